What follows belongs to an exercise in optimizing a design on an open flow for small area; a production flow would make more cautious choices. RTL that was checked went through simulation tests only; none was proved equivalent to the original. Runs are listed by start time; runs that overlapped did not see each other's results, and the first one shown may already differ from the original design. Not every run is shown, and edits may drop behaviour that the tests do not exercise. No functional check of the RTL was part of run 1. Power and IR drop assume default switching activity.

$ cat design/flow/run.sh
#!/bin/bash
# synth_recipe.tcl (not shown) runs the flow's synth.tcl, then flattens the netlist and writes it again
# the make line also repeats each setting of config.mk as NAME=value (left out here)
make -C /OpenROAD-flow-scripts/flow DESIGN_CONFIG=/design/flow/config.mk WORK_HOME=/design/flow/orfs CLKGATE_MAP_FILE= SYNTH_SCRIPT=/design/flow/synth_recipe.tcl finish
$ cat design/flow/config.mk
export PLATFORM = sky130hd
export DESIGN_NAME = slice24
export DESIGN_NICKNAME = slice24
export VERILOG_FILES = /design/flow/design.v
export SDC_FILE = /design/flow/constraint.sdc
export NUM_CORES = 4
export LEC_CHECK = 0
export CAP_MARGIN = 20
export CORE_MARGIN = 2
export CORE_UTILIZATION = 40
export SLEW_MARGIN = 20
$ cat design/flow/constraint.sdc
create_clock -name core_clock -period 22.0 [get_ports {clk}]
set_input_delay 4.4000 -clock core_clock [delete_from_list [all_inputs] [get_ports {clk}]]
set_output_delay 4.4000 -clock core_clock [all_outputs]
set_load 0.01 [all_outputs]
$ cat design/flow/design.v
module slice24 (
    input  wire        clk,
    input  wire        rst,
    input  wire        ce,
    input  wire [11:0] op,
    input  wire [23:0] a,
    input  wire [7:0]  ax,
    input  wire [23:0] b,
    input  wire [7:0]  bx,
    input  wire [23:0] ain,
    input  wire [63:0] acin,
    input  wire        mode,
    input  wire [5:0]  rshift,
    input  wire [2:0]  owid,
    input  wire [3:0]  normk,
    input  wire [15:0] acsmap,
    output reg  [47:0] r,
    output reg  [3:0]  dec,
    output reg         satf,
    output reg         illop,
    output reg  [23:0] aout,
    output wire [63:0] acc_out
);
    localparam [3:0] OPC_NOP    = 4'h0;
    localparam [3:0] OPC_MUL    = 4'h1;
    localparam [3:0] OPC_MAC    = 4'h2;
    localparam [3:0] OPC_MACC   = 4'h3;
    localparam [3:0] OPC_LDA    = 4'h4;
    localparam [3:0] OPC_CWR    = 4'h5;
    localparam [3:0] OPC_AGSET  = 4'h6;
    localparam [3:0] OPC_ACS    = 4'h7;
    localparam [3:0] OPC_MINMAX = 4'h8;
    localparam COEF_WORDS = 16;
    localparam COEF_AW    = 4;
    wire [3:0] opc   = op[3:0];
    wire [1:0] split = op[5:4];
    wire       ysrc  = op[7];
    wire       agadv = op[8];
    wire       asrc  = op[11];
    wire is_arith  = (opc == OPC_MUL) || (opc == OPC_MAC) ||
                     (opc == OPC_MACC) || (opc == OPC_LDA);
    wire illegal   = (opc > OPC_MINMAX) ||
                     (is_arith && (split == 2'b11)) ||
                     ((opc == OPC_MINMAX) && !mode);
    wire do_cwr    = !illegal && (opc == OPC_CWR);
    wire do_agset  = !illegal && (opc == OPC_AGSET);
    wire access    = !illegal && (do_cwr || (ysrc && (opc != OPC_AGSET)));
    wire [23:0] x = asrc ? ain : a;
    reg  [9:0]  ag_base;
    reg  [10:0] ag_len;      
    reg  [9:0]  ag_stride;
    reg  [9:0]  ag_off;
    wire [9:0]  ptr = ag_base + ag_off;
    wire [10:0] new_len  = (a[19:10] == 10'd0) ? 11'd1024 : {1'b0, a[19:10]};
    wire [10:0] new_off  = {1'b0, b[19:10]} % new_len;
    wire [11:0] adv_sum  = {2'b00, ag_off} + {2'b00, ag_stride};
    wire [11:0] adv_off  = adv_sum % {1'b0, ag_len};
    reg  [47:0] coef [0:COEF_WORDS-1];
    wire [47:0] cword = coef[ptr[COEF_AW-1:0]];
    wire [23:0] y  = ysrc ? cword[23:0]  : b;
    wire [7:0]  y3 = ysrc ? cword[31:24] : bx;
    always @(posedge clk) begin
        if (!rst && ce && do_cwr)
            coef[ptr[COEF_AW-1:0]] <= {b, x};
    end
    always @(posedge clk) begin
        if (rst) begin
            ag_off <= 10'd0;
        end else if (ce) begin
            if (do_agset) begin
                ag_base   <= a[9:0];
                ag_len    <= new_len;
                ag_stride <= b[9:0];
                ag_off    <= new_off[9:0];
            end else if (access && agadv) begin
                ag_off    <= adv_off[9:0];
            end
        end
    end
    reg        s1_ill;
    reg [3:0]  s1_opc;
    reg [1:0]  s1_split;
    reg        s1_sat, s1_neg, s1_rnd;
    reg [23:0] s1_x, s1_y;
    reg [7:0]  s1_x3, s1_y3;
    always @(posedge clk) begin
        if (rst) begin
            s1_ill   <= 1'b0;
            s1_opc   <= OPC_NOP;
            s1_split <= 2'b00;
            s1_sat   <= 1'b0;
            s1_neg   <= 1'b0;
            s1_rnd   <= 1'b0;
            s1_x     <= 24'd0;
            s1_y     <= 24'd0;
            s1_x3    <= 8'd0;
            s1_y3    <= 8'd0;
            aout     <= 24'd0;
        end else if (ce) begin
            s1_ill   <= illegal;
            s1_opc   <= illegal ? OPC_NOP : opc;
            s1_split <= split;
            s1_sat   <= op[6];
            s1_neg   <= op[9];
            s1_rnd   <= op[10];
            s1_x     <= x;
            s1_y     <= y;
            s1_x3    <= ax;
            s1_y3    <= y3;
            aout     <= x;
        end
    end
    wire signed [47:0] p48   = $signed(s1_x) * $signed(s1_y);
    wire signed [23:0] p24_0 = $signed(s1_x[11:0])  * $signed(s1_y[11:0]);
    wire signed [23:0] p24_1 = $signed(s1_x[23:12]) * $signed(s1_y[23:12]);
    wire signed [15:0] p16_0 = $signed(s1_x[7:0])   * $signed(s1_y[7:0]);
    wire signed [15:0] p16_1 = $signed(s1_x[15:8])  * $signed(s1_y[15:8]);
    wire signed [15:0] p16_2 = $signed(s1_x[23:16]) * $signed(s1_y[23:16]);
    wire signed [15:0] p16_3 = $signed(s1_x3)       * $signed(s1_y3);
    reg [63:0] prod_sel;
    always @(*) begin
        case (s1_split)
            2'b00:   prod_sel = {{16{p48[47]}}, p48};
            2'b01:   prod_sel = {{8{p24_1[23]}}, p24_1, {8{p24_0[23]}}, p24_0};
            default: prod_sel = {p16_3, p16_2, p16_1, p16_0};
        endcase
    end
    reg        s2_ill;
    reg [3:0]  s2_opc;
    reg [1:0]  s2_split;
    reg        s2_sat, s2_neg, s2_rnd;
    reg [23:0] s2_x, s2_y;
    reg [63:0] s2_prod;
    always @(posedge clk) begin
        if (rst) begin
            s2_ill   <= 1'b0;
            s2_opc   <= OPC_NOP;
            s2_split <= 2'b00;
            s2_sat   <= 1'b0;
            s2_neg   <= 1'b0;
            s2_rnd   <= 1'b0;
            s2_x     <= 24'd0;
            s2_y     <= 24'd0;
            s2_prod  <= 64'd0;
        end else if (ce) begin
            s2_ill   <= s1_ill;
            s2_opc   <= s1_opc;
            s2_split <= s1_split;
            s2_sat   <= s1_sat;
            s2_neg   <= s1_neg;
            s2_rnd   <= s1_rnd;
            s2_x     <= s1_x;
            s2_y     <= s1_y;
            s2_prod  <= prod_sel;
        end
    end
    reg  [63:0] acc;
    reg  [15:0] acs_cnt;
    reg  [9:0]  idxc;
    reg         empty;
    assign acc_out = acc;
    wire [63:0] lane_base = (s2_opc == OPC_MUL)  ? 64'd0 :
                            (s2_opc == OPC_MACC) ? acin  : acc;
    wire [63:0] l64_out;
    wire        l64_clamp;
    wire [63:0] l32_out;
    wire [1:0]  l32_clamp;
    wire [63:0] l16_out;
    wire [3:0]  l16_clamp;
    slice24_lane #(.W(64)) u_l64 (
        .base(lane_base), .prod(s2_prod), .neg(s2_neg), .sat(s2_sat),
        .out(l64_out), .clamp(l64_clamp));
    genvar gi;
    generate
        for (gi = 0; gi < 2; gi = gi + 1) begin : g_l32
            slice24_lane #(.W(32)) u_l32 (
                .base(lane_base[32*gi+31:32*gi]), .prod(s2_prod[32*gi+31:32*gi]),
                .neg(s2_neg), .sat(s2_sat),
                .out(l32_out[32*gi+31:32*gi]), .clamp(l32_clamp[gi]));
        end
        for (gi = 0; gi < 4; gi = gi + 1) begin : g_l16
            slice24_lane #(.W(16)) u_l16 (
                .base(lane_base[16*gi+15:16*gi]), .prod(s2_prod[16*gi+15:16*gi]),
                .neg(s2_neg), .sat(s2_sat),
                .out(l16_out[16*gi+15:16*gi]), .clamp(l16_clamp[gi]));
        end
    endgenerate
    reg [63:0] arith_acc;
    reg        arith_clamp;
    always @(*) begin
        case (s2_split)
            2'b00: begin
                arith_acc   = l64_out;
                arith_clamp = l64_clamp;
            end
            2'b01: begin
                arith_acc   = l32_out;
                arith_clamp = |l32_clamp;
            end
            default: begin
                arith_acc   = l16_out;
                arith_clamp = |l16_clamp;
            end
        endcase
    end
    reg [63:0] lda_acc;
    always @(*) begin
        case (s2_split)
            2'b00:   lda_acc = {{16{s2_y[23]}}, s2_y, s2_x};
            2'b01:   lda_acc = {{8{s2_y[23]}}, s2_y, {8{s2_x[23]}}, s2_x};
            default: lda_acc = {4'd0, s2_y[23:12], 4'd0, s2_y[11:0],
                                4'd0, s2_x[23:12], 4'd0, s2_x[11:0]};
        endcase
    end
    wire [11:0] bm [0:3];
    assign bm[0] = s2_x[11:0];
    assign bm[1] = s2_x[23:12];
    assign bm[2] = s2_y[11:0];
    assign bm[3] = s2_y[23:12];
    reg  [15:0] acs_m   [0:3];
    reg  [3:0]  acs_dec;
    reg  [3:0]  acs_clamp;
    reg  [15:0] acs_min;
    reg  [16:0] acs_cnt_next;
    reg         acs_norm;
    reg  [63:0] acs_acc;
    integer j;
    reg [16:0] ca, cb;
    reg [15:0] ca_f, cb_f;
    reg [1:0]  pa;
    always @(*) begin
        for (j = 0; j < 4; j = j + 1) begin
            pa = (j % 2 == 0) ? 2'd0 : 2'd2;
            ca = {1'b0, acc[16*pa +: 16]}     + {5'd0, bm[acsmap[4*j +: 2]]};
            cb = {1'b0, acc[16*(pa+1) +: 16]} + {5'd0, bm[acsmap[4*j+2 +: 2]]};
            ca_f = (s2_sat && ca[16]) ? 16'hFFFF : ca[15:0];
            cb_f = (s2_sat && cb[16]) ? 16'hFFFF : cb[15:0];
            acs_clamp[j] = s2_sat && (ca[16] || cb[16]);
            acs_dec[j]   = (cb_f < ca_f);
            acs_m[j]     = acs_dec[j] ? cb_f : ca_f;
        end
        acs_min = acs_m[0];
        for (j = 1; j < 4; j = j + 1)
            if (acs_m[j] < acs_min)
                acs_min = acs_m[j];
        acs_cnt_next = {1'b0, acs_cnt} + 17'd1;
        acs_norm     = (acs_cnt_next == (17'd1 << normk));
        if (acs_norm)
            acs_acc = {acs_m[3] - acs_min, acs_m[2] - acs_min,
                       acs_m[1] - acs_min, acs_m[0] - acs_min};
        else
            acs_acc = {acs_m[3], acs_m[2], acs_m[1], acs_m[0]};
    end
    wire signed [23:0] mm_best  = acc[23:0];
    wire        [9:0]  mm_index = acc[33:24];
    wire               mm_take  = empty ||
                                  (s2_neg ? ($signed(s2_x) > mm_best)
                                          : ($signed(s2_x) < mm_best));
    wire [23:0] mm_best_n  = mm_take ? s2_x : mm_best;
    wire [9:0]  mm_index_n = mm_take ? idxc : mm_index;
    reg        s3_ill;
    reg [3:0]  s3_opc;
    reg [1:0]  s3_split;
    reg        s3_sat, s3_rnd;
    reg        s3_satf;
    reg [3:0]  s3_dec;
    always @(posedge clk) begin
        if (rst) begin
            acc      <= 64'd0;
            acs_cnt  <= 16'd0;
            idxc     <= 10'd0;
            empty    <= 1'b1;
            s3_ill   <= 1'b0;
            s3_opc   <= OPC_NOP;
            s3_split <= 2'b00;
            s3_sat   <= 1'b0;
            s3_rnd   <= 1'b0;
            s3_satf  <= 1'b0;
            s3_dec   <= 4'd0;
        end else if (ce) begin
            s3_ill   <= s2_ill;
            s3_opc   <= s2_opc;
            s3_split <= s2_split;
            s3_sat   <= s2_sat;
            s3_rnd   <= s2_rnd;
            s3_satf  <= 1'b0;
            s3_dec   <= 4'd0;
            case (s2_opc)
                OPC_MUL, OPC_MAC, OPC_MACC: begin
                    acc     <= arith_acc;
                    s3_satf <= arith_clamp;
                end
                OPC_LDA: begin
                    acc     <= lda_acc;
                    acs_cnt <= 16'd0;
                    idxc    <= 10'd0;
                    empty   <= 1'b1;
                end
                OPC_ACS: begin
                    acc     <= acs_acc;
                    acs_cnt <= acs_norm ? 16'd0 : acs_cnt_next[15:0];
                    s3_satf <= |acs_clamp;
                    s3_dec  <= acs_dec;
                end
                OPC_MINMAX: begin
                    acc     <= {30'd0, mm_index_n, mm_best_n};
                    empty   <= 1'b0;
                    idxc    <= (idxc == 10'd1023) ? idxc : idxc + 10'd1;
                    s3_satf <= (idxc == 10'd1023);
                end
                default: ;
            endcase
        end
    end
    reg [5:0] v_raw;
    always @(*) begin
        case (owid)
            3'd0:    v_raw = 6'd8;
            3'd1:    v_raw = 6'd12;
            3'd2:    v_raw = 6'd16;
            3'd3:    v_raw = 6'd24;
            3'd4:    v_raw = 6'd32;
            default: v_raw = 6'd48;
        endcase
    end
    wire [5:0] v48 = v_raw;
    wire [5:0] v24 = (v_raw > 6'd24) ? 6'd24 : v_raw;
    wire [5:0] v12 = (v_raw > 6'd12) ? 6'd12 : v_raw;
    wire [47:0] n64_out;
    wire        n64_clamp;
    wire [47:0] n32_out;
    wire [1:0]  n32_clamp;
    wire [47:0] n16_out;
    wire [3:0]  n16_clamp;
    slice24_narrow #(.W(64), .OW(48)) u_n64 (
        .lane(acc), .rshift(rshift), .rnd(s3_rnd), .sat(s3_sat), .v(v48),
        .out(n64_out), .clamp(n64_clamp));
    generate
        for (gi = 0; gi < 2; gi = gi + 1) begin : g_n32
            slice24_narrow #(.W(32), .OW(24)) u_n32 (
                .lane(acc[32*gi+31:32*gi]), .rshift(rshift), .rnd(s3_rnd),
                .sat(s3_sat), .v(v24),
                .out(n32_out[24*gi+23:24*gi]), .clamp(n32_clamp[gi]));
        end
        for (gi = 0; gi < 4; gi = gi + 1) begin : g_n16
            slice24_narrow #(.W(16), .OW(12)) u_n16 (
                .lane(acc[16*gi+15:16*gi]), .rshift(rshift), .rnd(s3_rnd),
                .sat(s3_sat), .v(v12),
                .out(n16_out[12*gi+11:12*gi]), .clamp(n16_clamp[gi]));
        end
    endgenerate
    reg [47:0] narrow_r;
    reg        narrow_clamp;
    always @(*) begin
        case (s3_split)
            2'b00: begin
                narrow_r     = n64_out;
                narrow_clamp = n64_clamp;
            end
            2'b01: begin
                narrow_r     = n32_out;
                narrow_clamp = |n32_clamp;
            end
            default: begin
                narrow_r     = n16_out;
                narrow_clamp = |n16_clamp;
            end
        endcase
    end
    function [11:0] clamp12(input [15:0] m);
        clamp12 = (m > 16'h0FFF) ? 12'hFFF : m[11:0];
    endfunction
    always @(posedge clk) begin
        if (rst) begin
            r     <= 48'd0;
            dec   <= 4'd0;
            satf  <= 1'b0;
            illop <= 1'b0;
        end else if (ce) begin
            dec   <= 4'd0;
            satf  <= 1'b0;
            illop <= s3_ill;
            case (s3_opc)
                OPC_MUL, OPC_MAC, OPC_MACC, OPC_LDA: begin
                    r    <= narrow_r;
                    satf <= s3_satf | narrow_clamp;
                end
                OPC_ACS: begin
                    r    <= {clamp12(acc[63:48]), clamp12(acc[47:32]),
                             clamp12(acc[31:16]), clamp12(acc[15:0])};
                    dec  <= s3_dec;
                    satf <= s3_satf;
                end
                OPC_MINMAX: begin
                    r    <= acc[47:0];
                    satf <= s3_satf;
                end
                default: ;
            endcase
        end
    end
endmodule
module slice24_lane #(
    parameter W = 64
) (
    input  wire [W-1:0] base,
    input  wire [W-1:0] prod,
    input  wire         neg,
    input  wire         sat,
    output wire [W-1:0] out,
    output wire         clamp
);
    wire [W:0] sum = neg ? ({base[W-1], base} - {prod[W-1], prod})
                         : ({base[W-1], base} + {prod[W-1], prod});
    wire ovf = (sum[W] != sum[W-1]);
    wire [W-1:0] lim = sum[W] ? {1'b1, {(W-1){1'b0}}} : {1'b0, {(W-1){1'b1}}};
    assign out   = (sat && ovf) ? lim : sum[W-1:0];
    assign clamp = sat && ovf;
endmodule
module slice24_narrow #(
    parameter W  = 64,
    parameter OW = 48
) (
    input  wire [W-1:0]  lane,
    input  wire [5:0]    rshift,
    input  wire          rnd,
    input  wire          sat,
    input  wire [5:0]    v,
    output reg  [OW-1:0] out,
    output reg           clamp
);
    localparam E = W + 2;
    reg signed [E-1:0] ext;
    reg signed [E-1:0] shifted;
    reg signed [E-1:0] hi;
    reg signed [E-1:0] maxv, minv;
    reg        [OW-1:0] wrapped;
    integer sh;
    always @(*) begin
        ext = {{2{lane[W-1]}}, lane};
        if (rshift > W) begin
            shifted = rnd ? {E{1'b0}} : (ext >>> (E - 1));
        end else begin
            if (rnd && rshift != 6'd0)
                ext = ext + ({{(E-1){1'b0}}, 1'b1} << (rshift - 6'd1));
            shifted = ext >>> rshift;
        end
        maxv = ({{(E-1){1'b0}}, 1'b1} << (v - 6'd1)) - 1;
        minv = -({{(E-1){1'b0}}, 1'b1} << (v - 6'd1));
        sh      = OW - v;
        wrapped = $signed(shifted[OW-1:0] << sh) >>> sh;
        clamp   = 1'b0;
        if (shifted > maxv) begin
            if (sat) begin
                out   = maxv[OW-1:0];
                clamp = 1'b1;
            end else
                out = wrapped;
        end else if (shifted < minv) begin
            if (sat) begin
                out   = minv[OW-1:0];
                clamp = 1'b1;
            end else
                out = wrapped;
        end else
            out = shifted[OW-1:0];
    end
endmodule
==> results of run 1 <==
-- power by group --
part	internal, mW	switching [mW]	leakage [nW]
Sequential	1.86	0.152	7.83
Clock	1.11	0.812	1.81
Combinational	3.59	5.89	63.4
Total	6.56	6.86	73.0
-- through the flow --
stage	setup WS (ns)	hold slack, ns	std cells
after global placement	-0.818	0.439	22915
after floorplan	-0.00750	0.428	17869
after global routing	-0.469	0.474	23187
after CTS	0.0139	0.407	23111
final	0.714	0.421	23284
after detailed placement	-0.846	0.445	22915
-- cell usage in the layout (no fill, tap or decap), drive strengths merged, types with 251 or more instances in the layout --
master and count:
fa 995, a211oi 276, nor2 1569, mux2i 290, a21oi 1261, mux4 251, and2 419, inv 1465
ha 1445, nand2 1621, dfxtp 365, nand3 423, xnor2 491, edfxtp 537, a21o 368, buf 1038
clkdlybuf4s50 322, o21ai 1041, nor3 438
-- sequential cells by signal, indices dropped and copies added (netlist names), 8 cells and up --
register	count
s2_y	24
acs_cnt	16
s1_x3	8
coef	512
aout	24
r	48
ag_stride	10
s2_prod	64
idxc	10
ag_len	11
ag_off	10
s1_y	24
acc	64
s2_x	24
s1_y3	8
-- repair_timing --
item | CTS | global route
resized for setup | 11 | 131
setup buffers | 0 | 51
pin swaps | 3 | 104
endpoints found under the setup margin | 10 | 10
cloned | 0 | 1
-- routing by layer --
metal  global-route usage  part of all wire  vias to the layer above
li1                     -                 -                    65246
met1                0.517              0.37                    75181
met2                0.652              0.42                    10236
met5                    0           0.00024                        -
met4                0.380              0.11                       28
met3                0.124              0.10                     3202
-- path summary, 6_finish.rpt --
kind,startpoint,to,slack (ns)
max reg2reg,ag_stride[0],ag_off[3],0.71
min reg2reg,s2_rnd,s3_rnd,0.42
min,s2_rnd,s3_rnd,0.42
max,ag_stride[0],ag_off[3],0.71
-- cell type report --
cell class	instances	area share
multi-input cells	14415	0.696
flip-flops and latches	902	0.142
repair buffers	1370	0.0682
well taps	4816	0.0364
inverters	1472	0.0335
clock buffers	139	0.0182
clock inverters	57	0.00414
diodes	113	0.00171
-- worst min-delay path: stages, from the launching register on --
cell,delay (ns)
dfxtp_1,0.33
mux2i_1,0.13
nor2_1,0.05
-- Yosys cell counts (88+ instances only) --
library cell	n	area, um^2
buf_1	128	480
nand2_1	1618	6070
a221oi_1	88	771
or3_1	118	738
inv_1	1459	5480
a211oi_1	266	2000
nor4_1	94	588
nor3_1	436	2180
o21ai_0	969	4850
nand3_1	422	2110
mux2_2	131	1480
a21oi_1	1251	6260
nor2_1	1565	5870
clkbuf_1	830	3120
ha_1	1445	18100
nand2b_1	188	1180
and2_1	414	2590
mux4_2	251	5650
o211ai_1	189	1420
dfxtp_1	365	7310
o21bai_1	130	976
xnor2_1	491	4300
nand4_1	192	1200
a21o_1	368	2760
nor2b_1	178	1110
buf_2	101	505
xor2_1	196	1720
a31oi_1	224	1400
fa_1	995	19900
o31ai_1	105	788
edfxtp_1	537	16100
and3_1	125	782
o21a_1	212	1590
mux2i_1	290	2900
-- cell families (layout without fill, tap and decap cells) --
logic type	Yosys count	in the layout
other	2	148
XOR/XNOR	689	689
adder cells (fa/ha/maj)	2440	2440
buffers and inverters	2553	3038
multiplexers	673	673
flip-flops	902	902
AND/OR/NAND/NOR	5631	5631
AO/OA/AOI/OAI	4946	4947
==> impl_metrics.yaml, run 1 <==
placement:
  port_buffers: 338
  dp_hpwl_um: 654000
  place_area_mm2: 0.160
  gp_congestion: 1.08
power:
  ir_worst_vdd_uv: 153
  power_mw: 13.4
  p_leak_nw: 73.0
  power-per-cell-area_mw_per_mm2: 81.1
routing:
  drt_iter0_drc: 20045
  wire_per_inst_um: 36.0
  drt_wl_total_um: 839000
  num_vias: 153893
  firstDrtPassIters: 7
  route.detailed.drc: 0
  antenna_left: 0
  vias_per_cell: 6.61
yosys:
  seq_area_frac_synth: 0.160
  synthAdderAreaFrac: 0.259
  syn-cell-area_mm2: 0.147
  synth_edf_count: 537
  synth-async-reset-ratio: 0
  synth-seq-cells: 902
  netlist-cell-type-count: 136
  synth-xor-area-share: 0.0413
  synthFlopType: "edfxtp_1"
  synth-simple-area-share: 0.181
  avgSynthCellArea_um2: 8.24
  yosysWarnings: 5
  synth.mux.area_fraction: 0.0684
  synth-compound-area-share: 0.224
  synth_comb_area_leader: "adder cells"
  synth_cells: 17836
finish:
  layout.nets: 20905
  fillers: 36573
  regArea_mm2: 0.0235
  postLayoutCellArea_mm2: 0.165
  final_util: 0.453
  multi_input_comb_area_mm2: 0.115
  syn_to_final_growth_pct: 12.6
  final_layout_size_suffix_gt1_frac: 0.114
sta:
  hold_violations: 0
  fmax_mhz: 47.0
  final-setup-viol-count: 0
  slew_viol_final: 0
  grt_setup_unrepaired: "yes"
  tightest_slew_ns: 1.36
  post-route-min-period_ns: 21.29
  fin_skew_ns: 0.150
  setup_tns_ns: 0
  fin_crit_sh: 0.968
  slew-limit-headroom: 0.0835
setup_path:
  critPathBufInv: 8
  critPathArrivalTime_ns: 22.05
  reg2reg_depth: 122
  cp.depth: 122
  crit_type: "flop to flop"
  critPathSlowestCell: "fa_2"
  critPathRequiredTime_ns: 22.77
  cp_common_cell: "o21a_1"
  crit_family: "compound AO/OA/AOI/OAI gates"
  worst_path_largest_cell_delay_ns: 0.37
  worst_setup_path_start_kind: "flop"
  crit_fanout: 4
  cp-end-kind: "flop"
worst_hold_path:
  hold_path.class: "flop to flop"
  hold_depth: 2
floorplan:
  dieArea_mm2: 0.372
  rows: 222
  die_h_um: 610
  start_util: 0.402
  die_w_um: 610
  io_pins: 339
  fp.coreArea_mm2: 0.366
cts:
  numCtsBuffers: 107
  cts.reportedPaths.clkPinSlew_ns: 0.06
  worstSkewPairLatency_ns: 0.92
  cts_hold_buf: 0
  root_buffer: "clkbuf_16"
  clock-sinks: 902
  h-tree-depth: 3
  cts_tree: "done"
  clock_path_buffers: 4
global_routing:
  overflow: 0
  antenna_found_initial: 97
  grt_first_pass_wirelength_um: 1150000
  grt_usage: 0.438
  grt_pass1_vias: 145437
  grt_max_degree: 145
run:
  max_cap_violations: 0
run_status:
  run_status: "finished clean"
==> run 2, diff against run 1 <==
==> design/flow/design.v (replaced) <==
module slice24 (
    input  wire        clk,
    input  wire        rst,
    input  wire        ce,
    input  wire [11:0] op,
    input  wire [23:0] a,
    input  wire [7:0]  ax,
    input  wire [23:0] b,
    input  wire [7:0]  bx,
    input  wire [23:0] ain,
    input  wire [63:0] acin,
    input  wire        mode,
    input  wire [5:0]  rshift,
    input  wire [2:0]  owid,
    input  wire [3:0]  normk,
    input  wire [15:0] acsmap,
    output reg  [47:0] r,
    output reg  [3:0]  dec,
    output reg         satf,
    output reg         illop,
    output reg  [23:0] aout,
    output wire [63:0] acc_out
);
    localparam [2:0] C_NONE = 3'd0;
    localparam [2:0] C_MUL  = 3'd1;
    localparam [2:0] C_MAC  = 3'd2;
    localparam [2:0] C_MACC = 3'd3;
    localparam [2:0] C_LDA  = 3'd4;
    localparam [2:0] C_ACS  = 3'd5;
    localparam [2:0] C_MM   = 3'd6;
    function [16:0] add16(input [15:0] x, input [15:0] y);
        reg [15:0] p, g;
        reg [16:0] c;
        begin
            p = x ^ y;
            g = x & y;
            c[0] = 1'b0;
            c[1] = g[0] | (c[0] & p[0]);
            c[2] = g[1] | (c[1] & p[1]);
            c[3] = g[2] | (c[2] & p[2]);
            c[4] = g[3] | (c[3] & p[3]);
            c[5] = g[4] | (c[4] & p[4]);
            c[6] = g[5] | (c[5] & p[5]);
            c[7] = g[6] | (c[6] & p[6]);
            c[8] = g[7] | (c[7] & p[7]);
            c[9] = g[8] | (c[8] & p[8]);
            c[10] = g[9] | (c[9] & p[9]);
            c[11] = g[10] | (c[10] & p[10]);
            c[12] = g[11] | (c[11] & p[11]);
            c[13] = g[12] | (c[12] & p[12]);
            c[14] = g[13] | (c[13] & p[13]);
            c[15] = g[14] | (c[14] & p[14]);
            c[16] = g[15] | (c[15] & p[15]);
            add16 = {c[16], p ^ c[15:0]};
        end
    endfunction
    function [11:0] add11(input [10:0] x, input [10:0] y);
        reg [10:0] p, g;
        reg [11:0] c;
        begin
            p = x ^ y;
            g = x & y;
            c[0] = 1'b0;
            c[1] = g[0] | (c[0] & p[0]);
            c[2] = g[1] | (c[1] & p[1]);
            c[3] = g[2] | (c[2] & p[2]);
            c[4] = g[3] | (c[3] & p[3]);
            c[5] = g[4] | (c[4] & p[4]);
            c[6] = g[5] | (c[5] & p[5]);
            c[7] = g[6] | (c[6] & p[6]);
            c[8] = g[7] | (c[7] & p[7]);
            c[9] = g[8] | (c[8] & p[8]);
            c[10] = g[9] | (c[9] & p[9]);
            c[11] = g[10] | (c[10] & p[10]);
            add11 = {c[11], p ^ c[10:0]};
        end
    endfunction
    function [15:0] sub16(input [15:0] x, input [15:0] y);
        reg [15:0] yn, p, g, t, co;
        reg [16:0] c;
        reg [3:0] bg, bt;
        reg [4:0] bc;
        reg [4:0]  gz;
        begin
            yn = ~y;
            p = x ^ yn;
            g = x & yn;
            t = x | yn;
            gz[0] = 1'b0;
            gz[1] = g[0] | (t[0] & gz[0]);
            gz[2] = g[1] | (t[1] & gz[1]);
            gz[3] = g[2] | (t[2] & gz[2]);
            gz[4] = g[3] | (t[3] & gz[3]);
            bg[0] = gz[4];
            bt[0] = &t[3:0];
            gz[0] = 1'b0;
            gz[1] = g[4] | (t[4] & gz[0]);
            gz[2] = g[5] | (t[5] & gz[1]);
            gz[3] = g[6] | (t[6] & gz[2]);
            gz[4] = g[7] | (t[7] & gz[3]);
            bg[1] = gz[4];
            bt[1] = &t[7:4];
            gz[0] = 1'b0;
            gz[1] = g[8] | (t[8] & gz[0]);
            gz[2] = g[9] | (t[9] & gz[1]);
            gz[3] = g[10] | (t[10] & gz[2]);
            gz[4] = g[11] | (t[11] & gz[3]);
            bg[2] = gz[4];
            bt[2] = &t[11:8];
            gz[0] = 1'b0;
            gz[1] = g[12] | (t[12] & gz[0]);
            gz[2] = g[13] | (t[13] & gz[1]);
            gz[3] = g[14] | (t[14] & gz[2]);
            gz[4] = g[15] | (t[15] & gz[3]);
            bg[3] = gz[4];
            bt[3] = &t[15:12];
            bc[0] = 1'b1;
            bc[1] = bg[0] | (bt[0] & bc[0]);
            bc[2] = bg[1] | (bt[1] & bc[1]);
            bc[3] = bg[2] | (bt[2] & bc[2]);
            c[0] = bc[0];
            co[0] = g[0] | (c[0] & p[0]);
            c[1] = co[0];
            co[1] = g[1] | (c[1] & p[1]);
            c[2] = co[1];
            co[2] = g[2] | (c[2] & p[2]);
            c[3] = co[2];
            co[3] = g[3] | (c[3] & p[3]);
            c[4] = bc[1];
            co[4] = g[4] | (c[4] & p[4]);
            c[5] = co[4];
            co[5] = g[5] | (c[5] & p[5]);
            c[6] = co[5];
            co[6] = g[6] | (c[6] & p[6]);
            c[7] = co[6];
            co[7] = g[7] | (c[7] & p[7]);
            c[8] = bc[2];
            co[8] = g[8] | (c[8] & p[8]);
            c[9] = co[8];
            co[9] = g[9] | (c[9] & p[9]);
            c[10] = co[9];
            co[10] = g[10] | (c[10] & p[10]);
            c[11] = co[10];
            co[11] = g[11] | (c[11] & p[11]);
            c[12] = bc[3];
            co[12] = g[12] | (c[12] & p[12]);
            c[13] = co[12];
            co[13] = g[13] | (c[13] & p[13]);
            c[14] = co[13];
            co[14] = g[14] | (c[14] & p[14]);
            c[15] = co[14];
            co[15] = g[15] | (c[15] & p[15]);
            sub16 = p ^ c[15:0];
        end
    endfunction
    function lt16(input [15:0] x, input [15:0] y);
        reg [15:0] d;
        reg l;
        begin
            d = x ^ y;
            l = 1'b0;
            l = d[0] ? x[0] : l;
            l = d[1] ? x[1] : l;
            l = d[2] ? x[2] : l;
            l = d[3] ? x[3] : l;
            l = d[4] ? x[4] : l;
            l = d[5] ? x[5] : l;
            l = d[6] ? x[6] : l;
            l = d[7] ? x[7] : l;
            l = d[8] ? x[8] : l;
            l = d[9] ? x[9] : l;
            l = d[10] ? x[10] : l;
            l = d[11] ? x[11] : l;
            l = d[12] ? x[12] : l;
            l = d[13] ? x[13] : l;
            l = d[14] ? x[14] : l;
            l = d[15] ? x[15] : l;
            lt16 = l;
        end
    endfunction
    function [1:0] cmp24(input [23:0] x, input [23:0] y);
        reg [23:0] d;
        reg l, g;
        begin
            d = x ^ y;
            l = 1'b0;
            g = 1'b0;
            l = d[0] ? y[0] : l;
            g = d[0] ? x[0] : g;
            l = d[1] ? y[1] : l;
            g = d[1] ? x[1] : g;
            l = d[2] ? y[2] : l;
            g = d[2] ? x[2] : g;
            l = d[3] ? y[3] : l;
            g = d[3] ? x[3] : g;
            l = d[4] ? y[4] : l;
            g = d[4] ? x[4] : g;
            l = d[5] ? y[5] : l;
            g = d[5] ? x[5] : g;
            l = d[6] ? y[6] : l;
            g = d[6] ? x[6] : g;
            l = d[7] ? y[7] : l;
            g = d[7] ? x[7] : g;
            l = d[8] ? y[8] : l;
            g = d[8] ? x[8] : g;
            l = d[9] ? y[9] : l;
            g = d[9] ? x[9] : g;
            l = d[10] ? y[10] : l;
            g = d[10] ? x[10] : g;
            l = d[11] ? y[11] : l;
            g = d[11] ? x[11] : g;
            l = d[12] ? y[12] : l;
            g = d[12] ? x[12] : g;
            l = d[13] ? y[13] : l;
            g = d[13] ? x[13] : g;
            l = d[14] ? y[14] : l;
            g = d[14] ? x[14] : g;
            l = d[15] ? y[15] : l;
            g = d[15] ? x[15] : g;
            l = d[16] ? y[16] : l;
            g = d[16] ? x[16] : g;
            l = d[17] ? y[17] : l;
            g = d[17] ? x[17] : g;
            l = d[18] ? y[18] : l;
            g = d[18] ? x[18] : g;
            l = d[19] ? y[19] : l;
            g = d[19] ? x[19] : g;
            l = d[20] ? y[20] : l;
            g = d[20] ? x[20] : g;
            l = d[21] ? y[21] : l;
            g = d[21] ? x[21] : g;
            l = d[22] ? y[22] : l;
            g = d[22] ? x[22] : g;
            l = d[23] ? x[23] : l;
            g = d[23] ? y[23] : g;
            cmp24 = {g, l};
        end
    endfunction
    function [10:0] mod11(input [10:0] d, input [10:0] l);
        reg [10:0] rm;
        reg [12:0] l3;
        reg [12:0] l2;
        reg [3:0] a8, b8, c8;
        reg [5:0] a6, b6, c6;
        reg [7:0] a4, b4, c4;
        reg [9:0] a2, b2, c2;
        reg [11:0] a0, b0, c0;
        begin
            rm = d;
            l2 = {1'b0, l, 1'b0};
            l3 = {2'b00, l} + l2;
            a8 = {1'b0, rm[10:8]} - {1'b0, l[2:0]};
            b8 = {1'b0, rm[10:8]} - {1'b0, l2[2:0]};
            c8 = {1'b0, rm[10:8]} - {1'b0, l3[2:0]};
            if ((l3[12:3] == 0) && !c8[3])
                rm[10:8] = c8[2:0];
            else if ((l2[12:3] == 0) && !b8[3])
                rm[10:8] = b8[2:0];
            else if ((l[10:3] == 0) && !a8[3])
                rm[10:8] = a8[2:0];
            a6 = {1'b0, rm[10:6]} - {1'b0, l[4:0]};
            b6 = {1'b0, rm[10:6]} - {1'b0, l2[4:0]};
            c6 = {1'b0, rm[10:6]} - {1'b0, l3[4:0]};
            if ((l3[12:5] == 0) && !c6[5])
                rm[10:6] = c6[4:0];
            else if ((l2[12:5] == 0) && !b6[5])
                rm[10:6] = b6[4:0];
            else if ((l[10:5] == 0) && !a6[5])
                rm[10:6] = a6[4:0];
            a4 = {1'b0, rm[10:4]} - {1'b0, l[6:0]};
            b4 = {1'b0, rm[10:4]} - {1'b0, l2[6:0]};
            c4 = {1'b0, rm[10:4]} - {1'b0, l3[6:0]};
            if ((l3[12:7] == 0) && !c4[7])
                rm[10:4] = c4[6:0];
            else if ((l2[12:7] == 0) && !b4[7])
                rm[10:4] = b4[6:0];
            else if ((l[10:7] == 0) && !a4[7])
                rm[10:4] = a4[6:0];
            a2 = {1'b0, rm[10:2]} - {1'b0, l[8:0]};
            b2 = {1'b0, rm[10:2]} - {1'b0, l2[8:0]};
            c2 = {1'b0, rm[10:2]} - {1'b0, l3[8:0]};
            if ((l3[12:9] == 0) && !c2[9])
                rm[10:2] = c2[8:0];
            else if ((l2[12:9] == 0) && !b2[9])
                rm[10:2] = b2[8:0];
            else if ((l[10:9] == 0) && !a2[9])
                rm[10:2] = a2[8:0];
            a0 = {1'b0, rm[10:0]} - {1'b0, l[10:0]};
            b0 = {1'b0, rm[10:0]} - {1'b0, l2[10:0]};
            c0 = {1'b0, rm[10:0]} - {1'b0, l3[10:0]};
            if ((l3[12:11] == 0) && !c0[11])
                rm[10:0] = c0[10:0];
            else if ((l2[12:11] == 0) && !b0[11])
                rm[10:0] = b0[10:0];
            else if (1'b1 && !a0[11])
                rm[10:0] = a0[10:0];
            mod11 = (l == 11'd1) ? 11'd0 : rm;
        end
    endfunction
    function [67:0] lane_add(input [63:0] x, input [63:0] y, input cin,
                             input m16, input m32);
        reg [63:0] p, g, t;
        reg [64:0] c;    
        reg [63:0] co;   
        reg [7:0]  bg, bt;
        reg [8:0]  bc;   
        reg [8:0]  gz;   
        begin
            p = x ^ y;
            g = x & y;
            t = x | y;
            gz[0] = 1'b0;
            gz[1] = g[0] | (t[0] & gz[0]);
            gz[2] = g[1] | (t[1] & gz[1]);
            gz[3] = g[2] | (t[2] & gz[2]);
            gz[4] = g[3] | (t[3] & gz[3]);
            gz[5] = g[4] | (t[4] & gz[4]);
            gz[6] = g[5] | (t[5] & gz[5]);
            gz[7] = g[6] | (t[6] & gz[6]);
            gz[8] = g[7] | (t[7] & gz[7]);
            bg[0] = gz[8];
            bt[0] = &t[7:0];
            gz[0] = 1'b0;
            gz[1] = g[8] | (t[8] & gz[0]);
            gz[2] = g[9] | (t[9] & gz[1]);
            gz[3] = g[10] | (t[10] & gz[2]);
            gz[4] = g[11] | (t[11] & gz[3]);
            gz[5] = g[12] | (t[12] & gz[4]);
            gz[6] = g[13] | (t[13] & gz[5]);
            gz[7] = g[14] | (t[14] & gz[6]);
            gz[8] = g[15] | (t[15] & gz[7]);
            bg[1] = gz[8];
            bt[1] = &t[15:8];
            gz[0] = 1'b0;
            gz[1] = g[16] | (t[16] & gz[0]);
            gz[2] = g[17] | (t[17] & gz[1]);
            gz[3] = g[18] | (t[18] & gz[2]);
            gz[4] = g[19] | (t[19] & gz[3]);
            gz[5] = g[20] | (t[20] & gz[4]);
            gz[6] = g[21] | (t[21] & gz[5]);
            gz[7] = g[22] | (t[22] & gz[6]);
            gz[8] = g[23] | (t[23] & gz[7]);
            bg[2] = gz[8];
            bt[2] = &t[23:16];
            gz[0] = 1'b0;
            gz[1] = g[24] | (t[24] & gz[0]);
            gz[2] = g[25] | (t[25] & gz[1]);
            gz[3] = g[26] | (t[26] & gz[2]);
            gz[4] = g[27] | (t[27] & gz[3]);
            gz[5] = g[28] | (t[28] & gz[4]);
            gz[6] = g[29] | (t[29] & gz[5]);
            gz[7] = g[30] | (t[30] & gz[6]);
            gz[8] = g[31] | (t[31] & gz[7]);
            bg[3] = gz[8];
            bt[3] = &t[31:24];
            gz[0] = 1'b0;
            gz[1] = g[32] | (t[32] & gz[0]);
            gz[2] = g[33] | (t[33] & gz[1]);
            gz[3] = g[34] | (t[34] & gz[2]);
            gz[4] = g[35] | (t[35] & gz[3]);
            gz[5] = g[36] | (t[36] & gz[4]);
            gz[6] = g[37] | (t[37] & gz[5]);
            gz[7] = g[38] | (t[38] & gz[6]);
            gz[8] = g[39] | (t[39] & gz[7]);
            bg[4] = gz[8];
            bt[4] = &t[39:32];
            gz[0] = 1'b0;
            gz[1] = g[40] | (t[40] & gz[0]);
            gz[2] = g[41] | (t[41] & gz[1]);
            gz[3] = g[42] | (t[42] & gz[2]);
            gz[4] = g[43] | (t[43] & gz[3]);
            gz[5] = g[44] | (t[44] & gz[4]);
            gz[6] = g[45] | (t[45] & gz[5]);
            gz[7] = g[46] | (t[46] & gz[6]);
            gz[8] = g[47] | (t[47] & gz[7]);
            bg[5] = gz[8];
            bt[5] = &t[47:40];
            gz[0] = 1'b0;
            gz[1] = g[48] | (t[48] & gz[0]);
            gz[2] = g[49] | (t[49] & gz[1]);
            gz[3] = g[50] | (t[50] & gz[2]);
            gz[4] = g[51] | (t[51] & gz[3]);
            gz[5] = g[52] | (t[52] & gz[4]);
            gz[6] = g[53] | (t[53] & gz[5]);
            gz[7] = g[54] | (t[54] & gz[6]);
            gz[8] = g[55] | (t[55] & gz[7]);
            bg[6] = gz[8];
            bt[6] = &t[55:48];
            gz[0] = 1'b0;
            gz[1] = g[56] | (t[56] & gz[0]);
            gz[2] = g[57] | (t[57] & gz[1]);
            gz[3] = g[58] | (t[58] & gz[2]);
            gz[4] = g[59] | (t[59] & gz[3]);
            gz[5] = g[60] | (t[60] & gz[4]);
            gz[6] = g[61] | (t[61] & gz[5]);
            gz[7] = g[62] | (t[62] & gz[6]);
            gz[8] = g[63] | (t[63] & gz[7]);
            bg[7] = gz[8];
            bt[7] = &t[63:56];
            bc[0] = cin;
            bc[1] = bg[0] | (bt[0] & bc[0]);
            bc[2] = m16 ? cin : (bg[1] | (bt[1] & bc[1]));
            bc[3] = bg[2] | (bt[2] & bc[2]);
            bc[4] = (m16 || m32) ? cin : (bg[3] | (bt[3] & bc[3]));
            bc[5] = bg[4] | (bt[4] & bc[4]);
            bc[6] = m16 ? cin : (bg[5] | (bt[5] & bc[5]));
            bc[7] = bg[6] | (bt[6] & bc[6]);
            c[0] = bc[0];
            co[0] = g[0] | (c[0] & p[0]);
            c[1] = co[0];
            co[1] = g[1] | (c[1] & p[1]);
            c[2] = co[1];
            co[2] = g[2] | (c[2] & p[2]);
            c[3] = co[2];
            co[3] = g[3] | (c[3] & p[3]);
            c[4] = co[3];
            co[4] = g[4] | (c[4] & p[4]);
            c[5] = co[4];
            co[5] = g[5] | (c[5] & p[5]);
            c[6] = co[5];
            co[6] = g[6] | (c[6] & p[6]);
            c[7] = co[6];
            co[7] = g[7] | (c[7] & p[7]);
            c[8] = bc[1];
            co[8] = g[8] | (c[8] & p[8]);
            c[9] = co[8];
            co[9] = g[9] | (c[9] & p[9]);
            c[10] = co[9];
            co[10] = g[10] | (c[10] & p[10]);
            c[11] = co[10];
            co[11] = g[11] | (c[11] & p[11]);
            c[12] = co[11];
            co[12] = g[12] | (c[12] & p[12]);
            c[13] = co[12];
            co[13] = g[13] | (c[13] & p[13]);
            c[14] = co[13];
            co[14] = g[14] | (c[14] & p[14]);
            c[15] = co[14];
            co[15] = g[15] | (c[15] & p[15]);
            c[16] = bc[2];
            co[16] = g[16] | (c[16] & p[16]);
            c[17] = co[16];
            co[17] = g[17] | (c[17] & p[17]);
            c[18] = co[17];
            co[18] = g[18] | (c[18] & p[18]);
            c[19] = co[18];
            co[19] = g[19] | (c[19] & p[19]);
            c[20] = co[19];
            co[20] = g[20] | (c[20] & p[20]);
            c[21] = co[20];
            co[21] = g[21] | (c[21] & p[21]);
            c[22] = co[21];
            co[22] = g[22] | (c[22] & p[22]);
            c[23] = co[22];
            co[23] = g[23] | (c[23] & p[23]);
            c[24] = bc[3];
            co[24] = g[24] | (c[24] & p[24]);
            c[25] = co[24];
            co[25] = g[25] | (c[25] & p[25]);
            c[26] = co[25];
            co[26] = g[26] | (c[26] & p[26]);
            c[27] = co[26];
            co[27] = g[27] | (c[27] & p[27]);
            c[28] = co[27];
            co[28] = g[28] | (c[28] & p[28]);
            c[29] = co[28];
            co[29] = g[29] | (c[29] & p[29]);
            c[30] = co[29];
            co[30] = g[30] | (c[30] & p[30]);
            c[31] = co[30];
            co[31] = g[31] | (c[31] & p[31]);
            c[32] = bc[4];
            co[32] = g[32] | (c[32] & p[32]);
            c[33] = co[32];
            co[33] = g[33] | (c[33] & p[33]);
            c[34] = co[33];
            co[34] = g[34] | (c[34] & p[34]);
            c[35] = co[34];
            co[35] = g[35] | (c[35] & p[35]);
            c[36] = co[35];
            co[36] = g[36] | (c[36] & p[36]);
            c[37] = co[36];
            co[37] = g[37] | (c[37] & p[37]);
            c[38] = co[37];
            co[38] = g[38] | (c[38] & p[38]);
            c[39] = co[38];
            co[39] = g[39] | (c[39] & p[39]);
            c[40] = bc[5];
            co[40] = g[40] | (c[40] & p[40]);
            c[41] = co[40];
            co[41] = g[41] | (c[41] & p[41]);
            c[42] = co[41];
            co[42] = g[42] | (c[42] & p[42]);
            c[43] = co[42];
            co[43] = g[43] | (c[43] & p[43]);
            c[44] = co[43];
            co[44] = g[44] | (c[44] & p[44]);
            c[45] = co[44];
            co[45] = g[45] | (c[45] & p[45]);
            c[46] = co[45];
            co[46] = g[46] | (c[46] & p[46]);
            c[47] = co[46];
            co[47] = g[47] | (c[47] & p[47]);
            c[48] = bc[6];
            co[48] = g[48] | (c[48] & p[48]);
            c[49] = co[48];
            co[49] = g[49] | (c[49] & p[49]);
            c[50] = co[49];
            co[50] = g[50] | (c[50] & p[50]);
            c[51] = co[50];
            co[51] = g[51] | (c[51] & p[51]);
            c[52] = co[51];
            co[52] = g[52] | (c[52] & p[52]);
            c[53] = co[52];
            co[53] = g[53] | (c[53] & p[53]);
            c[54] = co[53];
            co[54] = g[54] | (c[54] & p[54]);
            c[55] = co[54];
            co[55] = g[55] | (c[55] & p[55]);
            c[56] = bc[7];
            co[56] = g[56] | (c[56] & p[56]);
            c[57] = co[56];
            co[57] = g[57] | (c[57] & p[57]);
            c[58] = co[57];
            co[58] = g[58] | (c[58] & p[58]);
            c[59] = co[58];
            co[59] = g[59] | (c[59] & p[59]);
            c[60] = co[59];
            co[60] = g[60] | (c[60] & p[60]);
            c[61] = co[60];
            co[61] = g[61] | (c[61] & p[61]);
            c[62] = co[61];
            co[62] = g[62] | (c[62] & p[62]);
            c[63] = co[62];
            co[63] = g[63] | (c[63] & p[63]);
            lane_add = {c[63] ^ co[63], c[47] ^ co[47], c[31] ^ co[31], c[15] ^ co[15],
                        p ^ c[63:0]};
        end
    endfunction
    function [67:0] rnd_add(input [63:0] v, input [63:0] k, input [63:0] msb);
        reg [63:0] t, pv;
        reg [8:0]  gz;
        reg [7:0]  bg, bp;
        reg [8:0]  bc;
        reg [3:0]  top;
        begin
            pv = v & ~msb;
            gz[0] = 1'b0;
            gz[1] = pv[0] & (k[0] | gz[0]);
            gz[2] = pv[1] & (k[1] | gz[1]);
            gz[3] = pv[2] & (k[2] | gz[2]);
            gz[4] = pv[3] & (k[3] | gz[3]);
            gz[5] = pv[4] & (k[4] | gz[4]);
            gz[6] = pv[5] & (k[5] | gz[5]);
            gz[7] = pv[6] & (k[6] | gz[6]);
            gz[8] = pv[7] & (k[7] | gz[7]);
            bg[0] = gz[8];
            bp[0] = &pv[7:0];
            gz[0] = 1'b0;
            gz[1] = pv[8] & (k[8] | gz[0]);
            gz[2] = pv[9] & (k[9] | gz[1]);
            gz[3] = pv[10] & (k[10] | gz[2]);
            gz[4] = pv[11] & (k[11] | gz[3]);
            gz[5] = pv[12] & (k[12] | gz[4]);
            gz[6] = pv[13] & (k[13] | gz[5]);
            gz[7] = pv[14] & (k[14] | gz[6]);
            gz[8] = pv[15] & (k[15] | gz[7]);
            bg[1] = gz[8];
            bp[1] = &pv[15:8];
            gz[0] = 1'b0;
            gz[1] = pv[16] & (k[16] | gz[0]);
            gz[2] = pv[17] & (k[17] | gz[1]);
            gz[3] = pv[18] & (k[18] | gz[2]);
            gz[4] = pv[19] & (k[19] | gz[3]);
            gz[5] = pv[20] & (k[20] | gz[4]);
            gz[6] = pv[21] & (k[21] | gz[5]);
            gz[7] = pv[22] & (k[22] | gz[6]);
            gz[8] = pv[23] & (k[23] | gz[7]);
            bg[2] = gz[8];
            bp[2] = &pv[23:16];
            gz[0] = 1'b0;
            gz[1] = pv[24] & (k[24] | gz[0]);
            gz[2] = pv[25] & (k[25] | gz[1]);
            gz[3] = pv[26] & (k[26] | gz[2]);
            gz[4] = pv[27] & (k[27] | gz[3]);
            gz[5] = pv[28] & (k[28] | gz[4]);
            gz[6] = pv[29] & (k[29] | gz[5]);
            gz[7] = pv[30] & (k[30] | gz[6]);
            gz[8] = pv[31] & (k[31] | gz[7]);
            bg[3] = gz[8];
            bp[3] = &pv[31:24];
            gz[0] = 1'b0;
            gz[1] = pv[32] & (k[32] | gz[0]);
            gz[2] = pv[33] & (k[33] | gz[1]);
            gz[3] = pv[34] & (k[34] | gz[2]);
            gz[4] = pv[35] & (k[35] | gz[3]);
            gz[5] = pv[36] & (k[36] | gz[4]);
            gz[6] = pv[37] & (k[37] | gz[5]);
            gz[7] = pv[38] & (k[38] | gz[6]);
            gz[8] = pv[39] & (k[39] | gz[7]);
            bg[4] = gz[8];
            bp[4] = &pv[39:32];
            gz[0] = 1'b0;
            gz[1] = pv[40] & (k[40] | gz[0]);
            gz[2] = pv[41] & (k[41] | gz[1]);
            gz[3] = pv[42] & (k[42] | gz[2]);
            gz[4] = pv[43] & (k[43] | gz[3]);
            gz[5] = pv[44] & (k[44] | gz[4]);
            gz[6] = pv[45] & (k[45] | gz[5]);
            gz[7] = pv[46] & (k[46] | gz[6]);
            gz[8] = pv[47] & (k[47] | gz[7]);
            bg[5] = gz[8];
            bp[5] = &pv[47:40];
            gz[0] = 1'b0;
            gz[1] = pv[48] & (k[48] | gz[0]);
            gz[2] = pv[49] & (k[49] | gz[1]);
            gz[3] = pv[50] & (k[50] | gz[2]);
            gz[4] = pv[51] & (k[51] | gz[3]);
            gz[5] = pv[52] & (k[52] | gz[4]);
            gz[6] = pv[53] & (k[53] | gz[5]);
            gz[7] = pv[54] & (k[54] | gz[6]);
            gz[8] = pv[55] & (k[55] | gz[7]);
            bg[6] = gz[8];
            bp[6] = &pv[55:48];
            gz[0] = 1'b0;
            gz[1] = pv[56] & (k[56] | gz[0]);
            gz[2] = pv[57] & (k[57] | gz[1]);
            gz[3] = pv[58] & (k[58] | gz[2]);
            gz[4] = pv[59] & (k[59] | gz[3]);
            gz[5] = pv[60] & (k[60] | gz[4]);
            gz[6] = pv[61] & (k[61] | gz[5]);
            gz[7] = pv[62] & (k[62] | gz[6]);
            gz[8] = pv[63] & (k[63] | gz[7]);
            bg[7] = gz[8];
            bp[7] = &pv[63:56];
            bc[0] = 1'b0;
            bc[1] = bg[0] | (bp[0] & bc[0]);
            bc[2] = bg[1] | (bp[1] & bc[1]);
            bc[3] = bg[2] | (bp[2] & bc[2]);
            bc[4] = bg[3] | (bp[3] & bc[3]);
            bc[5] = bg[4] | (bp[4] & bc[4]);
            bc[6] = bg[5] | (bp[5] & bc[5]);
            bc[7] = bg[6] | (bp[6] & bc[6]);
            t[0] = k[0] | bc[0];
            t[1] = k[1] | (pv[0] & t[0]);
            t[2] = k[2] | (pv[1] & t[1]);
            t[3] = k[3] | (pv[2] & t[2]);
            t[4] = k[4] | (pv[3] & t[3]);
            t[5] = k[5] | (pv[4] & t[4]);
            t[6] = k[6] | (pv[5] & t[5]);
            t[7] = k[7] | (pv[6] & t[6]);
            t[8] = k[8] | bc[1];
            t[9] = k[9] | (pv[8] & t[8]);
            t[10] = k[10] | (pv[9] & t[9]);
            t[11] = k[11] | (pv[10] & t[10]);
            t[12] = k[12] | (pv[11] & t[11]);
            t[13] = k[13] | (pv[12] & t[12]);
            t[14] = k[14] | (pv[13] & t[13]);
            t[15] = k[15] | (pv[14] & t[14]);
            t[16] = k[16] | bc[2];
            t[17] = k[17] | (pv[16] & t[16]);
            t[18] = k[18] | (pv[17] & t[17]);
            t[19] = k[19] | (pv[18] & t[18]);
            t[20] = k[20] | (pv[19] & t[19]);
            t[21] = k[21] | (pv[20] & t[20]);
            t[22] = k[22] | (pv[21] & t[21]);
            t[23] = k[23] | (pv[22] & t[22]);
            t[24] = k[24] | bc[3];
            t[25] = k[25] | (pv[24] & t[24]);
            t[26] = k[26] | (pv[25] & t[25]);
            t[27] = k[27] | (pv[26] & t[26]);
            t[28] = k[28] | (pv[27] & t[27]);
            t[29] = k[29] | (pv[28] & t[28]);
            t[30] = k[30] | (pv[29] & t[29]);
            t[31] = k[31] | (pv[30] & t[30]);
            t[32] = k[32] | bc[4];
            t[33] = k[33] | (pv[32] & t[32]);
            t[34] = k[34] | (pv[33] & t[33]);
            t[35] = k[35] | (pv[34] & t[34]);
            t[36] = k[36] | (pv[35] & t[35]);
            t[37] = k[37] | (pv[36] & t[36]);
            t[38] = k[38] | (pv[37] & t[37]);
            t[39] = k[39] | (pv[38] & t[38]);
            t[40] = k[40] | bc[5];
            t[41] = k[41] | (pv[40] & t[40]);
            t[42] = k[42] | (pv[41] & t[41]);
            t[43] = k[43] | (pv[42] & t[42]);
            t[44] = k[44] | (pv[43] & t[43]);
            t[45] = k[45] | (pv[44] & t[44]);
            t[46] = k[46] | (pv[45] & t[45]);
            t[47] = k[47] | (pv[46] & t[46]);
            t[48] = k[48] | bc[6];
            t[49] = k[49] | (pv[48] & t[48]);
            t[50] = k[50] | (pv[49] & t[49]);
            t[51] = k[51] | (pv[50] & t[50]);
            t[52] = k[52] | (pv[51] & t[51]);
            t[53] = k[53] | (pv[52] & t[52]);
            t[54] = k[54] | (pv[53] & t[53]);
            t[55] = k[55] | (pv[54] & t[54]);
            t[56] = k[56] | bc[7];
            t[57] = k[57] | (pv[56] & t[56]);
            t[58] = k[58] | (pv[57] & t[57]);
            t[59] = k[59] | (pv[58] & t[58]);
            t[60] = k[60] | (pv[59] & t[59]);
            t[61] = k[61] | (pv[60] & t[60]);
            t[62] = k[62] | (pv[61] & t[61]);
            t[63] = k[63] | (pv[62] & t[62]);
            top = {v[63] & !t[63], v[47] & !t[47], v[31] & !t[31], v[15] & !t[15]};
            rnd_add = {top, v ^ t};
        end
    endfunction
    function [47:0] cpa48(input [47:0] x, input [47:0] y, input [47:0] kl);
        reg [47:0] p, g, t, co;
        reg [48:0] c;
        reg [5:0]  bg, bt;
        reg [6:0]  bc;
        reg [8:0]  gz;
        begin
            p = x ^ y;
            g = x & y;
            t = x | y;
            gz[0] = 1'b0;
            gz[1] = g[0] | (t[0] & gz[0]);
            gz[2] = g[1] | (t[1] & gz[1]);
            gz[3] = g[2] | (t[2] & gz[2]);
            gz[4] = g[3] | (t[3] & gz[3]);
            gz[5] = g[4] | (t[4] & gz[4]);
            gz[6] = g[5] | (t[5] & gz[5]);
            gz[7] = g[6] | (t[6] & gz[6]);
            gz[8] = g[7] | (t[7] & gz[7]);
            bg[0] = gz[8];
            bt[0] = &t[7:0];
            gz[0] = 1'b0;
            gz[1] = g[8] | (t[8] & gz[0]);
            gz[2] = g[9] | (t[9] & gz[1]);
            gz[3] = g[10] | (t[10] & gz[2]);
            gz[4] = g[11] | (t[11] & gz[3]);
            gz[5] = g[12] | (t[12] & gz[4]);
            gz[6] = g[13] | (t[13] & gz[5]);
            gz[7] = g[14] | (t[14] & gz[6]);
            gz[8] = g[15] | (t[15] & gz[7]);
            bg[1] = gz[8];
            bt[1] = &t[15:8];
            gz[0] = 1'b0;
            gz[1] = g[16] | (t[16] & gz[0]);
            gz[2] = g[17] | (t[17] & gz[1]);
            gz[3] = g[18] | (t[18] & gz[2]);
            gz[4] = g[19] | (t[19] & gz[3]);
            gz[5] = g[20] | (t[20] & gz[4]);
            gz[6] = g[21] | (t[21] & gz[5]);
            gz[7] = g[22] | (t[22] & gz[6]);
            gz[8] = g[23] | (t[23] & gz[7]);
            bg[2] = gz[8];
            bt[2] = &t[23:16];
            gz[0] = 1'b0;
            gz[1] = g[24] | (t[24] & gz[0]);
            gz[2] = g[25] | (t[25] & gz[1]);
            gz[3] = g[26] | (t[26] & gz[2]);
            gz[4] = g[27] | (t[27] & gz[3]);
            gz[5] = g[28] | (t[28] & gz[4]);
            gz[6] = g[29] | (t[29] & gz[5]);
            gz[7] = g[30] | (t[30] & gz[6]);
            gz[8] = g[31] | (t[31] & gz[7]);
            bg[3] = gz[8];
            bt[3] = &t[31:24];
            gz[0] = 1'b0;
            gz[1] = g[32] | (t[32] & gz[0]);
            gz[2] = g[33] | (t[33] & gz[1]);
            gz[3] = g[34] | (t[34] & gz[2]);
            gz[4] = g[35] | (t[35] & gz[3]);
            gz[5] = g[36] | (t[36] & gz[4]);
            gz[6] = g[37] | (t[37] & gz[5]);
            gz[7] = g[38] | (t[38] & gz[6]);
            gz[8] = g[39] | (t[39] & gz[7]);
            bg[4] = gz[8];
            bt[4] = &t[39:32];
            gz[0] = 1'b0;
            gz[1] = g[40] | (t[40] & gz[0]);
            gz[2] = g[41] | (t[41] & gz[1]);
            gz[3] = g[42] | (t[42] & gz[2]);
            gz[4] = g[43] | (t[43] & gz[3]);
            gz[5] = g[44] | (t[44] & gz[4]);
            gz[6] = g[45] | (t[45] & gz[5]);
            gz[7] = g[46] | (t[46] & gz[6]);
            gz[8] = g[47] | (t[47] & gz[7]);
            bg[5] = gz[8];
            bt[5] = &t[47:40];
            bc[0] = 1'b0;
            bc[1] = !kl[8] && (bg[0] | (bt[0] & bc[0]));
            bc[2] = !kl[16] && (bg[1] | (bt[1] & bc[1]));
            bc[3] = !kl[24] && (bg[2] | (bt[2] & bc[2]));
            bc[4] = !kl[32] && (bg[3] | (bt[3] & bc[3]));
            bc[5] = !kl[40] && (bg[4] | (bt[4] & bc[4]));
            c[0] = bc[0];
            co[0] = g[0] | (c[0] & p[0]);
            c[1] = co[0];
            co[1] = g[1] | (c[1] & p[1]);
            c[2] = co[1];
            co[2] = g[2] | (c[2] & p[2]);
            c[3] = co[2];
            co[3] = g[3] | (c[3] & p[3]);
            c[4] = co[3];
            co[4] = g[4] | (c[4] & p[4]);
            c[5] = co[4];
            co[5] = g[5] | (c[5] & p[5]);
            c[6] = co[5];
            co[6] = g[6] | (c[6] & p[6]);
            c[7] = co[6];
            co[7] = g[7] | (c[7] & p[7]);
            c[8] = bc[1];
            co[8] = g[8] | (c[8] & p[8]);
            c[9] = co[8];
            co[9] = g[9] | (c[9] & p[9]);
            c[10] = co[9];
            co[10] = g[10] | (c[10] & p[10]);
            c[11] = co[10];
            co[11] = g[11] | (c[11] & p[11]);
            c[12] = co[11];
            co[12] = g[12] | (c[12] & p[12]);
            c[13] = co[12];
            co[13] = g[13] | (c[13] & p[13]);
            c[14] = co[13];
            co[14] = g[14] | (c[14] & p[14]);
            c[15] = co[14];
            co[15] = g[15] | (c[15] & p[15]);
            c[16] = bc[2];
            co[16] = g[16] | (c[16] & p[16]);
            c[17] = co[16];
            co[17] = g[17] | (c[17] & p[17]);
            c[18] = co[17];
            co[18] = g[18] | (c[18] & p[18]);
            c[19] = co[18];
            co[19] = g[19] | (c[19] & p[19]);
            c[20] = co[19];
            co[20] = g[20] | (c[20] & p[20]);
            c[21] = co[20];
            co[21] = g[21] | (c[21] & p[21]);
            c[22] = co[21];
            co[22] = g[22] | (c[22] & p[22]);
            c[23] = co[22];
            co[23] = g[23] | (c[23] & p[23]);
            c[24] = bc[3];
            co[24] = g[24] | (c[24] & p[24]);
            c[25] = co[24];
            co[25] = g[25] | (c[25] & p[25]);
            c[26] = co[25];
            co[26] = g[26] | (c[26] & p[26]);
            c[27] = co[26];
            co[27] = g[27] | (c[27] & p[27]);
            c[28] = co[27];
            co[28] = g[28] | (c[28] & p[28]);
            c[29] = co[28];
            co[29] = g[29] | (c[29] & p[29]);
            c[30] = co[29];
            co[30] = g[30] | (c[30] & p[30]);
            c[31] = co[30];
            co[31] = g[31] | (c[31] & p[31]);
            c[32] = bc[4];
            co[32] = g[32] | (c[32] & p[32]);
            c[33] = co[32];
            co[33] = g[33] | (c[33] & p[33]);
            c[34] = co[33];
            co[34] = g[34] | (c[34] & p[34]);
            c[35] = co[34];
            co[35] = g[35] | (c[35] & p[35]);
            c[36] = co[35];
            co[36] = g[36] | (c[36] & p[36]);
            c[37] = co[36];
            co[37] = g[37] | (c[37] & p[37]);
            c[38] = co[37];
            co[38] = g[38] | (c[38] & p[38]);
            c[39] = co[38];
            co[39] = g[39] | (c[39] & p[39]);
            c[40] = bc[5];
            co[40] = g[40] | (c[40] & p[40]);
            c[41] = co[40];
            co[41] = g[41] | (c[41] & p[41]);
            c[42] = co[41];
            co[42] = g[42] | (c[42] & p[42]);
            c[43] = co[42];
            co[43] = g[43] | (c[43] & p[43]);
            c[44] = co[43];
            co[44] = g[44] | (c[44] & p[44]);
            c[45] = co[44];
            co[45] = g[45] | (c[45] & p[45]);
            c[46] = co[45];
            co[46] = g[46] | (c[46] & p[46]);
            c[47] = co[46];
            co[47] = g[47] | (c[47] & p[47]);
            cpa48 = p ^ c[47:0];
        end
    endfunction
    function [15:0] cpa16(input [15:0] x, input [15:0] y);
        reg [16:0] s;
        begin
            s = add16(x, y);
            cpa16 = s[15:0];
        end
    endfunction
    function automatic [47:0] mul24(input [23:0] x, input [23:0] y,
                                    input m8, input m12);
        reg [47:0] r0, r1, r2, r3, r4, r5, r6, r7, r8, r9, r10, r11, r12, r13, r14, r15, r16, r17, r18, r19, r20, r21, r22, r23, r24;
        reg [47:0] w0, w1, w2, w3, w4, w5, w6, w7, w8, w9, w10, w11, w12, w13, w14, w15, w16, w17, w18, w19, w20, w21, w22, w23, w24, w25, w26, w27, w28, w29, w30, w31, w32, w33, w34, w35, w36, w37, w38, w39, w40, w41, w42, w43, w44, w45;
        reg [47:0] kl;
        reg [23:0] act, inv;
        begin
            kl = (m8 ? 48'h0001_0001_0000 : 48'd0) | (m12 ? 48'h0000_0100_0000 : 48'd0);
            act = m8 ? 24'h0000FF : (m12 ? 24'h000FFF : 24'hFFFFFF);
            inv = m8 ? 24'h000080 : (m12 ? 24'h000800 : 24'h800000);
            r0 = {24'd0, ((x & {24{y[0]}}) ^ inv) & act} << 0;
            act = m8 ? 24'h0000FF : (m12 ? 24'h000FFF : 24'hFFFFFF);
            inv = m8 ? 24'h000080 : (m12 ? 24'h000800 : 24'h800000);
            r1 = {24'd0, ((x & {24{y[1]}}) ^ inv) & act} << 1;
            act = m8 ? 24'h0000FF : (m12 ? 24'h000FFF : 24'hFFFFFF);
            inv = m8 ? 24'h000080 : (m12 ? 24'h000800 : 24'h800000);
            r2 = {24'd0, ((x & {24{y[2]}}) ^ inv) & act} << 2;
            act = m8 ? 24'h0000FF : (m12 ? 24'h000FFF : 24'hFFFFFF);
            inv = m8 ? 24'h000080 : (m12 ? 24'h000800 : 24'h800000);
            r3 = {24'd0, ((x & {24{y[3]}}) ^ inv) & act} << 3;
            act = m8 ? 24'h0000FF : (m12 ? 24'h000FFF : 24'hFFFFFF);
            inv = m8 ? 24'h000080 : (m12 ? 24'h000800 : 24'h800000);
            r4 = {24'd0, ((x & {24{y[4]}}) ^ inv) & act} << 4;
            act = m8 ? 24'h0000FF : (m12 ? 24'h000FFF : 24'hFFFFFF);
            inv = m8 ? 24'h000080 : (m12 ? 24'h000800 : 24'h800000);
            r5 = {24'd0, ((x & {24{y[5]}}) ^ inv) & act} << 5;
            act = m8 ? 24'h0000FF : (m12 ? 24'h000FFF : 24'hFFFFFF);
            inv = m8 ? 24'h000080 : (m12 ? 24'h000800 : 24'h800000);
            r6 = {24'd0, ((x & {24{y[6]}}) ^ inv) & act} << 6;
            act = m8 ? 24'h0000FF : (m12 ? 24'h000FFF : 24'hFFFFFF);
            inv = m8 ? 24'h00007F : (m12 ? 24'h000800 : 24'h800000);
            r7 = {24'd0, ((x & {24{y[7]}}) ^ inv) & act} << 7;
            act = m8 ? 24'h00FF00 : (m12 ? 24'h000FFF : 24'hFFFFFF);
            inv = m8 ? 24'h008000 : (m12 ? 24'h000800 : 24'h800000);
            r8 = {24'd0, ((x & {24{y[8]}}) ^ inv) & act} << 8;
            act = m8 ? 24'h00FF00 : (m12 ? 24'h000FFF : 24'hFFFFFF);
            inv = m8 ? 24'h008000 : (m12 ? 24'h000800 : 24'h800000);
            r9 = {24'd0, ((x & {24{y[9]}}) ^ inv) & act} << 9;
            act = m8 ? 24'h00FF00 : (m12 ? 24'h000FFF : 24'hFFFFFF);
            inv = m8 ? 24'h008000 : (m12 ? 24'h000800 : 24'h800000);
            r10 = {24'd0, ((x & {24{y[10]}}) ^ inv) & act} << 10;
            act = m8 ? 24'h00FF00 : (m12 ? 24'h000FFF : 24'hFFFFFF);
            inv = m8 ? 24'h008000 : (m12 ? 24'h0007FF : 24'h800000);
            r11 = {24'd0, ((x & {24{y[11]}}) ^ inv) & act} << 11;
            act = m8 ? 24'h00FF00 : (m12 ? 24'hFFF000 : 24'hFFFFFF);
            inv = m8 ? 24'h008000 : (m12 ? 24'h800000 : 24'h800000);
            r12 = {24'd0, ((x & {24{y[12]}}) ^ inv) & act} << 12;
            act = m8 ? 24'h00FF00 : (m12 ? 24'hFFF000 : 24'hFFFFFF);
            inv = m8 ? 24'h008000 : (m12 ? 24'h800000 : 24'h800000);
            r13 = {24'd0, ((x & {24{y[13]}}) ^ inv) & act} << 13;
            act = m8 ? 24'h00FF00 : (m12 ? 24'hFFF000 : 24'hFFFFFF);
            inv = m8 ? 24'h008000 : (m12 ? 24'h800000 : 24'h800000);
            r14 = {24'd0, ((x & {24{y[14]}}) ^ inv) & act} << 14;
            act = m8 ? 24'h00FF00 : (m12 ? 24'hFFF000 : 24'hFFFFFF);
            inv = m8 ? 24'h007F00 : (m12 ? 24'h800000 : 24'h800000);
            r15 = {24'd0, ((x & {24{y[15]}}) ^ inv) & act} << 15;
            act = m8 ? 24'hFF0000 : (m12 ? 24'hFFF000 : 24'hFFFFFF);
            inv = m8 ? 24'h800000 : (m12 ? 24'h800000 : 24'h800000);
            r16 = {24'd0, ((x & {24{y[16]}}) ^ inv) & act} << 16;
            act = m8 ? 24'hFF0000 : (m12 ? 24'hFFF000 : 24'hFFFFFF);
            inv = m8 ? 24'h800000 : (m12 ? 24'h800000 : 24'h800000);
            r17 = {24'd0, ((x & {24{y[17]}}) ^ inv) & act} << 17;
            act = m8 ? 24'hFF0000 : (m12 ? 24'hFFF000 : 24'hFFFFFF);
            inv = m8 ? 24'h800000 : (m12 ? 24'h800000 : 24'h800000);
            r18 = {24'd0, ((x & {24{y[18]}}) ^ inv) & act} << 18;
            act = m8 ? 24'hFF0000 : (m12 ? 24'hFFF000 : 24'hFFFFFF);
            inv = m8 ? 24'h800000 : (m12 ? 24'h800000 : 24'h800000);
            r19 = {24'd0, ((x & {24{y[19]}}) ^ inv) & act} << 19;
            act = m8 ? 24'hFF0000 : (m12 ? 24'hFFF000 : 24'hFFFFFF);
            inv = m8 ? 24'h800000 : (m12 ? 24'h800000 : 24'h800000);
            r20 = {24'd0, ((x & {24{y[20]}}) ^ inv) & act} << 20;
            act = m8 ? 24'hFF0000 : (m12 ? 24'hFFF000 : 24'hFFFFFF);
            inv = m8 ? 24'h800000 : (m12 ? 24'h800000 : 24'h800000);
            r21 = {24'd0, ((x & {24{y[21]}}) ^ inv) & act} << 21;
            act = m8 ? 24'hFF0000 : (m12 ? 24'hFFF000 : 24'hFFFFFF);
            inv = m8 ? 24'h800000 : (m12 ? 24'h800000 : 24'h800000);
            r22 = {24'd0, ((x & {24{y[22]}}) ^ inv) & act} << 22;
            act = m8 ? 24'hFF0000 : (m12 ? 24'hFFF000 : 24'hFFFFFF);
            inv = m8 ? 24'h7F0000 : (m12 ? 24'h7FF000 : 24'h7FFFFF);
            r23 = {24'd0, ((x & {24{y[23]}}) ^ inv) & act} << 23;
            r24 = m8 ? 48'h810081008100 : (m12 ? 48'h801000801000 : 48'h800001000000);
            w0 = r0 ^ r1 ^ r2;
            w1 = (((r0 & r1) | (r0 & r2) | (r1 & r2)) << 1) & ~kl;
            w2 = r3 ^ r4 ^ r5;
            w3 = (((r3 & r4) | (r3 & r5) | (r4 & r5)) << 1) & ~kl;
            w4 = r6 ^ r7 ^ r8;
            w5 = (((r6 & r7) | (r6 & r8) | (r7 & r8)) << 1) & ~kl;
            w6 = r9 ^ r10 ^ r11;
            w7 = (((r9 & r10) | (r9 & r11) | (r10 & r11)) << 1) & ~kl;
            w8 = r12 ^ r13 ^ r14;
            w9 = (((r12 & r13) | (r12 & r14) | (r13 & r14)) << 1) & ~kl;
            w10 = r15 ^ r16 ^ r17;
            w11 = (((r15 & r16) | (r15 & r17) | (r16 & r17)) << 1) & ~kl;
            w12 = r18 ^ r19 ^ r20;
            w13 = (((r18 & r19) | (r18 & r20) | (r19 & r20)) << 1) & ~kl;
            w14 = r21 ^ r22 ^ r23;
            w15 = (((r21 & r22) | (r21 & r23) | (r22 & r23)) << 1) & ~kl;
            w16 = w0 ^ w1 ^ w2;
            w17 = (((w0 & w1) | (w0 & w2) | (w1 & w2)) << 1) & ~kl;
            w18 = w3 ^ w4 ^ w5;
            w19 = (((w3 & w4) | (w3 & w5) | (w4 & w5)) << 1) & ~kl;
            w20 = w6 ^ w7 ^ w8;
            w21 = (((w6 & w7) | (w6 & w8) | (w7 & w8)) << 1) & ~kl;
            w22 = w9 ^ w10 ^ w11;
            w23 = (((w9 & w10) | (w9 & w11) | (w10 & w11)) << 1) & ~kl;
            w24 = w12 ^ w13 ^ w14;
            w25 = (((w12 & w13) | (w12 & w14) | (w13 & w14)) << 1) & ~kl;
            w26 = w16 ^ w17 ^ w18;
            w27 = (((w16 & w17) | (w16 & w18) | (w17 & w18)) << 1) & ~kl;
            w28 = w19 ^ w20 ^ w21;
            w29 = (((w19 & w20) | (w19 & w21) | (w20 & w21)) << 1) & ~kl;
            w30 = w22 ^ w23 ^ w24;
            w31 = (((w22 & w23) | (w22 & w24) | (w23 & w24)) << 1) & ~kl;
            w32 = w25 ^ w15 ^ r24;
            w33 = (((w25 & w15) | (w25 & r24) | (w15 & r24)) << 1) & ~kl;
            w34 = w26 ^ w27 ^ w28;
            w35 = (((w26 & w27) | (w26 & w28) | (w27 & w28)) << 1) & ~kl;
            w36 = w29 ^ w30 ^ w31;
            w37 = (((w29 & w30) | (w29 & w31) | (w30 & w31)) << 1) & ~kl;
            w38 = w34 ^ w35 ^ w36;
            w39 = (((w34 & w35) | (w34 & w36) | (w35 & w36)) << 1) & ~kl;
            w40 = w37 ^ w32 ^ w33;
            w41 = (((w37 & w32) | (w37 & w33) | (w32 & w33)) << 1) & ~kl;
            w42 = w38 ^ w39 ^ w40;
            w43 = (((w38 & w39) | (w38 & w40) | (w39 & w40)) << 1) & ~kl;
            w44 = w42 ^ w43 ^ w41;
            w45 = (((w42 & w43) | (w42 & w41) | (w43 & w41)) << 1) & ~kl;
            mul24 = cpa48(w44, w45, kl);
        end
    endfunction
    function automatic [15:0] mul8(input [7:0] x, input [7:0] y);
        reg [15:0] r0, r1, r2, r3, r4, r5, r6, r7, r8;
        reg [15:0] w0, w1, w2, w3, w4, w5, w6, w7, w8, w9, w10, w11, w12, w13;
        begin
            r0 = {8'd0, (x & {8{y[0]}}) ^ 8'h80} << 0;
            r1 = {8'd0, (x & {8{y[1]}}) ^ 8'h80} << 1;
            r2 = {8'd0, (x & {8{y[2]}}) ^ 8'h80} << 2;
            r3 = {8'd0, (x & {8{y[3]}}) ^ 8'h80} << 3;
            r4 = {8'd0, (x & {8{y[4]}}) ^ 8'h80} << 4;
            r5 = {8'd0, (x & {8{y[5]}}) ^ 8'h80} << 5;
            r6 = {8'd0, (x & {8{y[6]}}) ^ 8'h80} << 6;
            r7 = {8'd0, (x & {8{y[7]}}) ^ 8'h7F} << 7;
            r8 = 16'h8100;
            w0 = r0 ^ r1 ^ r2;
            w1 = ((r0 & r1) | (r0 & r2) | (r1 & r2)) << 1;
            w2 = r3 ^ r4 ^ r5;
            w3 = ((r3 & r4) | (r3 & r5) | (r4 & r5)) << 1;
            w4 = r6 ^ r7 ^ r8;
            w5 = ((r6 & r7) | (r6 & r8) | (r7 & r8)) << 1;
            w6 = w0 ^ w1 ^ w2;
            w7 = ((w0 & w1) | (w0 & w2) | (w1 & w2)) << 1;
            w8 = w3 ^ w4 ^ w5;
            w9 = ((w3 & w4) | (w3 & w5) | (w4 & w5)) << 1;
            w10 = w6 ^ w7 ^ w8;
            w11 = ((w6 & w7) | (w6 & w8) | (w7 & w8)) << 1;
            w12 = w10 ^ w11 ^ w9;
            w13 = ((w10 & w11) | (w10 & w9) | (w11 & w9)) << 1;
            mul8 = cpa16(w12, w13);
        end
    endfunction
    wire [3:0] opc   = op[3:0];
    wire [1:0] split = op[5:4];
    wire       ysrc  = op[7];
    wire       agadv = op[8];
    wire       asrc  = op[11];
    wire opc_arith = (opc == 4'd1) || (opc == 4'd2) || (opc == 4'd3) || (opc == 4'd4);
    wire bad_split = opc_arith && (split == 2'b11);
    wire illegal   = (opc[3] && (opc[2:0] != 3'd0)) || bad_split ||
                     ((opc == 4'd8) && !mode);
    wire do_cwr    = (opc == 4'd5);
    wire do_agset  = (opc == 4'd6);
    wire access    = !illegal && (do_cwr || (ysrc && !do_agset));
    wire [2:0] cls1 = bad_split      ? C_NONE :
                      opc_arith      ? opc[2:0] :
                      (opc == 4'd7)  ? C_ACS :
                      ((opc == 4'd8) && mode) ? C_MM : C_NONE;
    wire [23:0] x = asrc ? ain : a;
    reg  [3:0]  ag_base;
    reg  [9:0]  ag_lenr;     
    reg  [9:0]  ag_stride;
    reg  [10:0] ag_offr;
    wire [10:0] ag_off  = mod11(ag_offr, {ag_lenr == 10'd0, ag_lenr});
    wire [3:0]  ptr     = ag_base + ag_off[3:0];
    wire [11:0] adv_sum = add11(ag_off, {1'b0, ag_stride});
    always @(posedge clk) begin
        if (rst) begin
            ag_offr <= 11'd0;
        end else if (ce) begin
            if (do_agset) begin
                ag_base   <= a[3:0];
                ag_lenr   <= a[19:10];
                ag_stride <= b[9:0];
                ag_offr   <= {1'b0, b[19:10]};
            end else if (access && agadv) begin
                ag_offr   <= adv_sum[10:0];
            end
        end
    end
    wire [15:0] wsel = 16'd1 << ptr;
    wire        we   = !rst && ce && do_cwr;
    reg  [31:0] cw [0:15];
    integer     wi;
    always @(posedge clk) begin
        for (wi = 0; wi < 16; wi = wi + 1)
            if (we && wsel[wi])
                cw[wi] <= {b[7:0], x};
    end
    wire [31:0] cword =
        ({32{wsel[0]}}  & cw[0])  | ({32{wsel[1]}}  & cw[1])  |
        ({32{wsel[2]}}  & cw[2])  | ({32{wsel[3]}}  & cw[3])  |
        ({32{wsel[4]}}  & cw[4])  | ({32{wsel[5]}}  & cw[5])  |
        ({32{wsel[6]}}  & cw[6])  | ({32{wsel[7]}}  & cw[7])  |
        ({32{wsel[8]}}  & cw[8])  | ({32{wsel[9]}}  & cw[9])  |
        ({32{wsel[10]}} & cw[10]) | ({32{wsel[11]}} & cw[11]) |
        ({32{wsel[12]}} & cw[12]) | ({32{wsel[13]}} & cw[13]) |
        ({32{wsel[14]}} & cw[14]) | ({32{wsel[15]}} & cw[15]);
    wire [23:0] y  = ysrc ? cword[23:0]  : b;
    wire [7:0]  y3 = ysrc ? cword[31:24] : bx;
    reg [2:0]  s1_cls;
    reg        s1_ill;
    reg [1:0]  s1_split;
    reg        s1_sat, s1_neg, s1_rnd;
    reg [23:0] s1_y;
    reg [7:0]  s1_x3, s1_y3;
    always @(posedge clk) begin
        if (rst) begin
            s1_cls <= C_NONE;
            s1_ill <= 1'b0;
            aout   <= 24'd0;
        end else if (ce) begin
            s1_cls <= cls1;
            s1_ill <= illegal;
            aout   <= x;
        end
    end
    always @(posedge clk) begin
        if (ce) begin
            s1_split <= opc_arith ? split : 2'b00;
            s1_sat   <= op[6];
            s1_neg   <= op[9];
            s1_rnd   <= op[10];
            s1_y     <= y;
            s1_x3    <= ax;
            s1_y3    <= y3;
        end
    end
    wire        p_m8  = s1_split[1];
    wire        p_m12 = !s1_split[1] && s1_split[0];
    wire s1_arith = (s1_cls == C_MUL) || (s1_cls == C_MAC) || (s1_cls == C_MACC);
    function [63:0] products(input m8, input m12, input [23:0] X1, input [23:0] Y1,
                             input [7:0] x3, input [7:0] y3);
        reg [47:0] pm;
        reg [15:0] p3;
        begin
            pm = mul24(X1, Y1, m8, m12);
            p3 = mul8(x3, y3);
            products = m8  ? {p3, pm} :
                       m12 ? {{8{pm[47]}}, pm[47:24], {8{pm[23]}}, pm[23:0]} :
                             {{16{pm[47]}}, pm};
        end
    endfunction
    function [63:0] operands(input m8, input m12, input [23:0] X1, input [23:0] Y1);
        operands = m8  ? {4'd0, Y1[23:12], 4'd0, Y1[11:0], 4'd0, X1[23:12], 4'd0, X1[11:0]} :
                   m12 ? {{8{Y1[23]}}, Y1, {8{X1[23]}}, X1} :
                         {{16{Y1[23]}}, Y1, X1};
    endfunction
    reg [2:0]  s2_cls;
    reg        s2_ill;
    reg [1:0]  s2_split;
    reg        s2_sat, s2_neg, s2_rnd;
    reg [63:0] s2_d;
    always @(posedge clk) begin
        if (rst) begin
            s2_cls <= C_NONE;
            s2_ill <= 1'b0;
        end else if (ce) begin
            s2_cls <= s1_cls;
            s2_ill <= s1_ill;
        end
    end
    always @(posedge clk) begin
        if (ce) begin
            s2_split <= s1_split;
            s2_sat   <= s1_sat;
            s2_neg   <= s1_neg;
            s2_rnd   <= s1_rnd;
            if (s1_arith)
                s2_d <= products(p_m8, p_m12, aout, s1_y, s1_x3, s1_y3);
            else
                s2_d <= operands(p_m8, p_m12, aout, s1_y);
        end
    end
    reg  [63:0] acc;
    reg  [14:0] acs_cnt;
    reg  [9:0]  idxc;
    reg         empty;
    assign acc_out = acc;
    wire c_mul  = (s2_cls == C_MUL);
    wire c_mac  = (s2_cls == C_MAC);
    wire c_macc = (s2_cls == C_MACC);
    wire c_lda  = (s2_cls == C_LDA);
    wire c_acs  = (s2_cls == C_ACS);
    wire c_mm   = (s2_cls == C_MM);
    function [64:0] arith3(input [63:0] base, input [63:0] d,
                                     input neg, input sat, input m16, input m32);
        reg [67:0] ladd;
        reg [63:0] sum, msbs, cl_v, top_v;
        reg [3:0]  ov16, seg_cl, seg_top;
        begin
            ladd = lane_add(base, d ^ {64{neg}}, neg, m16, m32);
            sum  = ladd[63:0];
            ov16 = ladd[67:64];
            seg_cl  = {4{sat}} &
                      (m16 ? ov16 : (m32 ? {ov16[3], ov16[3], ov16[1], ov16[1]} : {4{ov16[3]}}));
            seg_top = m16 ? {sum[63], sum[47], sum[31], sum[15]} :
                      (m32 ? {sum[63], sum[63], sum[31], sum[31]} : {4{sum[63]}});
            msbs    = m16 ? 64'h8000_8000_8000_8000 :
                      (m32 ? 64'h8000_0000_8000_0000 : 64'h8000_0000_0000_0000);
            cl_v    = {{16{seg_cl[3]}}, {16{seg_cl[2]}}, {16{seg_cl[1]}}, {16{seg_cl[0]}}};
            top_v   = {{16{seg_top[3]}}, {16{seg_top[2]}}, {16{seg_top[1]}}, {16{seg_top[0]}}};
            arith3  = {|seg_cl, (cl_v & (top_v ^ msbs)) | (~cl_v & sum)};
        end
    endfunction
    function [11:0] bmsel(input [47:0] v, input [1:0] s);
        bmsel = s[1] ? (s[0] ? v[47:36] : v[35:24]) : (s[0] ? v[23:12] : v[11:0]);
    endfunction
    function [17:0] acs_one(input [15:0] ma, input [15:0] mb,
                                      input [11:0] ba, input [11:0] bb, input sat);
        reg [16:0] ca, cb;
        reg [15:0] fa, fb;
        reg        lt;
        begin
            ca = add16(ma, {4'd0, ba});
            cb = add16(mb, {4'd0, bb});
            fa = (sat && ca[16]) ? 16'hFFFF : ca[15:0];
            fb = (sat && cb[16]) ? 16'hFFFF : cb[15:0];
            lt = lt16(fa, fb);
            acs_one = {sat && (ca[16] || cb[16]), lt, lt ? fb : fa};
        end
    endfunction
    function [68:0] acs_step(input [63:0] m, input [47:0] d,
                                       input [15:0] map, input sat, input norm);
        reg [17:0] r0, r1, r2, r3;
        reg [15:0] mn01, mn23, mn;
        begin
            r0 = acs_one(m[15:0],  m[31:16], bmsel(d, map[1:0]),   bmsel(d, map[3:2]),   sat);
            r1 = acs_one(m[47:32], m[63:48], bmsel(d, map[5:4]),   bmsel(d, map[7:6]),   sat);
            r2 = acs_one(m[15:0],  m[31:16], bmsel(d, map[9:8]),   bmsel(d, map[11:10]), sat);
            r3 = acs_one(m[47:32], m[63:48], bmsel(d, map[13:12]), bmsel(d, map[15:14]), sat);
            mn01 = lt16(r0[15:0], r1[15:0]) ? r1[15:0] : r0[15:0];
            mn23 = lt16(r2[15:0], r3[15:0]) ? r3[15:0] : r2[15:0];
            mn   = lt16(mn01, mn23) ? mn23 : mn01;
            if (!norm)
                mn = 16'd0;
            acs_step = {r0[17] | r1[17] | r2[17] | r3[17],
                        r3[16], r2[16], r1[16], r0[16],
                        sub16(r3[15:0], mn), sub16(r2[15:0], mn),
                        sub16(r1[15:0], mn), sub16(r0[15:0], mn)};
        end
    endfunction
    function [33:0] mm_step(input [33:0] m, input [23:0] xv, input neg,
                                      input emp, input [9:0] idx);
        reg [1:0] c;
        reg       take;
        begin
            c    = cmp24(xv, m[23:0]);
            take = emp || (neg ? c[1] : c[0]);
            mm_step = take ? {idx, xv} : m;
        end
    endfunction
    wire        c_ar     = c_mul || c_mac || c_macc;
    wire        a_m16    = s2_split[1];
    wire        a_m32    = !s2_split[1] && s2_split[0];
    wire        neg_e    = s2_neg && c_ar;
    wire [63:0] base     = c_mac ? acc : (c_macc ? acin : 64'd0);
    wire        idxc_full = &idxc;
    wire [14:0] nk_mask  = ~(15'h7FFF << normk);
    wire        acs_norm = &(acs_cnt | ~nk_mask);
    reg  [15:0] acsmap_q;
    always @(posedge clk)
        acsmap_q <= acsmap;
    localparam [1:0] K_NONE = 2'd0;
    localparam [1:0] K_NAR  = 2'd1;
    localparam [1:0] K_ACS  = 2'd2;
    localparam [1:0] K_MM   = 2'd3;
    reg  [1:0]  s3_k;
    reg         s3_ill;
    reg  [1:0]  s3_split;
    reg         s3_sat, s3_rnd;
    reg         s3_satf;
    reg  [3:0]  s3_dec;
    always @(posedge clk) begin : st3
        reg [64:0] ar;
        reg [68:0] ac;
        reg [33:0] mm;
        ar = arith3(base, s2_d, neg_e, s2_sat && c_ar, a_m16, a_m32);
        ac = acs_step(acc, s2_d[47:0], acsmap_q, s2_sat, acs_norm);
        mm = mm_step(acc[33:0], s2_d[23:0], s2_neg, empty, idxc);
        if (rst) begin
            acc     <= 64'd0;
            acs_cnt <= 15'd0;
            idxc    <= 10'd0;
            empty   <= 1'b1;
            s3_k    <= K_NONE;
            s3_ill  <= 1'b0;
        end else if (ce) begin
            s3_ill <= s2_ill;
            s3_k   <= (c_ar || c_lda) ? K_NAR : (c_acs ? K_ACS : (c_mm ? K_MM : K_NONE));
            if (c_ar || c_lda)
                acc <= ar[63:0];
            if (c_lda) begin
                acs_cnt <= 15'd0;
                idxc    <= 10'd0;
                empty   <= 1'b1;
            end
            if (c_acs) begin
                acc     <= ac[63:0];
                acs_cnt <= acs_norm ? 15'd0 : acs_cnt + 15'd1;
            end
            if (c_mm) begin
                acc   <= {30'd0, mm};
                empty <= 1'b0;
                if (!idxc_full)
                    idxc <= idxc + 10'd1;
            end
        end
        if (ce) begin
            s3_split <= s2_split;
            s3_sat   <= s2_sat;
            s3_rnd   <= s2_rnd;
            s3_satf  <= c_acs ? ac[68] : (c_mm ? idxc_full : ar[64]);
            s3_dec   <= ac[67:64];
        end
    end
    function [63:0] keep_mask(input integer d, input m16, input m32);
        integer i;
        begin
            for (i = 0; i < 64; i = i + 1) begin
                if (i + d > 63)
                    keep_mask[i] = 1'b0;
                else if (m16)
                    keep_mask[i] = ((i + d) / 16) == (i / 16);
                else if (m32)
                    keep_mask[i] = ((i + d) / 32) == (i / 32);
                else
                    keep_mask[i] = 1'b1;
            end
        end
    endfunction
    localparam [63:0] KM1_16  = keep_mask(1, 1'b1, 1'b0);
    localparam [63:0] KM1_32  = keep_mask(1, 1'b0, 1'b1);
    localparam [63:0] KM1_64  = keep_mask(1, 1'b0, 1'b0);
    localparam [63:0] KM2_16  = keep_mask(2, 1'b1, 1'b0);
    localparam [63:0] KM2_32  = keep_mask(2, 1'b0, 1'b1);
    localparam [63:0] KM2_64  = keep_mask(2, 1'b0, 1'b0);
    localparam [63:0] KM4_16  = keep_mask(4, 1'b1, 1'b0);
    localparam [63:0] KM4_32  = keep_mask(4, 1'b0, 1'b1);
    localparam [63:0] KM4_64  = keep_mask(4, 1'b0, 1'b0);
    localparam [63:0] KM8_16  = keep_mask(8, 1'b1, 1'b0);
    localparam [63:0] KM8_32  = keep_mask(8, 1'b0, 1'b1);
    localparam [63:0] KM8_64  = keep_mask(8, 1'b0, 1'b0);
    localparam [63:0] KM16_16 = keep_mask(16, 1'b1, 1'b0);
    localparam [63:0] KM16_32 = keep_mask(16, 1'b0, 1'b1);
    localparam [63:0] KM16_64 = keep_mask(16, 1'b0, 1'b0);
    localparam [63:0] KM32_16 = keep_mask(32, 1'b1, 1'b0);
    localparam [63:0] KM32_32 = keep_mask(32, 1'b0, 1'b1);
    localparam [63:0] KM32_64 = keep_mask(32, 1'b0, 1'b0);
    function [47:0] fit_lane(input [47:0] v, input [47:0] hi, input sat,
                             input fit, input neg, input sv);
        fit_lane = (sat && !fit) ? (({48{neg}} & hi) | ({48{!neg}} & ~hi))
                                 : (({48{sv}} & hi) | (v & ~hi));
    endfunction
    function [48:0] narrow(input [63:0] acc, input [1:0] split, input rnd,
                           input sat, input [5:0] rshift, input [2:0] owid);
        reg        m16, m32, big;
        reg [63:0] msb, oh64, rk, rs_sum, fill_v, bigv, res, hi_v, dif;
        reg [63:0] km1, km2, km4, km8, km16, km32;
        reg [63:0] sh1, sh2, sh3, sh4, sh5, sh6, hi64;
        reg [67:0] radd;
        reg [3:0]  ltop, fill, segbad, fit16, sv16;
        reg [1:0]  fit32, sv32;
        reg        fit64, sv64;
        reg [5:0]  vm1_64, vm1_32, vm1_16;
        reg [31:0] hi32;
        reg [15:0] hi16;
        reg [47:0] o64, o32_0, o32_1, o16_0, o16_1, o16_2, o16_3;
        begin
            m16 = split[1];
            m32 = !split[1] && split[0];
            msb = m16 ? 64'h8000_8000_8000_8000 :
                  (m32 ? 64'h8000_0000_8000_0000 : 64'h8000_0000_0000_0000);
            oh64 = 64'd1 << (rshift - 6'd1);
            rk   = !(rnd && (rshift != 6'd0)) ? 64'd0 :
                   (m16 ? {4{oh64[15:0]}} : (m32 ? {2{oh64[31:0]}} : oh64));
            radd   = rnd_add(acc, rk, msb);
            rs_sum = radd[63:0];
            ltop   = radd[67:64];
            fill   = m16 ? ltop : (m32 ? {ltop[3], ltop[3], ltop[1], ltop[1]} : {4{ltop[3]}});
            fill_v = {{16{fill[3]}}, {16{fill[2]}}, {16{fill[1]}}, {16{fill[0]}}};
            km1  = m16 ? KM1_16  : (m32 ? KM1_32  : KM1_64);
            km2  = m16 ? KM2_16  : (m32 ? KM2_32  : KM2_64);
            km4  = m16 ? KM4_16  : (m32 ? KM4_32  : KM4_64);
            km8  = m16 ? KM8_16  : (m32 ? KM8_32  : KM8_64);
            km16 = m16 ? KM16_16 : (m32 ? KM16_32 : KM16_64);
            km32 = m16 ? KM32_16 : (m32 ? KM32_32 : KM32_64);
            sh1 = !rshift[0] ? rs_sum : ((km1  & (rs_sum >> 1)) | (~km1  & fill_v));
            sh2 = !rshift[1] ? sh1    : ((km2  & (sh1 >> 2))    | (~km2  & fill_v));
            sh3 = !rshift[2] ? sh2    : ((km4  & (sh2 >> 4))    | (~km4  & fill_v));
            sh4 = !rshift[3] ? sh3    : ((km8  & (sh3 >> 8))    | (~km8  & fill_v));
            sh5 = !rshift[4] ? sh4    : ((km16 & (sh4 >> 16))   | (~km16 & fill_v));
            sh6 = !rshift[5] ? sh5    : ((km32 & (sh5 >> 32))   | (~km32 & fill_v));
            big  = m16 ? (rshift > 6'd16) : (m32 && (rshift > 6'd32));
            bigv = m16 ? {15'd0, acc[63], 15'd0, acc[47], 15'd0, acc[31], 15'd0, acc[15]}
                       : {31'd0, acc[63], 31'd0, acc[31]};
            res  = big ? (bigv & {64{!rnd}}) : sh6;
            vm1_64 = (owid == 3'd0) ? 6'd7  : (owid == 3'd1) ? 6'd11 :
                     (owid == 3'd2) ? 6'd15 : (owid == 3'd3) ? 6'd23 :
                     (owid == 3'd4) ? 6'd31 : 6'd47;
            vm1_32 = (vm1_64 > 6'd23) ? 6'd23 : vm1_64;
            vm1_16 = (vm1_64 > 6'd11) ? 6'd11 : vm1_64;
            hi64 = ~64'd0 << vm1_64;
            hi32 = ~32'd0 << vm1_32;
            hi16 = ~16'd0 << vm1_16;
            hi_v   = m16 ? {4{hi16}} : (m32 ? {2{hi32}} : hi64);
            dif    = hi_v & ~msb & (res ^ (res >> 1));
            segbad = {|dif[63:48], |dif[47:32], |dif[31:16], |dif[15:0]};
            fit16  = ~segbad;
            fit32  = {!(segbad[3] || segbad[2]), !(segbad[1] || segbad[0])};
            fit64  = !(|segbad);
            sv16   = {res[48 + vm1_16], res[32 + vm1_16], res[16 + vm1_16], res[vm1_16]};
            sv32   = {res[32 + vm1_32], res[vm1_32]};
            sv64   = res[vm1_64];
            o64   = fit_lane(res[47:0], hi64[47:0], sat, fit64, res[63], sv64);
            o32_0 = fit_lane({24'd0, res[23:0]},  {24'd0, hi32[23:0]}, sat, fit32[0], res[31], sv32[0]);
            o32_1 = fit_lane({24'd0, res[55:32]}, {24'd0, hi32[23:0]}, sat, fit32[1], res[63], sv32[1]);
            o16_0 = fit_lane({36'd0, res[11:0]},  {36'd0, hi16[11:0]}, sat, fit16[0], res[15], sv16[0]);
            o16_1 = fit_lane({36'd0, res[27:16]}, {36'd0, hi16[11:0]}, sat, fit16[1], res[31], sv16[1]);
            o16_2 = fit_lane({36'd0, res[43:32]}, {36'd0, hi16[11:0]}, sat, fit16[2], res[47], sv16[2]);
            o16_3 = fit_lane({36'd0, res[59:48]}, {36'd0, hi16[11:0]}, sat, fit16[3], res[63], sv16[3]);
            narrow = {sat && (m16 ? !(&fit16) : (m32 ? !(&fit32) : !fit64)),
                      m16 ? {o16_3[11:0], o16_2[11:0], o16_1[11:0], o16_0[11:0]} :
                      (m32 ? {o32_1[23:0], o32_0[23:0]} : o64)};
        end
    endfunction
    function [11:0] clamp12(input [15:0] m);
        clamp12 = (|m[15:12]) ? 12'hFFF : m[11:0];
    endfunction
    always @(posedge clk) begin : st4
        reg [48:0] nr;
        if (rst) begin
            r     <= 48'd0;
            dec   <= 4'd0;
            satf  <= 1'b0;
            illop <= 1'b0;
        end else if (ce) begin
            illop <= s3_ill;
            dec   <= (s3_k == K_ACS) ? s3_dec : 4'd0;
            case (s3_k)
                K_NAR: begin
                    nr   = narrow(acc, s3_split, s3_rnd, s3_sat, rshift, owid);
                    r    <= nr[47:0];
                    satf <= s3_satf | nr[48];
                end
                K_ACS: begin
                    r    <= {clamp12(acc[63:48]), clamp12(acc[47:32]),
                             clamp12(acc[31:16]), clamp12(acc[15:0])};
                    satf <= s3_satf;
                end
                K_MM: begin
                    r    <= acc[47:0];
                    satf <= s3_satf;
                end
                default:
                    satf <= 1'b0;
            endcase
        end
    end
endmodule
==> impl_metrics.yaml, run 2 <==
finish:
  fillers: 21364
  final_cell_mix: "inv_1 (1,055), fa_1 (793), nand2_1 (775), nor2_1 (771), edfxtp_1 (659)"
  multi_input_comb_area_mm2: 0.0592
  final_common_cell: "inv_1"
  regArea_mm2: 0.0239
  syn_to_final_growth_pct: 12.2
  final_layout_size_suffix_gt1_frac: 0.0864
  largest_reg_flops: 512
  layout.nets: 11304
setup_path:
  worst_path_largest_cell_delay_ns: 1.24
  crit_family: "compound AO/OA/AOI/OAI gates"
  critPathBufInv: 8
  worst_setup_path_start_kind: "flop"
  critPathRequiredTime_ns: 22.47
  r2r_slack_ns: 2.34
  cp_common_cell: "o21ai_0"
  critPathSlowestCell: "fa_4"
  critPathArrivalTime_ns: 20.13
  crit_fanout: 35
  cp-end-kind: "flop"
  crit_type: "flop to flop"
placement:
  dp_hpwl_um: 299000
  port_buffers: 338
  gp_congestion: 1.03
cts:
  clock_path_buffers: 3
  worstSkewPairLatency_ns: 0.77
  h-tree-depth: 3
  cts_hold_buf: 0
  clock-sinks: 865
  cts_tree: "done"
  cts_setup_buffers: 0
  cts.reportedPaths.clkPinSlew_ns: 0.06
  numCtsBuffers: 99
  root_buffer: "clkbuf_16"
  cts_resized: 0
sta:
  slew-limit-headroom: 0.139
  hold_violations: 0
  fin_crit_sh: 0.893
  grt_setup_unrepaired: "no"
  fin_skew_ns: 0.0626
  post-route-min-period_ns: 19.66
  setup_tns_ns: 0
  final-setup-viol-count: 0
  tightest_slew_ns: 1.29
  fmax_mhz: 50.9
  slew_viol_final: 0
routing:
  firstDrtPassIters: 8
  met2_length_um: 180000
  wire_per_inst_um: 31.8
  route.detailed.drc: 0
  antenna_left: 0
  vias_per_cell: 6.14
  num_vias: 78316
  dr.max_layer_used: "met5"
  drt_wl_total_um: 406000
  wl_met1_um: 158000
  dr_wl_met3_um: 38900
  drt_iter0_drc: 8792
yosys:
  netlist-cell-type-count: 106
  yosysWarnings: 2
  synthFlopType: "edfxtp_1"
  yosysTopAreaCell: "edfxtp_1"
  seq_area_frac_synth: 0.268
  netlist.area_leader.share: 0.222
  synth_edf_count: 659
  syn-cell-area_mm2: 0.0891
  yosysMostFrequentCell: "inv_1"
  synth.top_cells.by_area: "edfxtp_1 (22%), fa_1 (18%), ha_1 (8.9%)"
  avgSynthCellArea_um2: 9.36
  synth_cells: 9524
  synth.top_cells.by_count: "inv_1 (1,057), nor2_1 (797), fa_1 (794)"
  synth-seq-cells: 865
  synth-async-reset-ratio: 0
power:
  pwr-share-comb: 0.748
  internal_power_mw: 6.70
  power-per-cell-area_mw_per_mm2: 146
  switching_share: 0.542
  ir_worst_vdd_uv: 295
  switchingPower_mw: 7.94
  power_mw: 14.6
  seqPwrFrac: 0.135
  power.share.clock: 0.117
  p_leak_nw: 41.2
global_routing:
  antenna_found_initial: 30
  grt_usage: 0.353
  overflow: 0
  grt_pass1_vias: 77308
  grt_max_degree: 127
  grt_first_pass_wirelength_um: 573000
floorplan:
  dieArea_mm2: 0.227
  start_util: 0.402
  rows: 173
  die_h_um: 476
  die_w_um: 476
  io_pins: 339
  fp.coreArea_mm2: 0.222
run_status:
  run_status: "finished clean"
worst_hold_path:
  hold_path.class: "flop to flop"
run:
  max_cap_violations: 0
-- run 2: layout make-up --
cell class,instances,area share
Sequential cell,865,0.239
Antenna cell,15,0.000375
Tap cell,2975,0.0372
Clock inverter,65,0.00698
Multi-Input combinational cell,6984,0.592
Timing Repair Buffer,662,0.0580
Inverter,1068,0.0401
Clock buffer,119,0.0261
-- run 2: power by group through the flow --
stage	Clock [mW]	Combinational [mW]	Sequential, mW
3_5_place_dp	0	10.7	2.01
6_report	1.72	10.9	1.98
4_1_cts	1.73	10.7	1.97
3_3_place_gp	0	10.6	2.00
2_1_floorplan	0	6.54	2.00
5_1_grt	1.79	11.8	1.98
-- run 2: path summary, 6_finish.rpt --
kind	start	end	cells after the start
max reg2reg	ag_lenr[0]	s1_y[9]	73
max	ag_lenr[0]	s1_y[9]	73
min reg2reg	s1_neg	s2_neg	0
min	s1_neg	s2_neg	0
-- run 2: logic make-up (layout without fill, tap and decap cells) --
kind of cell	Yosys count	count (layout)	share of synthesized area
AND/OR/NAND/NOR	2716	2716	0.144
other	0	15	0
flip-flops	865	865	0.268
adder cells (fa/ha/maj)	1444	1444	0.269
XOR/XNOR	241	241	0.0237
multiplexers	346	346	0.0597
AO/OA/AOI/OAI	2237	2237	0.164
buffers and inverters	1675	1914	0.0715
-- run 2: through the flow --
step                area [um^2]  cells  setup WS [ns]  utilization  hold slack, ns
finish                   100000  12753           2.34        0.451           0.417
global route             100000  12743           1.06        0.451           0.437
global placement          96600  12554           2.95        0.436           0.403
floorplan                 89100   9524           4.12            -           0.400
CTS                       99900  12738           2.59        0.450           0.411
detailed placement        96600  12554           2.62        0.436           0.407
-- run 2: worst register-to-register path, delay by kind of cell, from the launching register on --
kind	cells	cell delay, ns
compound gates	43	8.88
fa+ha+maj	8	3.79
buf+inv	8	1.91
flops	1	0.73
mux	2	1.04
simple gates	12	3.06
-- run 2: per-layer routing --
layer / up-vias / GRT usage
li1: 33487 / -
met4: 12 / 0.212
met3: 985 / 0.0782
met1: 39475 / 0.454
met2: 4357 / 0.545
met5: - / 0
==> run 3, diff against run 2 <==
--- a/design/flow/design.v
+++ b/design/flow/design.v
@@ -30,126 +30,106 @@
     localparam [2:0] C_MM   = 3'd6;
     function [16:0] add16(input [15:0] x, input [15:0] y);
-        reg [15:0] p, g;
-        reg [16:0] c;
+        reg [15:0] c, co;
         begin
-            p = x ^ y;
-            g = x & y;
             c[0] = 1'b0;
-            c[1] = g[0] | (c[0] & p[0]);
-            c[2] = g[1] | (c[1] & p[1]);
-            c[3] = g[2] | (c[2] & p[2]);
-            c[4] = g[3] | (c[3] & p[3]);
-            c[5] = g[4] | (c[4] & p[4]);
-            c[6] = g[5] | (c[5] & p[5]);
-            c[7] = g[6] | (c[6] & p[6]);
-            c[8] = g[7] | (c[7] & p[7]);
-            c[9] = g[8] | (c[8] & p[8]);
-            c[10] = g[9] | (c[9] & p[9]);
-            c[11] = g[10] | (c[10] & p[10]);
-            c[12] = g[11] | (c[11] & p[11]);
-            c[13] = g[12] | (c[12] & p[12]);
-            c[14] = g[13] | (c[13] & p[13]);
-            c[15] = g[14] | (c[14] & p[14]);
-            c[16] = g[15] | (c[15] & p[15]);
-            add16 = {c[16], p ^ c[15:0]};
+            co[0] = (x[0] & y[0]) | (c[0] & (x[0] ^ y[0]));
+            c[1] = co[0];
+            co[1] = (x[1] & y[1]) | (c[1] & (x[1] ^ y[1]));
+            c[2] = co[1];
+            co[2] = (x[2] & y[2]) | (c[2] & (x[2] ^ y[2]));
+            c[3] = co[2];
+            co[3] = (x[3] & y[3]) | (c[3] & (x[3] ^ y[3]));
+            c[4] = co[3];
+            co[4] = (x[4] & y[4]) | (c[4] & (x[4] ^ y[4]));
+            c[5] = co[4];
+            co[5] = (x[5] & y[5]) | (c[5] & (x[5] ^ y[5]));
+            c[6] = co[5];
+            co[6] = (x[6] & y[6]) | (c[6] & (x[6] ^ y[6]));
+            c[7] = co[6];
+            co[7] = (x[7] & y[7]) | (c[7] & (x[7] ^ y[7]));
+            c[8] = co[7];
+            co[8] = (x[8] & y[8]) | (c[8] & (x[8] ^ y[8]));
+            c[9] = co[8];
+            co[9] = (x[9] & y[9]) | (c[9] & (x[9] ^ y[9]));
+            c[10] = co[9];
+            co[10] = (x[10] & y[10]) | (c[10] & (x[10] ^ y[10]));
+            c[11] = co[10];
+            co[11] = (x[11] & y[11]) | (c[11] & (x[11] ^ y[11]));
+            c[12] = co[11];
+            co[12] = (x[12] & y[12]) | (c[12] & (x[12] ^ y[12]));
+            c[13] = co[12];
+            co[13] = (x[13] & y[13]) | (c[13] & (x[13] ^ y[13]));
+            c[14] = co[13];
+            co[14] = (x[14] & y[14]) | (c[14] & (x[14] ^ y[14]));
+            c[15] = co[14];
+            co[15] = (x[15] & y[15]) | (c[15] & (x[15] ^ y[15]));
+            add16 = {co[15], x ^ y ^ c};
         end
     endfunction
     function [11:0] add11(input [10:0] x, input [10:0] y);
-        reg [10:0] p, g;
-        reg [11:0] c;
+        reg [10:0] c, co;
         begin
-            p = x ^ y;
-            g = x & y;
             c[0] = 1'b0;
-            c[1] = g[0] | (c[0] & p[0]);
-            c[2] = g[1] | (c[1] & p[1]);
-            c[3] = g[2] | (c[2] & p[2]);
-            c[4] = g[3] | (c[3] & p[3]);
-            c[5] = g[4] | (c[4] & p[4]);
-            c[6] = g[5] | (c[5] & p[5]);
-            c[7] = g[6] | (c[6] & p[6]);
-            c[8] = g[7] | (c[7] & p[7]);
-            c[9] = g[8] | (c[8] & p[8]);
-            c[10] = g[9] | (c[9] & p[9]);
-            c[11] = g[10] | (c[10] & p[10]);
-            add11 = {c[11], p ^ c[10:0]};
+            co[0] = (x[0] & y[0]) | (c[0] & (x[0] ^ y[0]));
+            c[1] = co[0];
+            co[1] = (x[1] & y[1]) | (c[1] & (x[1] ^ y[1]));
+            c[2] = co[1];
+            co[2] = (x[2] & y[2]) | (c[2] & (x[2] ^ y[2]));
+            c[3] = co[2];
+            co[3] = (x[3] & y[3]) | (c[3] & (x[3] ^ y[3]));
+            c[4] = co[3];
+            co[4] = (x[4] & y[4]) | (c[4] & (x[4] ^ y[4]));
+            c[5] = co[4];
+            co[5] = (x[5] & y[5]) | (c[5] & (x[5] ^ y[5]));
+            c[6] = co[5];
+            co[6] = (x[6] & y[6]) | (c[6] & (x[6] ^ y[6]));
+            c[7] = co[6];
+            co[7] = (x[7] & y[7]) | (c[7] & (x[7] ^ y[7]));
+            c[8] = co[7];
+            co[8] = (x[8] & y[8]) | (c[8] & (x[8] ^ y[8]));
+            c[9] = co[8];
+            co[9] = (x[9] & y[9]) | (c[9] & (x[9] ^ y[9]));
+            c[10] = co[9];
+            co[10] = (x[10] & y[10]) | (c[10] & (x[10] ^ y[10]));
+            add11 = {co[10], x ^ y ^ c};
         end
     endfunction
     function [15:0] sub16(input [15:0] x, input [15:0] y);
-        reg [15:0] yn, p, g, t, co;
-        reg [16:0] c;
-        reg [3:0] bg, bt;
-        reg [4:0] bc;
-        reg [4:0]  gz;
+        reg [15:0] yn, c, co;
         begin
             yn = ~y;
-            p = x ^ yn;
-            g = x & yn;
-            t = x | yn;
-            gz[0] = 1'b0;
-            gz[1] = g[0] | (t[0] & gz[0]);
-            gz[2] = g[1] | (t[1] & gz[1]);
-            gz[3] = g[2] | (t[2] & gz[2]);
-            gz[4] = g[3] | (t[3] & gz[3]);
-            bg[0] = gz[4];
-            bt[0] = &t[3:0];
-            gz[0] = 1'b0;
-            gz[1] = g[4] | (t[4] & gz[0]);
-            gz[2] = g[5] | (t[5] & gz[1]);
-            gz[3] = g[6] | (t[6] & gz[2]);
-            gz[4] = g[7] | (t[7] & gz[3]);
-            bg[1] = gz[4];
-            bt[1] = &t[7:4];
-            gz[0] = 1'b0;
-            gz[1] = g[8] | (t[8] & gz[0]);
-            gz[2] = g[9] | (t[9] & gz[1]);
-            gz[3] = g[10] | (t[10] & gz[2]);
-            gz[4] = g[11] | (t[11] & gz[3]);
-            bg[2] = gz[4];
-            bt[2] = &t[11:8];
-            gz[0] = 1'b0;
-            gz[1] = g[12] | (t[12] & gz[0]);
-            gz[2] = g[13] | (t[13] & gz[1]);
-            gz[3] = g[14] | (t[14] & gz[2]);
-            gz[4] = g[15] | (t[15] & gz[3]);
-            bg[3] = gz[4];
-            bt[3] = &t[15:12];
-            bc[0] = 1'b1;
-            bc[1] = bg[0] | (bt[0] & bc[0]);
-            bc[2] = bg[1] | (bt[1] & bc[1]);
-            bc[3] = bg[2] | (bt[2] & bc[2]);
-            c[0] = bc[0];
-            co[0] = g[0] | (c[0] & p[0]);
+            c[0] = 1'b1;
+            co[0] = (x[0] & yn[0]) | (c[0] & (x[0] ^ yn[0]));
             c[1] = co[0];
-            co[1] = g[1] | (c[1] & p[1]);
+            co[1] = (x[1] & yn[1]) | (c[1] & (x[1] ^ yn[1]));
             c[2] = co[1];
-            co[2] = g[2] | (c[2] & p[2]);
+            co[2] = (x[2] & yn[2]) | (c[2] & (x[2] ^ yn[2]));
             c[3] = co[2];
-            co[3] = g[3] | (c[3] & p[3]);
-            c[4] = bc[1];
-            co[4] = g[4] | (c[4] & p[4]);
+            co[3] = (x[3] & yn[3]) | (c[3] & (x[3] ^ yn[3]));
+            c[4] = co[3];
+            co[4] = (x[4] & yn[4]) | (c[4] & (x[4] ^ yn[4]));
             c[5] = co[4];
-            co[5] = g[5] | (c[5] & p[5]);
+            co[5] = (x[5] & yn[5]) | (c[5] & (x[5] ^ yn[5]));
             c[6] = co[5];
-            co[6] = g[6] | (c[6] & p[6]);
+            co[6] = (x[6] & yn[6]) | (c[6] & (x[6] ^ yn[6]));
             c[7] = co[6];
-            co[7] = g[7] | (c[7] & p[7]);
-            c[8] = bc[2];
-            co[8] = g[8] | (c[8] & p[8]);
+            co[7] = (x[7] & yn[7]) | (c[7] & (x[7] ^ yn[7]));
+            c[8] = co[7];
+            co[8] = (x[8] & yn[8]) | (c[8] & (x[8] ^ yn[8]));
             c[9] = co[8];
-            co[9] = g[9] | (c[9] & p[9]);
+            co[9] = (x[9] & yn[9]) | (c[9] & (x[9] ^ yn[9]));
             c[10] = co[9];
-            co[10] = g[10] | (c[10] & p[10]);
+            co[10] = (x[10] & yn[10]) | (c[10] & (x[10] ^ yn[10]));
             c[11] = co[10];
-            co[11] = g[11] | (c[11] & p[11]);
-            c[12] = bc[3];
-            co[12] = g[12] | (c[12] & p[12]);
+            co[11] = (x[11] & yn[11]) | (c[11] & (x[11] ^ yn[11]));
+            c[12] = co[11];
+            co[12] = (x[12] & yn[12]) | (c[12] & (x[12] ^ yn[12]));
             c[13] = co[12];
-            co[13] = g[13] | (c[13] & p[13]);
+            co[13] = (x[13] & yn[13]) | (c[13] & (x[13] ^ yn[13]));
             c[14] = co[13];
-            co[14] = g[14] | (c[14] & p[14]);
+            co[14] = (x[14] & yn[14]) | (c[14] & (x[14] ^ yn[14]));
             c[15] = co[14];
-            co[15] = g[15] | (c[15] & p[15]);
-            sub16 = p ^ c[15:0];
+            co[15] = (x[15] & yn[15]) | (c[15] & (x[15] ^ yn[15]));
+            sub16 = x ^ yn ^ c;
         end
     endfunction
@@ -300,240 +280,203 @@
     function [67:0] lane_add(input [63:0] x, input [63:0] y, input cin,
                              input m16, input m32);
-        reg [63:0] p, g, t;
-        reg [64:0] c;    
-        reg [63:0] co;   
-        reg [7:0]  bg, bt;
-        reg [8:0]  bc;   
-        reg [8:0]  gz;   
+        reg [63:0] c, co;
+        reg bg1, bt1, bg2, bt2, bg3, bt3, bg4, bt4, bg5, bt5, bg6, bt6, gz;
         begin
-            p = x ^ y;
-            g = x & y;
-            t = x | y;
-            gz[0] = 1'b0;
-            gz[1] = g[0] | (t[0] & gz[0]);
-            gz[2] = g[1] | (t[1] & gz[1]);
-            gz[3] = g[2] | (t[2] & gz[2]);
-            gz[4] = g[3] | (t[3] & gz[3]);
-            gz[5] = g[4] | (t[4] & gz[4]);
-            gz[6] = g[5] | (t[5] & gz[5]);
-            gz[7] = g[6] | (t[6] & gz[6]);
-            gz[8] = g[7] | (t[7] & gz[7]);
-            bg[0] = gz[8];
-            bt[0] = &t[7:0];
-            gz[0] = 1'b0;
-            gz[1] = g[8] | (t[8] & gz[0]);
-            gz[2] = g[9] | (t[9] & gz[1]);
-            gz[3] = g[10] | (t[10] & gz[2]);
-            gz[4] = g[11] | (t[11] & gz[3]);
-            gz[5] = g[12] | (t[12] & gz[4]);
-            gz[6] = g[13] | (t[13] & gz[5]);
-            gz[7] = g[14] | (t[14] & gz[6]);
-            gz[8] = g[15] | (t[15] & gz[7]);
-            bg[1] = gz[8];
-            bt[1] = &t[15:8];
-            gz[0] = 1'b0;
-            gz[1] = g[16] | (t[16] & gz[0]);
-            gz[2] = g[17] | (t[17] & gz[1]);
-            gz[3] = g[18] | (t[18] & gz[2]);
-            gz[4] = g[19] | (t[19] & gz[3]);
-            gz[5] = g[20] | (t[20] & gz[4]);
-            gz[6] = g[21] | (t[21] & gz[5]);
-            gz[7] = g[22] | (t[22] & gz[6]);
-            gz[8] = g[23] | (t[23] & gz[7]);
-            bg[2] = gz[8];
-            bt[2] = &t[23:16];
-            gz[0] = 1'b0;
-            gz[1] = g[24] | (t[24] & gz[0]);
-            gz[2] = g[25] | (t[25] & gz[1]);
-            gz[3] = g[26] | (t[26] & gz[2]);
-            gz[4] = g[27] | (t[27] & gz[3]);
-            gz[5] = g[28] | (t[28] & gz[4]);
-            gz[6] = g[29] | (t[29] & gz[5]);
-            gz[7] = g[30] | (t[30] & gz[6]);
-            gz[8] = g[31] | (t[31] & gz[7]);
-            bg[3] = gz[8];
-            bt[3] = &t[31:24];
-            gz[0] = 1'b0;
-            gz[1] = g[32] | (t[32] & gz[0]);
-            gz[2] = g[33] | (t[33] & gz[1]);
-            gz[3] = g[34] | (t[34] & gz[2]);
-            gz[4] = g[35] | (t[35] & gz[3]);
-            gz[5] = g[36] | (t[36] & gz[4]);
-            gz[6] = g[37] | (t[37] & gz[5]);
-            gz[7] = g[38] | (t[38] & gz[6]);
-            gz[8] = g[39] | (t[39] & gz[7]);
-            bg[4] = gz[8];
-            bt[4] = &t[39:32];
-            gz[0] = 1'b0;
-            gz[1] = g[40] | (t[40] & gz[0]);
-            gz[2] = g[41] | (t[41] & gz[1]);
-            gz[3] = g[42] | (t[42] & gz[2]);
-            gz[4] = g[43] | (t[43] & gz[3]);
-            gz[5] = g[44] | (t[44] & gz[4]);
-            gz[6] = g[45] | (t[45] & gz[5]);
-            gz[7] = g[46] | (t[46] & gz[6]);
-            gz[8] = g[47] | (t[47] & gz[7]);
-            bg[5] = gz[8];
-            bt[5] = &t[47:40];
-            gz[0] = 1'b0;
-            gz[1] = g[48] | (t[48] & gz[0]);
-            gz[2] = g[49] | (t[49] & gz[1]);
-            gz[3] = g[50] | (t[50] & gz[2]);
-            gz[4] = g[51] | (t[51] & gz[3]);
-            gz[5] = g[52] | (t[52] & gz[4]);
-            gz[6] = g[53] | (t[53] & gz[5]);
-            gz[7] = g[54] | (t[54] & gz[6]);
-            gz[8] = g[55] | (t[55] & gz[7]);
-            bg[6] = gz[8];
-            bt[6] = &t[55:48];
-            gz[0] = 1'b0;
-            gz[1] = g[56] | (t[56] & gz[0]);
-            gz[2] = g[57] | (t[57] & gz[1]);
-            gz[3] = g[58] | (t[58] & gz[2]);
-            gz[4] = g[59] | (t[59] & gz[3]);
-            gz[5] = g[60] | (t[60] & gz[4]);
-            gz[6] = g[61] | (t[61] & gz[5]);
-            gz[7] = g[62] | (t[62] & gz[6]);
-            gz[8] = g[63] | (t[63] & gz[7]);
-            bg[7] = gz[8];
-            bt[7] = &t[63:56];
-            bc[0] = cin;
-            bc[1] = bg[0] | (bt[0] & bc[0]);
-            bc[2] = m16 ? cin : (bg[1] | (bt[1] & bc[1]));
-            bc[3] = bg[2] | (bt[2] & bc[2]);
-            bc[4] = (m16 || m32) ? cin : (bg[3] | (bt[3] & bc[3]));
-            bc[5] = bg[4] | (bt[4] & bc[4]);
-            bc[6] = m16 ? cin : (bg[5] | (bt[5] & bc[5]));
-            bc[7] = bg[6] | (bt[6] & bc[6]);
-            c[0] = bc[0];
-            co[0] = g[0] | (c[0] & p[0]);
+            c[0] = cin;
+            co[0] = (x[0] & y[0]) | (c[0] & (x[0] ^ y[0]));
             c[1] = co[0];
-            co[1] = g[1] | (c[1] & p[1]);
+            co[1] = (x[1] & y[1]) | (c[1] & (x[1] ^ y[1]));
             c[2] = co[1];
-            co[2] = g[2] | (c[2] & p[2]);
+            co[2] = (x[2] & y[2]) | (c[2] & (x[2] ^ y[2]));
             c[3] = co[2];
-            co[3] = g[3] | (c[3] & p[3]);
+            co[3] = (x[3] & y[3]) | (c[3] & (x[3] ^ y[3]));
             c[4] = co[3];
-            co[4] = g[4] | (c[4] & p[4]);
+            co[4] = (x[4] & y[4]) | (c[4] & (x[4] ^ y[4]));
             c[5] = co[4];
-            co[5] = g[5] | (c[5] & p[5]);
+            co[5] = (x[5] & y[5]) | (c[5] & (x[5] ^ y[5]));
             c[6] = co[5];
-            co[6] = g[6] | (c[6] & p[6]);
+            co[6] = (x[6] & y[6]) | (c[6] & (x[6] ^ y[6]));
             c[7] = co[6];
-            co[7] = g[7] | (c[7] & p[7]);
-            c[8] = bc[1];
-            co[8] = g[8] | (c[8] & p[8]);
+            co[7] = (x[7] & y[7]) | (c[7] & (x[7] ^ y[7]));
+            c[8] = co[7];
+            gz = 1'b0;
+            gz = (x[8] & y[8]) | (gz & (x[8] | y[8]));
+            gz = (x[9] & y[9]) | (gz & (x[9] | y[9]));
+            gz = (x[10] & y[10]) | (gz & (x[10] | y[10]));
+            gz = (x[11] & y[11]) | (gz & (x[11] | y[11]));
+            gz = (x[12] & y[12]) | (gz & (x[12] | y[12]));
+            gz = (x[13] & y[13]) | (gz & (x[13] | y[13]));
+            gz = (x[14] & y[14]) | (gz & (x[14] | y[14]));
+            gz = (x[15] & y[15]) | (gz & (x[15] | y[15]));
+            bg1 = gz;
+            bt1 = &(x[15:8] | y[15:8]);
+            co[8] = (x[8] & y[8]) | (c[8] & (x[8] ^ y[8]));
             c[9] = co[8];
-            co[9] = g[9] | (c[9] & p[9]);
+            co[9] = (x[9] & y[9]) | (c[9] & (x[9] ^ y[9]));
             c[10] = co[9];
-            co[10] = g[10] | (c[10] & p[10]);
+            co[10] = (x[10] & y[10]) | (c[10] & (x[10] ^ y[10]));
             c[11] = co[10];
-            co[11] = g[11] | (c[11] & p[11]);
+            co[11] = (x[11] & y[11]) | (c[11] & (x[11] ^ y[11]));
             c[12] = co[11];
-            co[12] = g[12] | (c[12] & p[12]);
+            co[12] = (x[12] & y[12]) | (c[12] & (x[12] ^ y[12]));
             c[13] = co[12];
-            co[13] = g[13] | (c[13] & p[13]);
+            co[13] = (x[13] & y[13]) | (c[13] & (x[13] ^ y[13]));
             c[14] = co[13];
-            co[14] = g[14] | (c[14] & p[14]);
+            co[14] = (x[14] & y[14]) | (c[14] & (x[14] ^ y[14]));
             c[15] = co[14];
-            co[15] = g[15] | (c[15] & p[15]);
-            c[16] = bc[2];
-            co[16] = g[16] | (c[16] & p[16]);
+            co[15] = (x[15] & y[15]) | (c[15] & (x[15] ^ y[15]));
+            c[16] = (m16) ? cin : (bg1 | (bt1 & c[8]));
+            gz = 1'b0;
+            gz = (x[16] & y[16]) | (gz & (x[16] | y[16]));
+            gz = (x[17] & y[17]) | (gz & (x[17] | y[17]));
+            gz = (x[18] & y[18]) | (gz & (x[18] | y[18]));
+            gz = (x[19] & y[19]) | (gz & (x[19] | y[19]));
+            gz = (x[20] & y[20]) | (gz & (x[20] | y[20]));
+            gz = (x[21] & y[21]) | (gz & (x[21] | y[21]));
+            gz = (x[22] & y[22]) | (gz & (x[22] | y[22]));
+            gz = (x[23] & y[23]) | (gz & (x[23] | y[23]));
+            bg2 = gz;
+            bt2 = &(x[23:16] | y[23:16]);
+            co[16] = (x[16] & y[16]) | (c[16] & (x[16] ^ y[16]));
             c[17] = co[16];
-            co[17] = g[17] | (c[17] & p[17]);
+            co[17] = (x[17] & y[17]) | (c[17] & (x[17] ^ y[17]));
             c[18] = co[17];
-            co[18] = g[18] | (c[18] & p[18]);
+            co[18] = (x[18] & y[18]) | (c[18] & (x[18] ^ y[18]));
             c[19] = co[18];
-            co[19] = g[19] | (c[19] & p[19]);
+            co[19] = (x[19] & y[19]) | (c[19] & (x[19] ^ y[19]));
             c[20] = co[19];
-            co[20] = g[20] | (c[20] & p[20]);
+            co[20] = (x[20] & y[20]) | (c[20] & (x[20] ^ y[20]));
             c[21] = co[20];
-            co[21] = g[21] | (c[21] & p[21]);
+            co[21] = (x[21] & y[21]) | (c[21] & (x[21] ^ y[21]));
             c[22] = co[21];
-            co[22] = g[22] | (c[22] & p[22]);
+            co[22] = (x[22] & y[22]) | (c[22] & (x[22] ^ y[22]));
             c[23] = co[22];
-            co[23] = g[23] | (c[23] & p[23]);
-            c[24] = bc[3];
-            co[24] = g[24] | (c[24] & p[24]);
+            co[23] = (x[23] & y[23]) | (c[23] & (x[23] ^ y[23]));
+            c[24] = bg2 | (bt2 & c[16]);
+            gz = 1'b0;
+            gz = (x[24] & y[24]) | (gz & (x[24] | y[24]));
+            gz = (x[25] & y[25]) | (gz & (x[25] | y[25]));
+            gz = (x[26] & y[26]) | (gz & (x[26] | y[26]));
+            gz = (x[27] & y[27]) | (gz & (x[27] | y[27]));
+            gz = (x[28] & y[28]) | (gz & (x[28] | y[28]));
+            gz = (x[29] & y[29]) | (gz & (x[29] | y[29]));
+            gz = (x[30] & y[30]) | (gz & (x[30] | y[30]));
+            gz = (x[31] & y[31]) | (gz & (x[31] | y[31]));
+            bg3 = gz;
+            bt3 = &(x[31:24] | y[31:24]);
+            co[24] = (x[24] & y[24]) | (c[24] & (x[24] ^ y[24]));
             c[25] = co[24];
-            co[25] = g[25] | (c[25] & p[25]);
+            co[25] = (x[25] & y[25]) | (c[25] & (x[25] ^ y[25]));
             c[26] = co[25];
-            co[26] = g[26] | (c[26] & p[26]);
+            co[26] = (x[26] & y[26]) | (c[26] & (x[26] ^ y[26]));
             c[27] = co[26];
-            co[27] = g[27] | (c[27] & p[27]);
+            co[27] = (x[27] & y[27]) | (c[27] & (x[27] ^ y[27]));
             c[28] = co[27];
-            co[28] = g[28] | (c[28] & p[28]);
+            co[28] = (x[28] & y[28]) | (c[28] & (x[28] ^ y[28]));
             c[29] = co[28];
-            co[29] = g[29] | (c[29] & p[29]);
+            co[29] = (x[29] & y[29]) | (c[29] & (x[29] ^ y[29]));
             c[30] = co[29];
-            co[30] = g[30] | (c[30] & p[30]);
+            co[30] = (x[30] & y[30]) | (c[30] & (x[30] ^ y[30]));
             c[31] = co[30];
-            co[31] = g[31] | (c[31] & p[31]);
-            c[32] = bc[4];
-            co[32] = g[32] | (c[32] & p[32]);
+            co[31] = (x[31] & y[31]) | (c[31] & (x[31] ^ y[31]));
+            c[32] = (m16 || m32) ? cin : (bg3 | (bt3 & c[24]));
+            gz = 1'b0;
+            gz = (x[32] & y[32]) | (gz & (x[32] | y[32]));
+            gz = (x[33] & y[33]) | (gz & (x[33] | y[33]));
+            gz = (x[34] & y[34]) | (gz & (x[34] | y[34]));
+            gz = (x[35] & y[35]) | (gz & (x[35] | y[35]));
+            gz = (x[36] & y[36]) | (gz & (x[36] | y[36]));
+            gz = (x[37] & y[37]) | (gz & (x[37] | y[37]));
+            gz = (x[38] & y[38]) | (gz & (x[38] | y[38]));
+            gz = (x[39] & y[39]) | (gz & (x[39] | y[39]));
+            bg4 = gz;
+            bt4 = &(x[39:32] | y[39:32]);
+            co[32] = (x[32] & y[32]) | (c[32] & (x[32] ^ y[32]));
             c[33] = co[32];
-            co[33] = g[33] | (c[33] & p[33]);
+            co[33] = (x[33] & y[33]) | (c[33] & (x[33] ^ y[33]));
             c[34] = co[33];
-            co[34] = g[34] | (c[34] & p[34]);
+            co[34] = (x[34] & y[34]) | (c[34] & (x[34] ^ y[34]));
             c[35] = co[34];
-            co[35] = g[35] | (c[35] & p[35]);
+            co[35] = (x[35] & y[35]) | (c[35] & (x[35] ^ y[35]));
             c[36] = co[35];
-            co[36] = g[36] | (c[36] & p[36]);
+            co[36] = (x[36] & y[36]) | (c[36] & (x[36] ^ y[36]));
             c[37] = co[36];
-            co[37] = g[37] | (c[37] & p[37]);
+            co[37] = (x[37] & y[37]) | (c[37] & (x[37] ^ y[37]));
             c[38] = co[37];
-            co[38] = g[38] | (c[38] & p[38]);
+            co[38] = (x[38] & y[38]) | (c[38] & (x[38] ^ y[38]));
             c[39] = co[38];
-            co[39] = g[39] | (c[39] & p[39]);
-            c[40] = bc[5];
-            co[40] = g[40] | (c[40] & p[40]);
+            co[39] = (x[39] & y[39]) | (c[39] & (x[39] ^ y[39]));
+            c[40] = bg4 | (bt4 & c[32]);
+            gz = 1'b0;
+            gz = (x[40] & y[40]) | (gz & (x[40] | y[40]));
+            gz = (x[41] & y[41]) | (gz & (x[41] | y[41]));
+            gz = (x[42] & y[42]) | (gz & (x[42] | y[42]));
+            gz = (x[43] & y[43]) | (gz & (x[43] | y[43]));
+            gz = (x[44] & y[44]) | (gz & (x[44] | y[44]));
+            gz = (x[45] & y[45]) | (gz & (x[45] | y[45]));
+            gz = (x[46] & y[46]) | (gz & (x[46] | y[46]));
+            gz = (x[47] & y[47]) | (gz & (x[47] | y[47]));
+            bg5 = gz;
+            bt5 = &(x[47:40] | y[47:40]);
+            co[40] = (x[40] & y[40]) | (c[40] & (x[40] ^ y[40]));
             c[41] = co[40];
-            co[41] = g[41] | (c[41] & p[41]);
+            co[41] = (x[41] & y[41]) | (c[41] & (x[41] ^ y[41]));
             c[42] = co[41];
-            co[42] = g[42] | (c[42] & p[42]);
+            co[42] = (x[42] & y[42]) | (c[42] & (x[42] ^ y[42]));
             c[43] = co[42];
-            co[43] = g[43] | (c[43] & p[43]);
+            co[43] = (x[43] & y[43]) | (c[43] & (x[43] ^ y[43]));
             c[44] = co[43];
-            co[44] = g[44] | (c[44] & p[44]);
+            co[44] = (x[44] & y[44]) | (c[44] & (x[44] ^ y[44]));
             c[45] = co[44];
-            co[45] = g[45] | (c[45] & p[45]);
+            co[45] = (x[45] & y[45]) | (c[45] & (x[45] ^ y[45]));
             c[46] = co[45];
-            co[46] = g[46] | (c[46] & p[46]);
+            co[46] = (x[46] & y[46]) | (c[46] & (x[46] ^ y[46]));
             c[47] = co[46];
-            co[47] = g[47] | (c[47] & p[47]);
-            c[48] = bc[6];
-            co[48] = g[48] | (c[48] & p[48]);
+            co[47] = (x[47] & y[47]) | (c[47] & (x[47] ^ y[47]));
+            c[48] = (m16) ? cin : (bg5 | (bt5 & c[40]));
+            gz = 1'b0;
+            gz = (x[48] & y[48]) | (gz & (x[48] | y[48]));
+            gz = (x[49] & y[49]) | (gz & (x[49] | y[49]));
+            gz = (x[50] & y[50]) | (gz & (x[50] | y[50]));
+            gz = (x[51] & y[51]) | (gz & (x[51] | y[51]));
+            gz = (x[52] & y[52]) | (gz & (x[52] | y[52]));
+            gz = (x[53] & y[53]) | (gz & (x[53] | y[53]));
+            gz = (x[54] & y[54]) | (gz & (x[54] | y[54]));
+            gz = (x[55] & y[55]) | (gz & (x[55] | y[55]));
+            bg6 = gz;
+            bt6 = &(x[55:48] | y[55:48]);
+            co[48] = (x[48] & y[48]) | (c[48] & (x[48] ^ y[48]));
             c[49] = co[48];
-            co[49] = g[49] | (c[49] & p[49]);
+            co[49] = (x[49] & y[49]) | (c[49] & (x[49] ^ y[49]));
             c[50] = co[49];
-            co[50] = g[50] | (c[50] & p[50]);
+            co[50] = (x[50] & y[50]) | (c[50] & (x[50] ^ y[50]));
             c[51] = co[50];
-            co[51] = g[51] | (c[51] & p[51]);
+            co[51] = (x[51] & y[51]) | (c[51] & (x[51] ^ y[51]));
             c[52] = co[51];
-            co[52] = g[52] | (c[52] & p[52]);
+            co[52] = (x[52] & y[52]) | (c[52] & (x[52] ^ y[52]));
             c[53] = co[52];
-            co[53] = g[53] | (c[53] & p[53]);
+            co[53] = (x[53] & y[53]) | (c[53] & (x[53] ^ y[53]));
             c[54] = co[53];
-            co[54] = g[54] | (c[54] & p[54]);
+            co[54] = (x[54] & y[54]) | (c[54] & (x[54] ^ y[54]));
             c[55] = co[54];
-            co[55] = g[55] | (c[55] & p[55]);
-            c[56] = bc[7];
-            co[56] = g[56] | (c[56] & p[56]);
+            co[55] = (x[55] & y[55]) | (c[55] & (x[55] ^ y[55]));
+            c[56] = bg6 | (bt6 & c[48]);
+            co[56] = (x[56] & y[56]) | (c[56] & (x[56] ^ y[56]));
             c[57] = co[56];
-            co[57] = g[57] | (c[57] & p[57]);
+            co[57] = (x[57] & y[57]) | (c[57] & (x[57] ^ y[57]));
             c[58] = co[57];
-            co[58] = g[58] | (c[58] & p[58]);
+            co[58] = (x[58] & y[58]) | (c[58] & (x[58] ^ y[58]));
             c[59] = co[58];
-            co[59] = g[59] | (c[59] & p[59]);
+            co[59] = (x[59] & y[59]) | (c[59] & (x[59] ^ y[59]));
             c[60] = co[59];
-            co[60] = g[60] | (c[60] & p[60]);
+            co[60] = (x[60] & y[60]) | (c[60] & (x[60] ^ y[60]));
             c[61] = co[60];
-            co[61] = g[61] | (c[61] & p[61]);
+            co[61] = (x[61] & y[61]) | (c[61] & (x[61] ^ y[61]));
             c[62] = co[61];
-            co[62] = g[62] | (c[62] & p[62]);
+            co[62] = (x[62] & y[62]) | (c[62] & (x[62] ^ y[62]));
             c[63] = co[62];
-            co[63] = g[63] | (c[63] & p[63]);
+            co[63] = (x[63] & y[63]) | (c[63] & (x[63] ^ y[63]));
             lane_add = {c[63] ^ co[63], c[47] ^ co[47], c[31] ^ co[31], c[15] ^ co[15],
-                        p ^ c[63:0]};
+                        x ^ y ^ c};
         end
     endfunction
@@ -711,182 +654,126 @@
     endfunction
     function [47:0] cpa48(input [47:0] x, input [47:0] y, input [47:0] kl);
-        reg [47:0] p, g, t, co;
-        reg [48:0] c;
-        reg [5:0]  bg, bt;
-        reg [6:0]  bc;
-        reg [8:0]  gz;
+        reg [47:0] c, co;
+        reg bg1, bt1, bg2, bt2, gz;
         begin
-            p = x ^ y;
-            g = x & y;
-            t = x | y;
-            gz[0] = 1'b0;
-            gz[1] = g[0] | (t[0] & gz[0]);
-            gz[2] = g[1] | (t[1] & gz[1]);
-            gz[3] = g[2] | (t[2] & gz[2]);
-            gz[4] = g[3] | (t[3] & gz[3]);
-            gz[5] = g[4] | (t[4] & gz[4]);
-            gz[6] = g[5] | (t[5] & gz[5]);
-            gz[7] = g[6] | (t[6] & gz[6]);
-            gz[8] = g[7] | (t[7] & gz[7]);
-            bg[0] = gz[8];
-            bt[0] = &t[7:0];
-            gz[0] = 1'b0;
-            gz[1] = g[8] | (t[8] & gz[0]);
-            gz[2] = g[9] | (t[9] & gz[1]);
-            gz[3] = g[10] | (t[10] & gz[2]);
-            gz[4] = g[11] | (t[11] & gz[3]);
-            gz[5] = g[12] | (t[12] & gz[4]);
-            gz[6] = g[13] | (t[13] & gz[5]);
-            gz[7] = g[14] | (t[14] & gz[6]);
-            gz[8] = g[15] | (t[15] & gz[7]);
-            bg[1] = gz[8];
-            bt[1] = &t[15:8];
-            gz[0] = 1'b0;
-            gz[1] = g[16] | (t[16] & gz[0]);
-            gz[2] = g[17] | (t[17] & gz[1]);
-            gz[3] = g[18] | (t[18] & gz[2]);
-            gz[4] = g[19] | (t[19] & gz[3]);
-            gz[5] = g[20] | (t[20] & gz[4]);
-            gz[6] = g[21] | (t[21] & gz[5]);
-            gz[7] = g[22] | (t[22] & gz[6]);
-            gz[8] = g[23] | (t[23] & gz[7]);
-            bg[2] = gz[8];
-            bt[2] = &t[23:16];
-            gz[0] = 1'b0;
-            gz[1] = g[24] | (t[24] & gz[0]);
-            gz[2] = g[25] | (t[25] & gz[1]);
-            gz[3] = g[26] | (t[26] & gz[2]);
-            gz[4] = g[27] | (t[27] & gz[3]);
-            gz[5] = g[28] | (t[28] & gz[4]);
-            gz[6] = g[29] | (t[29] & gz[5]);
-            gz[7] = g[30] | (t[30] & gz[6]);
-            gz[8] = g[31] | (t[31] & gz[7]);
-            bg[3] = gz[8];
-            bt[3] = &t[31:24];
-            gz[0] = 1'b0;
-            gz[1] = g[32] | (t[32] & gz[0]);
-            gz[2] = g[33] | (t[33] & gz[1]);
-            gz[3] = g[34] | (t[34] & gz[2]);
-            gz[4] = g[35] | (t[35] & gz[3]);
-            gz[5] = g[36] | (t[36] & gz[4]);
-            gz[6] = g[37] | (t[37] & gz[5]);
-            gz[7] = g[38] | (t[38] & gz[6]);
-            gz[8] = g[39] | (t[39] & gz[7]);
-            bg[4] = gz[8];
-            bt[4] = &t[39:32];
-            gz[0] = 1'b0;
-            gz[1] = g[40] | (t[40] & gz[0]);
-            gz[2] = g[41] | (t[41] & gz[1]);
-            gz[3] = g[42] | (t[42] & gz[2]);
-            gz[4] = g[43] | (t[43] & gz[3]);
-            gz[5] = g[44] | (t[44] & gz[4]);
-            gz[6] = g[45] | (t[45] & gz[5]);
-            gz[7] = g[46] | (t[46] & gz[6]);
-            gz[8] = g[47] | (t[47] & gz[7]);
-            bg[5] = gz[8];
-            bt[5] = &t[47:40];
-            bc[0] = 1'b0;
-            bc[1] = !kl[8] && (bg[0] | (bt[0] & bc[0]));
-            bc[2] = !kl[16] && (bg[1] | (bt[1] & bc[1]));
-            bc[3] = !kl[24] && (bg[2] | (bt[2] & bc[2]));
-            bc[4] = !kl[32] && (bg[3] | (bt[3] & bc[3]));
-            bc[5] = !kl[40] && (bg[4] | (bt[4] & bc[4]));
-            c[0] = bc[0];
-            co[0] = g[0] | (c[0] & p[0]);
+            c[0] = 1'b0;
+            co[0] = (x[0] & y[0]) | (c[0] & (x[0] ^ y[0]));
             c[1] = co[0];
-            co[1] = g[1] | (c[1] & p[1]);
+            co[1] = (x[1] & y[1]) | (c[1] & (x[1] ^ y[1]));
             c[2] = co[1];
-            co[2] = g[2] | (c[2] & p[2]);
+            co[2] = (x[2] & y[2]) | (c[2] & (x[2] ^ y[2]));
             c[3] = co[2];
-            co[3] = g[3] | (c[3] & p[3]);
+            co[3] = (x[3] & y[3]) | (c[3] & (x[3] ^ y[3]));
             c[4] = co[3];
-            co[4] = g[4] | (c[4] & p[4]);
+            co[4] = (x[4] & y[4]) | (c[4] & (x[4] ^ y[4]));
             c[5] = co[4];
-            co[5] = g[5] | (c[5] & p[5]);
+            co[5] = (x[5] & y[5]) | (c[5] & (x[5] ^ y[5]));
             c[6] = co[5];
-            co[6] = g[6] | (c[6] & p[6]);
+            co[6] = (x[6] & y[6]) | (c[6] & (x[6] ^ y[6]));
             c[7] = co[6];
-            co[7] = g[7] | (c[7] & p[7]);
-            c[8] = bc[1];
-            co[8] = g[8] | (c[8] & p[8]);
+            co[7] = (x[7] & y[7]) | (c[7] & (x[7] ^ y[7]));
+            c[8] = co[7];
+            co[8] = (x[8] & y[8]) | (c[8] & (x[8] ^ y[8]));
             c[9] = co[8];
-            co[9] = g[9] | (c[9] & p[9]);
+            co[9] = (x[9] & y[9]) | (c[9] & (x[9] ^ y[9]));
             c[10] = co[9];
-            co[10] = g[10] | (c[10] & p[10]);
+            co[10] = (x[10] & y[10]) | (c[10] & (x[10] ^ y[10]));
             c[11] = co[10];
-            co[11] = g[11] | (c[11] & p[11]);
+            co[11] = (x[11] & y[11]) | (c[11] & (x[11] ^ y[11]));
             c[12] = co[11];
-            co[12] = g[12] | (c[12] & p[12]);
+            co[12] = (x[12] & y[12]) | (c[12] & (x[12] ^ y[12]));
             c[13] = co[12];
-            co[13] = g[13] | (c[13] & p[13]);
+            co[13] = (x[13] & y[13]) | (c[13] & (x[13] ^ y[13]));
             c[14] = co[13];
-            co[14] = g[14] | (c[14] & p[14]);
+            co[14] = (x[14] & y[14]) | (c[14] & (x[14] ^ y[14]));
             c[15] = co[14];
-            co[15] = g[15] | (c[15] & p[15]);
-            c[16] = bc[2];
-            co[16] = g[16] | (c[16] & p[16]);
+            co[15] = (x[15] & y[15]) | (c[15] & (x[15] ^ y[15]));
+            c[16] = (kl[16]) ? 1'b0 : (co[15]);
+            gz = 1'b0;
+            gz = (x[16] & y[16]) | (gz & (x[16] | y[16]));
+            gz = (x[17] & y[17]) | (gz & (x[17] | y[17]));
+            gz = (x[18] & y[18]) | (gz & (x[18] | y[18]));
+            gz = (x[19] & y[19]) | (gz & (x[19] | y[19]));
+            gz = (x[20] & y[20]) | (gz & (x[20] | y[20]));
+            gz = (x[21] & y[21]) | (gz & (x[21] | y[21]));
+            gz = (x[22] & y[22]) | (gz & (x[22] | y[22]));
+            gz = (x[23] & y[23]) | (gz & (x[23] | y[23]));
+            bg1 = gz;
+            bt1 = &(x[23:16] | y[23:16]);
+            co[16] = (x[16] & y[16]) | (c[16] & (x[16] ^ y[16]));
             c[17] = co[16];
-            co[17] = g[17] | (c[17] & p[17]);
+            co[17] = (x[17] & y[17]) | (c[17] & (x[17] ^ y[17]));
             c[18] = co[17];
-            co[18] = g[18] | (c[18] & p[18]);
+            co[18] = (x[18] & y[18]) | (c[18] & (x[18] ^ y[18]));
             c[19] = co[18];
-            co[19] = g[19] | (c[19] & p[19]);
+            co[19] = (x[19] & y[19]) | (c[19] & (x[19] ^ y[19]));
             c[20] = co[19];
-            co[20] = g[20] | (c[20] & p[20]);
+            co[20] = (x[20] & y[20]) | (c[20] & (x[20] ^ y[20]));
             c[21] = co[20];
-            co[21] = g[21] | (c[21] & p[21]);
+            co[21] = (x[21] & y[21]) | (c[21] & (x[21] ^ y[21]));
             c[22] = co[21];
-            co[22] = g[22] | (c[22] & p[22]);
+            co[22] = (x[22] & y[22]) | (c[22] & (x[22] ^ y[22]));
             c[23] = co[22];
-            co[23] = g[23] | (c[23] & p[23]);
-            c[24] = bc[3];
-            co[24] = g[24] | (c[24] & p[24]);
+            co[23] = (x[23] & y[23]) | (c[23] & (x[23] ^ y[23]));
+            c[24] = (kl[24]) ? 1'b0 : (bg1 | (bt1 & c[16]));
+            gz = 1'b0;
+            gz = (x[24] & y[24]) | (gz & (x[24] | y[24]));
+            gz = (x[25] & y[25]) | (gz & (x[25] | y[25]));
+            gz = (x[26] & y[26]) | (gz & (x[26] | y[26]));
+            gz = (x[27] & y[27]) | (gz & (x[27] | y[27]));
+            gz = (x[28] & y[28]) | (gz & (x[28] | y[28]));
+            gz = (x[29] & y[29]) | (gz & (x[29] | y[29]));
+            gz = (x[30] & y[30]) | (gz & (x[30] | y[30]));
+            gz = (x[31] & y[31]) | (gz & (x[31] | y[31]));
+            bg2 = gz;
+            bt2 = &(x[31:24] | y[31:24]);
+            co[24] = (x[24] & y[24]) | (c[24] & (x[24] ^ y[24]));
             c[25] = co[24];
-            co[25] = g[25] | (c[25] & p[25]);
+            co[25] = (x[25] & y[25]) | (c[25] & (x[25] ^ y[25]));
             c[26] = co[25];
-            co[26] = g[26] | (c[26] & p[26]);
+            co[26] = (x[26] & y[26]) | (c[26] & (x[26] ^ y[26]));
             c[27] = co[26];
-            co[27] = g[27] | (c[27] & p[27]);
+            co[27] = (x[27] & y[27]) | (c[27] & (x[27] ^ y[27]));
             c[28] = co[27];
-            co[28] = g[28] | (c[28] & p[28]);
+            co[28] = (x[28] & y[28]) | (c[28] & (x[28] ^ y[28]));
             c[29] = co[28];
-            co[29] = g[29] | (c[29] & p[29]);
+            co[29] = (x[29] & y[29]) | (c[29] & (x[29] ^ y[29]));
             c[30] = co[29];
-            co[30] = g[30] | (c[30] & p[30]);
+            co[30] = (x[30] & y[30]) | (c[30] & (x[30] ^ y[30]));
             c[31] = co[30];
-            co[31] = g[31] | (c[31] & p[31]);
-            c[32] = bc[4];
-            co[32] = g[32] | (c[32] & p[32]);
+            co[31] = (x[31] & y[31]) | (c[31] & (x[31] ^ y[31]));
+            c[32] = (kl[32]) ? 1'b0 : (bg2 | (bt2 & c[24]));
+            co[32] = (x[32] & y[32]) | (c[32] & (x[32] ^ y[32]));
             c[33] = co[32];
-            co[33] = g[33] | (c[33] & p[33]);
+            co[33] = (x[33] & y[33]) | (c[33] & (x[33] ^ y[33]));
             c[34] = co[33];
-            co[34] = g[34] | (c[34] & p[34]);
+            co[34] = (x[34] & y[34]) | (c[34] & (x[34] ^ y[34]));
             c[35] = co[34];
-            co[35] = g[35] | (c[35] & p[35]);
+            co[35] = (x[35] & y[35]) | (c[35] & (x[35] ^ y[35]));
             c[36] = co[35];
-            co[36] = g[36] | (c[36] & p[36]);
+            co[36] = (x[36] & y[36]) | (c[36] & (x[36] ^ y[36]));
             c[37] = co[36];
-            co[37] = g[37] | (c[37] & p[37]);
+            co[37] = (x[37] & y[37]) | (c[37] & (x[37] ^ y[37]));
             c[38] = co[37];
-            co[38] = g[38] | (c[38] & p[38]);
+            co[38] = (x[38] & y[38]) | (c[38] & (x[38] ^ y[38]));
             c[39] = co[38];
-            co[39] = g[39] | (c[39] & p[39]);
-            c[40] = bc[5];
-            co[40] = g[40] | (c[40] & p[40]);
+            co[39] = (x[39] & y[39]) | (c[39] & (x[39] ^ y[39]));
+            c[40] = co[39];
+            co[40] = (x[40] & y[40]) | (c[40] & (x[40] ^ y[40]));
             c[41] = co[40];
-            co[41] = g[41] | (c[41] & p[41]);
+            co[41] = (x[41] & y[41]) | (c[41] & (x[41] ^ y[41]));
             c[42] = co[41];
-            co[42] = g[42] | (c[42] & p[42]);
+            co[42] = (x[42] & y[42]) | (c[42] & (x[42] ^ y[42]));
             c[43] = co[42];
-            co[43] = g[43] | (c[43] & p[43]);
+            co[43] = (x[43] & y[43]) | (c[43] & (x[43] ^ y[43]));
             c[44] = co[43];
-            co[44] = g[44] | (c[44] & p[44]);
+            co[44] = (x[44] & y[44]) | (c[44] & (x[44] ^ y[44]));
             c[45] = co[44];
-            co[45] = g[45] | (c[45] & p[45]);
+            co[45] = (x[45] & y[45]) | (c[45] & (x[45] ^ y[45]));
             c[46] = co[45];
-            co[46] = g[46] | (c[46] & p[46]);
+            co[46] = (x[46] & y[46]) | (c[46] & (x[46] ^ y[46]));
             c[47] = co[46];
-            co[47] = g[47] | (c[47] & p[47]);
-            cpa48 = p ^ c[47:0];
+            co[47] = (x[47] & y[47]) | (c[47] & (x[47] ^ y[47]));
+            cpa48 = x ^ y ^ c;
         end
     endfunction
@@ -1365,9 +1252,4 @@
     localparam [63:0] KM32_32 = keep_mask(32, 1'b0, 1'b1);
     localparam [63:0] KM32_64 = keep_mask(32, 1'b0, 1'b0);
-    function [47:0] fit_lane(input [47:0] v, input [47:0] hi, input sat,
-                             input fit, input neg, input sv);
-        fit_lane = (sat && !fit) ? (({48{neg}} & hi) | ({48{!neg}} & ~hi))
-                                 : (({48{sv}} & hi) | (v & ~hi));
-    endfunction
     function [48:0] narrow(input [63:0] acc, input [1:0] split, input rnd,
                            input sat, input [5:0] rshift, input [2:0] owid);
@@ -1383,5 +1265,6 @@
         reg [31:0] hi32;
         reg [15:0] hi16;
-        reg [47:0] o64, o32_0, o32_1, o16_0, o16_1, o16_2, o16_3;
+        reg [47:0] rb, hv, clv, ngv, svv;
+        reg [3:0]  gfit, gneg, gsv;
         begin
             m16 = split[1];
@@ -1430,14 +1313,16 @@
             sv32   = {res[32 + vm1_32], res[vm1_32]};
             sv64   = res[vm1_64];
-            o64   = fit_lane(res[47:0], hi64[47:0], sat, fit64, res[63], sv64);
-            o32_0 = fit_lane({24'd0, res[23:0]},  {24'd0, hi32[23:0]}, sat, fit32[0], res[31], sv32[0]);
-            o32_1 = fit_lane({24'd0, res[55:32]}, {24'd0, hi32[23:0]}, sat, fit32[1], res[63], sv32[1]);
-            o16_0 = fit_lane({36'd0, res[11:0]},  {36'd0, hi16[11:0]}, sat, fit16[0], res[15], sv16[0]);
-            o16_1 = fit_lane({36'd0, res[27:16]}, {36'd0, hi16[11:0]}, sat, fit16[1], res[31], sv16[1]);
-            o16_2 = fit_lane({36'd0, res[43:32]}, {36'd0, hi16[11:0]}, sat, fit16[2], res[47], sv16[2]);
-            o16_3 = fit_lane({36'd0, res[59:48]}, {36'd0, hi16[11:0]}, sat, fit16[3], res[63], sv16[3]);
-            narrow = {sat && (m16 ? !(&fit16) : (m32 ? !(&fit32) : !fit64)),
-                      m16 ? {o16_3[11:0], o16_2[11:0], o16_1[11:0], o16_0[11:0]} :
-                      (m32 ? {o32_1[23:0], o32_0[23:0]} : o64)};
+            rb = m16 ? {res[59:48], res[43:32], res[27:16], res[11:0]} :
+                 (m32 ? {res[55:32], res[23:0]} : res[47:0]);
+            hv = m16 ? {4{hi16[11:0]}} : (m32 ? {2{hi32[23:0]}} : hi64[47:0]);
+            gfit = m16 ? fit16 : (m32 ? {fit32[1], fit32[1], fit32[0], fit32[0]} : {4{fit64}});
+            gneg = m16 ? {res[63], res[47], res[31], res[15]} :
+                   (m32 ? {res[63], res[63], res[31], res[31]} : {4{res[63]}});
+            gsv  = m16 ? sv16 : (m32 ? {sv32[1], sv32[1], sv32[0], sv32[0]} : {4{sv64}});
+            clv  = {{12{sat && !gfit[3]}}, {12{sat && !gfit[2]}}, {12{sat && !gfit[1]}}, {12{sat && !gfit[0]}}};
+            ngv  = {{12{gneg[3]}}, {12{gneg[2]}}, {12{gneg[1]}}, {12{gneg[0]}}};
+            svv  = {{12{gsv[3]}}, {12{gsv[2]}}, {12{gsv[1]}}, {12{gsv[0]}}};
+            narrow = {sat && !(&gfit),
+                      (clv & ((hv & ngv) | (~hv & ~ngv))) | (~clv & ((hv & svv) | (~hv & rb)))};
         end
     endfunction
--- a/design/flow/config.mk
+++ b/design/flow/config.mk
@@ -6,6 +6,9 @@
 export NUM_CORES = 4
 export LEC_CHECK = 0
+export ABC_AREA = 1
 export CAP_MARGIN = 20
 export CORE_MARGIN = 2
-export CORE_UTILIZATION = 40
+export CORE_UTILIZATION = 60
+export CTS_BUF_LIST = sky130_fd_sc_hd__clkbuf_8
+export PLACE_DENSITY = 0.7
 export SLEW_MARGIN = 20
==> impl_metrics.yaml, run 3 <==
setup_path:
  worst_path_largest_cell_delay_ns: 0.78
  worst_setup_path_start_kind: "flop"
  critPathRequiredTime_ns: 22.82
  cp_common_cell: "nand2_1"
  crit_type: "flop to flop"
  critPathArrivalTime_ns: 21.04
  cp-end-kind: "flop"
  crit_fanout: 34
  critPathSlowestCell: "o21ai_0"
cts:
  cts_setup_buffers: 0
  clock_path_buffers: 3
  root_buffer: "clkbuf_8"
  worstSkewPairLatency_ns: 0.92
  cts_resized: 0
  numCtsBuffers: 147
  cts.reportedPaths.clkPinSlew_ns: 0.08
  h-tree-depth: 4
  clock-sinks: 865
  cts_tree: "done"
  cts_hold_buf: 0
finish:
  syn_to_final_growth_pct: 9.36
  largest_reg_flops: 512
  layout.nets: 12261
  final_util: 0.662
  final_common_cell: "nand2_1"
  final_cell_mix: "nand2_1 (2,071), inv_1 (1,785), o21ai_0 (935), nor2_1 (863), fa_1 (809)"
  postLayoutCellArea_mm2: 0.0937
  final_layout_size_suffix_gt1_frac: 0.0534
yosys:
  synth_comb_area_leader: "adder cells"
  synthAdderAreaFrac: 0.262
  synth-compound-area-share: 0.166
  synth.top_cells.by_area: "edfxtp_1 (23%), fa_1 (19%), nand2_1 (9.1%)"
  netlist.area_leader.share: 0.231
  synth-async-reset-ratio: 0
  synth-simple-area-share: 0.161
  avgSynthCellArea_um2: 8.05
  yosysMostFrequentCell: "nand2_1"
  yosysWarnings: 2
  yosysTopAreaCell: "edfxtp_1"
  seq_area_frac_synth: 0.279
  netlist-cell-type-count: 69
  synth-seq-cells: 865
  synth_cells: 10641
  synth.top_cells.by_count: "nand2_1 (2,073), inv_1 (1,737), o21ai_0 (939)"
  syn-cell-area_mm2: 0.0857
  synthFlopType: "edfxtp_1"
  synth-xor-area-share: 0.0209
  synth_edf_count: 659
  synth.mux.area_fraction: 0.00596
sta:
  fin_skew_ns: 0.0803
  grt_setup_unrepaired: "no"
  fin_crit_sh: 0.919
  tightest_slew_ns: 1.33
  final-setup-viol-count: 0
  slew-limit-headroom: 0.104
  postLayoutSetupSlackWorst_ns: 1.78
  post-route-min-period_ns: 20.22
  setup_tns_ns: 0
  slew_viol_final: 0
  fmax_mhz: 49.5
  hold_violations: 0
routing:
  drt_iter0_drc: 12043
  drt_wl_total_um: 363000
  antenna_left: 0
  num_vias: 82411
  firstDrtPassIters: 16
  vias_per_cell: 6.45
  wire_per_inst_um: 28.4
  route.detailed.drc: 0
global_routing:
  grt_usage: 0.490
  grt_pass1_vias: 79503
  overflow: 0
  antenna_found_initial: 28
  grt_max_degree: 93
  grt_first_pass_wirelength_um: 522000
placement:
  dp_hpwl_um: 270000
  port_buffers: 338
  gp_congestion: 1.09
  place_ws_ns: 1.97
  place_area_mm2: 0.0907
worst_hold_path:
  hold_path.class: "flop to flop"
run_status:
  run_status: "finished clean"
floorplan:
  rows: 138
  dieArea_mm2: 0.146
  io_pins: 339
  start_util: 0.605
  fp.coreArea_mm2: 0.142
  die_w_um: 382
  die_h_um: 382
run:
  max_cap_violations: 0
-- run 3: stage by stage --
step           cells  hold slack, ns
2_1_floorplan  10641           0.400
3_3_place_gp   12497           0.409
3_5_place_dp   12497           0.418
4_1_cts        12764           0.429
5_1_grt        12769           0.434
6_report       12785           0.423
-- run 3: cell type report --
cell class	count	area, um^2
clock buffers	163	2240
well taps	1890	2360
multi-input cells	7403	52900
flip-flops and latches	865	23900
diodes	20	50.0
clock inverters	104	634
fillers	11574	47900
repair buffers	514	4700
inverters	1826	6860
-- run 3: final timing paths --
check | from | to | slack, ns | cells past startpoint
setup / recovery | acsmap_q[10] | acc[30] | 1.78 | 94
hold / removal | s2_rnd | s3_rnd | 0.42 | 0
setup reg to reg | acsmap_q[10] | acc[30] | 1.78 | 94
hold reg to reg | s2_rnd | s3_rnd | 0.42 | 0
-- run 3: critical path, delay by kind of cell (launching register included) --
| kind | cells | cell delay [ns] |
|---|---|---|
| AOI/OAI and AO/OA | 10 | 2.01 |
| DFF | 1 | 0.45 |
| buffers and inverters | 12 | 1.53 |
| and+or+nand+nor | 41 | 4.20 |
| adders and majority gates | 31 | 11.89 |
-- run 3: cell families after synthesis --
logic type | after synthesis
mux | 48
flops | 865
simple gates | 3433
fa+ha+maj | 1307
xor+xnor | 204
compound gates | 2411
buf+inv | 2373
-- run 3: layer usage --
layer	track usage	up-vias	wire, um
li1	-	34946	-
met1	0.617	38930	127000
met2	0.719	6877	151000
met3	0.154	1640	53200
met4	0.337	18	31600
met5	0	-	110
Power of run 3 is not shown: the default activity estimate is doubtful for this run.
==> run 4, diff against run 3 <==
--- a/design/flow/design.v
+++ b/design/flow/design.v
@@ -278,10 +278,9 @@
         end
     endfunction
-    function [67:0] lane_add(input [63:0] x, input [63:0] y, input cin,
-                             input m16, input m32);
+    function [67:0] lane_add(input [63:0] x, input [63:0] y, input m16, input m32);
         reg [63:0] c, co;
         reg bg1, bt1, bg2, bt2, bg3, bt3, bg4, bt4, bg5, bt5, bg6, bt6, gz;
         begin
-            c[0] = cin;
+            c[0] = 1'b0;
             co[0] = (x[0] & y[0]) | (c[0] & (x[0] ^ y[0]));
             c[1] = co[0];
@@ -326,5 +325,5 @@
             c[15] = co[14];
             co[15] = (x[15] & y[15]) | (c[15] & (x[15] ^ y[15]));
-            c[16] = (m16) ? cin : (bg1 | (bt1 & c[8]));
+            c[16] = (m16) ? 1'b0 : (bg1 | (bt1 & c[8]));
             gz = 1'b0;
             gz = (x[16] & y[16]) | (gz & (x[16] | y[16]));
@@ -380,5 +379,5 @@
             c[31] = co[30];
             co[31] = (x[31] & y[31]) | (c[31] & (x[31] ^ y[31]));
-            c[32] = (m16 || m32) ? cin : (bg3 | (bt3 & c[24]));
+            c[32] = (m16 || m32) ? 1'b0 : (bg3 | (bt3 & c[24]));
             gz = 1'b0;
             gz = (x[32] & y[32]) | (gz & (x[32] | y[32]));
@@ -434,5 +433,5 @@
             c[47] = co[46];
             co[47] = (x[47] & y[47]) | (c[47] & (x[47] ^ y[47]));
-            c[48] = (m16) ? cin : (bg5 | (bt5 & c[40]));
+            c[48] = (m16) ? 1'b0 : (bg5 | (bt5 & c[40]));
             gz = 1'b0;
             gz = (x[48] & y[48]) | (gz & (x[48] | y[48]));
@@ -785,85 +784,129 @@
         end
     endfunction
-    function automatic [47:0] mul24(input [23:0] x, input [23:0] y,
-                                    input m8, input m12);
-        reg [47:0] r0, r1, r2, r3, r4, r5, r6, r7, r8, r9, r10, r11, r12, r13, r14, r15, r16, r17, r18, r19, r20, r21, r22, r23, r24;
-        reg [47:0] w0, w1, w2, w3, w4, w5, w6, w7, w8, w9, w10, w11, w12, w13, w14, w15, w16, w17, w18, w19, w20, w21, w22, w23, w24, w25, w26, w27, w28, w29, w30, w31, w32, w33, w34, w35, w36, w37, w38, w39, w40, w41, w42, w43, w44, w45;
+    function [47:0] mul24(input [23:0] x, input [23:0] y,
+                          input m8, input m12, input ng);
+        reg [47:0] r0, r1, r2, r3, r4, r5, r6, r7, r8, r9, r10, r11, rn, rk;
+        reg [11:0] one, two, neg;
+        reg [23:0] yp;
+        reg [47:0] x48;
+        reg m24;
         reg [47:0] kl;
-        reg [23:0] act, inv;
+        reg [47:0] qm24;
+        reg [47:0] qm12;
+        reg [47:0] qm8;
+        reg [47:0] w0, w1, w2, w3, w4, w5, w6, w7, w8, w9, w10, w11, w12, w13, w14, w15, w16, w17, w18, w19, w20, w21, w22, w23;
         begin
+            m24 = !m8 && !m12;
+            x48 = {24'd0, x};
             kl = (m8 ? 48'h0001_0001_0000 : 48'd0) | (m12 ? 48'h0000_0100_0000 : 48'd0);
-            act = m8 ? 24'h0000FF : (m12 ? 24'h000FFF : 24'hFFFFFF);
-            inv = m8 ? 24'h000080 : (m12 ? 24'h000800 : 24'h800000);
-            r0 = {24'd0, ((x & {24{y[0]}}) ^ inv) & act} << 0;
-            act = m8 ? 24'h0000FF : (m12 ? 24'h000FFF : 24'hFFFFFF);
-            inv = m8 ? 24'h000080 : (m12 ? 24'h000800 : 24'h800000);
-            r1 = {24'd0, ((x & {24{y[1]}}) ^ inv) & act} << 1;
-            act = m8 ? 24'h0000FF : (m12 ? 24'h000FFF : 24'hFFFFFF);
-            inv = m8 ? 24'h000080 : (m12 ? 24'h000800 : 24'h800000);
-            r2 = {24'd0, ((x & {24{y[2]}}) ^ inv) & act} << 2;
-            act = m8 ? 24'h0000FF : (m12 ? 24'h000FFF : 24'hFFFFFF);
-            inv = m8 ? 24'h000080 : (m12 ? 24'h000800 : 24'h800000);
-            r3 = {24'd0, ((x & {24{y[3]}}) ^ inv) & act} << 3;
-            act = m8 ? 24'h0000FF : (m12 ? 24'h000FFF : 24'hFFFFFF);
-            inv = m8 ? 24'h000080 : (m12 ? 24'h000800 : 24'h800000);
-            r4 = {24'd0, ((x & {24{y[4]}}) ^ inv) & act} << 4;
-            act = m8 ? 24'h0000FF : (m12 ? 24'h000FFF : 24'hFFFFFF);
-            inv = m8 ? 24'h000080 : (m12 ? 24'h000800 : 24'h800000);
-            r5 = {24'd0, ((x & {24{y[5]}}) ^ inv) & act} << 5;
-            act = m8 ? 24'h0000FF : (m12 ? 24'h000FFF : 24'hFFFFFF);
-            inv = m8 ? 24'h000080 : (m12 ? 24'h000800 : 24'h800000);
-            r6 = {24'd0, ((x & {24{y[6]}}) ^ inv) & act} << 6;
-            act = m8 ? 24'h0000FF : (m12 ? 24'h000FFF : 24'hFFFFFF);
-            inv = m8 ? 24'h00007F : (m12 ? 24'h000800 : 24'h800000);
-            r7 = {24'd0, ((x & {24{y[7]}}) ^ inv) & act} << 7;
-            act = m8 ? 24'h00FF00 : (m12 ? 24'h000FFF : 24'hFFFFFF);
-            inv = m8 ? 24'h008000 : (m12 ? 24'h000800 : 24'h800000);
-            r8 = {24'd0, ((x & {24{y[8]}}) ^ inv) & act} << 8;
-            act = m8 ? 24'h00FF00 : (m12 ? 24'h000FFF : 24'hFFFFFF);
-            inv = m8 ? 24'h008000 : (m12 ? 24'h000800 : 24'h800000);
-            r9 = {24'd0, ((x & {24{y[9]}}) ^ inv) & act} << 9;
-            act = m8 ? 24'h00FF00 : (m12 ? 24'h000FFF : 24'hFFFFFF);
-            inv = m8 ? 24'h008000 : (m12 ? 24'h000800 : 24'h800000);
-            r10 = {24'd0, ((x & {24{y[10]}}) ^ inv) & act} << 10;
-            act = m8 ? 24'h00FF00 : (m12 ? 24'h000FFF : 24'hFFFFFF);
-            inv = m8 ? 24'h008000 : (m12 ? 24'h0007FF : 24'h800000);
-            r11 = {24'd0, ((x & {24{y[11]}}) ^ inv) & act} << 11;
-            act = m8 ? 24'h00FF00 : (m12 ? 24'hFFF000 : 24'hFFFFFF);
-            inv = m8 ? 24'h008000 : (m12 ? 24'h800000 : 24'h800000);
-            r12 = {24'd0, ((x & {24{y[12]}}) ^ inv) & act} << 12;
-            act = m8 ? 24'h00FF00 : (m12 ? 24'hFFF000 : 24'hFFFFFF);
-            inv = m8 ? 24'h008000 : (m12 ? 24'h800000 : 24'h800000);
-            r13 = {24'd0, ((x & {24{y[13]}}) ^ inv) & act} << 13;
-            act = m8 ? 24'h00FF00 : (m12 ? 24'hFFF000 : 24'hFFFFFF);
-            inv = m8 ? 24'h008000 : (m12 ? 24'h800000 : 24'h800000);
-            r14 = {24'd0, ((x & {24{y[14]}}) ^ inv) & act} << 14;
-            act = m8 ? 24'h00FF00 : (m12 ? 24'hFFF000 : 24'hFFFFFF);
-            inv = m8 ? 24'h007F00 : (m12 ? 24'h800000 : 24'h800000);
-            r15 = {24'd0, ((x & {24{y[15]}}) ^ inv) & act} << 15;
-            act = m8 ? 24'hFF0000 : (m12 ? 24'hFFF000 : 24'hFFFFFF);
-            inv = m8 ? 24'h800000 : (m12 ? 24'h800000 : 24'h800000);
-            r16 = {24'd0, ((x & {24{y[16]}}) ^ inv) & act} << 16;
-            act = m8 ? 24'hFF0000 : (m12 ? 24'hFFF000 : 24'hFFFFFF);
-            inv = m8 ? 24'h800000 : (m12 ? 24'h800000 : 24'h800000);
-            r17 = {24'd0, ((x & {24{y[17]}}) ^ inv) & act} << 17;
-            act = m8 ? 24'hFF0000 : (m12 ? 24'hFFF000 : 24'hFFFFFF);
-            inv = m8 ? 24'h800000 : (m12 ? 24'h800000 : 24'h800000);
-            r18 = {24'd0, ((x & {24{y[18]}}) ^ inv) & act} << 18;
-            act = m8 ? 24'hFF0000 : (m12 ? 24'hFFF000 : 24'hFFFFFF);
-            inv = m8 ? 24'h800000 : (m12 ? 24'h800000 : 24'h800000);
-            r19 = {24'd0, ((x & {24{y[19]}}) ^ inv) & act} << 19;
-            act = m8 ? 24'hFF0000 : (m12 ? 24'hFFF000 : 24'hFFFFFF);
-            inv = m8 ? 24'h800000 : (m12 ? 24'h800000 : 24'h800000);
-            r20 = {24'd0, ((x & {24{y[20]}}) ^ inv) & act} << 20;
-            act = m8 ? 24'hFF0000 : (m12 ? 24'hFFF000 : 24'hFFFFFF);
-            inv = m8 ? 24'h800000 : (m12 ? 24'h800000 : 24'h800000);
-            r21 = {24'd0, ((x & {24{y[21]}}) ^ inv) & act} << 21;
-            act = m8 ? 24'hFF0000 : (m12 ? 24'hFFF000 : 24'hFFFFFF);
-            inv = m8 ? 24'h800000 : (m12 ? 24'h800000 : 24'h800000);
-            r22 = {24'd0, ((x & {24{y[22]}}) ^ inv) & act} << 22;
-            act = m8 ? 24'hFF0000 : (m12 ? 24'hFFF000 : 24'hFFFFFF);
-            inv = m8 ? 24'h7F0000 : (m12 ? 24'h7FF000 : 24'h7FFFFF);
-            r23 = {24'd0, ((x & {24{y[23]}}) ^ inv) & act} << 23;
-            r24 = m8 ? 48'h810081008100 : (m12 ? 48'h801000801000 : 48'h800001000000);
+            yp = {y[22:0], 1'b0};
+            if (m8) begin yp[8] = 1'b0; yp[16] = 1'b0; end
+            if (m12) yp[12] = 1'b0;
+            one[0] = y[0] ^ yp[0];
+            two[0] = (y[1] & !y[0] & !yp[0]) | (!y[1] & y[0] & yp[0]);
+            neg[0] = (y[1] & !(y[0] & yp[0])) ^ ng;
+            one[1] = y[2] ^ yp[2];
+            two[1] = (y[3] & !y[2] & !yp[2]) | (!y[3] & y[2] & yp[2]);
+            neg[1] = (y[3] & !(y[2] & yp[2])) ^ ng;
+            one[2] = y[4] ^ yp[4];
+            two[2] = (y[5] & !y[4] & !yp[4]) | (!y[5] & y[4] & yp[4]);
+            neg[2] = (y[5] & !(y[4] & yp[4])) ^ ng;
+            one[3] = y[6] ^ yp[6];
+            two[3] = (y[7] & !y[6] & !yp[6]) | (!y[7] & y[6] & yp[6]);
+            neg[3] = (y[7] & !(y[6] & yp[6])) ^ ng;
+            one[4] = y[8] ^ yp[8];
+            two[4] = (y[9] & !y[8] & !yp[8]) | (!y[9] & y[8] & yp[8]);
+            neg[4] = (y[9] & !(y[8] & yp[8])) ^ ng;
+            one[5] = y[10] ^ yp[10];
+            two[5] = (y[11] & !y[10] & !yp[10]) | (!y[11] & y[10] & yp[10]);
+            neg[5] = (y[11] & !(y[10] & yp[10])) ^ ng;
+            one[6] = y[12] ^ yp[12];
+            two[6] = (y[13] & !y[12] & !yp[12]) | (!y[13] & y[12] & yp[12]);
+            neg[6] = (y[13] & !(y[12] & yp[12])) ^ ng;
+            one[7] = y[14] ^ yp[14];
+            two[7] = (y[15] & !y[14] & !yp[14]) | (!y[15] & y[14] & yp[14]);
+            neg[7] = (y[15] & !(y[14] & yp[14])) ^ ng;
+            one[8] = y[16] ^ yp[16];
+            two[8] = (y[17] & !y[16] & !yp[16]) | (!y[17] & y[16] & yp[16]);
+            neg[8] = (y[17] & !(y[16] & yp[16])) ^ ng;
+            one[9] = y[18] ^ yp[18];
+            two[9] = (y[19] & !y[18] & !yp[18]) | (!y[19] & y[18] & yp[18]);
+            neg[9] = (y[19] & !(y[18] & yp[18])) ^ ng;
+            one[10] = y[20] ^ yp[20];
+            two[10] = (y[21] & !y[20] & !yp[20]) | (!y[21] & y[20] & yp[20]);
+            neg[10] = (y[21] & !(y[20] & yp[20])) ^ ng;
+            one[11] = y[22] ^ yp[22];
+            two[11] = (y[23] & !y[22] & !yp[22]) | (!y[23] & y[22] & yp[22]);
+            neg[11] = (y[23] & !(y[22] & yp[22])) ^ ng;
+            qm24 = (((({48{one[0]}} & (x48 & 48'h000000FFFFFF)) | ({48{two[0]}} & (((x48 & 48'h000000FFFFFF) << 1) & 48'h000000FFFFFF))) ^ ({48{neg[0]}} & 48'h000000FFFFFF)) << 0) | ({47'd0, !(((one[0] | two[0]) & x[23]) ^ neg[0])} << 24);
+            qm12 = (((({48{one[0]}} & (x48 & 48'h000000000FFF)) | ({48{two[0]}} & (((x48 & 48'h000000000FFF) << 1) & 48'h000000000FFF))) ^ ({48{neg[0]}} & 48'h000000000FFF)) << 0) | ({47'd0, !(((one[0] | two[0]) & x[11]) ^ neg[0])} << 12);
+            qm8 = (((({48{one[0]}} & (x48 & 48'h0000000000FF)) | ({48{two[0]}} & (((x48 & 48'h0000000000FF) << 1) & 48'h0000000000FF))) ^ ({48{neg[0]}} & 48'h0000000000FF)) << 0) | ({47'd0, !(((one[0] | two[0]) & x[7]) ^ neg[0])} << 8);
+            r0 = m8 ? qm8 : (m12 ? qm12 : qm24);
+            qm24 = (((({48{one[1]}} & (x48 & 48'h000000FFFFFF)) | ({48{two[1]}} & (((x48 & 48'h000000FFFFFF) << 1) & 48'h000000FFFFFF))) ^ ({48{neg[1]}} & 48'h000000FFFFFF)) << 2) | ({47'd0, !(((one[1] | two[1]) & x[23]) ^ neg[1])} << 26);
+            qm12 = (((({48{one[1]}} & (x48 & 48'h000000000FFF)) | ({48{two[1]}} & (((x48 & 48'h000000000FFF) << 1) & 48'h000000000FFF))) ^ ({48{neg[1]}} & 48'h000000000FFF)) << 2) | ({47'd0, !(((one[1] | two[1]) & x[11]) ^ neg[1])} << 14);
+            qm8 = (((({48{one[1]}} & (x48 & 48'h0000000000FF)) | ({48{two[1]}} & (((x48 & 48'h0000000000FF) << 1) & 48'h0000000000FF))) ^ ({48{neg[1]}} & 48'h0000000000FF)) << 2) | ({47'd0, !(((one[1] | two[1]) & x[7]) ^ neg[1])} << 10);
+            r1 = m8 ? qm8 : (m12 ? qm12 : qm24);
+            qm24 = (((({48{one[2]}} & (x48 & 48'h000000FFFFFF)) | ({48{two[2]}} & (((x48 & 48'h000000FFFFFF) << 1) & 48'h000000FFFFFF))) ^ ({48{neg[2]}} & 48'h000000FFFFFF)) << 4) | ({47'd0, !(((one[2] | two[2]) & x[23]) ^ neg[2])} << 28);
+            qm12 = (((({48{one[2]}} & (x48 & 48'h000000000FFF)) | ({48{two[2]}} & (((x48 & 48'h000000000FFF) << 1) & 48'h000000000FFF))) ^ ({48{neg[2]}} & 48'h000000000FFF)) << 4) | ({47'd0, !(((one[2] | two[2]) & x[11]) ^ neg[2])} << 16);
+            qm8 = (((({48{one[2]}} & (x48 & 48'h0000000000FF)) | ({48{two[2]}} & (((x48 & 48'h0000000000FF) << 1) & 48'h0000000000FF))) ^ ({48{neg[2]}} & 48'h0000000000FF)) << 4) | ({47'd0, !(((one[2] | two[2]) & x[7]) ^ neg[2])} << 12);
+            r2 = m8 ? qm8 : (m12 ? qm12 : qm24);
+            qm24 = (((({48{one[3]}} & (x48 & 48'h000000FFFFFF)) | ({48{two[3]}} & (((x48 & 48'h000000FFFFFF) << 1) & 48'h000000FFFFFF))) ^ ({48{neg[3]}} & 48'h000000FFFFFF)) << 6) | ({47'd0, !(((one[3] | two[3]) & x[23]) ^ neg[3])} << 30);
+            qm12 = (((({48{one[3]}} & (x48 & 48'h000000000FFF)) | ({48{two[3]}} & (((x48 & 48'h000000000FFF) << 1) & 48'h000000000FFF))) ^ ({48{neg[3]}} & 48'h000000000FFF)) << 6) | ({47'd0, !(((one[3] | two[3]) & x[11]) ^ neg[3])} << 18);
+            qm8 = (((({48{one[3]}} & (x48 & 48'h0000000000FF)) | ({48{two[3]}} & (((x48 & 48'h0000000000FF) << 1) & 48'h0000000000FF))) ^ ({48{neg[3]}} & 48'h0000000000FF)) << 6) | ({47'd0, !(((one[3] | two[3]) & x[7]) ^ neg[3])} << 14);
+            r3 = m8 ? qm8 : (m12 ? qm12 : qm24);
+            qm24 = (((({48{one[4]}} & (x48 & 48'h000000FFFFFF)) | ({48{two[4]}} & (((x48 & 48'h000000FFFFFF) << 1) & 48'h000000FFFFFF))) ^ ({48{neg[4]}} & 48'h000000FFFFFF)) << 8) | ({47'd0, !(((one[4] | two[4]) & x[23]) ^ neg[4])} << 32);
+            qm12 = (((({48{one[4]}} & (x48 & 48'h000000000FFF)) | ({48{two[4]}} & (((x48 & 48'h000000000FFF) << 1) & 48'h000000000FFF))) ^ ({48{neg[4]}} & 48'h000000000FFF)) << 8) | ({47'd0, !(((one[4] | two[4]) & x[11]) ^ neg[4])} << 20);
+            qm8 = (((({48{one[4]}} & (x48 & 48'h00000000FF00)) | ({48{two[4]}} & (((x48 & 48'h00000000FF00) << 1) & 48'h00000000FF00))) ^ ({48{neg[4]}} & 48'h00000000FF00)) << 8) | ({47'd0, !(((one[4] | two[4]) & x[15]) ^ neg[4])} << 24);
+            r4 = m8 ? qm8 : (m12 ? qm12 : qm24);
+            qm24 = (((({48{one[5]}} & (x48 & 48'h000000FFFFFF)) | ({48{two[5]}} & (((x48 & 48'h000000FFFFFF) << 1) & 48'h000000FFFFFF))) ^ ({48{neg[5]}} & 48'h000000FFFFFF)) << 10) | ({47'd0, !(((one[5] | two[5]) & x[23]) ^ neg[5])} << 34);
+            qm12 = (((({48{one[5]}} & (x48 & 48'h000000000FFF)) | ({48{two[5]}} & (((x48 & 48'h000000000FFF) << 1) & 48'h000000000FFF))) ^ ({48{neg[5]}} & 48'h000000000FFF)) << 10) | ({47'd0, !(((one[5] | two[5]) & x[11]) ^ neg[5])} << 22);
+            qm8 = (((({48{one[5]}} & (x48 & 48'h00000000FF00)) | ({48{two[5]}} & (((x48 & 48'h00000000FF00) << 1) & 48'h00000000FF00))) ^ ({48{neg[5]}} & 48'h00000000FF00)) << 10) | ({47'd0, !(((one[5] | two[5]) & x[15]) ^ neg[5])} << 26);
+            r5 = m8 ? qm8 : (m12 ? qm12 : qm24);
+            qm24 = (((({48{one[6]}} & (x48 & 48'h000000FFFFFF)) | ({48{two[6]}} & (((x48 & 48'h000000FFFFFF) << 1) & 48'h000000FFFFFF))) ^ ({48{neg[6]}} & 48'h000000FFFFFF)) << 12) | ({47'd0, !(((one[6] | two[6]) & x[23]) ^ neg[6])} << 36);
+            qm12 = (((({48{one[6]}} & (x48 & 48'h000000FFF000)) | ({48{two[6]}} & (((x48 & 48'h000000FFF000) << 1) & 48'h000000FFF000))) ^ ({48{neg[6]}} & 48'h000000FFF000)) << 12) | ({47'd0, !(((one[6] | two[6]) & x[23]) ^ neg[6])} << 36);
+            qm8 = (((({48{one[6]}} & (x48 & 48'h00000000FF00)) | ({48{two[6]}} & (((x48 & 48'h00000000FF00) << 1) & 48'h00000000FF00))) ^ ({48{neg[6]}} & 48'h00000000FF00)) << 12) | ({47'd0, !(((one[6] | two[6]) & x[15]) ^ neg[6])} << 28);
+            r6 = m8 ? qm8 : (m12 ? qm12 : qm24);
+            qm24 = (((({48{one[7]}} & (x48 & 48'h000000FFFFFF)) | ({48{two[7]}} & (((x48 & 48'h000000FFFFFF) << 1) & 48'h000000FFFFFF))) ^ ({48{neg[7]}} & 48'h000000FFFFFF)) << 14) | ({47'd0, !(((one[7] | two[7]) & x[23]) ^ neg[7])} << 38);
+            qm12 = (((({48{one[7]}} & (x48 & 48'h000000FFF000)) | ({48{two[7]}} & (((x48 & 48'h000000FFF000) << 1) & 48'h000000FFF000))) ^ ({48{neg[7]}} & 48'h000000FFF000)) << 14) | ({47'd0, !(((one[7] | two[7]) & x[23]) ^ neg[7])} << 38);
+            qm8 = (((({48{one[7]}} & (x48 & 48'h00000000FF00)) | ({48{two[7]}} & (((x48 & 48'h00000000FF00) << 1) & 48'h00000000FF00))) ^ ({48{neg[7]}} & 48'h00000000FF00)) << 14) | ({47'd0, !(((one[7] | two[7]) & x[15]) ^ neg[7])} << 30);
+            r7 = m8 ? qm8 : (m12 ? qm12 : qm24);
+            qm24 = (((({48{one[8]}} & (x48 & 48'h000000FFFFFF)) | ({48{two[8]}} & (((x48 & 48'h000000FFFFFF) << 1) & 48'h000000FFFFFF))) ^ ({48{neg[8]}} & 48'h000000FFFFFF)) << 16) | ({47'd0, !(((one[8] | two[8]) & x[23]) ^ neg[8])} << 40);
+            qm12 = (((({48{one[8]}} & (x48 & 48'h000000FFF000)) | ({48{two[8]}} & (((x48 & 48'h000000FFF000) << 1) & 48'h000000FFF000))) ^ ({48{neg[8]}} & 48'h000000FFF000)) << 16) | ({47'd0, !(((one[8] | two[8]) & x[23]) ^ neg[8])} << 40);
+            qm8 = (((({48{one[8]}} & (x48 & 48'h000000FF0000)) | ({48{two[8]}} & (((x48 & 48'h000000FF0000) << 1) & 48'h000000FF0000))) ^ ({48{neg[8]}} & 48'h000000FF0000)) << 16) | ({47'd0, !(((one[8] | two[8]) & x[23]) ^ neg[8])} << 40);
+            r8 = m8 ? qm8 : (m12 ? qm12 : qm24);
+            qm24 = (((({48{one[9]}} & (x48 & 48'h000000FFFFFF)) | ({48{two[9]}} & (((x48 & 48'h000000FFFFFF) << 1) & 48'h000000FFFFFF))) ^ ({48{neg[9]}} & 48'h000000FFFFFF)) << 18) | ({47'd0, !(((one[9] | two[9]) & x[23]) ^ neg[9])} << 42);
+            qm12 = (((({48{one[9]}} & (x48 & 48'h000000FFF000)) | ({48{two[9]}} & (((x48 & 48'h000000FFF000) << 1) & 48'h000000FFF000))) ^ ({48{neg[9]}} & 48'h000000FFF000)) << 18) | ({47'd0, !(((one[9] | two[9]) & x[23]) ^ neg[9])} << 42);
+            qm8 = (((({48{one[9]}} & (x48 & 48'h000000FF0000)) | ({48{two[9]}} & (((x48 & 48'h000000FF0000) << 1) & 48'h000000FF0000))) ^ ({48{neg[9]}} & 48'h000000FF0000)) << 18) | ({47'd0, !(((one[9] | two[9]) & x[23]) ^ neg[9])} << 42);
+            r9 = m8 ? qm8 : (m12 ? qm12 : qm24);
+            qm24 = (((({48{one[10]}} & (x48 & 48'h000000FFFFFF)) | ({48{two[10]}} & (((x48 & 48'h000000FFFFFF) << 1) & 48'h000000FFFFFF))) ^ ({48{neg[10]}} & 48'h000000FFFFFF)) << 20) | ({47'd0, !(((one[10] | two[10]) & x[23]) ^ neg[10])} << 44);
+            qm12 = (((({48{one[10]}} & (x48 & 48'h000000FFF000)) | ({48{two[10]}} & (((x48 & 48'h000000FFF000) << 1) & 48'h000000FFF000))) ^ ({48{neg[10]}} & 48'h000000FFF000)) << 20) | ({47'd0, !(((one[10] | two[10]) & x[23]) ^ neg[10])} << 44);
+            qm8 = (((({48{one[10]}} & (x48 & 48'h000000FF0000)) | ({48{two[10]}} & (((x48 & 48'h000000FF0000) << 1) & 48'h000000FF0000))) ^ ({48{neg[10]}} & 48'h000000FF0000)) << 20) | ({47'd0, !(((one[10] | two[10]) & x[23]) ^ neg[10])} << 44);
+            r10 = m8 ? qm8 : (m12 ? qm12 : qm24);
+            qm24 = (((({48{one[11]}} & (x48 & 48'h000000FFFFFF)) | ({48{two[11]}} & (((x48 & 48'h000000FFFFFF) << 1) & 48'h000000FFFFFF))) ^ ({48{neg[11]}} & 48'h000000FFFFFF)) << 22) | ({47'd0, !(((one[11] | two[11]) & x[23]) ^ neg[11])} << 46);
+            qm12 = (((({48{one[11]}} & (x48 & 48'h000000FFF000)) | ({48{two[11]}} & (((x48 & 48'h000000FFF000) << 1) & 48'h000000FFF000))) ^ ({48{neg[11]}} & 48'h000000FFF000)) << 22) | ({47'd0, !(((one[11] | two[11]) & x[23]) ^ neg[11])} << 46);
+            qm8 = (((({48{one[11]}} & (x48 & 48'h000000FF0000)) | ({48{two[11]}} & (((x48 & 48'h000000FF0000) << 1) & 48'h000000FF0000))) ^ ({48{neg[11]}} & 48'h000000FF0000)) << 22) | ({47'd0, !(((one[11] | two[11]) & x[23]) ^ neg[11])} << 46);
+            r11 = m8 ? qm8 : (m12 ? qm12 : qm24);
+            rk = m8 ? 48'hAB00AB00AB00 : (m12 ? 48'hAAB000AAB000 : 48'hAAAAAB000000);
+            rn = 48'd0;
+            rn[0] = (m24 && neg[0]) | (m12 && neg[0]) | (m8 && neg[0]);
+            rn[2] = (m24 && neg[1]) | (m12 && neg[1]) | (m8 && neg[1]);
+            rn[4] = (m24 && neg[2]) | (m12 && neg[2]) | (m8 && neg[2]);
+            rn[6] = (m24 && neg[3]) | (m12 && neg[3]) | (m8 && neg[3]);
+            rn[8] = (m24 && neg[4]) | (m12 && neg[4]);
+            rn[10] = (m24 && neg[5]) | (m12 && neg[5]);
+            rn[12] = (m24 && neg[6]);
+            rn[14] = (m24 && neg[7]);
+            rn[16] = (m24 && neg[8]) | (m8 && neg[4]);
+            rn[18] = (m24 && neg[9]) | (m8 && neg[5]);
+            rn[20] = (m24 && neg[10]) | (m8 && neg[6]);
+            rn[22] = (m24 && neg[11]) | (m8 && neg[7]);
+            rn[24] = (m12 && neg[6]);
+            rn[26] = (m12 && neg[7]);
+            rn[28] = (m12 && neg[8]);
+            rn[30] = (m12 && neg[9]);
+            rn[32] = (m12 && neg[10]) | (m8 && neg[8]);
+            rn[34] = (m12 && neg[11]) | (m8 && neg[9]);
+            rn[36] = (m8 && neg[10]);
+            rn[38] = (m8 && neg[11]);
             w0 = r0 ^ r1 ^ r2;
             w1 = (((r0 & r1) | (r0 & r2) | (r1 & r2)) << 1) & ~kl;
@@ -874,73 +917,92 @@
             w6 = r9 ^ r10 ^ r11;
             w7 = (((r9 & r10) | (r9 & r11) | (r10 & r11)) << 1) & ~kl;
-            w8 = r12 ^ r13 ^ r14;
-            w9 = (((r12 & r13) | (r12 & r14) | (r13 & r14)) << 1) & ~kl;
-            w10 = r15 ^ r16 ^ r17;
-            w11 = (((r15 & r16) | (r15 & r17) | (r16 & r17)) << 1) & ~kl;
-            w12 = r18 ^ r19 ^ r20;
-            w13 = (((r18 & r19) | (r18 & r20) | (r19 & r20)) << 1) & ~kl;
-            w14 = r21 ^ r22 ^ r23;
-            w15 = (((r21 & r22) | (r21 & r23) | (r22 & r23)) << 1) & ~kl;
-            w16 = w0 ^ w1 ^ w2;
-            w17 = (((w0 & w1) | (w0 & w2) | (w1 & w2)) << 1) & ~kl;
-            w18 = w3 ^ w4 ^ w5;
-            w19 = (((w3 & w4) | (w3 & w5) | (w4 & w5)) << 1) & ~kl;
-            w20 = w6 ^ w7 ^ w8;
-            w21 = (((w6 & w7) | (w6 & w8) | (w7 & w8)) << 1) & ~kl;
-            w22 = w9 ^ w10 ^ w11;
-            w23 = (((w9 & w10) | (w9 & w11) | (w10 & w11)) << 1) & ~kl;
-            w24 = w12 ^ w13 ^ w14;
-            w25 = (((w12 & w13) | (w12 & w14) | (w13 & w14)) << 1) & ~kl;
-            w26 = w16 ^ w17 ^ w18;
-            w27 = (((w16 & w17) | (w16 & w18) | (w17 & w18)) << 1) & ~kl;
-            w28 = w19 ^ w20 ^ w21;
-            w29 = (((w19 & w20) | (w19 & w21) | (w20 & w21)) << 1) & ~kl;
-            w30 = w22 ^ w23 ^ w24;
-            w31 = (((w22 & w23) | (w22 & w24) | (w23 & w24)) << 1) & ~kl;
-            w32 = w25 ^ w15 ^ r24;
-            w33 = (((w25 & w15) | (w25 & r24) | (w15 & r24)) << 1) & ~kl;
-            w34 = w26 ^ w27 ^ w28;
-            w35 = (((w26 & w27) | (w26 & w28) | (w27 & w28)) << 1) & ~kl;
-            w36 = w29 ^ w30 ^ w31;
-            w37 = (((w29 & w30) | (w29 & w31) | (w30 & w31)) << 1) & ~kl;
-            w38 = w34 ^ w35 ^ w36;
-            w39 = (((w34 & w35) | (w34 & w36) | (w35 & w36)) << 1) & ~kl;
-            w40 = w37 ^ w32 ^ w33;
-            w41 = (((w37 & w32) | (w37 & w33) | (w32 & w33)) << 1) & ~kl;
-            w42 = w38 ^ w39 ^ w40;
-            w43 = (((w38 & w39) | (w38 & w40) | (w39 & w40)) << 1) & ~kl;
-            w44 = w42 ^ w43 ^ w41;
-            w45 = (((w42 & w43) | (w42 & w41) | (w43 & w41)) << 1) & ~kl;
-            mul24 = cpa48(w44, w45, kl);
-        end
-    endfunction
-    function automatic [15:0] mul8(input [7:0] x, input [7:0] y);
-        reg [15:0] r0, r1, r2, r3, r4, r5, r6, r7, r8;
-        reg [15:0] w0, w1, w2, w3, w4, w5, w6, w7, w8, w9, w10, w11, w12, w13;
-        begin
-            r0 = {8'd0, (x & {8{y[0]}}) ^ 8'h80} << 0;
-            r1 = {8'd0, (x & {8{y[1]}}) ^ 8'h80} << 1;
-            r2 = {8'd0, (x & {8{y[2]}}) ^ 8'h80} << 2;
-            r3 = {8'd0, (x & {8{y[3]}}) ^ 8'h80} << 3;
-            r4 = {8'd0, (x & {8{y[4]}}) ^ 8'h80} << 4;
-            r5 = {8'd0, (x & {8{y[5]}}) ^ 8'h80} << 5;
-            r6 = {8'd0, (x & {8{y[6]}}) ^ 8'h80} << 6;
-            r7 = {8'd0, (x & {8{y[7]}}) ^ 8'h7F} << 7;
-            r8 = 16'h8100;
+            w8 = w0 ^ w1 ^ w2;
+            w9 = (((w0 & w1) | (w0 & w2) | (w1 & w2)) << 1) & ~kl;
+            w10 = w3 ^ w4 ^ w5;
+            w11 = (((w3 & w4) | (w3 & w5) | (w4 & w5)) << 1) & ~kl;
+            w12 = w6 ^ w7 ^ rn;
+            w13 = (((w6 & w7) | (w6 & rn) | (w7 & rn)) << 1) & ~kl;
+            w14 = w8 ^ w9 ^ w10;
+            w15 = (((w8 & w9) | (w8 & w10) | (w9 & w10)) << 1) & ~kl;
+            w16 = w11 ^ w12 ^ w13;
+            w17 = (((w11 & w12) | (w11 & w13) | (w12 & w13)) << 1) & ~kl;
+            w18 = w14 ^ w15 ^ w16;
+            w19 = (((w14 & w15) | (w14 & w16) | (w15 & w16)) << 1) & ~kl;
+            w20 = w18 ^ w19 ^ w17;
+            w21 = (((w18 & w19) | (w18 & w17) | (w19 & w17)) << 1) & ~kl;
+            w22 = w20 ^ w21 ^ rk;
+            w23 = (((w20 & w21) | (w20 & rk) | (w21 & rk)) << 1) & ~kl;
+            mul24 = cpa48(w22, w23, kl);
+        end
+    endfunction
+    function [15:0] mul8(input [7:0] x, input [7:0] y, input ng);
+        reg [15:0] r0, r1, r2, r3, rn, rk, w0, w1, w2, w3, w4, w5, w6, w7;
+        reg [3:0]  one, two, neg;
+        reg [7:0]  yp;
+        begin
+            yp = {y[6:0], 1'b0};
+            one[0] = y[0] ^ yp[0];
+            two[0] = (y[1] & !y[0] & !yp[0]) | (!y[1] & y[0] & yp[0]);
+            neg[0] = (y[1] & !(y[0] & yp[0])) ^ ng;
+            r0 = 16'd0;
+            r0[0] = (one[0] & x[0]) ^ neg[0];
+            r0[1] = ((one[0] & x[1]) | (two[0] & x[0])) ^ neg[0];
+            r0[2] = ((one[0] & x[2]) | (two[0] & x[1])) ^ neg[0];
+            r0[3] = ((one[0] & x[3]) | (two[0] & x[2])) ^ neg[0];
+            r0[4] = ((one[0] & x[4]) | (two[0] & x[3])) ^ neg[0];
+            r0[5] = ((one[0] & x[5]) | (two[0] & x[4])) ^ neg[0];
+            r0[6] = ((one[0] & x[6]) | (two[0] & x[5])) ^ neg[0];
+            r0[7] = ((one[0] & x[7]) | (two[0] & x[6])) ^ neg[0];
+            r0[8] = !(((one[0] | two[0]) & x[7]) ^ neg[0]);
+            one[1] = y[2] ^ yp[2];
+            two[1] = (y[3] & !y[2] & !yp[2]) | (!y[3] & y[2] & yp[2]);
+            neg[1] = (y[3] & !(y[2] & yp[2])) ^ ng;
+            r1 = 16'd0;
+            r1[2] = (one[1] & x[0]) ^ neg[1];
+            r1[3] = ((one[1] & x[1]) | (two[1] & x[0])) ^ neg[1];
+            r1[4] = ((one[1] & x[2]) | (two[1] & x[1])) ^ neg[1];
+            r1[5] = ((one[1] & x[3]) | (two[1] & x[2])) ^ neg[1];
+            r1[6] = ((one[1] & x[4]) | (two[1] & x[3])) ^ neg[1];
+            r1[7] = ((one[1] & x[5]) | (two[1] & x[4])) ^ neg[1];
+            r1[8] = ((one[1] & x[6]) | (two[1] & x[5])) ^ neg[1];
+            r1[9] = ((one[1] & x[7]) | (two[1] & x[6])) ^ neg[1];
+            r1[10] = !(((one[1] | two[1]) & x[7]) ^ neg[1]);
+            one[2] = y[4] ^ yp[4];
+            two[2] = (y[5] & !y[4] & !yp[4]) | (!y[5] & y[4] & yp[4]);
+            neg[2] = (y[5] & !(y[4] & yp[4])) ^ ng;
+            r2 = 16'd0;
+            r2[4] = (one[2] & x[0]) ^ neg[2];
+            r2[5] = ((one[2] & x[1]) | (two[2] & x[0])) ^ neg[2];
+            r2[6] = ((one[2] & x[2]) | (two[2] & x[1])) ^ neg[2];
+            r2[7] = ((one[2] & x[3]) | (two[2] & x[2])) ^ neg[2];
+            r2[8] = ((one[2] & x[4]) | (two[2] & x[3])) ^ neg[2];
+            r2[9] = ((one[2] & x[5]) | (two[2] & x[4])) ^ neg[2];
+            r2[10] = ((one[2] & x[6]) | (two[2] & x[5])) ^ neg[2];
+            r2[11] = ((one[2] & x[7]) | (two[2] & x[6])) ^ neg[2];
+            r2[12] = !(((one[2] | two[2]) & x[7]) ^ neg[2]);
+            one[3] = y[6] ^ yp[6];
+            two[3] = (y[7] & !y[6] & !yp[6]) | (!y[7] & y[6] & yp[6]);
+            neg[3] = (y[7] & !(y[6] & yp[6])) ^ ng;
+            r3 = 16'd0;
+            r3[6] = (one[3] & x[0]) ^ neg[3];
+            r3[7] = ((one[3] & x[1]) | (two[3] & x[0])) ^ neg[3];
+            r3[8] = ((one[3] & x[2]) | (two[3] & x[1])) ^ neg[3];
+            r3[9] = ((one[3] & x[3]) | (two[3] & x[2])) ^ neg[3];
+            r3[10] = ((one[3] & x[4]) | (two[3] & x[3])) ^ neg[3];
+            r3[11] = ((one[3] & x[5]) | (two[3] & x[4])) ^ neg[3];
+            r3[12] = ((one[3] & x[6]) | (two[3] & x[5])) ^ neg[3];
+            r3[13] = ((one[3] & x[7]) | (two[3] & x[6])) ^ neg[3];
+            r3[14] = !(((one[3] | two[3]) & x[7]) ^ neg[3]);
+            rk = 16'hAB00;
+            rn = {9'd0, neg[3], 1'b0, neg[2], 1'b0, neg[1], 1'b0, neg[0]};
             w0 = r0 ^ r1 ^ r2;
             w1 = ((r0 & r1) | (r0 & r2) | (r1 & r2)) << 1;
-            w2 = r3 ^ r4 ^ r5;
-            w3 = ((r3 & r4) | (r3 & r5) | (r4 & r5)) << 1;
-            w4 = r6 ^ r7 ^ r8;
-            w5 = ((r6 & r7) | (r6 & r8) | (r7 & r8)) << 1;
-            w6 = w0 ^ w1 ^ w2;
-            w7 = ((w0 & w1) | (w0 & w2) | (w1 & w2)) << 1;
-            w8 = w3 ^ w4 ^ w5;
-            w9 = ((w3 & w4) | (w3 & w5) | (w4 & w5)) << 1;
-            w10 = w6 ^ w7 ^ w8;
-            w11 = ((w6 & w7) | (w6 & w8) | (w7 & w8)) << 1;
-            w12 = w10 ^ w11 ^ w9;
-            w13 = ((w10 & w11) | (w10 & w9) | (w11 & w9)) << 1;
-            mul8 = cpa16(w12, w13);
+            w2 = r3 ^ rn ^ rk;
+            w3 = ((r3 & rn) | (r3 & rk) | (rn & rk)) << 1;
+            w4 = w0 ^ w1 ^ w2;
+            w5 = ((w0 & w1) | (w0 & w2) | (w1 & w2)) << 1;
+            w6 = w4 ^ w5 ^ w3;
+            w7 = ((w4 & w5) | (w4 & w3) | (w5 & w3)) << 1;
+            mul8 = cpa16(w6, w7);
         end
     endfunction
@@ -1034,11 +1096,11 @@
     wire        p_m12 = !s1_split[1] && s1_split[0];
     wire s1_arith = (s1_cls == C_MUL) || (s1_cls == C_MAC) || (s1_cls == C_MACC);
-    function [63:0] products(input m8, input m12, input [23:0] X1, input [23:0] Y1,
-                             input [7:0] x3, input [7:0] y3);
+    function [63:0] products(input m8, input m12, input ng, input [23:0] X1,
+                             input [23:0] Y1, input [7:0] x3, input [7:0] y3);
         reg [47:0] pm;
         reg [15:0] p3;
         begin
-            pm = mul24(X1, Y1, m8, m12);
-            p3 = mul8(x3, y3);
+            pm = mul24(X1, Y1, m8, m12, ng);
+            p3 = mul8(x3, y3, ng);
             products = m8  ? {p3, pm} :
                        m12 ? {{8{pm[47]}}, pm[47:24], {8{pm[23]}}, pm[23:0]} :
@@ -1072,5 +1134,5 @@
             s2_rnd   <= s1_rnd;
             if (s1_arith)
-                s2_d <= products(p_m8, p_m12, aout, s1_y, s1_x3, s1_y3);
+                s2_d <= products(p_m8, p_m12, s1_neg, aout, s1_y, s1_x3, s1_y3);
             else
                 s2_d <= operands(p_m8, p_m12, aout, s1_y);
@@ -1089,10 +1151,10 @@
     wire c_mm   = (s2_cls == C_MM);
     function [64:0] arith3(input [63:0] base, input [63:0] d,
-                                     input neg, input sat, input m16, input m32);
+                           input sat, input m16, input m32);
         reg [67:0] ladd;
         reg [63:0] sum, msbs, cl_v, top_v;
         reg [3:0]  ov16, seg_cl, seg_top;
         begin
-            ladd = lane_add(base, d ^ {64{neg}}, neg, m16, m32);
+            ladd = lane_add(base, d, m16, m32);
             sum  = ladd[63:0];
             ov16 = ladd[67:64];
@@ -1158,5 +1220,4 @@
     wire        a_m16    = s2_split[1];
     wire        a_m32    = !s2_split[1] && s2_split[0];
-    wire        neg_e    = s2_neg && c_ar;
     wire [63:0] base     = c_mac ? acc : (c_macc ? acin : 64'd0);
     wire        idxc_full = &idxc;
@@ -1180,5 +1241,5 @@
         reg [68:0] ac;
         reg [33:0] mm;
-        ar = arith3(base, s2_d, neg_e, s2_sat && c_ar, a_m16, a_m32);
+        ar = arith3(base, s2_d, s2_sat && c_ar, a_m16, a_m32);
         ac = acs_step(acc, s2_d[47:0], acsmap_q, s2_sat, acs_norm);
         mm = mm_step(acc[33:0], s2_d[23:0], s2_neg, empty, idxc);
--- a/design/flow/config.mk
+++ b/design/flow/config.mk
@@ -9,6 +9,6 @@
 export CAP_MARGIN = 20
 export CORE_MARGIN = 2
-export CORE_UTILIZATION = 60
+export CORE_UTILIZATION = 45
 export CTS_BUF_LIST = sky130_fd_sc_hd__clkbuf_8
-export PLACE_DENSITY = 0.7
+export GPL_TIMING_DRIVEN = 0
 export SLEW_MARGIN = 20
==> impl_metrics.yaml, run 4 <==
run_status:
  run_status: "finished clean"
cts:
  worstSkewPairLatency_ns: 0.99
  numCtsBuffers: 152
  h-tree-depth: 4
  cts.reportedPaths.clkPinSlew_ns: 0.06
  root_buffer: "clkbuf_8"
  cts_setup_buffers: 0
  clock-sinks: 865
  clock_path_buffers: 3
  cts_tree: "done"
  cts_hold_buf: 0
  cts_resized: 0
global_routing:
  grt_usage: 0.431
  overflow: 0
  grt_first_pass_wirelength_um: 571000
  grt_max_degree: 96
  antenna_found_initial: 47
  grt_pass1_vias: 78149
yosys:
  synth-seq-cells: 865
  avgSynthCellArea_um2: 7.86
  synth_cells: 10440
  netlist.area_leader.share: 0.241
  yosysTopAreaCell: "edfxtp_1"
  synth-async-reset-ratio: 0
  synth_edf_count: 659
  synth.top_cells.by_area: "edfxtp_1 (24%), fa_1 (13%), nand2_1 (8.9%)"
  yosysWarnings: 2
  synthFlopType: "edfxtp_1"
  yosysMostFrequentCell: "nand2_1"
  syn-cell-area_mm2: 0.0821
  synth.top_cells.by_count: "nand2_1 (1,953), inv_1 (1,436), o21ai_0 (1,017)"
  seq_area_frac_synth: 0.291
  netlist-cell-type-count: 66
sta:
  fin_crit_sh: 0.917
  final-setup-viol-count: 0
  whs_ns: 0.419
  hold_violations: 0
  grt_setup_unrepaired: "no"
  post-route-min-period_ns: 20.17
  fmax_mhz: 49.6
  slew_viol_final: 0
  tightest_slew_ns: 1.33
  fin_skew_ns: 0.128
  slew-limit-headroom: 0.110
  setup_tns_ns: 0
finish:
  largest_reg_flops: 512
  final_layout_size_suffix_gt1_frac: 0.0389
  postLayoutCellArea_mm2: 0.0922
  layout.cells.non_filler: 13470
  final_common_cell: "nand2_1"
  final_cell_mix: "nand2_1 (1,953), inv_1 (1,489), o21ai_0 (1,016), a21oi_1 (927), edfxtp_1 (659)"
  syn_to_final_growth_pct: 12.3
  layout.nets: 12201
routing:
  num_vias: 83157
  firstDrtPassIters: 11
  drt_wl_total_um: 410000
  vias_per_cell: 6.17
  antenna_left: 0
  wire_per_inst_um: 30.5
  route.detailed.drc: 0
  drt_iter0_drc: 12439
setup_path:
  crit_fanout: 10
  cp_common_cell: "fa_1"
  critPathSlowestCell: "o21ai_0"
  r2r_end: "acc[15]"
  worstReg2RegStart: "s2_d[12]"
  critPathRequiredTime_ns: 22.73
  critPathArrivalTime_ns: 20.90
  worst_setup_path_start_kind: "flop"
  crit_type: "flop to flop"
  cp-end-kind: "flop"
  r2r_slack_ns: 1.83
  worst_path_largest_cell_delay_ns: 0.77
  reg2reg_depth: 91
worst_hold_path:
  hold_path.class: "flop to flop"
  min_to: "s2_sat"
  hold_depth: 0
  hold_start: "s1_sat"
floorplan:
  fp.coreArea_mm2: 0.181
  start_util: 0.454
  io_pins: 339
  die_w_um: 431
  rows: 156
  dieArea_mm2: 0.186
  die_h_um: 431
placement:
  port_buffers: 333
  place_area_mm2: 0.0890
  dp_hpwl_um: 324000
  dp.cells: 13162
  gp_congestion: 1.11
run:
  max_cap_violations: 0
==> run 4: changes by cell type after synthesis, sizes merged, moves of 118 or more <==
cell / before / now
inv: 1782 / 1462
o22ai: 89 / 394
a21oi: 659 / 927
nor2: 893 / 628
fa: 809 / 546
nand2: 2098 / 1971
xor2: 134 / 252
==> run 4: how the worst max path moves through the flow <==
| stage | from | endpoint | slack [ns] | cells after the start |
|---|---|---|---|---|
| 4_1_cts | s2_d[12] | acc[15] | 2.18 | 90 |
| 3_3_place_gp | s2_d[12] | acc[15] | 2.34 | 92 |
| 5_1_grt | s2_d[12] | acc[15] | 0.79 | 101 |
| 2_1_floorplan | s2_d[12] | acc[63] | 5.42 | 97 |
| 6_report | s2_d[12] | acc[15] | 1.83 | 91 |
| 3_5_place_dp | s2_d[12] | acc[15] | 2.21 | 90 |
==> run 4: area by class of cell <==
type                            instances  area [um^2]
Tap cell                             2370         2970
Antenna cell                           31         77.6
Sequential cell                       865        23900
Clock buffer                          159         2190
Clock inverter                        118          920
Fill cell                           17944        88700
Inverter                             1502         5640
Timing Repair Buffer                  352         3800
Buffer                                598         2390
Multi-Input combinational cell       7475        50300
==> run 4: cell families after synthesis <==
group           share of synthesized area
buf+inv                            0.0977
compound gates                      0.210
flops                               0.291
fa+ha+maj                           0.211
xor+xnor                           0.0314
simple gates                        0.152
mux                               0.00610
==> run 4: worst max-delay path: cells and delay by family, from the launching register on <==
kind                     cells  cell delay [ns]
adder cells (fa/ha/maj)     31            10.98
flip-flops                   1             0.53
AND/OR/NAND/NOR             28             2.39
buffers and inverters       20             2.67
AO/OA/AOI/OAI               12             3.40
==> run 4: through the flow <==
step / util / setup WS, ns
floorplan: - / 5.42
global placement: 0.489 / 2.34
detailed placement: 0.492 / 2.21
CTS: 0.509 / 2.18
global route: 0.510 / 0.790
finish: 0.510 / 1.83
==> run 4: per-layer routing <==
metal  wire [um]  track usage  part of all wire
met2      173000        0.640              0.42
met4       38300        0.329             0.093
met3       46900        0.107              0.11
met1      152000        0.540              0.37
met5         115            0           0.00028
Power of run 4 is not shown: default switching activity piles up to over one toggle a cycle in this logic, so the estimate is an artifact.
==> run 5, diff against run 4 <==
--- a/design/flow/config.mk
+++ b/design/flow/config.mk
@@ -10,5 +10,5 @@
 export CORE_MARGIN = 2
 export CORE_UTILIZATION = 45
-export CTS_BUF_LIST = sky130_fd_sc_hd__clkbuf_8
+export CTS_BUF_LIST = sky130_fd_sc_hd__clkbuf_4
 export GPL_TIMING_DRIVEN = 0
 export SLEW_MARGIN = 20
==> impl_metrics.yaml, run 5 <==
yosys:
  synth.top_cells.by_count: "nand2_1 (1,953), inv_1 (1,436), o21ai_0 (1,017)"
  synth_cells: 10440
  netlist-cell-type-count: 66
  synth_edf_count: 659
  yosysWarnings: 2
  synth-seq-cells: 865
  synthFlopType: "edfxtp_1"
  syn-cell-area_mm2: 0.0821
  netlist.area_leader.share: 0.241
  yosysMostFrequentCell: "nand2_1"
  seq_area_frac_synth: 0.291
  yosysTopAreaCell: "edfxtp_1"
  synth-async-reset-ratio: 0
  avgSynthCellArea_um2: 7.86
  synth.top_cells.by_area: "edfxtp_1 (24%), fa_1 (13%), nand2_1 (8.9%)"
placement:
  gp_congestion: 1.11
  dp_hpwl_um: 324000
  dp.cells: 13162
  port_buffers: 333
floorplan:
  rows: 156
  die_w_um: 431
  start_util: 0.454
  die_h_um: 431
  fp.coreArea_mm2: 0.181
  io_pins: 339
  dieArea_mm2: 0.186
sta:
  fin_skew_ns: 0.186
  grt_setup_unrepaired: "no"
  setup_tns_ns: 0
  fin_crit_sh: 0.914
  final-setup-viol-count: 0
  tightest_slew_ns: 1.32
  hold_violations: 0
  slew-limit-headroom: 0.120
  post-route-min-period_ns: 20.11
  fmax_mhz: 49.7
  slew_viol_final: 0
setup_path:
  critPathSlowestCell: "o21ai_0"
  worst_setup_path_start_kind: "flop"
  worst_path_largest_cell_delay_ns: 0.73
  cp.depth: 91
  critPathBufInv: 20
  cp_common_cell: "fa_1"
  crit_type: "flop to flop"
  cp-end-kind: "flop"
  reg2reg_depth: 91
  crit_family: "adder cells"
  critPathArrivalTime_ns: 21.19
  critPathRequiredTime_ns: 23.07
  crit_fanout: 10
cts:
  numCtsBuffers: 222
  cts_resized: 0
  cts_tree: "done"
  h-tree-depth: 4
  clock-sinks: 865
  root_buffer: "clkbuf_4"
  clock_path_buffers: 3
  cts_hold_buf: 0
  cts.reportedPaths.clkPinSlew_ns: 0.08
  worstSkewPairLatency_ns: 1.35
  cts_setup_buffers: 0
global_routing:
  grt_first_pass_wirelength_um: 571000
  grt_usage: 0.431
  grt_pass1_vias: 78722
  antenna_found_initial: 43
  grt_max_degree: 96
  overflow: 0
routing:
  vias_per_cell: 6.15
  num_vias: 83698
  drt_iter0_drc: 11821
  firstDrtPassIters: 7
  antenna_left: 0
  wire_per_inst_um: 30.2
  route.detailed.drc: 0
  drt_wl_total_um: 410000
finish:
  largest_reg_flops: 512
  final_cell_mix: "nand2_1 (1,953), inv_1 (1,436), o21ai_0 (1,016), a21oi_1 (927), edfxtp_1 (659)"
  layout.cells.non_filler: 13599
  final_layout_size_suffix_gt1_frac: 0.0523
  final_common_cell: "nand2_1"
  syn_to_final_growth_pct: 12.2
  layout.nets: 12271
worst_hold_path:
  hold_path.class: "flop to flop"
  hold_depth: 0
run:
  max_cap_violations: 0
run_status:
  run_status: "finished clean"
[run 5: final timing paths]
path                               start  slack [ns]      end
worst min-delay path              s1_rnd        0.43   s2_rnd
worst max-delay path            s2_d[12]        1.89  acc[15]
worst max register to register  s2_d[12]        1.89  acc[15]
worst min register to register    s1_rnd        0.43   s2_rnd
[run 5: cell type report]
type,count,area [um^2]
Clock buffer,324,2430
Tap cell,2370,2970
Sequential cell,865,23900
Antenna cell,40,100
Timing Repair Buffer,352,3800
Clock inverter,73,538
Multi-Input combinational cell,7475,50300
Fill cell,18055,88800
Inverter,1502,5640
Buffer,598,2390
[run 5: layer usage]
layer,up-vias,GRT usage,share of wire
li1,36588,-,-
met1,40054,0.540,0.37
met2,5663,0.641,0.42
met3,1373,0.106,0.11
met4,20,0.330,0.091
met5,-,0,0.00028
[run 5: through the flow]
| step | hold WS, ns | cell area (um^2) | util | setup slack [ns] |
|---|---|---|---|---|
| 2_1_floorplan | 0.400 | 82100 | - | 5.42 |
| 3_3_place_gp | 0.403 | 88400 | 0.489 | 2.34 |
| 3_5_place_dp | 0.408 | 89000 | 0.492 | 2.21 |
| 4_1_cts | 0.425 | 92000 | 0.508 | 2.19 |
| 5_1_grt | 0.443 | 92100 | 0.509 | 0.862 |
| 6_report | 0.429 | 92100 | 0.509 | 1.89 |
[run 5: logic make-up (layout without fill, tap and decap cells)]
kind of cell / after synthesis / after routing / synth area share
simple gates: 3095 / 3095 / 0.152
compound gates: 2981 / 2981 / 0.210
buf+inv: 2100 / 2849 / 0.0977
fa+ha+maj: 1058 / 1058 / 0.211
flops: 865 / 865 / 0.291
xor+xnor: 294 / 294 / 0.0314
mux: 47 / 47 / 0.00610
other cells: 0 / 40 / 0
[run 5: worst register-to-register path: cells and delay by family, from the launching register on]
family / cells / cell delay (ns)
AOI/OAI and AO/OA: 12 / 3.33
adders and majority gates: 31 / 10.99
buffers and inverters: 20 / 2.71
DFF: 1 / 0.53
and+or+nand+nor: 28 / 2.39
Power of run 5 is left out for the same reason.
==> run 6, diff against run 5 <==
--- a/design/flow/config.mk
+++ b/design/flow/config.mk
@@ -10,5 +10,7 @@
 export CORE_MARGIN = 2
 export CORE_UTILIZATION = 45
-export CTS_BUF_LIST = sky130_fd_sc_hd__clkbuf_4
+export CTS_BUF_LIST = sky130_fd_sc_hd__clkbuf_16
+export CTS_CLUSTER_DIAMETER = 100
+export CTS_CLUSTER_SIZE = 30
 export GPL_TIMING_DRIVEN = 0
 export SLEW_MARGIN = 20
==> impl_metrics.yaml, run 6 <==
setup_path:
  critPathArrivalTime_ns: 20.66
  critPathSlowestCell: "o21ai_0"
  worst_path_largest_cell_delay_ns: 0.72
  cp-end-kind: "flop"
  r2r_end: "acc[15]"
  crit_type: "flop to flop"
  r2r_slack_ns: 1.93
  worstReg2RegStart: "s2_d[12]"
  worst_setup_path_start_kind: "flop"
  critPathRequiredTime_ns: 22.59
  cp_common_cell: "fa_1"
  crit_fanout: 10
  reg2reg_depth: 90
sta:
  hold_violations: 0
  fin_skew_ns: 0.0503
  final-setup-viol-count: 0
  post-route-min-period_ns: 20.07
  setup_tns_ns: 0
  slew_viol_final: 0
  tightest_slew_ns: 1.31
  grt_setup_unrepaired: "no"
  fin_crit_sh: 0.912
  fmax_mhz: 49.8
  slew-limit-headroom: 0.127
cts:
  numCtsBuffers: 42
  worstSkewPairLatency_ns: 0.73
  cts_tree: "done"
  clock-sinks: 865
  root_buffer: "clkbuf_16"
  cts_setup_buffers: 0
  cts_hold_buf: 0
  clock_path_buffers: 3
  cts.reportedPaths.clkPinSlew_ns: 0.12
  cts_resized: 0
  h-tree-depth: 2
finish:
  multi_input_comb_area_mm2: 0.0503
  largest_reg_flops: 512
  regArea_mm2: 0.0239
  layout.nets: 12092
  final_layout_size_suffix_gt1_frac: 0.0270
  final_util: 0.501
  final_cell_mix: "nand2_1 (1,953), inv_1 (1,450), o21ai_0 (1,016), a21oi_1 (927), edfxtp_1 (659)"
  final_common_cell: "nand2_1"
  syn_to_final_growth_pct: 10.4
  layout.cells.non_filler: 13267
  fillers: 18022
yosys:
  yosysWarnings: 2
  avgSynthCellArea_um2: 7.86
  syn-cell-area_mm2: 0.0821
  synth.top_cells.by_count: "nand2_1 (1,953), inv_1 (1,436), o21ai_0 (1,017)"
  synth_cells: 10440
  synth-async-reset-ratio: 0
  seq_area_frac_synth: 0.291
  synth.top_cells.by_area: "edfxtp_1 (24%), fa_1 (13%), nand2_1 (8.9%)"
  synth_edf_count: 659
  netlist-cell-type-count: 66
  synth-seq-cells: 865
  netlist.area_leader.share: 0.241
  yosysTopAreaCell: "edfxtp_1"
  yosysMostFrequentCell: "nand2_1"
  synthFlopType: "edfxtp_1"
placement:
  gp_congestion: 1.11
  dp_hpwl_um: 324000
  port_buffers: 333
  dp.cells: 13162
worst_hold_path:
  hold_depth: 0
  hold_path.class: "flop to flop"
  hold_start: "s1_sat"
  min_to: "s2_sat"
floorplan:
  rows: 156
  fp.coreArea_mm2: 0.181
  die_w_um: 431
  dieArea_mm2: 0.186
  io_pins: 339
  start_util: 0.454
  die_h_um: 431
routing:
  firstDrtPassIters: 7
  drt_wl_total_um: 408000
  drt_iter0_drc: 12616
  wire_per_inst_um: 30.8
  route.detailed.drc: 0
  num_vias: 82365
  antenna_left: 0
  vias_per_cell: 6.21
global_routing:
  grt_first_pass_wirelength_um: 567000
  antenna_found_initial: 49
  overflow: 0
  grt_pass1_vias: 77091
  grt_max_degree: 96
  grt_usage: 0.428
run_status:
  run_status: "finished clean"
run:
  max_cap_violations: 0
[run 6: changes by cell type in the layout (fill, tap and decap cells not counted), sizes merged]
cell | previous run | this run
diode | 40 | 29
inv | 1473 | 1486
buf | 131 | 132
clkinv | 101 | 48
clkbuf | 811 | 530
bufinv | 1 | 0
[run 6: critical path, delay by kind of cell, from the launching register on]
| family | cells | cell delay [ns] |
|---|---|---|
| AO/OA/AOI/OAI | 12 | 3.25 |
| adder cells (fa/ha/maj) | 31 | 10.99 |
| buffers and inverters | 21 | 2.79 |
| flip-flops | 1 | 0.55 |
| AND/OR/NAND/NOR | 26 | 2.30 |
[run 6: layer usage]
metal / global-route usage / share of wire / vias up / wire, um
met5: 0 / 0.00042 / - / 173
met4: 0.318 / 0.090 / 26 / 36600
met3: 0.100 / 0.11 / 1281 / 46200
met2: 0.640 / 0.43 / 5527 / 174000
met1: 0.539 / 0.37 / 39547 / 151000
li1: - / - / 35984 / -
[run 6: final cells by class]
type | count | area share
diodes | 29 | 0.000801
flip-flops and latches | 865 | 0.264
clock buffers | 43 | 0.0119
plain buffers | 598 | 0.0264
inverters | 1502 | 0.0622
repair buffers | 353 | 0.0421
multi-input cells | 7475 | 0.555
well taps | 2370 | 0.0327
clock inverters | 32 | 0.00461
[run 6: cells by family (layout without fill, tap and decap cells)]
group / count (synthesis) / in the layout / share of synthesized area
AOI/OAI and AO/OA: 2981 / 2981 / 0.210
xor gates and xnor gates: 294 / 294 / 0.0314
adders and majority gates: 1058 / 1058 / 0.211
buffers and inverters: 2100 / 2528 / 0.0977
DFF: 865 / 865 / 0.291
muxes: 47 / 47 / 0.00610
other: 0 / 29 / 0
and+or+nand+nor: 3095 / 3095 / 0.152
[run 6: through the flow]
stage / hold slack [ns] / area [um^2] / setup slack, ns
6_report: 0.430 / 90600 / 1.93
4_1_cts: 0.433 / 90500 / 2.19
5_1_grt: 0.446 / 90600 / 0.887
2_1_floorplan: 0.400 / 82100 / 5.42
3_5_place_dp: 0.408 / 89000 / 2.21
3_3_place_gp: 0.403 / 88400 / 2.34
[run 6: worst max-delay path by stage]
stage / from / endpoint / slack [ns] / cells after the start
CTS: s2_d[12] / acc[15] / 2.19 / 90
finish: s2_d[12] / acc[15] / 1.93 / 90
floorplan: s2_d[12] / acc[63] / 5.42 / 97
global placement: s2_d[12] / acc[15] / 2.34 / 92
detailed placement: s2_d[12] / acc[15] / 2.21 / 90
global route: s2_d[12] / acc[15] / 0.89 / 101
Power of run 6 is left out for the same reason.

## separate check: timing with driven ports
How much do the figures lean on ideal ports? The routed layouts below were timed once more, with nothing changed but the port constraints.
Step 1: set_driving_cell puts a clkbuf_16 on clk and a buf_2 on each other input, an assumption about the parent block.
Step 2 also shifts input and output timing later by t, the mid clock arrival at the registers, as if the neighbouring blocks saw the same clock.
Slacks: ideal / step 1 / step 2; pairs: ideal / step 1.
run	shift t [ns]	setup slack, ns	hold WS [ns]
run 1	0.928	0.714 / 0.714 / 0.057	0.421 / 0.421 / 0.421
run 2	0.831	2.343 / 2.343 / 2.343	0.417 / 0.417 / 0.417
run 3	0.964	1.782 / 1.782 / 1.782	0.423 / 0.423 / 0.423
run 4	1.017	1.835 / 1.835 / 1.835	0.419 / 0.419 / 0.419
run 5	1.349	1.886 / 1.886 / 1.886	0.429 / 0.429 / 0.429
run 6	0.803	1.931 / 1.931 / 1.931	0.430 / 0.430 / 0.430
After both steps every run listed still meets setup and hold. The setup slack of run 1, which loses most, moves by 0.000 ns with the drivers and by -0.657 ns with both steps.
